Background: an optimization exercise with open tools, aiming at small area. Do not read the settings as production practice. Only simulation tests tie the RTL to the original design; equivalence was not proved. Order is by start time. A run may have started before the one above it ended, and the first run may already hold edits. Not every run is shown, and edits may drop behaviour that the tests do not exercise. No activity file was given, so power comes from the tool's default toggle rates.

**flow/run.sh**
```bash
#!/bin/bash
# synth_recipe.tcl (not shown) runs the flow's synth.tcl, then flattens the netlist and writes it again
# the make line also repeats each setting of config.mk as NAME=value (left out here)
make -C /OpenROAD-flow-scripts/flow DESIGN_CONFIG=/design/flow/config.mk WORK_HOME=/design/flow/orfs CLKGATE_MAP_FILE= SYNTH_SCRIPT=/design/flow/synth_recipe.tcl finish
```
**flow/config.mk**
```make
export PLATFORM = sky130hd
export DESIGN_NAME = hk_filter_chain
export DESIGN_NICKNAME = hk_filter_chain
export VERILOG_FILES = /design/flow/design.v
export SDC_FILE = /design/flow/constraint.sdc
export NUM_CORES = 4
export LEC_CHECK = 0
export CAP_MARGIN = 20
export CORE_MARGIN = 2
export CORE_UTILIZATION = 40
export SLEW_MARGIN = 20
```
**flow/constraint.sdc**
```tcl
create_clock -name core_clock -period 18.0 [get_ports {clk}]
set_input_delay 3.6000 -clock core_clock [delete_from_list [all_inputs] [get_ports {clk}]]
set_output_delay 3.6000 -clock core_clock [all_outputs]
set_load 0.01 [all_outputs]
```
**flow/design.v**
```verilog
module hk_filter_chain (
    input  wire        clk,
    input  wire        rst,           
    input  wire        run,           
    input  wire        sync,          
    input  wire [1:0]  cfg_order,     
    input  wire [2:0]  cfg_dec,       
    input  wire [9:0]  cfg_avg_m,     
    input  wire        cfg_lin_en,
    input  wire        mod_bit,
    input  wire        lin_we,
    input  wire [5:0]  lin_addr,
    input  wire [31:0] lin_wdata,
    output reg         word_valid,
    output reg  [2:0]  word_seq,
    output reg         word_settling,
    output reg  [23:0] word_code,
    output reg  [31:0] word_val
);
    reg        run_q;
    reg [1:0]  order_r;
    reg [2:0]  dec_r;
    reg [9:0]  avg_m_r;
    reg        lin_en_r;
    wire       first   = run & ~run_q;           
    wire       do_sync = run & run_q & sync;     
    wire       dec_rst = first | do_sync;
    always @(posedge clk) begin
        if (rst)
            run_q <= 1'b0;
        else
            run_q <= run;
        if (first) begin
            order_r  <= cfg_order;
            dec_r    <= cfg_dec;
            avg_m_r  <= cfg_avg_m;
            lin_en_r <= cfg_lin_en;
        end
    end
    localparam AW = 45;
    reg  [AW-1:0] int1, int2, int3, int4;
    reg  [AW-1:0] comb1, comb2, comb3, comb4;
    reg  [10:0]   dcnt;          
    reg  [2:0]    jcnt;          
    reg           rst_mode;      
    wire [AW-1:0] x    = {{(AW-1){1'b0}}, mod_bit};
    wire [AW-1:0] int1_n = int1 + x;
    wire [AW-1:0] int2_n = int2 + int1_n;
    wire [AW-1:0] int3_n = int3 + int2_n;
    wire [AW-1:0] int4_n = int4 + int3_n;
    wire [10:0]   dlast = (11'd16 << dec_r) - 11'd1;
    wire          dec_evt = run & ~dec_rst & (dcnt == dlast);
    reg  [AW-1:0] acc_n;
    always @(*) begin
        case (order_r)
            2'd0:    acc_n = int1_n;
            2'd1:    acc_n = int2_n;
            2'd2:    acc_n = int3_n;
            default: acc_n = int4_n;
        endcase
    end
    wire [AW-1:0] c1 = acc_n - comb1;
    wire [AW-1:0] c2 = c1 - comb2;
    wire [AW-1:0] c3 = c2 - comb3;
    wire [AW-1:0] c4 = c3 - comb4;
    reg  [AW-1:0] sinc_out;
    always @(*) begin
        case (order_r)
            2'd0:    sinc_out = c1;
            2'd1:    sinc_out = c2;
            2'd2:    sinc_out = c3;
            default: sinc_out = c4;
        endcase
    end
    reg           s1_valid;
    reg           s1_rst;
    reg           s1_settle;     
    reg           s1_drop;       
    reg  [AW-1:0] s1_sum;
    wire [2:0]    n_ord = {1'b0, order_r} + 3'd1;
    wire          in_settle = (jcnt < n_ord);
    always @(posedge clk) begin
        if (run) begin
            if (dec_rst) begin
                int1  <= x;
                int2  <= x;
                int3  <= x;
                int4  <= x;
                comb1 <= {AW{1'b0}};
                comb2 <= {AW{1'b0}};
                comb3 <= {AW{1'b0}};
                comb4 <= {AW{1'b0}};
                dcnt  <= 11'd1;
                jcnt  <= 3'd0;
                rst_mode <= do_sync;
            end else begin
                int1 <= int1_n;
                int2 <= int2_n;
                int3 <= int3_n;
                int4 <= int4_n;
                if (dec_evt) begin
                    dcnt  <= 11'd0;
                    comb1 <= acc_n;
                    comb2 <= c1;
                    comb3 <= c2;
                    comb4 <= c3;
                    if (jcnt != 3'd5)
                        jcnt <= jcnt + 3'd1;
                end else begin
                    dcnt <= dcnt + 11'd1;
                end
            end
        end
    end
    always @(posedge clk) begin
        if (rst) begin
            s1_valid <= 1'b0;
            s1_rst   <= 1'b0;
        end else begin
            s1_valid <= dec_evt;
            s1_rst   <= dec_rst;
        end
        s1_sum    <= sinc_out;
        s1_settle <= in_settle;
        s1_drop   <= in_settle & ~rst_mode;
    end
    wire [5:0]  shift_s = n_ord * ({3'd0, dec_r} + 6'd4);    
    wire [AW+19:0] up_val = {20'd0, s1_sum} << (6'd24 - shift_s);
    wire [5:0]  dn_sh   = shift_s - 6'd24;
    wire [AW-1:0] dn_q  = s1_sum >> dn_sh;
    wire [AW-1:0] dn_mask = ({AW{1'b1}} << dn_sh);
    wire [AW-1:0] dn_rem  = s1_sum & ~dn_mask;
    wire [AW-1:0] dn_half = {{(AW-1){1'b0}}, 1'b1} << (dn_sh - 6'd1);
    wire        dn_up   = (dn_rem > dn_half) | ((dn_rem == dn_half) & dn_q[0]);
    wire [AW-1:0] dn_val = dn_q + {{(AW-1){1'b0}}, dn_up};
    wire [AW-1:0] norm   = (shift_s <= 6'd24) ? up_val[AW-1:0] : dn_val;
    wire [23:0] code_n   = norm[24] ? 24'h7fffff : (norm[23:0] ^ 24'h800000);
    reg         s2_valid;
    reg         s2_rst;
    reg         s2_settle;
    reg  [23:0] s2_code;
    always @(posedge clk) begin
        if (rst) begin
            s2_valid <= 1'b0;
            s2_rst   <= 1'b0;
        end else begin
            s2_valid <= s1_valid & ~s1_drop;
            s2_rst   <= s1_rst;
        end
        s2_code   <= code_n;
        s2_settle <= s1_settle;
    end
    reg  [9:0]  mcnt;
    reg  [33:0] avg_sum;
    reg         avg_settle;
    reg  [2:0]  seq_cnt;
    wire [33:0] code_ext  = {{10{s2_code[23]}}, s2_code};
    wire [33:0] sum_n     = (mcnt == 10'd0) ? code_ext : avg_sum + code_ext;
    wire        settle_n  = (mcnt == 10'd0) ? s2_settle : (avg_settle | s2_settle);
    wire        avg_done  = s2_valid & (mcnt == avg_m_r);
    always @(posedge clk) begin
        if (rst || s2_rst) begin
            mcnt    <= 10'd0;
            seq_cnt <= 3'd0;
        end else if (s2_valid) begin
            avg_sum    <= sum_n;
            avg_settle <= settle_n;
            if (avg_done) begin
                mcnt    <= 10'd0;
                seq_cnt <= seq_cnt + 3'd1;
            end else begin
                mcnt <= mcnt + 10'd1;
            end
        end
    end
    reg         dv_busy;
    reg  [3:0]  dv_step;
    reg         dv_neg;
    reg         dv_settle;
    reg         dv_lin_en;
    reg  [2:0]  dv_seq;
    reg  [10:0] dv_m;
    reg  [11:0] dv_rem;
    reg  [23:0] dv_q;           
    wire [33:0] mag_n = sum_n[33] ? (34'd0 - sum_n) : sum_n;
    wire [10:0] m_val = {1'b0, avg_m_r} + 11'd1;
    wire [11:0] r_a   = {dv_rem[10:0], dv_q[23]};
    wire        b_a   = (r_a >= {1'b0, dv_m});
    wire [11:0] r_a2  = b_a ? (r_a - {1'b0, dv_m}) : r_a;
    wire [11:0] r_b   = {r_a2[10:0], dv_q[22]};
    wire        b_b   = (r_b >= {1'b0, dv_m});
    wire [11:0] r_b2  = b_b ? (r_b - {1'b0, dv_m}) : r_b;
    wire [12:0] rem2    = {dv_rem, 1'b0};
    wire        rnd_up  = (rem2 > {2'b00, dv_m}) | ((rem2 == {2'b00, dv_m}) & dv_q[0]);
    wire [23:0] q_rnd   = dv_q + {23'd0, rnd_up};
    wire [23:0] avg_code = dv_neg ? (24'd0 - q_rnd) : q_rnd;
    reg         ln_valid;
    reg         ln_settle;
    reg         ln_lin_en;
    reg  [2:0]  ln_seq;
    reg  [23:0] ln_code;
    always @(posedge clk) begin
        if (rst) begin
            dv_busy  <= 1'b0;
            ln_valid <= 1'b0;
        end else begin
            ln_valid <= 1'b0;
            if (avg_done) begin
                dv_busy   <= 1'b1;
                dv_step   <= 4'd0;
                dv_neg    <= sum_n[33];
                dv_settle <= settle_n;
                dv_lin_en <= lin_en_r;
                dv_seq    <= seq_cnt;
                dv_m      <= m_val;
                dv_rem    <= {2'b00, mag_n[33:24]};
                dv_q      <= mag_n[23:0];
            end else if (dv_busy) begin
                if (dv_step == 4'd12) begin
                    dv_busy   <= 1'b0;
                    ln_valid  <= 1'b1;
                    ln_settle <= dv_settle;
                    ln_lin_en <= dv_lin_en;
                    ln_seq    <= dv_seq;
                    ln_code   <= dv_settle ? 24'd0 : avg_code;
                end else begin
                    dv_step <= dv_step + 4'd1;
                    dv_rem  <= r_b2;
                    dv_q    <= {dv_q[21:0], b_a, b_b};
                end
            end
        end
    end
    reg [31:0] lin_tab [0:32];
    always @(posedge clk) begin
        if (lin_we && (lin_addr <= 6'd32))
            lin_tab[lin_addr] <= lin_wdata;
    end
    wire [23:0] u_off = ln_code ^ 24'h800000;       
    wire [4:0]  seg   = u_off[23:19];
    wire [18:0] frac  = u_off[18:0];
    wire [31:0] y_lo  = lin_tab[seg];
    wire [31:0] y_hi  = lin_tab[seg + 6'd1];
    wire signed [32:0] y_diff = $signed({y_hi[31], y_hi}) - $signed({y_lo[31], y_lo});
    wire signed [52:0] prod   = y_diff * $signed({1'b0, frac});
    wire [33:0] p_q    = prod[52:19];
    wire [18:0] p_r    = prod[18:0];
    wire        p_up   = (p_r > 19'h40000) | ((p_r == 19'h40000) & p_q[0]);
    wire [31:0] y_lin  = y_lo + p_q[31:0] + {31'd0, p_up};
    wire [31:0] val_n  = ln_settle ? 32'd0 :
                         ln_lin_en ? y_lin : {{8{ln_code[23]}}, ln_code};
    always @(posedge clk) begin
        if (rst)
            word_valid <= 1'b0;
        else
            word_valid <= ln_valid;
        word_seq      <= ln_seq;
        word_settling <= ln_settle;
        word_code     <= ln_code;
        word_val      <= val_n;
    end
endmodule
```
==> flow_summary_export.csv, run 1 <==
group,metric,value,unit
worst_setup_path,required,18640,ps
floorplan,initial_utilization,40.26,%
timing,period_needed,16990,ps
floorplan,fp.dieH,567.5,um
detailed_routing,ant_nets,0,
global_routing,grt_usage,23.47,%
floorplan,fp.dieW,567.5,um
floorplan,num_rows,206,
timing,setup_viol,0,
worst_setup_path,max_stage_delay,510,ps
worst_setup_path,ff2ff_setup_slack,1220,ps
finish,fin_util,44.63,%
detailed_routing,drc,0,
synth,seq_area_frac_synth,39.48,%
clocking,clk_pin_slew,60,ps
synth,syn_avg_cell_area,11.23,um2
floorplan,coreArea,315500,um2
global_routing,grt_pass1_wl,583.4,mm
synth,synth_compound_area_share,11.87,%
clocking,cts-buffers-inserted,193,
clocking,clock_path_buffers,4,
outcome,outcome,"complete, no violations",
timing,final.setup.tns,0,ps
worst_setup_path,startpoint_type,"input port",
synth,ys_seq_elements,1721,
worst_setup_path,r2r-start,"ln_code[21]$_SDFFCE_PP0P_",
timing,max-slew-margin-rel,20.37,%
timing,finalMaxSlewViolations,0,
clocking,ctsHoldBuffers,0,
synth,syn_inst,11306,
detailed_routing,dr_total_vias,92777,
timing,finalHoldViolCount,0,
finish,drive_above_1_share,11.84,%
timing,post-route-period-util,94.42,%
min_path,min_from,"ln_settle$_DFFE_PP_",
finish,finalNetCount,12692,
min_path,hold-path-cell-count,0,
clocking,cts.sinks,1721,
finish,area_growth,10.84,%
clocking,htree_levels,4,
detailed_routing,wirelength,383.2,mm
synth,synthAdderAreaFrac,16.23,%
synth,synthFlopType,"edfxtp_1",
placement,post-dp-hpwl,258.0,mm
detailed_routing,avgViaCountPerCell,5.912,
synth,muxShareOfSynthArea,12.44,%
placement,io_buffers,120,
global_routing,grt-ovfl-total,0,
worst_setup_path,r2r_cells,53,
timing,worst_slew_pin_slew,1194,ps
timing,hold_ws,334.4,ps
synth,yosys_warnings,1,
clocking,tritoncts,"built",
worst_setup_path,critical_path_class,"input port to flip-flop",
synth,synth-xor-area-share,4.208,%
synth,synth_cell_type_count,110,
floorplan,ios,121,
placement,gp_congestion,0.9295,
min_path,hold_path_end,"word_settling$_DFF_P_",
global_routing,antenna_found_initial,21,
synth,syn_area,127000,um2
worst_setup_path,worstPathArrival,17640,ps
synth,synth_comb_area_leader,"adder cells",
timing,fin_worst_skew,117.7,ps
synth,async_reset_ff_share,0,%
detailed_routing,dr.pass1.iters,7,
worst_setup_path,r2r_end,"word_val[31]$_SDFF_PP0_",
floorplan,fp.dieArea,322100,um2
global_routing,grt_pass1_vias,93806,
detailed_routing,wl_per_cell,24.42,um
timing,fmax,0.05884,GHz
synth,synth-edff-count,1568,
clocking,cts_root_buf,"clkbuf_16",
worst_setup_path,worstSetupEndpointType,"flip-flop",
clocking,worstSkewPairLatency,920,ps
worst_setup_path,cp_slowest_cell,"clkdlybuf4s50_1",
synth,synth_simple_gate_area_share,11.12,%
min_path,hold_path_class,"flip-flop to flip-flop",
finish,nFillCells,28810,
synth,synth_fp_nets,12640,
global_routing,grt_start_max_net_pins,257,
job,max_cap_viol_count,0,
clocking,postCtsSetupRepairBufs,0,
detailed_routing,drtIter0Drc,9348,
timing,rsz0062_at_grt,"no",
worst_setup_path,cp_max_fo,7,
## sequential cells by signal (all words and copies together) (netlist names), 32 cells and up
signal	cells
lin_tab	1056
comb1	45
comb2	45
comb3	45
comb4	45
int1	45
int2	45
int3	45
int4	45
s1_sum	45
avg_sum	34
word_val	32
## worst max-delay path by stage
| stage | start | to | slack [ps] |
|---|---|---|---|
| 2_1_floorplan | mod_bit | s1_sum[44]$_DFF_P_ | 1980 |
| 3_3_place_gp | mod_bit | s1_sum[44]$_DFF_P_ | 410 |
| 3_5_place_dp | mod_bit | s1_sum[44]$_DFF_P_ | 170 |
| 4_1_cts | mod_bit | s1_sum[44]$_DFF_P_ | 940 |
| 5_1_grt | mod_bit | s1_sum[44]$_DFF_P_ | 10 |
| 6_report | mod_bit | s1_sum[44]$_DFF_P_ | 1010 |
## per-layer routing
layer  GRT usage, %  vias to the layer above  part of all wire (%)
li1               -                    41344                     -
met1          32.43                    46778                    42
met2          37.40                     3911                    46
met3          4.515                      740                   8.6
met4          6.955                        4                   3.2
met5              0                        -                0.0070
## cells in the final DEF, fill, tap and decap left out, drive strengths merged, types with 59 or more instances in the layout
cell / netlist / layout
edfxtp: 1568 / 1568
inv: 985 / 993
nand2: 912 / 912
a21oi: 718 / 718
ha: 652 / 652
fa: 622 / 622
and2: 561 / 561
nor2: 549 / 549
mux4: 499 / 499
o21ai: 465 / 465
xnor2: 393 / 393
mux2i: 372 / 372
buf: 107 / 327
a21o: 251 / 251
clkbuf: 467 / 233
xor2: 205 / 205
nand3: 189 / 189
dfxtp: 153 / 153
nor3: 112 / 112
nor2b: 105 / 105
clkdlybuf4s50: 0 / 103
nand4: 100 / 100
nand2b: 94 / 94
a211oi: 90 / 90
clkinv: 1 / 86
o221ai: 85 / 85
o21bai: 82 / 82
o22ai: 80 / 80
mux2: 75 / 75
o21a: 74 / 74
and3: 69 / 69
o211ai: 59 / 59
## kinds of logic after synthesis
| kind of cell | count (synthesis) |
|---|---|
| AOI/OAI and AO/OA | 2336 |
| and+or+nand+nor | 2868 |
| xor gates and xnor gates | 601 |
| buffers and inverters | 1560 |
| adders and majority gates | 1274 |
| muxes | 946 |
| DFF | 1721 |
## metrics by stage
step | std cells | setup slack [ps] | cell area [um2]
3_3_place_gp | 15321 | 408.2 | 134200
2_1_floorplan | 11306 | 1975 | 127000
5_1_grt | 15686 | 11.21 | 140800
3_5_place_dp | 15322 | 174.7 | 134300
6_report | 15692 | 1005 | 140800
4_1_cts | 15680 | 939.1 | 140800
## what timing repair did
| action | 4_1_cts | 5_1_grt |
|---|---|---|
| hold endpoints to repair | 0 | 0 |
| endpoints found under the setup margin | 0 | 4 |
| gates resized for setup | 0 | 10 |
## synth_stat cells (104+ instances only)
cell | n | share of area (%)
edfxtp_1 | 1568 | 37
inv_1 | 979 | 2.9
nand2_1 | 912 | 2.7
a21oi_1 | 716 | 2.8
ha_1 | 652 | 6.4
fa_1 | 622 | 9.8
and2_1 | 559 | 2.8
nor2_1 | 549 | 1.6
mux4_2 | 499 | 8.8
clkbuf_1 | 467 | 1.4
o21ai_0 | 451 | 1.8
xnor2_1 | 390 | 2.7
mux2i_1 | 372 | 2.9
a21o_1 | 249 | 1.5
xor2_1 | 203 | 1.4
nand3_1 | 189 | 0.74
dfxtp_1 | 153 | 2.4
nor3_1 | 110 | 0.43
nor2b_1 | 104 | 0.51
## critical path, delay by kind of cell
kind | cells | cell delay, ps
AO/OA/AOI/OAI | 27 | 5140
XOR/XNOR | 9 | 2050
adder cells (fa/ha/maj) | 9 | 3010
buffers and inverters | 1 | 510
AND/OR/NAND/NOR | 18 | 3320
## layout make-up
class	count	area [um2]	area share [%]
clock inverter	126	1368	0.9713
timing repair buffer	431	3580	2.543
inverter	986	3702	2.630
multi-input combinational	8025	71620	50.87
sequential	1721	50150	35.62
antenna	11	27.53	0.01955
tap	4160	5205	3.697
clock buffer	232	5145	3.654
Power of run 1 is not shown: default switching activity piles up to over one toggle a cycle in this logic, so the estimate is an artifact.
==> inputs of run 2 (changes only) <==
==> flow/design.v (replaced) <==
module hk_rca #(parameter W = 8) (
    input  wire [W-1:0] a,
    input  wire [W-1:0] b,
    input  wire         ci,
    output wire [W-1:0] s,
    output wire         co
);
    wire [W:0] c;
    assign c[0] = ci;
    genvar i;
    generate
        for (i = 0; i < W; i = i + 1) begin : g
            assign s[i]   = a[i] ^ b[i] ^ c[i];
            assign c[i+1] = (a[i] & b[i]) | (c[i] & (a[i] ^ b[i]));
        end
    endgenerate
    assign co = c[W];
endmodule
module hk_inc1 #(parameter W = 8) (
    input  wire [W-1:0] a,
    input  wire [W-1:0] b,
    input  wire         ci,
    output wire [W-1:0] s,
    output wire         co
);
    wire [W:0] c;
    assign c[0] = ci;
    genvar i;
    generate
        for (i = 0; i < W; i = i + 1) begin : g
            wire t = b[i] | c[i];
            assign s[i]   = a[i] ^ t;
            assign c[i+1] = a[i] & t;
        end
    endgenerate
    assign co = c[W];
endmodule
module hk_filter_chain (
    input  wire        clk,
    input  wire        rst,           
    input  wire        run,           
    input  wire        sync,          
    input  wire [1:0]  cfg_order,     
    input  wire [2:0]  cfg_dec,       
    input  wire [9:0]  cfg_avg_m,     
    input  wire        cfg_lin_en,
    input  wire        mod_bit,
    input  wire        lin_we,
    input  wire [5:0]  lin_addr,
    input  wire [31:0] lin_wdata,
    output wire        word_valid,
    output wire [2:0]  word_seq,
    output wire        word_settling,
    output wire [23:0] word_code,
    output wire [31:0] word_val
);
    reg        run_q;
    reg [1:0]  order_r;
    reg [2:0]  dec_r;
    reg [9:0]  avg_m_r;
    reg        lin_en_r;
    wire       first   = run & ~run_q;           
    wire       do_sync = run & run_q & sync;     
    wire       dec_rst = first | do_sync;
    always @(posedge clk) begin
        run_q <= ~rst & run;
        if (first) begin
            order_r  <= cfg_order;
            dec_r    <= cfg_dec;
            avg_m_r  <= cfg_avg_m;
            lin_en_r <= cfg_lin_en;
        end
    end
    wire [2:0] n_ord = {1'b0, order_r} + 3'd1;
    reg  [5:0] sh;
    always @(*) begin
        case (order_r)
            2'd0:    sh = 6'd40 - {3'd0, dec_r};
            2'd1:    sh = 6'd36 - {2'd0, dec_r, 1'b0};
            2'd2:    sh = 6'd32 - ({3'd0, dec_r} + {2'd0, dec_r, 1'b0});
            default: sh = 6'd28 - {1'd0, dec_r, 2'b0};
        endcase
    end
    wire [43:0] onehot = 44'd1 << sh;
    reg         x_d;                        
    reg  [21:0] i1l, i1h, i2l, i2h, i3l, i3h, i4l, i4h;
    reg         c1, c2, c3, c4;             
    wire [21:0] i1l_n, i1h_n, i2l_n, i2h_n, i3l_n, i3h_n, i4l_n, i4h_n;
    wire        c1_n, c2_n, c3_n, c4_n;
    hk_inc1 #(22) u_i1l (.a(i1l), .b(mod_bit ? onehot[21:0]  : 22'd0), .ci(1'b0), .s(i1l_n), .co(c1_n));
    hk_inc1 #(22) u_i1h (.a(i1h), .b(x_d     ? onehot[43:22] : 22'd0), .ci(c1),   .s(i1h_n), .co());
    hk_rca  #(22) u_i2l (.a(i2l), .b(i1l), .ci(1'b0), .s(i2l_n), .co(c2_n));
    hk_rca  #(22) u_i2h (.a(i2h), .b(i1h), .ci(c2),   .s(i2h_n), .co());
    hk_rca  #(22) u_i3l (.a(i3l), .b(i2l), .ci(1'b0), .s(i3l_n), .co(c3_n));
    hk_rca  #(22) u_i3h (.a(i3h), .b(i2h), .ci(c3),   .s(i3h_n), .co());
    hk_rca  #(22) u_i4l (.a(i4l), .b(i3l), .ci(1'b0), .s(i4l_n), .co(c4_n));
    hk_rca  #(22) u_i4h (.a(i4h), .b(i3h), .ci(c4),   .s(i4h_n), .co());
    always @(posedge clk) begin
        x_d <= mod_bit;
        i1l <= i1l_n;  i1h <= i1h_n;  c1 <= c1_n;
        i2l <= i2l_n;  i2h <= i2h_n;  c2 <= c2_n;
        i3l <= i3l_n;  i3h <= i3h_n;  c3 <= c3_n;
        i4l <= i4l_n;  i4h <= i4h_n;  c4 <= c4_n;
    end
    reg  [10:0] dcnt;
    wire [10:0] dmask   = ~(11'h7ff << ({1'b0, dec_r} + 4'd4));
    wire        dec_evt = run & ~dec_rst & ((dcnt | ~dmask) == 11'h7ff);
    reg  [2:0]  jcnt;           
    reg         rst_mode;       
    reg  [9:0]  mcnt;           
    reg  [2:0]  seq_cnt;
    wire        in_settle = (jcnt < n_ord);
    wire        a_drop    = in_settle & ~rst_mode;
    wire        a_last    = (mcnt == avg_m_r);
    wire        a_start   = (mcnt == 10'd0);
    always @(posedge clk) begin
        dcnt <= dec_rst ? 11'd1 : dcnt + 11'd1;
        if (dec_rst) begin
            jcnt     <= 3'd0;
            rst_mode <= do_sync;
            mcnt     <= 10'd0;
            seq_cnt  <= 3'd0;
        end else if (dec_evt) begin
            if (jcnt != 3'd4)
                jcnt <= jcnt + 3'd1;
            if (!a_drop) begin
                mcnt <= a_last ? 10'd0 : mcnt + 10'd1;
                if (a_last)
                    seq_cnt <= seq_cnt + 3'd1;
            end
        end
    end
    reg        p_drop, p_start, p_last, p_set, p_sat, p_lin;
    reg [1:0]  p_n;
    reg [2:0]  p_seq;
    reg [9:0]  dm;              
    always @(posedge clk) begin
        if (dec_evt) begin
            p_drop  <= a_drop;
            p_start <= a_start;
            p_last  <= a_last;
            p_set   <= in_settle & rst_mode;
            p_sat   <= mod_bit;
            p_n     <= order_r;
            p_seq   <= seq_cnt;
            p_lin   <= lin_en_r;
        end
        if (dec_evt & ~a_drop & a_last)
            dm <= avg_m_r;
    end
    reg ev1, ev2, ev3, ev4, pr1, pr2, pr3, pr4, cons;
    wire ld = (p_n == 2'd0) ? ev1 : (p_n == 2'd1) ? ev2 : (p_n == 2'd2) ? ev3 : ev4;
    wire proc = pr1 | pr2 | pr3 | pr4;
    always @(posedge clk) begin
        if (rst) begin
            ev1 <= 1'b0; ev2 <= 1'b0; ev3 <= 1'b0; ev4 <= 1'b0;
            pr1 <= 1'b0; pr2 <= 1'b0; pr3 <= 1'b0; pr4 <= 1'b0;
            cons <= 1'b0;
        end else begin
            ev1 <= dec_evt; ev2 <= ev1; ev3 <= ev2; ev4 <= ev3;
            pr1 <= ld; pr2 <= pr1; pr3 <= pr2; pr4 <= pr3;
            cons <= pr4;
        end
    end
    reg  [21:0] lo_sel, hi_sel;
    always @(*) begin
        case (p_n)
            2'd0:    begin lo_sel = i1l; hi_sel = i1h; end
            2'd1:    begin lo_sel = i2l; hi_sel = i2h; end
            2'd2:    begin lo_sel = i3l; hi_sel = i3h; end
            default: begin lo_sel = i4l; hi_sel = i4h; end
        endcase
    end
    reg  [43:0] X;
    reg  [43:0] cr1, cr2, cr3, cr4;      
    reg         cy1, cy2, cy3, cy4;      
    wire [10:0] d1, d2, d3, d4;
    wire        o1, o2, o3, o4;
    hk_rca #(11) u_c1 (.a(X[10:0]), .b(~cr1[10:0]), .ci(pr1 | cy1), .s(d1), .co(o1));
    hk_rca #(11) u_c2 (.a(d1),      .b(~cr2[10:0]), .ci(pr1 | cy2), .s(d2), .co(o2));
    hk_rca #(11) u_c3 (.a(d2),      .b(~cr3[10:0]), .ci(pr1 | cy3), .s(d3), .co(o3));
    hk_rca #(11) u_c4 (.a(d3),      .b(~cr4[10:0]), .ci(pr1 | cy4), .s(d4), .co(o4));
    wire [10:0] cN = (p_n == 2'd0) ? d1 : (p_n == 2'd1) ? d2 : (p_n == 2'd2) ? d3 : d4;
    always @(posedge clk) begin
        X[43:33] <= cN;
        X[32:22] <= pr1 ? hi_sel[21:11] : X[43:33];
        X[21:11] <= ld ? lo_sel[21:11] : (pr1 ? hi_sel[10:0] : X[32:22]);
        X[10:0]  <= ld ? lo_sel[10:0] : X[21:11];
        cr1 <= {proc ? X[10:0] : cr1[10:0], cr1[43:11]};
        cr2 <= {proc ? d1      : cr2[10:0], cr2[43:11]};
        cr3 <= {proc ? d2      : cr3[10:0], cr3[43:11]};
        cr4 <= {proc ? d3      : cr4[10:0], cr4[43:11]};
        cy1 <= o1; cy2 <= o2; cy3 <= o3; cy4 <= o4;
    end
    wire [23:0] q_c    = X[43:20];
    wire        up_c   = X[19] & ((|X[18:0]) | X[20]);
    wire        sat_z  = ~(|X) & p_sat;           
    wire [23:0] addend = sat_z ? 24'hffffff : q_c;
    wire        acin   = up_c & ~(&q_c);
    reg  [33:0] S;
    reg         s_set;
    wire [9:0]  hm = {1'b0, avg_m_r[9:1]} + {9'd0, avg_m_r[0]};    
    wire [33:0] base = p_start ? (p_last ? 34'd0 : {24'd0, hm}) : S;
    wire [23:0] sn_lo;
    wire        sn_co;
    wire [9:0]  sn_hi;
    hk_rca  #(24) u_av  (.a(base[23:0]), .b(addend), .ci(acin), .s(sn_lo), .co(sn_co));
    hk_inc1 #(10) u_avh (.a(base[33:24]), .b(10'd0), .ci(sn_co), .s(sn_hi), .co());
    wire [33:0] s_new = {sn_hi, sn_lo};
    wire        set_new = (~p_start & s_set) | p_set;
    always @(posedge clk) begin
        if (cons & ~p_drop) begin
            S     <= s_new;
            s_set <= set_new;
        end
    end
    wire load_div = cons & ~p_drop & p_last;
    localparam ST_IDLE = 3'd0, ST_DIV = 3'd1, ST_WAIT = 3'd2, ST_DC = 3'd3,
               ST_BOOTH = 3'd4, ST_OUT = 3'd5, ST_PAUSE = 3'd6;
    reg  [2:0]  st;
    reg  [3:0]  cnt;
    reg  [9:0]  R;
    reg  [23:0] Q;
    reg         l_set, l_lin;
    reg  [2:0]  l_seq;
    wire [10:0] ra = {R, Q[23]};
    wire [10:0] sa, sb;
    wire        ge_a, ge_b;
    hk_rca #(11) u_da (.a(ra), .b({1'b1, ~dm}), .ci(1'b0), .s(sa), .co(ge_a));
    wire [9:0]  ra2 = ge_a ? sa[9:0] : ra[9:0];
    wire [10:0] rb = {ra2, Q[22]};
    hk_rca #(11) u_db (.a(rb), .b({1'b1, ~dm}), .ci(1'b0), .s(sb), .co(ge_b));
    wire [9:0]  rb2 = ge_b ? sb[9:0] : rb[9:0];
    wire        q0  = ge_b & ~((cnt == 4'd11) & dm[0] & ~(|rb2));
    reg  [5:0]    r;
    reg  [1055:0] ring;
    wire [6:0]    dw   = {1'b0, lin_addr} - {1'b0, r} - 7'd1;
    wire [5:0]    wpos = dw[6] ? (dw[5:0] + 6'd33) : dw[5:0];
    wire          wen  = lin_we & (lin_addr <= 6'd32);
    integer p;
    always @(posedge clk) begin
        r <= (r >= 6'd32) ? 6'd0 : r + 6'd1;
        for (p = 0; p < 33; p = p + 1) begin
            if (wen && (wpos == p))
                ring[p*32 +: 32] <= (p % 2 == 1) ? ~lin_wdata : lin_wdata;
            else if (p == 32)
                ring[p*32 +: 32] <= ring[31:0];
            else
                ring[p*32 +: 32] <= ~ring[(p+1)*32 +: 32];
        end
    end
    wire [4:0]  kk   = Q[23:19];
    wire [6:0]  dp   = {2'b0, kk} - {1'b0, r};
    wire [5:0]  pos  = dp[6] ? (dp[5:0] + 6'd33) : dp[5:0];
    wire        hit  = (st == ST_WAIT) & (pos[1:0] == 2'b00);
    reg  [3:0]  tsel;
    wire [3:0]  tix  = (st == ST_DC) ? tsel : pos[5:2];
    reg  [31:0] tapv;
    always @(*) begin
        case (tix)
            4'd0:    tapv = ring[0*128 +: 32];
            4'd1:    tapv = ring[1*128 +: 32];
            4'd2:    tapv = ring[2*128 +: 32];
            4'd3:    tapv = ring[3*128 +: 32];
            4'd4:    tapv = ring[4*128 +: 32];
            4'd5:    tapv = ring[5*128 +: 32];
            4'd6:    tapv = ring[6*128 +: 32];
            4'd7:    tapv = ring[7*128 +: 32];
            default: tapv = ring[8*128 +: 32];
        endcase
    end
    reg  [31:0] YL;
    reg  [32:0] Dr;
    reg  [31:0] A;
    reg  [1:0]  lb;
    reg         stk;
    reg  [2:0]  dg;
    wire [32:0] dsub;
    hk_rca #(33) u_ds (.a({tapv[31], tapv}), .b(~{YL[31], YL}), .ci(1'b1), .s(dsub), .co());
    wire [20:0] fe = {1'b0, Q[18:0], 1'b0};
    reg  [2:0]  dnext;
    always @(*) begin
        case (cnt)
            4'd0:    dnext = fe[2:0];
            4'd1:    dnext = fe[4:2];
            4'd2:    dnext = fe[6:4];
            4'd3:    dnext = fe[8:6];
            4'd4:    dnext = fe[10:8];
            4'd5:    dnext = fe[12:10];
            4'd6:    dnext = fe[14:12];
            4'd7:    dnext = fe[16:14];
            4'd8:    dnext = fe[18:16];
            default: dnext = fe[20:18];
        endcase
    end
    wire        b_one = dg[1] ^ dg[0];
    wire        b_two = (dg[2] ^ dg[1]) & ~(dg[1] ^ dg[0]);
    wire        b_neg = dg[2];
    wire [33:0] b_mag = b_one ? {Dr[32], Dr} : (b_two ? {Dr, 1'b0} : 34'd0);
    wire [33:0] bsum;
    hk_rca #(34) u_bo (.a({A[31], A[31], A}), .b(b_neg ? ~b_mag : b_mag), .ci(b_neg),
                       .s(bsum), .co());
    wire [31:0] q19 = {A[30:0], lb[1]};
    wire        up_l = lb[0] & (stk | lb[1]);
    wire [31:0] ylin;
    hk_rca #(32) u_fin (.a(YL), .b(q19), .ci(up_l), .s(ylin), .co());
    always @(posedge clk) begin
        if (rst) begin
            st <= ST_IDLE;
        end else if (load_div) begin
            st <= (dm == 10'd0) ? ST_WAIT : ST_DIV;
        end else begin
            case (st)
                ST_DIV:   if (cnt == 4'd11) st <= ST_WAIT;
                ST_WAIT:  if (hit) st <= ST_DC;
                ST_DC:    st <= (cnt == 4'd0) ? ST_BOOTH : ST_PAUSE;
                ST_PAUSE: if (cnt == 4'd0) st <= ST_BOOTH;
                ST_BOOTH: if (cnt == 4'd10) st <= ST_OUT;
                ST_OUT:   st <= ST_IDLE;
                default:  st <= ST_IDLE;
            endcase
        end
        if (load_div) begin
            R     <= s_new[33:24];
            Q     <= s_new[23:0];
            l_set <= set_new;
            l_seq <= p_seq;
            l_lin <= p_lin;
        end else if (st == ST_DIV) begin
            R <= rb2;
            Q <= {Q[21:0], ge_a, q0};
        end
        if (load_div)
            cnt <= (dm == 10'd0) ? 4'd12 : 4'd0;
        else
            cnt <= cnt + 4'd1;
        tsel <= pos[5:2];
        if (hit)
            YL <= tapv;
        if (st == ST_DC)
            Dr <= dsub;
        if (st == ST_BOOTH) begin
            A   <= bsum[33:2];
            lb  <= bsum[1:0];
            stk <= stk | lb[1] | lb[0];
        end else begin
            A   <= 32'd0;
            lb  <= 2'd0;
            stk <= 1'b0;
        end
        dg <= dnext;
    end
    wire [23:0] code = Q ^ 24'h800000;
    assign word_valid    = (st == ST_OUT);
    assign word_seq      = l_seq;
    assign word_settling = l_set;
    assign word_code     = l_set ? 24'd0 : code;
    assign word_val      = l_set ? 32'd0 :
                           l_lin ? ylin : {{8{code[23]}}, code};
endmodule
==> flow_summary_export.csv, run 2 <==
group,metric,value,unit
finish,layout_common_cells,"dfxtp_1 (1551), mux2i_1 (1061), inv_1 (308), fa_1 (308), nor2_1 (250)",
worst_setup_path,r2r_end,"Dr[31]$_DFFE_PP_",
timing,max-slew-margin-rel,22.27,%
placement,gp_congestion,0.8745,
pwr,vdd_ir_drop_max,0.0001149,V
timing,final.setup.tns,0,ps
detailed_routing,drc,0,
min_path,hold_path_class,"flip-flop to flip-flop",
clocking,cts.sinks,1730,
worst_setup_path,r2r_cells,46,
pwr,power_density,146.2,nW/um2
detailed_routing,dr_total_vias,39823,
placement,dp_worst_setup_slack,596.7,ps
global_routing,grt_usage,20.32,%
worst_setup_path,critical_path_class,"flip-flop to flip-flop",
clocking,cts-buffers-inserted,174,
timing,fin_worst_skew,38.80,ps
synth,syn_inst,5290,
pwr,p_leak,0.03660,uW
floorplan,fp.dieH,412.9,um
synth,syn_avg_cell_area,12.64,um2
global_routing,grt_pass1_vias,39903,
worst_setup_path,startpoint_type,"flip-flop",
detailed_routing,wl_per_cell,22.74,um
job,max_cap_viol_count,0,
synth,seq_area_frac_synth,54.43,%
clocking,tritoncts,"built",
detailed_routing,drtIter0Drc,3433,
min_path,min_from,"cr3[24]$_DFF_P_",
detailed_routing,avgViaCountPerCell,5.210,
timing,finalHoldViolCount,0,
worst_setup_path,path_buf_inv,4,
worst_setup_path,r2r-start,"Q[19]$_DFFE_PP_",
timing,rsz0062_at_grt,"no",
synth,ys_seq_elements,1730,
finish,area_growth,13.76,%
placement,post-dp-hpwl,106.3,mm
worst_setup_path,required,18530,ps
worst_setup_path,cp_slowest_cell,"a32o_4",
placement,placed_cells,7319,
timing,post-route-period-util,95.74,%
floorplan,initial_utilization,40.14,%
finish,stdcell_area,76100,um2
clocking,htree_levels,4,
timing,final.setup.worst_slack,766.9,ps
placement,io_buffers,120,
detailed_routing,dr.pass1.iters,8,
synth,synth_top_area_share,46.48,%
floorplan,num_rows,150,
clocking,worstSkewPairLatency,820,ps
finish,regMostFlops,"ring",
min_path,hold-path-cell-count,0,
worst_setup_path,crit_top_cell,"fa_1",
worst_setup_path,cp.depth,46,
worst_setup_path,startpoint,"Q[19]$_DFFE_PP_",
timing,worst_slew_pin_slew,1166,ps
timing,setup_viol,0,
synth,synth-edff-count,177,
finish,largest_reg_flops,1056,
outcome,outcome,"complete, no violations",
floorplan,fp.dieW,412.9,um
synth,synth_common_cells,"dfxtp_1 (1553), mux2i_1 (1062), inv_1 (309), fa_1 (308), nor2_1 (251)",
worst_setup_path,path_delay_family,"adder cells",
clocking,cts_root_buf,"clkbuf_16",
timing,fmax,0.05803,GHz
timing,period_needed,17230,ps
clocking,clk_pin_slew,60,ps
global_routing,antenna_found_initial,12,
worst_setup_path,max_stage_delay,460,ps
global_routing,grt_pass1_wl,259.9,mm
synth,synth_area_leaders,"dfxtp_1 (46%), mux2i_1 (16%), fa_1 (9.2%)",
synth,yosysMostFrequentCell,"dfxtp_1",
finish,seqCellArea,36410,um2
detailed_routing,wirelength,173.8,mm
synth,yosys_warnings,1,
finish,drive_above_1_share,10.02,%
timing,finalMaxSlewViolations,0,
synth,async_reset_ff_share,0,%
worst_setup_path,cp_max_fo,37,
worst_setup_path,worstPathArrival,17770,ps
min_path,hold_path_end,"cr3[13]$_DFF_P_",
detailed_routing,ant_nets,0,
synth,synthFlopType,"dfxtp_1",
synth,synth_cell_type_count,89,
synth,synth_top_area_cell,"dfxtp_1",
finish,fin_cells,7643,
finish,multi_input_comb_area,28210,um2
worst_setup_path,ff2ff_setup_slack,770,ps
placement,place_area,70120,um2
floorplan,fp.dieArea,170500,um2
finish,nFillCells,14964,
floorplan,ios,121,
synth,syn_area,66890,um2
global_routing,grt-ovfl-total,0,
global_routing,grt_start_max_net_pins,78,
finish,layout_commonest_cell,"dfxtp_1",
worst_setup_path,worstSetupEndpointType,"flip-flop",
synth,synth_fp_nets,5764,
floorplan,coreArea,166700,um2
clocking,clock_path_buffers,3,
finish,finalNetCount,5767,
==> run 2: cell count changes after synthesis, moves of 243 or more <==
cell,before,now
dfxtp_1,153,1553
edfxtp_1,1568,177
nand2_1,912,116
mux2i_1,372,1062
inv_1,979,309
a21oi_1,716,121
and2_1,559,12
ha_1,652,106
mux4_2,499,48
xnor2_1,390,44
o21ai_0,451,110
fa_1,622,308
nor2_1,549,251
clkbuf_1,467,224
==> run 2: cell families (layout without fill, tap and decap cells) <==
group                      after synthesis  count (layout)  synth area share (%)
muxes                                 1182            1182                 18.72
buffers and inverters                  659             807                 3.895
adders and majority gates              414             414                 11.20
other                                    0               1                     0
xor gates and xnor gates                69              69                0.9241
and+or+nand+nor                        639             639                 4.579
DFF                                   1730            1730                 54.43
AOI/OAI and AO/OA                      597             597                 6.255
==> run 2: repair_timing <==
item,CTS,global route
hold buffers,0,0
setup buffers,0,0
hold endpoints to repair,0,0
endpoints found under the setup margin,0,1
gates resized for setup,0,1
==> run 2: metal layers <==
metal  up-vias  part of all wire (%)  GRT usage (%)
met2      1099                    44          30.63
met4         8                   2.4          5.824
met5         -                 0.033              0
li1      18395                     -              -
met3       260                   6.0          4.019
met1     20061                    48          29.50
==> run 2: worst max path at each step <==
stage	slack, ps	to
floorplan	1370	Dr[31]$_DFFE_PP_
global placement	810	Dr[31]$_DFFE_PP_
detailed placement	600	Dr[31]$_DFFE_PP_
CTS	600	Dr[31]$_DFFE_PP_
global route	0.7	Dr[31]$_DFFE_PP_
finish	770	Dr[31]$_DFFE_PP_
==> run 2: power breakdown <==
group          switching [uW]  leakage [uW]  total [uW]  internal [uW]
Sequential                476        0.0149        5160           4680
Clock                    1560       0.00290        3680           2120
Combinational            1280        0.0188        2290           1010
Total                    3320        0.0366       11100           7810
==> run 2: area by class of cell <==
type                    instances  area share (%)
well taps                    2204           3.624
clock buffers                 257           6.741
multi-input cells            2901           37.07
repair buffers                175           2.164
diodes                          1        0.003288
inverters                     311           1.534
flip-flops and latches       1730           47.84
clock inverters                64           1.019
==> run 2: stage by stage <==
step / utilization (%) / hold slack (ps) / total power (uW)
6_report: 45.66 / 307.4 / 11130
5_1_grt: 45.66 / 320.5 / 11750
4_1_cts: 45.62 / 310.3 / 11220
3_5_place_dp: 42.07 / 312.1 / 7510
3_3_place_gp: 42.07 / 309.7 / 7410
2_1_floorplan: - / 309.6 / 6606
==> inputs of run 3 (changes only) <==
--- a/flow/config.mk
+++ b/flow/config.mk
@@ -5,7 +5,8 @@
 export SDC_FILE = /design/flow/constraint.sdc
 export NUM_CORES = 4
 export LEC_CHECK = 0
-export CAP_MARGIN = 20
+export ABC_AREA = 1
+export CAP_MARGIN = 5
 export CORE_MARGIN = 2
 export CORE_UTILIZATION = 40
-export SLEW_MARGIN = 20
+export SLEW_MARGIN = 5
==> flow_summary_export.csv, run 3 <==
group,metric,value,unit
synth,synth_fp_nets,8394,
synth,synth_area_leaders,"dfxtp_1 (44%), fa_1 (8.6%), nand2_1 (8.5%)",
worst_setup_path,r2r_cells,50,
synth,yosys_warnings,1,
worst_setup_path,critical_path_class,"flip-flop to flip-flop",
global_routing,antenna_found_initial,18,
worst_setup_path,r2r_end,"Dr[31]$_DFFE_PP_",
timing,finalMaxSlewViolations,0,
detailed_routing,drc,0,
worst_setup_path,worstSetupEndpointType,"flip-flop",
global_routing,grt_start_max_net_pins,89,
finish,layout_common_cells,"nand2_1 (1605), dfxtp_1 (1553), inv_1 (1251)",
global_routing,grt.busiest_layer,"met2",
pwr,vdd_ir_drop_max,0.0001382,V
synth,async_reset_ff_share,0,%
finish,area_growth,11.79,%
synth,synth_top_area_share,43.61,%
clocking,clk_pin_slew,60,ps
synth,synth_top_area_cell,"dfxtp_1",
floorplan,fp.dieH,426.2,um
clocking,ctsHoldBuffers,0,
global_routing,grt_use_met3,2.898,%
timing,final.setup.tns,0,ps
min_path,min_from,"cr2[41]$_DFF_P_",
clocking,tritoncts,"built",
global_routing,grt_pass1_vias,49814,
worst_setup_path,cp_max_fo,44,
synth,synth_common_cells,"nand2_1 (1606), dfxtp_1 (1553), inv_1 (1252), o21ai_0 (819), nor2_1 (361)",
synth,syn_area,71290,um2
timing,setup_viol,0,
placement,post-dp-hpwl,121.0,mm
outcome,outcome,"complete, no violations",
timing,finalHoldViolCount,0,
detailed_routing,wl_per_cell,18.94,um
worst_setup_path,r2r-start,"Q[19]$_DFFE_PP_",
worst_setup_path,required,18540,ps
synth,syn_avg_cell_area,9.001,um2
placement,dp_worst_setup_slack,938.6,ps
worst_setup_path,max_stage_delay,450,ps
placement,gp_congestion,0.8915,
min_path,hold_path_end,"cr2[30]$_DFF_P_",
detailed_routing,dr.pass1.iters,6,
global_routing,grt_pass1_wl,300.3,mm
worst_setup_path,startpoint_type,"flip-flop",
finish,drive_above_1_share,9.492,%
synth,yosysMostFrequentCell,"nand2_1",
floorplan,ios,121,
synth,ys_seq_elements,1730,
clocking,worstSkewPairLatency,810,ps
timing,post-route-period-util,94.42,%
finish,layout_commonest_cell,"nand2_1",
synth,synth-edff-count,177,
clocking,cts-buffers-inserted,178,
timing,rsz0062_at_grt,"no",
finish,finalNetCount,8309,
finish,largest_reg_flops,1056,
timing,fin_worst_skew,44.74,ps
detailed_routing,ant_nets,0,
floorplan,num_rows,154,
synth,seq_area_frac_synth,51.07,%
worst_setup_path,ff2ff_setup_slack,1010,ps
pwr,p_leak,0.03656,uW
clocking,cts_root_buf,"clkbuf_16",
global_routing,gr-usage-met1,28.35,%
detailed_routing,dr_total_vias,51115,
detailed_routing,avgViaCountPerCell,4.952,
clocking,cts.sinks,1730,
floorplan,coreArea,176700,um2
synth,synth_cell_type_count,59,
placement,io_buffers,120,
min_path,hold_path_class,"flip-flop to flip-flop",
synth,syn_inst,7920,
clocking,clock_path_buffers,3,
detailed_routing,wirelength,195.5,mm
timing,period_needed,16990,ps
global_routing,grt-ovfl-total,0,
timing,fmax,0.05884,GHz
timing,worst_slew_pin_slew,1084,ps
job,max_cap_viol_count,0,
finish,regMostFlops,"ring",
worst_setup_path,cp_slowest_cell,"fa_1",
timing,max-slew-margin-rel,27.65,%
clocking,htree_levels,4,
synth,synthFlopType,"dfxtp_1",
worst_setup_path,crit_top_cell,"fa_1",
floorplan,fp.dieW,426.2,um
detailed_routing,drtIter0Drc,4410,
min_path,hold-path-cell-count,0,
pwr,power_density,160.9,nW/um2
floorplan,initial_utilization,40.35,%
global_routing,use_met2,35.94,%
global_routing,grt_usage,21.57,%
floorplan,fp.dieArea,181600,um2
worst_setup_path,worstPathArrival,17540,ps
timing,final.setup.worst_slack,1005,ps
## run 3: changes by cell type after synthesis, moves of 110 or more
cell / before / now
nand4_1: 26 / 226
nor2_1: 251 / 361
o21ai_0: 110 / 819
mux2i_1: 1062 / 3
inv_1: 309 / 1252
nand2_1: 116 / 1606
o21ai_2: 0 / 313
## run 3: cell families (layout without fill, tap and decap cells)
kind of cell	count (synthesis)	in the layout	synth area share [%]
adder cells (fa/ha/maj)	414	414	10.51
AO/OA/AOI/OAI	1523	1523	12.92
XOR/XNOR	62	62	0.7828
multiplexers	3	3	0.04213
flip-flops	1730	1730	51.07
other	0	7	0
buffers and inverters	1721	1776	9.915
AND/OR/NAND/NOR	2467	2467	14.76
## run 3: cell type report
cell class	instances	area (um2)
clock buffers	266	5251
multi-input cells	4469	27910
repair buffers	192	1742
clock inverters	54	696.9
inverters	1264	4746
flip-flops and latches	1730	36400
well taps	2340	2928
fillers	16880	97000
diodes	7	17.52
## run 3: through the flow
stage | hold WS, ps | cells | instance area, um2 | util [%] | power, uW
global placement | 309.7 | 9995 | 73720 | 41.72 | 9085
global route | 301.9 | 10320 | 79690 | 45.10 | 13750
CTS | 299.2 | 10315 | 79670 | 45.09 | 12970
detailed placement | 312.1 | 9995 | 73720 | 41.72 | 9189
floorplan | 309.6 | 7920 | 71290 | - | 7919
finish | 295.3 | 10322 | 79690 | 45.10 | 12820
## run 3: per-layer routing
layer / share of wire, % / wire length (um) / up-vias
met5: 0.10 / 200 / -
met4: 3.8 / 7381 / 2
met3: 5.3 / 10360 / 331
met2: 47 / 92630 / 1403
met1: 43 / 84890 / 24528
li1: - / - / 24851
## run 3: worst max-delay path by stage
stage	depth (start not counted)	start	slack, ps	endpoint
6_report	50	Q[19]$_DFFE_PP_	1010	Dr[31]$_DFFE_PP_
4_1_cts	50	Q[19]$_DFFE_PP_	830	Dr[31]$_DFFE_PP_
3_3_place_gp	50	Q[19]$_DFFE_PP_	1240	Dr[31]$_DFFE_PP_
5_1_grt	49	Q[19]$_DFFE_PP_	40	Dr[31]$_DFFE_PP_
2_1_floorplan	46	st[1]$_SDFFE_PP0P_	1110	Dr[31]$_DFFE_PP_
3_5_place_dp	50	Q[19]$_DFFE_PP_	940	Dr[31]$_DFFE_PP_
## run 3: repair_timing
action,4_1_cts,5_1_grt
gates resized for setup,0,1
endpoints found under the setup margin,0,1
setup buffers,0,0
## run 3: power by group
group          switching (uW)  internal (uW)  total [uW]
Sequential                528           4950        5480
Combinational            2160           1450        3600
Clock                    1570           2170        3740
Total                    4260           8560       12800
## run 3: worst max-delay path: cells and delay by family, from the launching register on
kind	cells	cell delay (ps)
DFF	1	380
adders and majority gates	34	14140
buffers and inverters	6	780
and+or+nand+nor	10	1380
==> inputs of run 4 (changes only) <==
--- a/flow/design.v
+++ b/flow/design.v
@@ -82,19 +82,27 @@
         endcase
     end
     wire [43:0] onehot = 44'd1 << sh;
+    reg  [1:0]  p_n;
     reg         x_d;                        
     reg  [21:0] i1l, i1h, i2l, i2h, i3l, i3h, i4l, i4h;
     reg         c1, c2, c3, c4;             
+    wire        en1 = (p_n == 2'd3);
+    wire        en2 = (p_n == 2'd2);
+    wire        en3 = (p_n == 2'd1);
+    wire        en4 = (p_n == 2'd0);
+    wire [21:0] inj_l = mod_bit ? onehot[21:0]  : 22'd0;
+    wire [21:0] inj_h = x_d     ? onehot[43:22] : 22'd0;
+    wire        dump_l, dump_h;
     wire [21:0] i1l_n, i1h_n, i2l_n, i2h_n, i3l_n, i3h_n, i4l_n, i4h_n;
     wire        c1_n, c2_n, c3_n, c4_n;
-    hk_inc1 #(22) u_i1l (.a(i1l), .b(mod_bit ? onehot[21:0]  : 22'd0), .ci(1'b0), .s(i1l_n), .co(c1_n));
-    hk_inc1 #(22) u_i1h (.a(i1h), .b(x_d     ? onehot[43:22] : 22'd0), .ci(c1),   .s(i1h_n), .co());
-    hk_rca  #(22) u_i2l (.a(i2l), .b(i1l), .ci(1'b0), .s(i2l_n), .co(c2_n));
-    hk_rca  #(22) u_i2h (.a(i2h), .b(i1h), .ci(c2),   .s(i2h_n), .co());
-    hk_rca  #(22) u_i3l (.a(i3l), .b(i2l), .ci(1'b0), .s(i3l_n), .co(c3_n));
-    hk_rca  #(22) u_i3h (.a(i3h), .b(i2h), .ci(c3),   .s(i3h_n), .co());
-    hk_rca  #(22) u_i4l (.a(i4l), .b(i3l), .ci(1'b0), .s(i4l_n), .co(c4_n));
-    hk_rca  #(22) u_i4h (.a(i4h), .b(i3h), .ci(c4),   .s(i4h_n), .co());
+    hk_inc1 #(22) u_i1l (.a(i1l), .b(en1 ? inj_l : 22'd0), .ci(1'b0), .s(i1l_n), .co(c1_n));
+    hk_inc1 #(22) u_i1h (.a(i1h), .b(en1 ? inj_h : 22'd0), .ci(c1),   .s(i1h_n), .co());
+    hk_rca  #(22) u_i2l (.a(i2l), .b(en2 ? inj_l : i1l), .ci(1'b0), .s(i2l_n), .co(c2_n));
+    hk_rca  #(22) u_i2h (.a(i2h), .b(en2 ? inj_h : i1h), .ci(c2),   .s(i2h_n), .co());
+    hk_rca  #(22) u_i3l (.a(i3l), .b(en3 ? inj_l : i2l), .ci(1'b0), .s(i3l_n), .co(c3_n));
+    hk_rca  #(22) u_i3h (.a(i3h), .b(en3 ? inj_h : i2h), .ci(c3),   .s(i3h_n), .co());
+    hk_rca  #(22) u_i4l (.a(dump_l ? 22'd0 : i4l), .b(en4 ? inj_l : i3l), .ci(1'b0), .s(i4l_n), .co(c4_n));
+    hk_rca  #(22) u_i4h (.a(dump_h ? 22'd0 : i4h), .b(en4 ? inj_h : i3h), .ci(c4),   .s(i4h_n), .co());
     always @(posedge clk) begin
         x_d <= mod_bit;
         i1l <= i1l_n;  i1h <= i1h_n;  c1 <= c1_n;
@@ -131,7 +139,6 @@
         end
     end
     reg        p_drop, p_start, p_last, p_set, p_sat, p_lin;
-    reg [1:0]  p_n;
     reg [2:0]  p_seq;
     reg [9:0]  dm;              
     always @(posedge clk) begin
@@ -162,35 +169,26 @@
             cons <= pr4;
         end
     end
-    reg  [21:0] lo_sel, hi_sel;
-    always @(*) begin
-        case (p_n)
-            2'd0:    begin lo_sel = i1l; hi_sel = i1h; end
-            2'd1:    begin lo_sel = i2l; hi_sel = i2h; end
-            2'd2:    begin lo_sel = i3l; hi_sel = i3h; end
-            default: begin lo_sel = i4l; hi_sel = i4h; end
-        endcase
-    end
+    assign dump_l = ld;
+    assign dump_h = pr1;
     reg  [43:0] X;
-    reg  [43:0] cr1, cr2, cr3, cr4;      
-    reg         cy1, cy2, cy3, cy4;      
-    wire [10:0] d1, d2, d3, d4;
-    wire        o1, o2, o3, o4;
-    hk_rca #(11) u_c1 (.a(X[10:0]), .b(~cr1[10:0]), .ci(pr1 | cy1), .s(d1), .co(o1));
-    hk_rca #(11) u_c2 (.a(d1),      .b(~cr2[10:0]), .ci(pr1 | cy2), .s(d2), .co(o2));
+    reg  [43:0] cr2, cr3, cr4;           
+    reg         cy2, cy3, cy4;           
+    wire [10:0] d2, d3, d4;
+    wire        o2, o3, o4;
+    hk_rca #(11) u_c2 (.a(X[10:0]), .b(~cr2[10:0]), .ci(pr1 | cy2), .s(d2), .co(o2));
     hk_rca #(11) u_c3 (.a(d2),      .b(~cr3[10:0]), .ci(pr1 | cy3), .s(d3), .co(o3));
     hk_rca #(11) u_c4 (.a(d3),      .b(~cr4[10:0]), .ci(pr1 | cy4), .s(d4), .co(o4));
-    wire [10:0] cN = (p_n == 2'd0) ? d1 : (p_n == 2'd1) ? d2 : (p_n == 2'd2) ? d3 : d4;
+    wire [10:0] cN = (p_n == 2'd0) ? X[10:0] : (p_n == 2'd1) ? d2 : (p_n == 2'd2) ? d3 : d4;
     always @(posedge clk) begin
         X[43:33] <= cN;
-        X[32:22] <= pr1 ? hi_sel[21:11] : X[43:33];
-        X[21:11] <= ld ? lo_sel[21:11] : (pr1 ? hi_sel[10:0] : X[32:22]);
-        X[10:0]  <= ld ? lo_sel[10:0] : X[21:11];
-        cr1 <= {proc ? X[10:0] : cr1[10:0], cr1[43:11]};
-        cr2 <= {proc ? d1      : cr2[10:0], cr2[43:11]};
+        X[32:22] <= pr1 ? i4h[21:11] : X[43:33];
+        X[21:11] <= ld ? i4l[21:11] : (pr1 ? i4h[10:0] : X[32:22]);
+        X[10:0]  <= ld ? i4l[10:0] : X[21:11];
+        cr2 <= {proc ? X[10:0] : cr2[10:0], cr2[43:11]};
         cr3 <= {proc ? d2      : cr3[10:0], cr3[43:11]};
         cr4 <= {proc ? d3      : cr4[10:0], cr4[43:11]};
-        cy1 <= o1; cy2 <= o2; cy3 <= o3; cy4 <= o4;
+        cy2 <= o2; cy3 <= o3; cy4 <= o4;
     end
     wire [23:0] q_c    = X[43:20];
     wire        up_c   = X[19] & ((|X[18:0]) | X[20]);
--- a/flow/config.mk
+++ b/flow/config.mk
@@ -5,8 +5,7 @@
 export SDC_FILE = /design/flow/constraint.sdc
 export NUM_CORES = 4
 export LEC_CHECK = 0
-export ABC_AREA = 1
-export CAP_MARGIN = 5
+export CAP_MARGIN = 20
 export CORE_MARGIN = 2
 export CORE_UTILIZATION = 40
-export SLEW_MARGIN = 5
+export SLEW_MARGIN = 20
==> flow_summary_export.csv, run 4 <==
group,metric,value,unit
synth,yosysMostFrequentCell,"dfxtp_1",
worst_setup_path,cp.depth,44,
synth,syn_inst,5766,
timing,finalHoldViolCount,0,
timing,final.setup.tns,0,ps
placement,gp_congestion,0.8450,
min_path,min_from,"cr2[23]$_DFF_P_",
placement,placed_cells,7777,
worst_setup_path,r2r_cells,44,
pwr,vdd_ir_drop_max,0.00009540,V
floorplan,fp.dieArea,171200,um2
finish,layout_commonest_cell,"dfxtp_1",
detailed_routing,dr.pass1.iters,8,
floorplan,coreArea,167000,um2
finish,area_growth,13.63,%
global_routing,grt-ovfl-total,0,
detailed_routing,avgViaCountPerCell,5.232,
finish,largest_reg_flops,1056,
floorplan,fp.dieH,413.8,um
finish,regMostFlops,"ring",
clocking,cts_root_buf,"clkbuf_16",
worst_setup_path,r2r_end,"Dr[31]$_DFFE_PP_",
timing,finalMaxSlewViolations,0,
min_path,hold_path_class,"flip-flop to flip-flop",
outcome,outcome,"complete, no violations",
synth,synth_cell_type_count,71,
floorplan,fp.dieW,413.8,um
clocking,worstSkewPairLatency,830,ps
worst_setup_path,critical_path_class,"flip-flop to flip-flop",
synth,ys_seq_elements,1685,
detailed_routing,wl_per_cell,22.53,um
global_routing,grt_start_max_net_pins,70,
detailed_routing,drtIter0Drc,3288,
pwr,swShare,29.49,%
global_routing,antenna_found_initial,19,
timing,final.setup.worst_slack,656.8,ps
min_path,hold-path-cell-count,0,
clocking,clk_pin_slew,60,ps
floorplan,num_rows,150,
placement,post-dp-hpwl,114.5,mm
timing,period_needed,17340,ps
min_path,hold_path_end,"cr2[12]$_DFF_P_",
timing,max-slew-margin-rel,22.11,%
timing,fmax,0.05766,GHz
finish,drive_above_1_share,8.510,%
synth,synth_common_cells,"dfxtp_1 (1508), mux2i_1 (1078), inv_1 (464), fa_1 (297), nand2_1 (281)",
timing,worst_slew_pin_slew,1168,ps
placement,dp_worst_setup_slack,390.8,ps
placement,io_buffers,120,
worst_setup_path,required,18550,ps
detailed_routing,drc,0,
detailed_routing,wirelength,182.4,mm
worst_setup_path,cp_slowest_cell,"or4_1",
pwr,power_density,143.1,nW/um2
pwr,p_total,10930,uW
synth,syn_area,67180,um2
clocking,cts.sinks,1685,
synth,synth-edff-count,177,
worst_setup_path,cp_max_fo,14,
synth,seq_area_frac_synth,52.85,%
pwr,seqPwrFrac,46.0,%
worst_setup_path,startpoint_type,"flip-flop",
synth,synth_top_area_cell,"dfxtp_1",
global_routing,grt_pass1_vias,41662,
synth,synth_top_area_share,44.94,%
worst_setup_path,ff2ff_setup_slack,660,ps
finish,finalNetCount,6209,
worst_setup_path,max_stage_delay,600,ps
finish,fin_cells,8093,
global_routing,grt_usage,21.15,%
finish,layout_common_cells,"dfxtp_1 (1506), mux2i_1 (1077), inv_1 (462)",
synth,synth_fp_nets,6228,
timing,setup_viol,0,
pwr,internal_power,7704,uW
clocking,cts-buffers-inserted,171,
worst_setup_path,crit_top_cell,"fa_1",
clocking,clock_path_buffers,3,
synth,synth_area_leaders,"dfxtp_1 (45%), mux2i_1 (16%), fa_1 (8.9%)",
finish,nFillCells,15314,
finish,fin_util,45.70,%
synth,yosys_warnings,1,
worst_setup_path,worstSetupEndpointType,"flip-flop",
clocking,tritoncts,"built",
detailed_routing,ant_nets,0,
global_routing,grt_pass1_wl,271.8,mm
pwr,p_leak,0.03716,uW
worst_setup_path,path_delay_family,"adder cells",
pwr,power_frac_clock,33.0,%
synth,synthFlopType,"dfxtp_1",
floorplan,initial_utilization,40.22,%
timing,fin_worst_skew,64.21,ps
timing,post-route-period-util,96.35,%
detailed_routing,dr_total_vias,42344,
synth,async_reset_ff_share,0,%
clocking,htree_levels,4,
synth,syn_avg_cell_area,11.65,um2
floorplan,ios,121,
worst_setup_path,r2r-start,"r[1]$_SDFF_PP0_",
clocking,ctsHoldBuffers,0,
job,max_cap_viol_count,0,
worst_setup_path,worstPathArrival,17890,ps
pwr,pwr-share-comb,21.0,%
worst_setup_path,path_buf_inv,3,
pwr,power.switching,3221,uW
## run 4: changes by cell type after synthesis, sizes merged, moves of 52 or more
cell and change:
a22oi +81, nand4 -167, buf -52, o21ai -1117, nand3 -80, inv -792, nand2 -1349, mux2 +69
nor3 +75, nor2b +53, a21oi +99, mux2i +1075, nor2 -140
## run 4: worst max-delay path by stage
stage                                from               end  slack, ps
after floorplan           Q[19]$_DFFE_PP_  Dr[31]$_DFFE_PP_       1400
after global placement    Q[19]$_DFFE_PP_  Dr[31]$_DFFE_PP_        600
after detailed placement  Q[19]$_DFFE_PP_  Dr[31]$_DFFE_PP_        390
after CTS                 Q[19]$_DFFE_PP_  Dr[31]$_DFFE_PP_        280
after global routing      r[1]$_SDFF_PP0_  Dr[31]$_DFFE_PP_         -2
final                     r[1]$_SDFF_PP0_  Dr[31]$_DFFE_PP_        660
## run 4: what timing repair did
action | in CTS | in global routing
endpoints found under the setup margin | 0 | 2
gates resized for setup | 0 | 6
setup buffers | 0 | 1
## run 4: logic make-up (layout without fill, tap and decap cells)
logic type | after synthesis | after routing | synth area share [%]
flops | 1685 | 1685 | 52.85
mux | 1157 | 1157 | 17.55
simple gates | 930 | 930 | 6.459
buf+inv | 858 | 979 | 4.984
compound gates | 669 | 669 | 6.500
fa+ha+maj | 402 | 402 | 10.81
xor+xnor | 65 | 65 | 0.8474
other cells | 0 | 2 | 0
## run 4: through the flow
stage	hold WS [ps]	cell area [um2]
detailed placement	312.1	70510
CTS	274.0	76300
global placement	310.0	70510
finish	279.3	76340
floorplan	309.6	67180
global route	282.4	76340
## run 4: per-layer routing
metal,track usage (%),part of all wire (%),wire (um),vias to the layer above
li1,-,-,-,19642
met1,30.96,48,86720,21297
met2,32.83,45,82310,1153
met3,3.110,5.3,9720,246
met4,4.979,2.0,3570,6
met5,0,0.018,33,-
## run 4: final cells by class
| class | instances | area [um2] | area share (%) |
|---|---|---|---|
| inverter | 468 | 1757 | 2.301 |
| tap | 2204 | 2758 | 3.613 |
| timing repair buffer | 198 | 1787 | 2.341 |
| clock inverter | 57 | 701.9 | 0.9195 |
| sequential | 1685 | 35510 | 46.51 |
| antenna | 2 | 5.005 | 0.006556 |
| multi-input combinational | 3223 | 28740 | 37.65 |
| clock buffer | 256 | 5084 | 6.660 |
## run 4: power by group through the flow
stage	registers [uW]	clock network, uW	logic [uW]
2_1_floorplan	4940	0	1740
4_1_cts	5030	3670	2330
3_5_place_dp	5100	0	2310
6_report	5030	3610	2290
5_1_grt	5100	3820	2670
3_3_place_gp	5090	0	2210
==> inputs of run 5 (changes only) <==
--- a/flow/config.mk
+++ b/flow/config.mk
@@ -8,4 +8,7 @@
 export CAP_MARGIN = 20
 export CORE_MARGIN = 2
 export CORE_UTILIZATION = 40
+export CTS_BUF_LIST = sky130_fd_sc_hd__clkbuf_16
+export CTS_CLUSTER_DIAMETER = 45
+export CTS_CLUSTER_SIZE = 25
 export SLEW_MARGIN = 20
==> flow_summary_export.csv, run 5 <==
group,metric,value,unit
worst_setup_path,critical_path_class,"flip-flop to flip-flop",
synth,synthFlopType,"dfxtp_1",
detailed_routing,drc,0,
synth,syn_avg_cell_area,11.65,um2
worst_setup_path,r2r_end,"Dr[31]$_DFFE_PP_",
detailed_routing,wirelength,182.3,mm
worst_setup_path,max_stage_delay,610,ps
worst_setup_path,r2r-start,"r[1]$_SDFF_PP0_",
synth,seq_area_frac_synth,52.85,%
floorplan,num_rows,150,
synth,syn_inst,5766,
timing,post-route-period-util,96.03,%
timing,setup_viol,0,
synth,async_reset_ff_share,0,%
finish,area_growth,14.53,%
global_routing,grt_pass1_vias,41705,
placement,post-dp-hpwl,114.5,mm
pwr,p_leak,0.03743,uW
timing,fmax,0.05785,GHz
worst_setup_path,cp_max_fo,14,
timing,period_needed,17290,ps
clocking,htree_levels,4,
finish,finalNetCount,6214,
job,max_cap_viol_count,0,
finish,largest_reg_flops,1056,
worst_setup_path,worstPathArrival,17870,ps
synth,synth_top_area_cell,"dfxtp_1",
worst_setup_path,crit_top_cell,"fa_1",
clocking,clk_pin_slew,80,ps
synth,yosys_warnings,1,
worst_setup_path,worstSetupEndpointType,"flip-flop",
floorplan,ios,121,
floorplan,coreArea,167000,um2
timing,worst_slew_pin_slew,1176,ps
detailed_routing,wl_per_cell,22.47,um
detailed_routing,drtIter0Drc,3271,
placement,gp_congestion,0.8450,
worst_setup_path,cp_slowest_cell,"or4_1",
timing,finalMaxSlewViolations,0,
finish,nFillCells,15247,
detailed_routing,avgViaCountPerCell,5.229,
finish,fin_cells,8115,
floorplan,fp.dieArea,171200,um2
timing,rsz0062_at_grt,"no",
synth,synth_cell_type_count,71,
synth,yosysMostFrequentCell,"dfxtp_1",
synth,synth_common_cells,"dfxtp_1 (1508), mux2i_1 (1078), inv_1 (464), fa_1 (297), nand2_1 (281)",
floorplan,initial_utilization,40.22,%
global_routing,grt_pass1_wl,272.3,mm
placement,io_buffers,120,
clocking,cts_root_buf,"clkbuf_16",
timing,final.setup.tns,0,ps
global_routing,grt_start_max_net_pins,70,
finish,seqCellArea,35510,um2
detailed_routing,dr_total_vias,42437,
global_routing,grt-ovfl-total,0,
min_path,hold_path_end,"cr2[16]$_DFF_P_",
min_path,hold_path_class,"flip-flop to flip-flop",
finish,multi_input_comb_area,28740,um2
worst_setup_path,startpoint_type,"flip-flop",
clocking,ctsHoldBuffers,0,
synth,synth_area_leaders,"dfxtp_1 (45%), mux2i_1 (16%), fa_1 (8.9%)",
clocking,tritoncts,"built",
worst_setup_path,required,18590,ps
detailed_routing,dr.pass1.iters,7,
global_routing,grt_usage,21.18,%
finish,drive_above_1_share,9.076,%
synth,synth-edff-count,177,
clocking,cts.sinks,1685,
synth,synth_top_area_share,44.94,%
outcome,outcome,"complete, no violations",
min_path,hold-path-cell-count,0,
detailed_routing,ant_nets,0,
clocking,worstSkewPairLatency,860,ps
min_path,min_from,"cr2[27]$_DFF_P_",
worst_setup_path,r2r_cells,44,
worst_setup_path,ff2ff_setup_slack,710,ps
finish,regMostFlops,"ring",
synth,ys_seq_elements,1685,
pwr,power_density,145.8,nW/um2
floorplan,fp.dieH,413.8,um
timing,finalHoldViolCount,0,
clocking,cts-buffers-inserted,176,
placement,placed_cells,7777,
global_routing,antenna_found_initial,19,
timing,fin_worst_skew,90.18,ps
pwr,vdd_ir_drop_max,0.0001001,V
finish,layout_commonest_cell,"dfxtp_1",
pwr,p_total,11220,uW
floorplan,fp.dieW,413.8,um
synth,syn_area,67180,um2
synth,synth_fp_nets,6228,
timing,max-slew-margin-rel,21.61,%
clocking,clock_path_buffers,3,
finish,layout_common_cells,"dfxtp_1 (1506), mux2i_1 (1077), inv_1 (473)",
==> run 5: area by class of cell <==
class / instances / area share (%)
inverter: 468 / 2.283
timing repair buffer: 198 / 2.322
multi-input combinational: 3223 / 37.35
clock inverter: 153 / 2.475
sequential: 1685 / 46.15
tap: 2204 / 3.584
clock buffer: 179 / 5.822
antenna: 5 / 0.01626
==> run 5: cells by family (layout without fill, tap and decap cells) <==
logic type               after synthesis  in the layout  synth area share [%]
buffers and inverters                858            998                 4.984
XOR/XNOR                              65             65                0.8474
AO/OA/AOI/OAI                        669            669                 6.500
other                                  0              5                     0
adder cells (fa/ha/maj)              402            402                 10.81
multiplexers                        1157           1157                 17.55
AND/OR/NAND/NOR                      930            930                 6.459
flip-flops                          1685           1685                 52.85
==> run 5: power by group <==
part | internal, uW | switching (uW) | total, uW
Combinational | 1010 | 1280 | 2290
Clock | 2150 | 1750 | 3900
Sequential | 4630 | 395 | 5020
Total | 7790 | 3430 | 11200
==> run 5: layer usage <==
layer	share of wire (%)	vias up	GRT usage, %
met5	0.018	-	0
met4	2.1	6	5.104
met3	5.4	244	3.194
met2	45	1143	32.98
met1	47	21337	30.82
li1	-	19707	-
==> run 5: metrics by stage <==
stage / worst slack, ps / hold slack [ps] / util [%] / cell area [um2]
after floorplan: 1396 / 309.6 / - / 67180
after global placement: 599.0 / 310.0 / 42.21 / 70510
after detailed placement: 390.8 / 312.1 / 42.21 / 70510
after CTS: 336.8 / 267.5 / 46.04 / 76900
after global routing: 37.12 / 275.3 / 46.06 / 76930
final: 714.0 / 264.5 / 46.06 / 76940
==> run 5: worst max path at each step <==
stage | from | endpoint | slack [ps] | depth (start not counted)
final | r[1]$_SDFF_PP0_ | Dr[31]$_DFFE_PP_ | 710 | 44
after global routing | Q[19]$_DFFE_PP_ | Dr[31]$_DFFE_PP_ | 40 | 45
after CTS | Q[19]$_DFFE_PP_ | Dr[31]$_DFFE_PP_ | 340 | 45
after detailed placement | Q[19]$_DFFE_PP_ | Dr[31]$_DFFE_PP_ | 390 | 45
after global placement | Q[19]$_DFFE_PP_ | Dr[31]$_DFFE_PP_ | 600 | 45
after floorplan | Q[19]$_DFFE_PP_ | Dr[31]$_DFFE_PP_ | 1400 | 49
==> run 5: worst max-delay path: cells and delay by family, from the launching register on <==
kind	cells	cell delay [ps]
XOR/XNOR	1	180
flip-flops	1	470
AO/OA/AOI/OAI	4	1160
adder cells (fa/ha/maj)	33	13960
AND/OR/NAND/NOR	3	840
buffers and inverters	3	420
==> run 5: repair_timing <==
action | 4_1_cts | 5_1_grt
gates resized for setup | 0 | 5
setup buffers | 0 | 1
endpoints found under the setup margin | 0 | 2
==> inputs of run 6 (changes only) <==
==> flow/design.v: back to that of run 2 <==
--- a/flow/config.mk
+++ b/flow/config.mk
@@ -9,6 +9,6 @@
 export CORE_MARGIN = 2
 export CORE_UTILIZATION = 40
 export CTS_BUF_LIST = sky130_fd_sc_hd__clkbuf_16
-export CTS_CLUSTER_DIAMETER = 45
-export CTS_CLUSTER_SIZE = 25
+export CTS_CLUSTER_DIAMETER = 120
+export CTS_CLUSTER_SIZE = 24
 export SLEW_MARGIN = 20
==> flow_summary_export.csv, run 6 <==
group,metric,value,unit
timing,finalHoldViolCount,0,
global_routing,grt_pass1_vias,38640,
min_path,hold_path_class,"flip-flop to flip-flop",
worst_setup_path,required,18450,ps
finish,area_growth,8.288,%
timing,worst_slew_pin_slew,1187,ps
pwr,pwr-share-comb,24.0,%
detailed_routing,wl_met2,76.26,mm
detailed_routing,dr_total_vias,39068,
floorplan,fp.dieArea,170500,um2
floorplan,coreArea,166700,um2
synth,ys_seq_elements,1730,
synth,syn_inst,5290,
finish,finalNetCount,5676,
timing,max-slew-margin-rel,20.89,%
synth,synthFlopType,"dfxtp_1",
floorplan,num_rows,150,
timing,finalMaxSlewViolations,0,
finish,drive_above_1_share,6.833,%
timing,fmax,0.05801,GHz
pwr,internal_power,6526,uW
synth,synth_top_area_cell,"dfxtp_1",
worst_setup_path,max_stage_delay,550,ps
clocking,ctsHoldBuffers,0,
pwr,p_leak,0.03486,uW
timing,final.setup.tns,0,ps
synth,syn_area,66890,um2
worst_setup_path,startpoint,"Q[19]$_DFFE_PP_",
pwr,seqPwrFrac,54.2,%
clocking,tritoncts,"built",
synth,syn_avg_cell_area,12.64,um2
worst_setup_path,worstPathArrival,17690,ps
detailed_routing,drtIter0Drc,3611,
synth,yosys_warnings,1,
timing,rsz0062_at_grt,"no",
detailed_routing,drt-met1-wl,83.81,mm
worst_setup_path,r2r-start,"Q[19]$_DFFE_PP_",
finish,multi_input_comb_area,28220,um2
synth,seq_area_frac_synth,54.43,%
placement,io_buffers,120,
synth,async_reset_ff_share,0,%
worst_setup_path,startpoint_type,"flip-flop",
clocking,cts_root_buf,"clkbuf_16",
synth,synth_area_leaders,"dfxtp_1 (46%), mux2i_1 (16%), fa_1 (9.2%)",
worst_setup_path,path_buf_inv,4,
detailed_routing,highest-signal-layer,"met5",
pwr,p_total,9508,uW
pwr,power.switching,2982,uW
detailed_routing,avgViaCountPerCell,5.257,
finish,largest_reg_flops,1056,
placement,post-dp-hpwl,106.3,mm
clocking,worstSkewPairLatency,720,ps
synth,synth_common_cells,"dfxtp_1 (1553), mux2i_1 (1062), inv_1 (309), fa_1 (308), nor2_1 (251)",
detailed_routing,drc,0,
detailed_routing,ant_nets,0,
worst_setup_path,cp_slowest_cell,"fa_1",
finish,layout_common_cells,"dfxtp_1 (1551), mux2i_1 (1061), inv_1 (325)",
floorplan,initial_utilization,40.14,%
outcome,outcome,"complete, no violations",
global_routing,grt_start_max_net_pins,78,
pwr,vdd_ir_drop_max,0.00007434,V
synth,synth_fp_nets,5764,
floorplan,fp.dieH,412.9,um
pwr,power_frac_clock,21.7,%
worst_setup_path,worstSetupEndpointType,"flip-flop",
worst_setup_path,critical_path_class,"flip-flop to flip-flop",
synth,synth_cell_type_count,89,
finish,seqCellArea,36410,um2
clocking,htree_levels,3,
placement,gp_congestion,0.8745,
timing,post-route-period-util,95.77,%
min_path,min_from,"cr4[29]$_DFF_P_",
clocking,cts-buffers-inserted,82,
floorplan,fp.dieW,412.9,um
detailed_routing,wl_per_cell,23.15,um
worst_setup_path,cp_max_fo,29,
synth,yosysMostFrequentCell,"dfxtp_1",
global_routing,grt-ovfl-total,0,
timing,period_needed,17240,ps
synth,synth-edff-count,177,
synth,synth_top_area_share,46.48,%
global_routing,grt_usage,19.91,%
pwr,swShare,31.37,%
finish,regMostFlops,"ring",
global_routing,grt_pass1_wl,256.1,mm
timing,setup_viol,0,
clocking,cts.sinks,1730,
detailed_routing,dr.pass1.iters,8,
clocking,clk_pin_slew,100,ps
detailed_routing,dr_wl_met3,9.020,mm
detailed_routing,wirelength,172.0,mm
worst_setup_path,path_delay_family,"adder cells",
finish,nFillCells,15283,
job,max_cap_viol_count,0,
global_routing,antenna_found_initial,11,
finish,layout_commonest_cell,"dfxtp_1",
pwr,power_density,131.3,nW/um2
timing,fin_worst_skew,37.55,ps
floorplan,ios,121,
clocking,clock_path_buffers,3,
worst_setup_path,crit_top_cell,"fa_1",
==> run 6: cell types whose count changed in the layout (fill, tap and decap cells not counted), sizes merged, moves of 23 or more <==
cell    previous run  this run
inv              534       329
nand2            281       130
clkbuf           179        83
a21oi            217       123
nor3             103         9
clkinv            58         6
dfxtp           1508      1553
mux4              10        48
nand4             59        26
buf               78        55
o22a               0        23
==> run 6: cell type report <==
cell class / count / share of cell area (%)
Inverter: 311 / 1.612
Multi-Input combinational cell: 2902 / 38.96
Clock inverter: 24 / 0.2384
Timing Repair Buffer: 175 / 2.246
Antenna cell: 2 / 0.006910
Tap cell: 2204 / 3.807
Clock buffer: 83 / 2.867
Sequential cell: 1730 / 50.26
==> run 6: path summary, 6_finish.rpt <==
path                                         end  slack [ps]  cells past startpoint
worst max register to register  Dr[31]$_DFFE_PP_         760                     46
worst min register to register   cr4[18]$_DFF_P_         320                      0
worst max-delay path            Dr[31]$_DFFE_PP_         760                     46
worst min-delay path             cr4[18]$_DFF_P_         320                      0
==> run 6: per-stage QoR <==
| stage | util (%) | cell area, um2 | instances | hold slack [ps] | setup WS [ps] |
|---|---|---|---|---|---|
| after floorplan | - | 66890 | 5290 | 309.6 | 1372 |
| after global placement | 42.07 | 70120 | 7319 | 309.7 | 814.4 |
| after detailed placement | 42.07 | 70120 | 7319 | 312.1 | 596.7 |
| after CTS | 43.42 | 72370 | 7426 | 318.3 | 577.9 |
| after global routing | 43.46 | 72430 | 7429 | 329.7 | 53.38 |
| final | 43.46 | 72430 | 7431 | 315.7 | 761.9 |
==> run 6: logic make-up (layout without fill, tap and decap cells) <==
family | Yosys count | after routing | synth area share [%]
buffers and inverters | 659 | 593 | 3.895
AND/OR/NAND/NOR | 639 | 639 | 4.579
flip-flops | 1730 | 1730 | 54.43
adder cells (fa/ha/maj) | 414 | 414 | 11.20
other | 0 | 2 | 0
multiplexers | 1182 | 1182 | 18.72
AO/OA/AOI/OAI | 597 | 598 | 6.255
XOR/XNOR | 69 | 69 | 0.9241
==> run 6: power groups by stage <==
stage	clock (uW)	sequential [uW]	combinational (uW)
global route	2260	5250	2590
global placement	0	5230	2180
detailed placement	0	5240	2270
floorplan	0	5080	1530
finish	2070	5160	2290
CTS	2130	5150	2300
==> run 6: layer usage <==
metal  vias up  track usage (%)
li1      18089                -
met1     19790            30.02
met2      1015            30.60
met3       170            2.318
met4         4            4.182
met5         -                0
==> run 6: repair_timing <==
action	CTS	global route
setup endpoints to repair	0	1
setup buffers	0	1
resized for setup	0	1
==> inputs of run 7 (changes only) <==
--- a/flow/config.mk
+++ b/flow/config.mk
@@ -9,6 +9,6 @@
 export CORE_MARGIN = 2
 export CORE_UTILIZATION = 40
 export CTS_BUF_LIST = sky130_fd_sc_hd__clkbuf_16
-export CTS_CLUSTER_DIAMETER = 120
-export CTS_CLUSTER_SIZE = 24
+export CTS_CLUSTER_DIAMETER = 80
+export CTS_CLUSTER_SIZE = 30
 export SLEW_MARGIN = 20
==> flow_summary_export.csv, run 7 <==
group,metric,value,unit
outcome,outcome,"complete, no violations",
placement,placed_cells,7319,
worst_setup_path,cp_slowest_cell,"a32o_4",
min_path,hold_path_class,"flip-flop to flip-flop",
finish,fin_cells,7452,
clocking,cts.sinks,1730,
pwr,power_density,132.4,nW/um2
synth,synth-edff-count,177,
timing,finalHoldViolCount,0,
finish,area_growth,8.760,%
min_path,hold-path-cell-count,0,
synth,synth_simple_gate_area_share,4.579,%
clocking,clk_pin_slew,110,ps
floorplan,fp.dieW,412.9,um
finish,drive_above_1_share,7.299,%
synth,synth_comb_area_leader,"multiplexers",
synth,synth_area_leaders,"dfxtp_1 (46%), mux2i_1 (16%), fa_1 (9.2%)",
synth,syn_avg_cell_area,12.64,um2
clocking,worstSkewPairLatency,750,ps
placement,post-dp-hpwl,106.3,mm
clocking,tritoncts,"built",
finish,layout_common_cells,"dfxtp_1 (1551), mux2i_1 (1061), inv_1 (320)",
synth,seq_area_frac_synth,54.43,%
worst_setup_path,crit_top_cell,"fa_1",
placement,dp_worst_setup_slack,596.7,ps
timing,period_needed,17290,ps
finish,regMostFlops,"ring",
worst_setup_path,critical_path_class,"flip-flop to flip-flop",
synth,async_reset_ff_share,0,%
synth,synthFlopType,"dfxtp_1",
global_routing,grt_usage,19.84,%
global_routing,grt_pass1_vias,38647,
timing,final.setup.worst_slack,705.4,ps
detailed_routing,avgViaCountPerCell,5.248,
synth,synth_compound_area_share,6.255,%
worst_setup_path,cp_max_fo,37,
timing,finalMaxSlewViolations,0,
global_routing,antenna_found_initial,12,
detailed_routing,wl_per_cell,22.90,um
worst_setup_path,r2r_end,"Dr[31]$_DFFE_PP_",
min_path,hold_path_end,"cr1[1]$_DFF_P_",
synth,syn_inst,5290,
finish,nFillCells,15245,
synth,synth_common_cells,"dfxtp_1 (1553), mux2i_1 (1062), inv_1 (309), fa_1 (308), nor2_1 (251)",
finish,finalNetCount,5671,
floorplan,coreArea,166700,um2
timing,worst_slew_pin_slew,1176,ps
synth,ys_seq_elements,1730,
worst_setup_path,startpoint,"Q[19]$_DFFE_PP_",
synth,yosys_warnings,1,
finish,fin_util,43.65,%
clocking,cts_root_buf,"clkbuf_16",
timing,post-route-period-util,96.08,%
worst_setup_path,worstSetupEndpointType,"flip-flop",
detailed_routing,wirelength,170.7,mm
worst_setup_path,startpoint_type,"flip-flop",
timing,setup_viol,0,
synth,synth_top_area_cell,"dfxtp_1",
timing,max-slew-margin-rel,21.61,%
pwr,p_total,9632,uW
placement,gp_congestion,0.8745,
clocking,clock_path_buffers,3,
floorplan,num_rows,150,
detailed_routing,ant_nets,0,
synth,yosysMostFrequentCell,"dfxtp_1",
timing,fmax,0.05782,GHz
synth,synthAdderAreaFrac,11.20,%
floorplan,ios,121,
synth,muxShareOfSynthArea,18.72,%
timing,final.setup.tns,0,ps
detailed_routing,drtIter0Drc,3625,
min_path,min_from,"cr1[12]$_DFF_P_",
synth,synth_top_area_share,46.48,%
job,max_cap_viol_count,0,
pwr,vdd_ir_drop_max,0.00007766,V
worst_setup_path,ff2ff_setup_slack,710,ps
synth,synth_cell_type_count,89,
synth,synth-xor-area-share,0.9241,%
worst_setup_path,r2r-start,"Q[19]$_DFFE_PP_",
worst_setup_path,max_stage_delay,460,ps
worst_setup_path,r2r_cells,46,
timing,rsz0062_at_grt,"no",
global_routing,grt_pass1_wl,255.4,mm
floorplan,initial_utilization,40.14,%
global_routing,grt_start_max_net_pins,78,
detailed_routing,dr_total_vias,39109,
worst_setup_path,worstPathArrival,17770,ps
finish,layout_commonest_cell,"dfxtp_1",
floorplan,fp.dieArea,170500,um2
placement,io_buffers,120,
synth,synth_fp_nets,5764,
detailed_routing,dr.pass1.iters,9,
clocking,htree_levels,3,
finish,largest_reg_flops,1056,
global_routing,grt-ovfl-total,0,
pwr,p_leak,0.03498,uW
floorplan,fp.dieH,412.9,um
timing,fin_worst_skew,54.88,ps
clocking,cts-buffers-inserted,79,
worst_setup_path,required,18480,ps
detailed_routing,drc,0,
synth,syn_area,66890,um2
[run 7: cell types whose count changed in the layout (fill, tap and decap cells not counted), sizes merged]
cell / previous run / this run
clkbuf: 83 / 80
a32o: 5 / 4
diode: 2 / 1
clkinvlp: 0 / 2
buf: 55 / 54
inv: 329 / 341
clkinv: 6 / 18
bufinv: 0 / 1
[run 7: worst max-delay path: cells and delay by family (launching register included)]
kind | cells | cell delay (ps)
DFF | 1 | 390
adders and majority gates | 34 | 14100
xor gates and xnor gates | 2 | 320
buffers and inverters | 4 | 440
and+or+nand+nor | 3 | 590
AOI/OAI and AO/OA | 3 | 1200
[run 7: worst max-delay path by stage]
stage,end,slack (ps)
6_report,Dr[31]$_DFFE_PP_,710
5_1_grt,Dr[31]$_DFFE_PP_,20
4_1_cts,Dr[31]$_DFFE_PP_,600
3_5_place_dp,Dr[31]$_DFFE_PP_,600
3_3_place_gp,Dr[31]$_DFFE_PP_,810
2_1_floorplan,Dr[31]$_DFFE_PP_,1370
[run 7: per-stage QoR]
stage | area [um2] | hold slack (ps)
floorplan | 66890 | 309.6
detailed placement | 70120 | 312.1
finish | 72750 | 323.6
global route | 72750 | 338.6
CTS | 72710 | 327.5
global placement | 70120 | 309.7
[run 7: where the power goes]
| part | switching, uW | internal, uW | leakage [uW] | total, uW |
|---|---|---|---|---|
| registers | 474 | 4670 | 0.0149 | 5150 |
| clock network | 1310 | 884 | 0.00129 | 2200 |
| logic | 1280 | 1010 | 0.0188 | 2280 |
[run 7: metal layers]
layer  up-vias  share of wire [%]  global-route usage [%]
met5         -              0.024                       0
li1      18117                  -                       -
met4         6                1.7                   3.887
met1     19844                 49                   29.85
met2       965                 44                   30.62
met3       177                5.1                   2.424
[run 7: final cells by class]
type / instances / area, um2 / area share, %
Antenna cell: 1 / 2.502 / 0.003440
Inverter: 311 / 1167 / 1.605
Sequential cell: 1730 / 36410 / 50.05
Tap cell: 2204 / 2758 / 3.791
Timing Repair Buffer: 174 / 1619 / 2.226
Clock buffer: 80 / 2002 / 2.752
Clock inverter: 51 / 584.3 / 0.8032
Multi-Input combinational cell: 2901 / 28210 / 38.78
[run 7: what timing repair did]
| action | CTS | global route |
|---|---|---|
| hold buffers | 0 | 0 |
| setup buffers | 0 | 0 |
| gates resized for setup | 0 | 1 |
| setup endpoints to repair | 0 | 1 |
[run 7: logic make-up (layout without fill, tap and decap cells)]
family | Yosys count | count (layout)
flip-flops | 1730 | 1730
multiplexers | 1182 | 1182
buffers and inverters | 659 | 616
AND/OR/NAND/NOR | 639 | 639
AO/OA/AOI/OAI | 597 | 597
adder cells (fa/ha/maj) | 414 | 414
XOR/XNOR | 69 | 69
other | 0 | 1
==> inputs of run 8 (changes only) <==
--- a/flow/design.v
+++ b/flow/design.v
@@ -232,21 +232,34 @@
     hk_rca #(11) u_db (.a(rb), .b({1'b1, ~dm}), .ci(1'b0), .s(sb), .co(ge_b));
     wire [9:0]  rb2 = ge_b ? sb[9:0] : rb[9:0];
     wire        q0  = ge_b & ~((cnt == 4'd11) & dm[0] & ~(|rb2));
-    reg  [5:0]    r;
+    reg  [5:0]    r, r1;
     reg  [1055:0] ring;
-    wire [6:0]    dw   = {1'b0, lin_addr} - {1'b0, r} - 7'd1;
-    wire [5:0]    wpos = dw[6] ? (dw[5:0] + 6'd33) : dw[5:0];
-    wire          wen  = lin_we & (lin_addr <= 6'd32);
+    wire [6:0]    dw    = {1'b0, lin_addr} - {1'b0, r} - 7'd1;
+    wire [5:0]    wpos  = dw[6] ? (dw[5:0] + 6'd33) : dw[5:0];
+    wire [6:0]    dwb   = {1'b0, lin_addr} - {1'b0, r1};
+    wire [5:0]    wposb = dwb[6] ? (dwb[5:0] + 6'd33) : dwb[5:0];
+    wire          wen   = lin_we & (lin_addr <= 6'd32);
+    reg  [32:0]   wsel, wseln;
     integer p;
+    always @(*) begin
+        for (p = 0; p < 33; p = p + 1) begin
+            wsel[p]  = wen & (wpos == p);
+            wseln[p] = ~(wen & (wposb == p));
+        end
+    end
     always @(posedge clk) begin
-        r <= (r >= 6'd32) ? 6'd0 : r + 6'd1;
+        r  <= (r >= 6'd32) ? 6'd0 : r + 6'd1;
+        r1 <= (r >= 6'd31) ? r - 6'd31 : r + 6'd2;
         for (p = 0; p < 33; p = p + 1) begin
-            if (wen && (wpos == p))
-                ring[p*32 +: 32] <= (p % 2 == 1) ? ~lin_wdata : lin_wdata;
-            else if (p == 32)
-                ring[p*32 +: 32] <= ring[31:0];
+            if (p == 32)
+                ring[p*32 +: 32] <= ~((~ring[31:0] | {32{wsel[p]}}) &
+                                      (~lin_wdata | {32{wseln[p]}}));
+            else if (p % 2 == 1)
+                ring[p*32 +: 32] <= ~((ring[(p+1)*32 +: 32] | {32{wsel[p]}}) &
+                                      (lin_wdata | {32{wseln[p]}}));
             else
-                ring[p*32 +: 32] <= ~ring[(p+1)*32 +: 32];
+                ring[p*32 +: 32] <= ~((ring[(p+1)*32 +: 32] | {32{wsel[p]}}) &
+                                      (~lin_wdata | {32{wseln[p]}}));
         end
     end
     wire [4:0]  kk   = Q[23:19];
--- a/flow/config.mk
+++ b/flow/config.mk
@@ -9,6 +9,6 @@
 export CORE_MARGIN = 2
 export CORE_UTILIZATION = 40
 export CTS_BUF_LIST = sky130_fd_sc_hd__clkbuf_16
-export CTS_CLUSTER_DIAMETER = 80
-export CTS_CLUSTER_SIZE = 30
+export CTS_CLUSTER_DIAMETER = 120
+export CTS_CLUSTER_SIZE = 24
 export SLEW_MARGIN = 20
==> flow_summary_export.csv, run 8 <==
group,metric,value,unit
outcome,outcome,"complete, no violations",
floorplan,fp.dieArea,167200,um2
synth,synth_common_cells,"dfxtp_1 (1559), o22ai_1 (548), o2bb2ai_1 (512), fa_1 (309), inv_1 (290)",
timing,rsz0062_at_grt,"no",
global_routing,grt_pass1_vias,43173,
floorplan,fp.dieH,408.8,um
worst_setup_path,startpoint_type,"flip-flop",
floorplan,ios,121,
finish,layout_common_cells,"dfxtp_1 (1558), o22ai_1 (548), o2bb2ai_1 (512)",
clocking,clock_path_buffers,3,
detailed_routing,wirelength,193.9,mm
global_routing,grt-ovfl-total,0,
finish,fin_util,43.76,%
detailed_routing,drtIter0Drc,4454,
finish,drive_above_1_share,7.896,%
min_path,hold_path_class,"flip-flop to flip-flop",
worst_setup_path,crit_top_cell,"fa_1",
timing,setup_viol,0,
finish,fin_cells,7583,
worst_setup_path,cp_max_fo,26,
placement,io_buffers,120,
synth,ys_seq_elements,1736,
synth,syn_avg_cell_area,11.89,um2
worst_setup_path,required,18470,ps
detailed_routing,dr.pass1.iters,7,
synth,synth_fp_nets,5993,
timing,max-slew-margin-rel,17.59,%
synth,yosysMostFrequentCell,"dfxtp_1",
clocking,cts.sinks,1736,
synth,synth_top_area_share,47.60,%
timing,finalHoldViolCount,0,
timing,fin_worst_skew,51.88,ps
floorplan,fp.dieW,408.8,um
synth,syn_inst,5512,
synth,synth_cell_type_count,85,
timing,worst_slew_pin_slew,1230,ps
worst_setup_path,path_buf_inv,5,
pwr,p_total,9661,uW
clocking,htree_levels,3,
finish,antenna_cells,0,
worst_setup_path,cp_slowest_cell,"fa_1",
synth,synth_area_leaders,"dfxtp_1 (48%), fa_1 (9.4%), edfxtp_1 (8.1%)",
finish,stdcell_area,71220,um2
pwr,power_density,135.6,nW/um2
finish,largest_reg_flops,1056,
synth,synth_top_area_cell,"dfxtp_1",
global_routing,grt_usage,22.70,%
placement,placed_cells,7470,
placement,gp_congestion,0.8758,
finish,regMostFlops,"ring",
synth,seq_area_frac_synth,55.71,%
detailed_routing,ant_nets,0,
synth,synthFlopType,"dfxtp_1",
placement,place_area,68850,um2
clocking,clk_pin_slew,100,ps
detailed_routing,drc,0,
clocking,tritoncts,"built",
worst_setup_path,critical_path_class,"flip-flop to flip-flop",
timing,fmax,0.05810,GHz
finish,finalNetCount,5865,
synth,syn_area,65560,um2
timing,period_needed,17210,ps
finish,layout_commonest_cell,"dfxtp_1",
worst_setup_path,worstSetupEndpointType,"flip-flop",
timing,final.setup.tns,0,ps
worst_setup_path,max_stage_delay,520,ps
pwr,vdd_ir_drop_max,0.0001103,V
floorplan,initial_utilization,40.28,%
global_routing,grt_pass1_wl,287.2,mm
detailed_routing,dr_total_vias,44161,
clocking,cts_root_buf,"clkbuf_16",
worst_setup_path,path_delay_family,"adder cells",
synth,async_reset_ff_share,0,%
timing,post-route-period-util,95.63,%
finish,nFillCells,15081,
global_routing,grt_start_max_net_pins,70,
placement,post-dp-hpwl,127.2,mm
clocking,ctsHoldBuffers,0,
floorplan,coreArea,162800,um2
detailed_routing,wl_per_cell,25.57,um
job,max_cap_viol_count,0,
floorplan,num_rows,148,
finish,area_growth,8.638,%
pwr,p_leak,0.02686,uW
timing,finalMaxSlewViolations,0,
synth,synth-edff-count,177,
detailed_routing,avgViaCountPerCell,5.824,
clocking,cts-buffers-inserted,83,
synth,yosys_warnings,1,
global_routing,antenna_found_initial,15,
worst_setup_path,worstPathArrival,17680,ps
clocking,worstSkewPairLatency,750,ps
==> run 8: cell count changes after synthesis, sizes merged, moves of 24 or more <==
| cell | before | now |
|---|---|---|
| a22o | 4 | 53 |
| nand2 | 130 | 164 |
| clkbuf | 224 | 248 |
| o2bb2ai | 0 | 512 |
| buf | 124 | 220 |
| nor3 | 9 | 66 |
| o22ai | 47 | 548 |
| mux2 | 72 | 35 |
| mux2i | 1062 | 73 |
| a222oi | 51 | 18 |
==> run 8: logic make-up after synthesis <==
logic type               after synthesis  share of synthesized area, %
AO/OA/AOI/OAI                       1651                         18.28
XOR/XNOR                              79                         1.143
adder cells (fa/ha/maj)              421                         11.57
buffers and inverters                761                         4.689
flip-flops                          1736                         55.71
multiplexers                         157                         3.405
AND/OR/NAND/NOR                      707                         5.199
==> run 8: final timing paths <==
check                  startpoint  cells past startpoint  slack, ps               end
setup / recovery  Q[19]$_DFFE_PP_                     49        790  Dr[31]$_DFFE_PP_
hold reg to reg   cr2[27]$_DFF_P_                      0        320   cr2[16]$_DFF_P_
setup reg to reg  Q[19]$_DFFE_PP_                     49        790  Dr[31]$_DFFE_PP_
hold / removal    cr2[27]$_DFF_P_                      0        320   cr2[16]$_DFF_P_
==> run 8: area by class of cell <==
class	count	area, um2	share of cell area, %
inverters	293	1100	1.544
repair buffers	255	2218	3.115
well taps	2175	2721	3.821
clock buffers	84	2102	2.951
clock inverters	25	220.2	0.3092
multi-input cells	3015	26340	36.98
flip-flops and latches	1736	36530	51.28
==> run 8: what timing repair did <==
item                                    CTS  global route
endpoints found under the setup margin    0             2
setup buffers                             0             3
resized for setup                         0             4
==> run 8: metal layers <==
metal | track usage, % | routed length [um]
met4 | 8.201 | 7658
met1 | 30.76 | 82640
met5 | 0 | 147
met3 | 4.287 | 14790
met2 | 36.18 | 88660
==> run 8: worst register-to-register path: cells and delay by family (launching register included) <==
kind | cells | cell delay (ps)
simple gates | 2 | 110
buf+inv | 5 | 560
compound gates | 6 | 1320
flops | 1 | 390
fa+ha+maj | 35 | 14490
mux | 1 | 90
==> run 8: report_power, final <==
part	switching [uW]	internal [uW]	total, uW
Combinational	1200	990	2190
Sequential	564	4800	5360
Clock	1250	860	2110
==> run 8: stage by stage <==
step	hold slack, ps	setup WS [ps]
6_report	319.9	787.0
5_1_grt	326.4	45.27
4_1_cts	322.5	501.4
3_5_place_dp	312.1	522.0
3_3_place_gp	309.7	852.1
2_1_floorplan	309.6	1434
==> inputs of run 9 (changes only) <==
--- a/flow/config.mk
+++ b/flow/config.mk
@@ -7,7 +7,7 @@
 export LEC_CHECK = 0
 export CAP_MARGIN = 20
 export CORE_MARGIN = 2
-export CORE_UTILIZATION = 40
+export CORE_UTILIZATION = 60
 export CTS_BUF_LIST = sky130_fd_sc_hd__clkbuf_16
 export CTS_CLUSTER_DIAMETER = 120
 export CTS_CLUSTER_SIZE = 24
==> flow_summary_export.csv, run 9 <==
group,metric,value,unit
worst_setup_path,required,18470,ps
placement,io_buffers,120,
global_routing,grt_usage,33.14,%
placement,post-dp-hpwl,120.9,mm
finish,area_growth,7.090,%
synth,syn_avg_cell_area,11.89,um2
synth,yosys_warnings,1,
detailed_routing,ant_nets,0,
detailed_routing,avgViaCountPerCell,6.422,
outcome,outcome,"complete, no violations",
finish,drive_above_1_share,7.717,%
placement,dp_worst_setup_slack,869.5,ps
floorplan,coreArea,108600,um2
finish,nFillCells,8466,
global_routing,grt_pass1_wl,277.3,mm
finish,regMostFlops,"ring",
floorplan,fp.dieH,334.6,um
finish,layout_commonest_cell,"dfxtp_1",
timing,setup_viol,0,
synth,syn_area,65560,um2
floorplan,num_rows,121,
pwr,vdd_ir_drop_max,0.0001086,V
pwr,power_density,137.1,nW/um2
finish,layout_common_cells,"dfxtp_1 (1558), o22ai_1 (548), o2bb2ai_1 (512)",
floorplan,ios,121,
clocking,cts.sinks,1736,
detailed_routing,dr_total_vias,43809,
worst_setup_path,max_stage_delay,450,ps
clocking,cts-buffers-inserted,82,
detailed_routing,dr.pass1.iters,6,
clocking,htree_levels,3,
worst_setup_path,critical_path_class,"flip-flop to flip-flop",
clocking,cts_root_buf,"clkbuf_16",
finish,largest_reg_flops,1056,
worst_setup_path,worstPathArrival,17600,ps
synth,synth_common_cells,"dfxtp_1 (1559), o22ai_1 (548), o2bb2ai_1 (512), fa_1 (309), inv_1 (290)",
timing,max-slew-margin-rel,16.03,%
clocking,clk_pin_slew,100,ps
job,max_cap_viol_count,0,
worst_setup_path,r2r_end,"Dr[31]$_DFFE_PP_",
worst_setup_path,worstSetupEndpointType,"flip-flop",
timing,rsz0062_at_grt,"no",
detailed_routing,wl_per_cell,27.33,um
synth,synth_top_area_share,47.60,%
timing,worst_slew_pin_slew,1246,ps
pwr,p_leak,0.02682,uW
worst_setup_path,startpoint,"Q[19]$_DFFE_PP_",
finish,finalNetCount,5864,
synth,synth_area_leaders,"dfxtp_1 (48%), fa_1 (9.4%), edfxtp_1 (8.1%)",
worst_setup_path,cp_max_fo,5,
synth,synthFlopType,"dfxtp_1",
clocking,ctsHoldBuffers,0,
clocking,tritoncts,"built",
placement,gp_congestion,0.8854,
clocking,cts_resized,0,
clocking,postCtsSetupRepairBufs,0,
pwr,p_total,9624,uW
timing,fmax,0.05836,GHz
min_path,hold_path_class,"flip-flop to flip-flop",
floorplan,fp.dieArea,111900,um2
global_routing,grt_pass1_vias,41864,
detailed_routing,drc,0,
synth,async_reset_ff_share,0,%
worst_setup_path,r2r_cells,46,
floorplan,initial_utilization,60.40,%
detailed_routing,drtIter0Drc,4467,
finish,seqCellArea,36530,um2
synth,seq_area_frac_synth,55.71,%
synth,ys_seq_elements,1736,
timing,period_needed,17130,ps
clocking,clock_path_buffers,3,
finish,fin_cells,6822,
timing,finalHoldViolCount,0,
global_routing,antenna_found_initial,6,
worst_setup_path,crit_end,"Dr[31]$_DFFE_PP_",
worst_setup_path,ff2ff_setup_slack,870,ps
clocking,worstSkewPairLatency,730,ps
synth,yosysMostFrequentCell,"dfxtp_1",
worst_setup_path,cp_slowest_cell,"fa_1",
placement,placed_cells,6712,
global_routing,grt-ovfl-total,0,
synth,synth_top_area_cell,"dfxtp_1",
synth,syn_inst,5512,
timing,final.setup.tns,0,ps
timing,fin_worst_skew,37.19,ps
timing,finalMaxSlewViolations,0,
floorplan,fp.dieW,334.6,um
synth,synth_cell_type_count,85,
detailed_routing,wirelength,186.5,mm
worst_setup_path,crit_top_cell,"fa_1",
timing,final.setup.worst_slack,866.0,ps
timing,post-route-period-util,95.19,%
synth,synth-edff-count,177,
synth,synth_fp_nets,5993,
worst_setup_path,startpoint_type,"flip-flop",
worst_setup_path,r2r-start,"Q[19]$_DFFE_PP_",
finish,multi_input_comb_area,26330,um2
global_routing,grt_start_max_net_pins,69,
==> run 9: cell types whose count changed in the layout (fill, tap and decap cells not counted), moves of 4 or more <==
cell,delta
buf_2,+6
clkdlybuf4s50_1,-6
diode_2,+4
nand2_1,+11
nand2_2,-11
==> run 9: where the power goes <==
| group | leakage [uW] | total (uW) | internal [uW] | switching [uW] |
|---|---|---|---|---|
| logic | 0.0108 | 2200 | 983 | 1220 |
| clock network | 0.00115 | 2070 | 846 | 1230 |
| registers | 0.0149 | 5350 | 4800 | 551 |
| total | 0.0268 | 9620 | 6630 | 3000 |
==> run 9: worst min-delay path by stage <==
stage	start	endpoint	slack, ps	depth (start not counted)
floorplan	cr1[11]$_DFF_P_	cr1[0]$_DFF_P_	310	0
detailed placement	cr1[31]$_DFF_P_	cr1[20]$_DFF_P_	310	0
global placement	cr3[19]$_DFF_P_	cr3[8]$_DFF_P_	310	0
global route	cr1[43]$_DFF_P_	cr1[32]$_DFF_P_	330	0
finish	cr4[32]$_DFF_P_	cr4[21]$_DFF_P_	320	0
CTS	cr4[32]$_DFF_P_	cr4[21]$_DFF_P_	320	0
==> run 9: layer usage <==
metal,part of all wire (%),track usage [%],vias up
met5,0.0070,0,-
met4,3.5,10.93,2
met3,8.4,5.835,336
met2,44,49.67,1866
met1,45,48.90,22035
li1,-,-,19570
==> run 9: cell families after synthesis <==
| group | Yosys count | share of synthesized area [%] |
|---|---|---|
| mux | 157 | 3.405 |
| xor+xnor | 79 | 1.143 |
| compound gates | 1651 | 18.28 |
| simple gates | 707 | 5.199 |
| buf+inv | 761 | 4.689 |
| fa+ha+maj | 421 | 11.57 |
| flops | 1736 | 55.71 |
==> run 9: critical path: cells and delay by family, from the launching register on <==
family                   cells  cell delay, ps
AND/OR/NAND/NOR              2             380
buffers and inverters        3             240
flip-flops                   1             390
AO/OA/AOI/OAI                5             980
XOR/XNOR                     2             650
adder cells (fa/ha/maj)     34           14220
==> run 9: layout make-up <==
cell class                      instances  share of cell area [%]
Antenna cell                            4                 0.01426
Tap cell                             1414                   2.520
Clock inverter                         22                  0.2655
Clock buffer                           83                   2.958
Timing Repair Buffer                  255                   3.147
Inverter                              293                   1.566
Sequential cell                      1736                   52.03
Multi-Input combinational cell       3015                   37.50
==> run 9: per-stage QoR <==
step	cell area [um2]	hold WS, ps	utilization [%]
after floorplan	65560	309.6	-
after global placement	67910	309.5	62.56
after detailed placement	67940	312.1	62.59
after CTS	70210	324.7	64.68
after global routing	70200	328.2	64.67
final	70210	323.9	64.68
==> inputs of run 10 (changes only) <==
--- a/flow/config.mk
+++ b/flow/config.mk
@@ -7,7 +7,7 @@
 export LEC_CHECK = 0
 export CAP_MARGIN = 20
 export CORE_MARGIN = 2
-export CORE_UTILIZATION = 60
+export CORE_UTILIZATION = 75
 export CTS_BUF_LIST = sky130_fd_sc_hd__clkbuf_16
 export CTS_CLUSTER_DIAMETER = 120
 export CTS_CLUSTER_SIZE = 24
==> flow_summary_export.csv, run 10 <==
group,metric,value,unit
detailed_routing,dr_total_vias,45299,
worst_setup_path,max_stage_delay,490,ps
placement,placed_cells,6448,
finish,drive_above_1_share,7.687,%
placement,gp_congestion,0.9415,
worst_setup_path,r2r-start,"Q[19]$_DFFE_PP_",
global_routing,grt-ovfl-total,0,
synth,synth-edff-count,177,
timing,final.setup.worst_slack,725.5,ps
synth,seq_area_frac_synth,55.71,%
global_routing,antenna_found_initial,9,
synth,synth_cell_type_count,85,
min_path,hold-path-cell-count,0,
synth,yosys_warnings,1,
timing,worst_slew_pin_slew,1216,ps
worst_setup_path,worstSetupEndpointType,"flip-flop",
pwr,vdd_ir_drop_max,0.0001237,V
min_path,hold_path_class,"flip-flop to flip-flop",
placement,post-dp-hpwl,120.0,mm
global_routing,grt_usage,40.51,%
pwr,power_density,138.6,nW/um2
synth,async_reset_ff_share,0,%
synth,synth_fp_nets,5993,
floorplan,fp.dieArea,89800,um2
detailed_routing,wirelength,183.5,mm
pwr,power_frac_clock,21.1,%
timing,setup_viol,0,
floorplan,fp.dieH,299.7,um
worst_setup_path,path_delay_family,"adder cells",
synth,syn_area,65560,um2
timing,period_needed,17270,ps
clocking,worstSkewPairLatency,700,ps
min_path,hold_path_end,"cr4[9]$_DFF_P_",
worst_setup_path,cp_slowest_cell,"fa_1",
worst_setup_path,ff2ff_setup_slack,730,ps
worst_setup_path,r2r_end,"Dr[31]$_DFFE_PP_",
synth,syn_avg_cell_area,11.89,um2
clocking,cts.sinks,1736,
global_routing,grt_start_max_net_pins,70,
min_path,min_from,"cr4[20]$_DFF_P_",
finish,area_growth,6.443,%
worst_setup_path,r2r_cells,46,
finish,finalNetCount,5858,
worst_setup_path,crit_top_cell,"fa_1",
finish,regMostFlops,"ring",
detailed_routing,dr.pass1.iters,10,
clocking,clk_pin_slew,100,ps
clocking,htree_levels,3,
finish,fin_cells,6561,
clocking,tritoncts,"built",
timing,final.setup.tns,0,ps
detailed_routing,wl_per_cell,27.97,um
clocking,clock_path_buffers,3,
worst_setup_path,required,18430,ps
worst_setup_path,startpoint_type,"flip-flop",
detailed_routing,avgViaCountPerCell,6.904,
global_routing,grt_pass1_vias,44057,
timing,max-slew-margin-rel,18.58,%
global_routing,grt_pass1_wl,273.6,mm
timing,post-route-period-util,95.97,%
detailed_routing,drc,0,
synth,synth_top_area_cell,"dfxtp_1",
detailed_routing,drtIter0Drc,5547,
synth,synthFlopType,"dfxtp_1",
synth,ys_seq_elements,1736,
synth,yosysMostFrequentCell,"dfxtp_1",
floorplan,initial_utilization,75.57,%
pwr,internal_power,6633,uW
pwr,swShare,31.40,%
synth,synth_top_area_share,47.60,%
placement,dp_worst_setup_slack,651.2,ps
clocking,cts_root_buf,"clkbuf_16",
timing,fmax,0.05789,GHz
finish,layout_common_cells,"dfxtp_1 (1558), o22ai_1 (548), o2bb2ai_1 (512)",
worst_setup_path,cp_max_fo,5,
floorplan,num_rows,108,
placement,io_buffers,120,
synth,synth_area_leaders,"dfxtp_1 (48%), fa_1 (9.4%), edfxtp_1 (8.1%)",
finish,layout_commonest_cell,"dfxtp_1",
worst_setup_path,worstPathArrival,17700,ps
clocking,ctsHoldBuffers,0,
clocking,cts-buffers-inserted,82,
floorplan,ios,121,
pwr,power.switching,3036,uW
synth,synth_common_cells,"dfxtp_1 (1559), o22ai_1 (548), o2bb2ai_1 (512), fa_1 (309), inv_1 (290)",
outcome,outcome,"complete, no violations",
timing,fin_worst_skew,39.32,ps
clocking,postCtsSetupRepairBufs,0,
floorplan,fp.dieW,299.7,um
worst_setup_path,critical_path_class,"flip-flop to flip-flop",
synth,syn_inst,5512,
timing,rsz0062_at_grt,"no",
worst_setup_path,path_buf_inv,3,
floorplan,coreArea,86750,um2
timing,finalHoldViolCount,0,
pwr,seqPwrFrac,55.5,%
pwr,pwr-share-comb,23.4,%
clocking,cts_resized,0,
timing,finalMaxSlewViolations,0,
finish,largest_reg_flops,1056,
job,max_cap_viol_count,0,
detailed_routing,ant_nets,0,
pwr,p_leak,0.02679,uW
[run 10: cell counts after synthesis]
Identical to the previous run, type by type.
[run 10: final cells by class]
cell class              instances  area [um2]
diodes                          7       17.52
clock buffers                  82        2052
clock inverters                24       203.9
fillers                      5084       16970
inverters                     293        1100
multi-input cells            3015       26310
flip-flops and latches       1736       36530
well taps                    1155        1445
repair buffers                249        2131
[run 10: metal layers]
| metal | track usage [%] | wire [um] | vias to the layer above |
|---|---|---|---|
| li1 | - | - | 19585 |
| met1 | 55.38 | 70730 | 22322 |
| met2 | 61.02 | 81260 | 2796 |
| met3 | 10.81 | 22200 | 594 |
| met4 | 18.79 | 9312 | 2 |
| met5 | 0 | 13 | - |
[run 10: stage by stage]
stage	hold WS, ps	util [%]	instance area, um2	power [uW]
floorplan	309.6	-	65560	6704
global placement	309.7	77.83	67520	7413
detailed placement	312.1	77.87	67560	7589
CTS	316.3	80.47	69810	9613
global route	320.5	80.43	69780	10120
finish	315.2	80.44	69780	9669
[run 10: how the worst max path moves through the flow]
| stage | cells after the start | start | to | slack (ps) |
|---|---|---|---|---|
| detailed placement | 45 | Q[19]$_DFFE_PP_ | Dr[31]$_DFFE_PP_ | 650 |
| floorplan | 43 | st[2]$_SDFFE_PP0P_ | Dr[31]$_DFFE_PP_ | 1430 |
| CTS | 45 | Q[19]$_DFFE_PP_ | Dr[31]$_DFFE_PP_ | 520 |
| global route | 46 | Q[19]$_DFFE_PP_ | Dr[31]$_DFFE_PP_ | 30 |
| finish | 46 | Q[19]$_DFFE_PP_ | Dr[31]$_DFFE_PP_ | 730 |
| global placement | 45 | Q[19]$_DFFE_PP_ | Dr[31]$_DFFE_PP_ | 890 |
[run 10: cell families after synthesis]
kind of cell | share of synthesized area, %
flip-flops | 55.71
AO/OA/AOI/OAI | 18.28
buffers and inverters | 4.689
AND/OR/NAND/NOR | 5.199
adder cells (fa/ha/maj) | 11.57
multiplexers | 3.405
XOR/XNOR | 1.143
[run 10: power groups by stage]
stage,Combinational [uW],Sequential (uW),Clock (uW)
final,2260,5370,2040
after global placement,2020,5390,0
after CTS,2230,5350,2040
after floorplan,1470,5230,0
after detailed placement,2160,5430,0
after global routing,2510,5440,2160
==> inputs of run 11 (changes only) <==
--- a/flow/config.mk
+++ b/flow/config.mk
@@ -5,10 +5,10 @@
 export SDC_FILE = /design/flow/constraint.sdc
 export NUM_CORES = 4
 export LEC_CHECK = 0
-export CAP_MARGIN = 20
+export CAP_MARGIN = 0
 export CORE_MARGIN = 2
-export CORE_UTILIZATION = 75
+export CORE_UTILIZATION = 40
 export CTS_BUF_LIST = sky130_fd_sc_hd__clkbuf_16
 export CTS_CLUSTER_DIAMETER = 120
 export CTS_CLUSTER_SIZE = 24
-export SLEW_MARGIN = 20
+export SLEW_MARGIN = 0
==> flow_summary_export.csv, run 11 <==
group,metric,value,unit
finish,nFillCells,15111,
worst_setup_path,startpoint_type,"flip-flop",
floorplan,ios,121,
synth,synth-edff-count,177,
synth,yosysMostFrequentCell,"dfxtp_1",
detailed_routing,wirelength,193.5,mm
floorplan,fp.dieW,408.8,um
min_path,hold_path_end,"cr3[11]$_DFF_P_",
global_routing,grt_pass1_vias,43335,
pwr,p_leak,0.02685,uW
finish,largest_reg_flops,1056,
min_path,hold_path_class,"flip-flop to flip-flop",
global_routing,grt.busiest_layer,"met2",
timing,finalMaxSlewViolations,0,
clocking,cts.sinks,1736,
global_routing,use_met2,35.99,%
synth,yosys_warnings,1,
synth,synth_top_area_cell,"dfxtp_1",
global_routing,gr-usage-met1,30.51,%
synth,async_reset_ff_share,0,%
timing,worst_slew_pin_slew,1360,ps
timing,finalHoldViolCount,0,
synth,seq_area_frac_synth,55.71,%
worst_setup_path,required,18490,ps
clocking,ctsHoldBuffers,0,
floorplan,initial_utilization,40.28,%
synth,synthFlopType,"dfxtp_1",
worst_setup_path,worstSetupEndpointType,"flip-flop",
worst_setup_path,cp_slowest_cell,"fa_1",
timing,rsz0062_at_grt,"no",
worst_setup_path,critical_path_class,"flip-flop to flip-flop",
finish,seqCellArea,36530,um2
worst_setup_path,r2r-start,"Q[19]$_DFFE_PP_",
synth,synth_fp_nets,5993,
placement,post-dp-hpwl,127.3,mm
timing,final.setup.worst_slack,817.0,ps
synth,synth_area_leaders,"dfxtp_1 (48%), fa_1 (9.4%), edfxtp_1 (8.1%)",
synth,ys_seq_elements,1736,
worst_setup_path,worstPathArrival,17670,ps
worst_setup_path,r2r_end,"Dr[31]$_DFFE_PP_",
global_routing,grt_usage,22.75,%
finish,layout_commonest_cell,"dfxtp_1",
clocking,tritoncts,"built",
finish,drive_above_1_share,7.806,%
finish,finalNetCount,5864,
floorplan,num_rows,148,
synth,syn_avg_cell_area,11.89,um2
detailed_routing,drtIter0Drc,4547,
timing,fmax,0.05820,GHz
placement,dp_worst_setup_slack,458.1,ps
detailed_routing,avgViaCountPerCell,5.805,
worst_setup_path,ff2ff_setup_slack,820,ps
synth,synth_top_area_share,47.60,%
detailed_routing,dr.pass1.iters,7,
clocking,cts_root_buf,"clkbuf_16",
clocking,clock_path_buffers,3,
floorplan,coreArea,162800,um2
worst_setup_path,r2r_cells,49,
synth,synth_cell_type_count,85,
worst_setup_path,cp_max_fo,26,
placement,gp_congestion,0.8758,
clocking,htree_levels,3,
finish,multi_input_comb_area,26320,um2
clocking,clk_pin_slew,100,ps
timing,setup_viol,0,
synth,synth_common_cells,"dfxtp_1 (1559), o22ai_1 (548), o2bb2ai_1 (512), fa_1 (309), inv_1 (290)",
detailed_routing,wl_per_cell,25.52,um
global_routing,antenna_found_initial,15,
finish,regMostFlops,"ring",
clocking,cts-buffers-inserted,83,
min_path,min_from,"cr3[22]$_DFF_P_",
timing,final.setup.tns,0,ps
timing,post-route-period-util,95.46,%
outcome,outcome,"complete, no violations",
worst_setup_path,max_stage_delay,510,ps
global_routing,grt_start_max_net_pins,70,
floorplan,fp.dieArea,167200,um2
detailed_routing,dr_total_vias,44022,
placement,place_area,68840,um2
timing,period_needed,17180,ps
finish,stdcell_area,71230,um2
placement,io_buffers,120,
min_path,hold-path-cell-count,0,
finish,area_growth,8.642,%
finish,layout_common_cells,"dfxtp_1 (1558), o22ai_1 (548), o2bb2ai_1 (512)",
timing,fin_worst_skew,56.61,ps
clocking,worstSkewPairLatency,750,ps
detailed_routing,drc,0,
job,max_cap_viol_count,0,
synth,syn_inst,5512,
global_routing,grt_use_met3,4.761,%
global_routing,grt_pass1_wl,287.5,mm
pwr,power_density,135.7,nW/um2
timing,max-slew-margin-rel,9.205,%
pwr,vdd_ir_drop_max,0.00008926,V
worst_setup_path,crit_top_cell,"fa_1",
detailed_routing,ant_nets,0,
synth,syn_area,65560,um2
floorplan,fp.dieH,408.8,um
global_routing,grt-ovfl-total,0,
run 11: logic make-up (layout without fill, tap and decap cells):
group / after synthesis / count (layout) / synth area share [%]
and+or+nand+nor: 707 / 707 / 5.199
DFF: 1736 / 1736 / 55.71
other: 0 / 2 / 0
muxes: 157 / 157 / 3.405
xor gates and xnor gates: 79 / 79 / 1.143
adders and majority gates: 421 / 421 / 11.57
buffers and inverters: 761 / 655 / 4.689
AOI/OAI and AO/OA: 1651 / 1651 / 18.28
run 11: final cells by class:
| type | count | area share [%] |
|---|---|---|
| repair buffers | 254 | 3.134 |
| clock inverters | 25 | 0.3408 |
| inverters | 293 | 1.544 |
| clock buffers | 83 | 2.916 |
| diodes | 2 | 0.007027 |
| flip-flops and latches | 1736 | 51.28 |
| well taps | 2175 | 3.821 |
| multi-input cells | 3015 | 36.96 |
run 11: worst max-delay path by stage:
stage / from / to / depth (start not counted)
after floorplan: st[2]$_SDFFE_PP0P_ / Dr[31]$_DFFE_PP_ / 43
after global placement: Q[19]$_DFFE_PP_ / Dr[31]$_DFFE_PP_ / 49
after detailed placement: Q[19]$_DFFE_PP_ / Dr[31]$_DFFE_PP_ / 49
after CTS: Q[19]$_DFFE_PP_ / Dr[31]$_DFFE_PP_ / 49
after global routing: Q[19]$_DFFE_PP_ / Dr[31]$_DFFE_PP_ / 49
final: Q[19]$_DFFE_PP_ / Dr[31]$_DFFE_PP_ / 49
run 11: worst max-delay path, delay by kind of cell, from the launching register on:
kind | cells | cell delay, ps
adder cells (fa/ha/maj) | 35 | 14440
AO/OA/AOI/OAI | 6 | 1320
buffers and inverters | 5 | 550
flip-flops | 1 | 390
AND/OR/NAND/NOR | 2 | 120
multiplexers | 1 | 90
run 11: per-stage QoR:
stage	std cells	utilization, %	hold WS (ps)	power, uW
after floorplan	5512	-	309.6	6704
after global placement	7469	42.29	309.7	7488
after detailed placement	7469	42.29	312.1	7603
after CTS	7577	43.72	285.8	9711
after global routing	7582	43.76	305.9	10210
final	7583	43.76	289.1	9664
run 11: what timing repair did:
item	4_1_cts	5_1_grt
setup buffers	0	3
resized for setup	0	4
setup endpoints to repair	0	2
run 11: routing by layer:
layer  vias up  routed length [um]
met3       386               14550
met4        22                8028
met1     22296               82450
met2      1688               88330
li1      19630                   -
met5         -                 138
run 11: power by group:
group	switching, uW	internal, uW
combinational	1200	989
sequential	564	4800
clock	1250	866
total	3010	6650
==> inputs of run 12 (changes only) <==
--- a/flow/design.v
+++ b/flow/design.v
@@ -82,25 +82,44 @@
         endcase
     end
     wire [43:0] onehot = 44'd1 << sh;
-    reg         x_d;                        
-    reg  [21:0] i1l, i1h, i2l, i2h, i3l, i3h, i4l, i4h;
-    reg         c1, c2, c3, c4;             
-    wire [21:0] i1l_n, i1h_n, i2l_n, i2h_n, i3l_n, i3h_n, i4l_n, i4h_n;
-    wire        c1_n, c2_n, c3_n, c4_n;
-    hk_inc1 #(22) u_i1l (.a(i1l), .b(mod_bit ? onehot[21:0]  : 22'd0), .ci(1'b0), .s(i1l_n), .co(c1_n));
-    hk_inc1 #(22) u_i1h (.a(i1h), .b(x_d     ? onehot[43:22] : 22'd0), .ci(c1),   .s(i1h_n), .co());
-    hk_rca  #(22) u_i2l (.a(i2l), .b(i1l), .ci(1'b0), .s(i2l_n), .co(c2_n));
-    hk_rca  #(22) u_i2h (.a(i2h), .b(i1h), .ci(c2),   .s(i2h_n), .co());
-    hk_rca  #(22) u_i3l (.a(i3l), .b(i2l), .ci(1'b0), .s(i3l_n), .co(c3_n));
-    hk_rca  #(22) u_i3h (.a(i3h), .b(i2h), .ci(c3),   .s(i3h_n), .co());
-    hk_rca  #(22) u_i4l (.a(i4l), .b(i3l), .ci(1'b0), .s(i4l_n), .co(c4_n));
-    hk_rca  #(22) u_i4h (.a(i4h), .b(i3h), .ci(c4),   .s(i4h_n), .co());
+    reg         ph;                         
+    reg         par;                        
+    reg  [4:0]  xh;                         
+    reg  [4:0]  y_r;
+    wire [5:0]  hist = {xh, mod_bit};
+    wire [4:0]  w    = par ? hist[5:1] : hist[4:0];
+    reg  [4:0]  y;
+    always @(*) begin
+        case (order_r)
+            2'd0:    y = {4'd0, w[0]} + {4'd0, w[1]};
+            2'd1:    y = {4'd0, w[0]} + {3'd0, w[1], 1'b0} + {4'd0, w[2]};
+            2'd2:    y = {4'd0, w[0]} + {3'd0, w[1], 1'b0} + {4'd0, w[1]} +
+                         {3'd0, w[2], 1'b0} + {4'd0, w[2]} + {4'd0, w[3]};
+            default: y = {4'd0, w[0]} + {2'd0, w[1], 2'b0} + {2'd0, w[2], 2'b0} +
+                         {3'd0, w[2], 1'b0} + {2'd0, w[3], 2'b0} + {4'd0, w[4]};
+        endcase
+    end
+    wire [4:0]  yv   = ph ? y_r : y;
+    wire [43:0] yfull = {39'd0, yv} << sh;
+    wire [21:0] inj  = ph ? yfull[43:22] : yfull[21:0];
+    reg  [21:0] a1, b1, a2, b2, a3, b3, a4, b4;    
+    reg         c1, c2, c3, c4;
+    wire [21:0] s1, s2, s3, s4;
+    wire        o1n, o2n, o3n, o4n;
+    hk_rca #(22) u_i1 (.a(a1), .b(inj), .ci(ph & c1), .s(s1), .co(o1n));
+    hk_rca #(22) u_i2 (.a(a2), .b(a1),  .ci(ph & c2), .s(s2), .co(o2n));
+    hk_rca #(22) u_i3 (.a(a3), .b(a2),  .ci(ph & c3), .s(s3), .co(o3n));
+    hk_rca #(22) u_i4 (.a(a4), .b(a3),  .ci(ph & c4), .s(s4), .co(o4n));
     always @(posedge clk) begin
-        x_d <= mod_bit;
-        i1l <= i1l_n;  i1h <= i1h_n;  c1 <= c1_n;
-        i2l <= i2l_n;  i2h <= i2h_n;  c2 <= c2_n;
-        i3l <= i3l_n;  i3h <= i3h_n;  c3 <= c3_n;
-        i4l <= i4l_n;  i4h <= i4h_n;  c4 <= c4_n;
+        ph  <= ~ph & ~rst;
+        xh  <= {xh[3:0], mod_bit};
+        y_r <= y;
+        if (dec_rst)
+            par <= ~ph;
+        a1 <= b1;  b1 <= s1;  c1 <= o1n;
+        a2 <= b2;  b2 <= s2;  c2 <= o2n;
+        a3 <= b3;  b3 <= s3;  c3 <= o3n;
+        a4 <= b4;  b4 <= s4;  c4 <= o4n;
     end
     reg  [10:0] dcnt;
     wire [10:0] dmask   = ~(11'h7ff << ({1'b0, dec_r} + 4'd4));
@@ -148,27 +167,31 @@
         if (dec_evt & ~a_drop & a_last)
             dm <= avg_m_r;
     end
-    reg ev1, ev2, ev3, ev4, pr1, pr2, pr3, pr4, cons;
-    wire ld = (p_n == 2'd0) ? ev1 : (p_n == 2'd1) ? ev2 : (p_n == 2'd2) ? ev3 : ev4;
+    reg  [3:0] cd;
+    reg  pr1, pr2, pr3, pr4, cons;
+    wire ld = (cd == 4'd1);
     wire proc = pr1 | pr2 | pr3 | pr4;
     always @(posedge clk) begin
         if (rst) begin
-            ev1 <= 1'b0; ev2 <= 1'b0; ev3 <= 1'b0; ev4 <= 1'b0;
+            cd  <= 4'd0;
             pr1 <= 1'b0; pr2 <= 1'b0; pr3 <= 1'b0; pr4 <= 1'b0;
             cons <= 1'b0;
         end else begin
-            ev1 <= dec_evt; ev2 <= ev1; ev3 <= ev2; ev4 <= ev3;
+            if (dec_evt)
+                cd <= {order_r, 1'b0} + 4'd2 + {3'd0, par};
+            else if (cd != 4'd0)
+                cd <= cd - 4'd1;
             pr1 <= ld; pr2 <= pr1; pr3 <= pr2; pr4 <= pr3;
             cons <= pr4;
         end
     end
-    reg  [21:0] lo_sel, hi_sel;
+    reg  [21:0] hd_sel;                  
     always @(*) begin
         case (p_n)
-            2'd0:    begin lo_sel = i1l; hi_sel = i1h; end
-            2'd1:    begin lo_sel = i2l; hi_sel = i2h; end
-            2'd2:    begin lo_sel = i3l; hi_sel = i3h; end
-            default: begin lo_sel = i4l; hi_sel = i4h; end
+            2'd0:    hd_sel = a1;
+            2'd1:    hd_sel = a2;
+            2'd2:    hd_sel = a3;
+            default: hd_sel = a4;
         endcase
     end
     reg  [43:0] X;
@@ -183,9 +206,9 @@
     wire [10:0] cN = (p_n == 2'd0) ? d1 : (p_n == 2'd1) ? d2 : (p_n == 2'd2) ? d3 : d4;
     always @(posedge clk) begin
         X[43:33] <= cN;
-        X[32:22] <= pr1 ? hi_sel[21:11] : X[43:33];
-        X[21:11] <= ld ? lo_sel[21:11] : (pr1 ? hi_sel[10:0] : X[32:22]);
-        X[10:0]  <= ld ? lo_sel[10:0] : X[21:11];
+        X[32:22] <= pr1 ? hd_sel[21:11] : X[43:33];
+        X[21:11] <= ld ? hd_sel[21:11] : (pr1 ? hd_sel[10:0] : X[32:22]);
+        X[10:0]  <= ld ? hd_sel[10:0] : X[21:11];
         cr1 <= {proc ? X[10:0] : cr1[10:0], cr1[43:11]};
         cr2 <= {proc ? d1      : cr2[10:0], cr2[43:11]};
         cr3 <= {proc ? d2      : cr3[10:0], cr3[43:11]};
--- a/flow/config.mk
+++ b/flow/config.mk
@@ -5,10 +5,10 @@
 export SDC_FILE = /design/flow/constraint.sdc
 export NUM_CORES = 4
 export LEC_CHECK = 0
-export CAP_MARGIN = 0
+export CAP_MARGIN = 20
 export CORE_MARGIN = 2
-export CORE_UTILIZATION = 40
+export CORE_UTILIZATION = 60
 export CTS_BUF_LIST = sky130_fd_sc_hd__clkbuf_16
 export CTS_CLUSTER_DIAMETER = 120
 export CTS_CLUSTER_SIZE = 24
-export SLEW_MARGIN = 0
+export SLEW_MARGIN = 20
==> flow_summary_export.csv, run 12 <==
group,metric,value,unit
outcome,outcome,"complete, no violations",
placement,placed_cells,6772,
finish,largest_reg_flops,1056,
synth,synth_top_area_cell,"dfxtp_1",
clocking,cts_root_buf,"clkbuf_16",
synth,synth_comb_area_leader,"compound AO/OA/AOI/OAI gates",
synth,synth_top_area_share,48.30,%
placement,io_buffers,120,
finish,layout_commonest_cell,"dfxtp_1",
synth,syn_avg_cell_area,11.64,um2
placement,dp_worst_setup_slack,423.5,ps
detailed_routing,wl_per_cell,26.69,um
detailed_routing,dr.pass1.iters,7,
timing,period_needed,17270,ps
synth,syn_area,65030,um2
timing,post-route-period-util,95.97,%
synth,seq_area_frac_synth,56.52,%
clocking,cts-buffers-inserted,82,
timing,max-slew-margin-rel,14.35,%
timing,setup_viol,0,
global_routing,grt_usage,32.70,%
pwr,vdd_ir_drop_max,0.0001761,V
finish,fin_cells,6881,
finish,drive_above_1_share,7.615,%
global_routing,grt_start_max_net_pins,68,
worst_setup_path,required,18460,ps
timing,finalMaxSlewViolations,0,
worst_setup_path,crit_top_cell,"fa_1",
global_routing,grt_pass1_wl,275.2,mm
clocking,ctsHoldBuffers,0,
synth,yosysMostFrequentCell,"dfxtp_1",
worst_setup_path,worstPathArrival,17740,ps
worst_setup_path,r2r-start,"Q[19]$_DFFE_PP_",
floorplan,fp.dieH,333.2,um
synth,muxShareOfSynthArea,2.647,%
floorplan,coreArea,107400,um2
placement,gp_congestion,0.9311,
timing,worst_slew_pin_slew,1268,ps
detailed_routing,avgViaCountPerCell,6.463,
finish,regMostFlops,"ring",
synth,synth-edff-count,178,
min_path,min_from,"cr3[19]$_DFF_P_",
finish,area_growth,7.540,%
synth,synth_fp_nets,6003,
worst_setup_path,cp_max_fo,8,
timing,final.setup.tns,0,ps
detailed_routing,drc,0,
floorplan,num_rows,120,
clocking,cts.sinks,1747,
finish,seqCellArea,36760,um2
synth,synth_area_leaders,"dfxtp_1 (48%), fa_1 (8.4%), edfxtp_1 (8.2%)",
clocking,clk_pin_slew,100,ps
synth,synth_common_cells,"dfxtp_1 (1569), o22ai_1 (560), o2bb2ai_1 (512), clkbuf_1 (325), inv_1 (297)",
worst_setup_path,cp_slowest_cell,"xnor2_1",
global_routing,antenna_found_initial,2,
synth,syn_inst,5589,
detailed_routing,drtIter0Drc,5043,
detailed_routing,wirelength,183.7,mm
pwr,power_density,171.6,nW/um2
global_routing,grt-ovfl-total,0,
clocking,clock_path_buffers,3,
synth,async_reset_ff_share,0,%
pwr,p_leak,0.02605,uW
worst_setup_path,startpoint_type,"flip-flop",
synth,yosys_warnings,1,
timing,fin_worst_skew,31.68,ps
worst_setup_path,worstSetupEndpointType,"flip-flop",
pwr,p_total,12000,uW
finish,layout_common_cells,"dfxtp_1 (1568), o22ai_1 (560), o2bb2ai_1 (512)",
finish,nFillCells,8380,
floorplan,initial_utilization,60.58,%
timing,fmax,0.05789,GHz
worst_setup_path,startpoint,"Q[19]$_DFFE_PP_",
clocking,htree_levels,3,
detailed_routing,dr_total_vias,44472,
job,max_cap_viol_count,0,
floorplan,ios,121,
placement,post-dp-hpwl,123.7,mm
detailed_routing,ant_nets,0,
synth,synth_cell_type_count,92,
worst_setup_path,critical_path_class,"flip-flop to flip-flop",
synth,synth_compound_area_share,19.17,%
finish,multi_input_comb_area,25690,um2
global_routing,grt_pass1_vias,42312,
synth,ys_seq_elements,1747,
finish,fin_util,65.14,%
synth,synthFlopType,"dfxtp_1",
synth,synth-xor-area-share,0.9947,%
clocking,tritoncts,"built",
floorplan,fp.dieW,333.2,um
min_path,hold_path_class,"flip-flop to flip-flop",
synth,synth_simple_gate_area_share,5.870,%
worst_setup_path,max_stage_delay,470,ps
timing,finalHoldViolCount,0,
timing,final.setup.worst_slack,726.1,ps
clocking,worstSkewPairLatency,710,ps
finish,finalNetCount,5867,
synth,synthAdderAreaFrac,9.974,%
floorplan,fp.dieArea,111000,um2
[run 12: worst paths after layout]
kind	slack, ps	cells past startpoint	end
worst max register to register	730	44	Dr[31]$_DFFE_PP_
worst min-delay path	320	0	cr3[8]$_DFF_P_
worst max-delay path	730	44	Dr[31]$_DFFE_PP_
worst min register to register	320	0	cr3[8]$_DFF_P_
[run 12: cell type report]
type / instances / share of cell area (%)
repair buffers: 273 / 3.360
flip-flops and latches: 1747 / 52.56
well taps: 1403 / 2.510
inverters: 301 / 1.616
clock inverters: 25 / 0.2755
clock buffers: 82 / 2.934
multi-input cells: 3048 / 36.74
diodes: 2 / 0.007156
[run 12: where the power goes]
part | leakage, uW | internal, uW | switching [uW]
registers | 0.0150 | 5090 | 641
logic | 0.00985 | 1830 | 2390
clock network | 0.00116 | 837 | 1220
[run 12: logic make-up (layout without fill, tap and decap cells)]
family / after synthesis / after routing
buffers and inverters: 794 / 681
and+or+nand+nor: 765 / 765
DFF: 1747 / 1747
other: 0 / 2
muxes: 132 / 132
xor gates and xnor gates: 73 / 73
AOI/OAI and AO/OA: 1724 / 1724
adders and majority gates: 354 / 354
[run 12: critical path, delay by kind of cell, from the launching register on]
kind	cells	cell delay, ps
buf+inv	2	150
compound gates	5	1490
xor+xnor	1	470
simple gates	2	440
fa+ha+maj	34	14030
flops	1	400
[run 12: repair_timing]
item,in CTS,in global routing
gates resized for setup,0,4
setup buffers,0,0
setup endpoints to repair,0,2
[run 12: through the flow]
step | hold slack [ps] | cell area, um2
after global routing | 318.2 | 69930
after global placement | 309.7 | 67610
final | 317.2 | 69930
after floorplan | 309.6 | 65030
after CTS | 313.1 | 69860
after detailed placement | 312.1 | 67620
[run 12: metal layers]
metal  wire (um)  global-route usage (%)  up-vias
met3       13710                   4.268      327
met5           0                       0        -
met1       81070                   47.72    22319
li1            -                       -    19921
met4        6975                   12.12        0
met2       81910                   50.04     1905
==> inputs of run 13 (changes only) <==
--- a/flow/design.v
+++ b/flow/design.v
@@ -194,7 +194,8 @@
             default: hd_sel = a4;
         endcase
     end
-    reg  [43:0] X;
+    reg  [32:0] X;                       
+    reg         z0;                      
     reg  [43:0] cr1, cr2, cr3, cr4;      
     reg         cy1, cy2, cy3, cy4;      
     wire [10:0] d1, d2, d3, d4;
@@ -205,25 +206,27 @@
     hk_rca #(11) u_c4 (.a(d3),      .b(~cr4[10:0]), .ci(pr1 | cy4), .s(d4), .co(o4));
     wire [10:0] cN = (p_n == 2'd0) ? d1 : (p_n == 2'd1) ? d2 : (p_n == 2'd2) ? d3 : d4;
     always @(posedge clk) begin
-        X[43:33] <= cN;
-        X[32:22] <= pr1 ? hd_sel[21:11] : X[43:33];
+        X[32:22] <= pr1 ? hd_sel[21:11] : cN;
         X[21:11] <= ld ? hd_sel[21:11] : (pr1 ? hd_sel[10:0] : X[32:22]);
         X[10:0]  <= ld ? hd_sel[10:0] : X[21:11];
+        if (pr1)
+            z0 <= |cN;
         cr1 <= {proc ? X[10:0] : cr1[10:0], cr1[43:11]};
         cr2 <= {proc ? d1      : cr2[10:0], cr2[43:11]};
         cr3 <= {proc ? d2      : cr3[10:0], cr3[43:11]};
         cr4 <= {proc ? d3      : cr4[10:0], cr4[43:11]};
         cy1 <= o1; cy2 <= o2; cy3 <= o3; cy4 <= o4;
     end
-    wire [23:0] q_c    = X[43:20];
-    wire        up_c   = X[19] & ((|X[18:0]) | X[20]);
-    wire        sat_z  = ~(|X) & p_sat;           
-    wire [23:0] addend = sat_z ? 24'hffffff : q_c;
-    wire        acin   = up_c & ~(&q_c);
+    wire [23:0] q_c    = X[32:9];
+    wire        up_c   = X[8] & ((|X[7:0]) | z0 | X[9]);
+    wire        sat_z  = ~((|X) | z0) & p_sat;    
+    wire        a_add  = cons & ~p_drop;          
+    wire [23:0] addend = ~a_add ? 24'd0 : sat_z ? 24'hffffff : q_c;
+    wire        acin   = a_add & up_c & ~(&q_c);
     reg  [33:0] S;
     reg         s_set;
     wire [9:0]  hm = {1'b0, avg_m_r[9:1]} + {9'd0, avg_m_r[0]};    
-    wire [33:0] base = p_start ? (p_last ? 34'd0 : {24'd0, hm}) : S;
+    wire [33:0] base = (a_add & p_start) ? (p_last ? 34'd0 : {24'd0, hm}) : S;
     wire [23:0] sn_lo;
     wire        sn_co;
     wire [9:0]  sn_hi;
@@ -232,10 +235,9 @@
     wire [33:0] s_new = {sn_hi, sn_lo};
     wire        set_new = (~p_start & s_set) | p_set;
     always @(posedge clk) begin
-        if (cons & ~p_drop) begin
-            S     <= s_new;
+        S <= s_new;                               
+        if (a_add)
             s_set <= set_new;
-        end
     end
     wire load_div = cons & ~p_drop & p_last;
     localparam ST_IDLE = 3'd0, ST_DIV = 3'd1, ST_WAIT = 3'd2, ST_DC = 3'd3,
==> flow_summary_export.csv, run 13 <==
group,metric,value,unit
worst_setup_path,r2r_cells,45,
timing,max-slew-margin-rel,25.51,%
synth,synth_cell_type_count,93,
detailed_routing,wl_per_cell,26.77,um
pwr,vdd_ir_drop_max,0.0001771,V
global_routing,grt_pass1_vias,42404,
synth,synth_top_area_share,49.24,%
timing,fmax,0.05816,GHz
synth,synth-edff-count,145,
timing,rsz0062_at_grt,"no",
clocking,worstSkewPairLatency,730,ps
min_path,hold-path-cell-count,0,
detailed_routing,dr.pass1.iters,6,
synth,syn_area,64730,um2
floorplan,coreArea,107100,um2
clocking,clock_path_buffers,3,
placement,io_buffers,120,
pwr,p_total,12360,uW
synth,seq_area_frac_synth,55.96,%
detailed_routing,drtIter0Drc,4196,
timing,finalHoldViolCount,0,
global_routing,grt_usage,33.21,%
worst_setup_path,critical_path_class,"flip-flop to flip-flop",
synth,yosys_warnings,1,
synth,synth_fp_nets,6023,
placement,gp_congestion,0.9395,
finish,drive_above_1_share,8.206,%
worst_setup_path,required,18460,ps
timing,period_needed,17190,ps
floorplan,num_rows,120,
global_routing,antenna_found_initial,7,
global_routing,grt-ovfl-total,0,
detailed_routing,avgViaCountPerCell,6.367,
finish,regMostFlops,"ring",
synth,async_reset_ff_share,0,%
outcome,outcome,"complete, no violations",
synth,synthFlopType,"dfxtp_1",
global_routing,grt_start_max_net_pins,78,
clocking,clk_pin_slew,110,ps
floorplan,fp.dieArea,110500,um2
timing,setup_viol,0,
worst_setup_path,cp_slowest_cell,"fa_1",
worst_setup_path,max_stage_delay,530,ps
finish,largest_reg_flops,1056,
worst_setup_path,crit_top_cell,"fa_1",
synth,yosysMostFrequentCell,"dfxtp_1",
finish,area_growth,7.430,%
detailed_routing,ant_nets,0,
placement,post-dp-hpwl,128.3,mm
detailed_routing,dr_total_vias,43939,
min_path,hold_path_class,"flip-flop to flip-flop",
global_routing,grt_pass1_wl,278.3,mm
synth,ys_seq_elements,1737,
clocking,cts-buffers-inserted,82,
floorplan,ios,121,
detailed_routing,wirelength,184.7,mm
timing,final.setup.tns,0,ps
detailed_routing,drc,0,
pwr,power_density,177.7,nW/um2
clocking,cts.sinks,1737,
timing,fin_worst_skew,40.45,ps
worst_setup_path,startpoint_type,"flip-flop",
synth,synth_common_cells,"dfxtp_1 (1592), o22ai_1 (556), o2bb2ai_1 (512), clkbuf_1 (322), inv_1 (286)",
finish,layout_common_cells,"dfxtp_1 (1591), o22ai_1 (555), o2bb2ai_1 (512)",
timing,post-route-period-util,95.52,%
synth,synth_area_leaders,"dfxtp_1 (49%), fa_1 (8.5%), o2bb2ai_1 (6.9%)",
worst_setup_path,worstPathArrival,17650,ps
synth,syn_inst,5609,
synth,synth_top_area_cell,"dfxtp_1",
synth,syn_avg_cell_area,11.54,um2
worst_setup_path,cp_max_fo,16,
timing,worst_slew_pin_slew,1117,ps
finish,finalNetCount,5888,
clocking,tritoncts,"built",
finish,layout_commonest_cell,"dfxtp_1",
timing,finalMaxSlewViolations,0,
floorplan,fp.dieH,332.5,um
clocking,cts_root_buf,"clkbuf_16",
pwr,p_leak,0.02625,uW
worst_setup_path,worstSetupEndpointType,"flip-flop",
floorplan,fp.dieW,332.5,um
clocking,htree_levels,3,
floorplan,initial_utilization,60.47,%
job,max_cap_viol_count,0,
clocking,ctsHoldBuffers,0,
[run 13: changes by cell type after synthesis, sizes merged, moves of 13 or more]
cell and delta:
nand2 +74, edfxtp -33, nor2 -28, mux2 +26, dfxtp +23, nor3 +21, o21a +21, o21ai -21
a211oi -17, and2 +15, nand3 +15, a21oi -13
[run 13: worst paths after layout]
| check | start | end | slack, ps |
|---|---|---|---|
| worst max-delay path | Q[19]$_DFFE_PP_ | Dr[31]$_DFFE_PP_ | 810 |
| worst min-delay path | b3[21]$_DFF_P_ | a3[21]$_DFF_P_ | 330 |
| worst max register to register | Q[19]$_DFFE_PP_ | Dr[31]$_DFFE_PP_ | 810 |
| worst min register to register | b3[21]$_DFF_P_ | a3[21]$_DFF_P_ | 330 |
[run 13: timing repair]
action / CTS / global route
endpoints found under the setup margin: 0 / 2
gates resized for setup: 0 / 6
setup buffers: 0 / 6
[run 13: layout make-up]
| class | instances | area [um2] |
|---|---|---|
| multi-input combinational | 3086 | 25800 |
| fill | 8406 | 37510 |
| clock buffer | 83 | 2077 |
| sequential | 1737 | 36230 |
| tap | 1403 | 1755 |
| inverter | 288 | 1081 |
| clock inverter | 23 | 200.2 |
| antenna | 2 | 5.005 |
| timing repair buffer | 279 | 2395 |
[run 13: cell families (layout without fill, tap and decap cells)]
logic type / after synthesis / after routing / synth area share [%]
AOI/OAI and AO/OA: 1700 / 1700 / 19.08
xor gates and xnor gates: 73 / 73 / 1.057
adders and majority gates: 354 / 354 / 10.02
buffers and inverters: 786 / 673 / 4.805
DFF: 1737 / 1737 / 55.96
muxes: 146 / 146 / 2.888
other: 0 / 2 / 0
and+or+nand+nor: 813 / 813 / 6.187
[run 13: worst max-delay path, delay by kind of cell (launching register included)]
kind                     cells  cell delay, ps
AND/OR/NAND/NOR              1              80
buffers and inverters        3             380
flip-flops                   1             390
AO/OA/AOI/OAI                6            1610
adder cells (fa/ha/maj)     34           14420
multiplexers                 1              70
[run 13: routing by layer]
metal | up-vias | GRT usage (%) | part of all wire (%)
li1 | 19941 | - | -
met1 | 22079 | 44.99 | 42
met2 | 1585 | 53.96 | 47
met3 | 330 | 5.148 | 6.8
met4 | 4 | 12.70 | 4.1
met5 | - | 0 | 0.016
[run 13: power by group]
group	total [uW]	switching [uW]	internal [uW]
sequential	5700	630	5070
clock	2060	1220	847
combinational	4590	2650	1950
[run 13: through the flow]
step	hold WS (ps)	setup WS (ps)	instances	cell area [um2]	utilization, %
floorplan	309.6	1551	5609	64730	-
finish	328.2	805.7	6901	69540	64.96
detailed placement	312.1	492.1	6786	67160	62.74
CTS	327.5	460.9	6892	69440	64.86
global route	335.1	18.13	6900	69540	64.96
global placement	309.5	743.0	6786	67160	62.74
==> inputs of run 14 (changes only) <==
--- a/flow/design.v
+++ b/flow/design.v
@@ -81,7 +81,10 @@
             default: sh = 6'd28 - {1'd0, dec_r, 2'b0};
         endcase
     end
-    wire [43:0] onehot = 44'd1 << sh;
+    reg  [3:0]  cd;                         
+    reg  [1:0]  p_n;                        
+    wire        ld = (cd == 4'd1);
+    reg         pr1, pr2, pr3, pr4, cons;
     reg         ph;                         
     reg         par;                        
     reg  [4:0]  xh;                         
@@ -106,10 +109,15 @@
     reg         c1, c2, c3, c4;
     wire [21:0] s1, s2, s3, s4;
     wire        o1n, o2n, o3n, o4n;
-    hk_rca #(22) u_i1 (.a(a1), .b(inj), .ci(ph & c1), .s(s1), .co(o1n));
-    hk_rca #(22) u_i2 (.a(a2), .b(a1),  .ci(ph & c2), .s(s2), .co(o2n));
-    hk_rca #(22) u_i3 (.a(a3), .b(a2),  .ci(ph & c3), .s(s3), .co(o3n));
-    hk_rca #(22) u_i4 (.a(a4), .b(a3),  .ci(ph & c4), .s(s4), .co(o4n));
+    wire        dump = ld | pr1;
+    wire        dp1 = dump & (p_n == 2'd0);
+    wire        dp2 = dump & (p_n == 2'd1);
+    wire        dp3 = dump & (p_n == 2'd2);
+    wire        dp4 = dump & (p_n == 2'd3);
+    hk_rca #(22) u_i1 (.a(dp1 ? 22'd0 : a1), .b(inj), .ci(ph & c1), .s(s1), .co(o1n));
+    hk_rca #(22) u_i2 (.a(dp2 ? 22'd0 : a2), .b(a1),  .ci(ph & c2), .s(s2), .co(o2n));
+    hk_rca #(22) u_i3 (.a(dp3 ? 22'd0 : a3), .b(a2),  .ci(ph & c3), .s(s3), .co(o3n));
+    hk_rca #(22) u_i4 (.a(dp4 ? 22'd0 : a4), .b(a3),  .ci(ph & c4), .s(s4), .co(o4n));
     always @(posedge clk) begin
         ph  <= ~ph & ~rst;
         xh  <= {xh[3:0], mod_bit};
@@ -150,7 +158,6 @@
         end
     end
     reg        p_drop, p_start, p_last, p_set, p_sat, p_lin;
-    reg [1:0]  p_n;
     reg [2:0]  p_seq;
     reg [9:0]  dm;              
     always @(posedge clk) begin
@@ -167,9 +174,6 @@
         if (dec_evt & ~a_drop & a_last)
             dm <= avg_m_r;
     end
-    reg  [3:0] cd;
-    reg  pr1, pr2, pr3, pr4, cons;
-    wire ld = (cd == 4'd1);
     wire proc = pr1 | pr2 | pr3 | pr4;
     always @(posedge clk) begin
         if (rst) begin
@@ -196,26 +200,24 @@
     end
     reg  [32:0] X;                       
     reg         z0;                      
-    reg  [43:0] cr1, cr2, cr3, cr4;      
-    reg         cy1, cy2, cy3, cy4;      
-    wire [10:0] d1, d2, d3, d4;
-    wire        o1, o2, o3, o4;
-    hk_rca #(11) u_c1 (.a(X[10:0]), .b(~cr1[10:0]), .ci(pr1 | cy1), .s(d1), .co(o1));
-    hk_rca #(11) u_c2 (.a(d1),      .b(~cr2[10:0]), .ci(pr1 | cy2), .s(d2), .co(o2));
+    reg  [43:0] cr2, cr3, cr4;           
+    reg         cy2, cy3, cy4;           
+    wire [10:0] d2, d3, d4;
+    wire        o2, o3, o4;
+    hk_rca #(11) u_c2 (.a(X[10:0]), .b(~cr2[10:0]), .ci(pr1 | cy2), .s(d2), .co(o2));
     hk_rca #(11) u_c3 (.a(d2),      .b(~cr3[10:0]), .ci(pr1 | cy3), .s(d3), .co(o3));
     hk_rca #(11) u_c4 (.a(d3),      .b(~cr4[10:0]), .ci(pr1 | cy4), .s(d4), .co(o4));
-    wire [10:0] cN = (p_n == 2'd0) ? d1 : (p_n == 2'd1) ? d2 : (p_n == 2'd2) ? d3 : d4;
+    wire [10:0] cN = (p_n == 2'd0) ? X[10:0] : (p_n == 2'd1) ? d2 : (p_n == 2'd2) ? d3 : d4;
     always @(posedge clk) begin
         X[32:22] <= pr1 ? hd_sel[21:11] : cN;
         X[21:11] <= ld ? hd_sel[21:11] : (pr1 ? hd_sel[10:0] : X[32:22]);
         X[10:0]  <= ld ? hd_sel[10:0] : X[21:11];
         if (pr1)
             z0 <= |cN;
-        cr1 <= {proc ? X[10:0] : cr1[10:0], cr1[43:11]};
-        cr2 <= {proc ? d1      : cr2[10:0], cr2[43:11]};
+        cr2 <= {proc ? X[10:0] : cr2[10:0], cr2[43:11]};
         cr3 <= {proc ? d2      : cr3[10:0], cr3[43:11]};
         cr4 <= {proc ? d3      : cr4[10:0], cr4[43:11]};
-        cy1 <= o1; cy2 <= o2; cy3 <= o3; cy4 <= o4;
+        cy2 <= o2; cy3 <= o3; cy4 <= o4;
     end
     wire [23:0] q_c    = X[32:9];
     wire        up_c   = X[8] & ((|X[7:0]) | z0 | X[9]);
==> flow_summary_export.csv, run 14 <==
group,metric,value,unit
synth,yosys_warnings,1,
worst_setup_path,path_buf_inv,3,
detailed_routing,drtIter0Drc,5099,
synth,synth_top_area_cell,"dfxtp_1",
detailed_routing,drc,0,
finish,layout_commonest_cell,"dfxtp_1",
timing,setup_viol,0,
timing,worst_slew_pin_slew,1203,ps
floorplan,ios,121,
finish,largest_reg_flops,1056,
pwr,power_density,161.3,nW/um2
clocking,clock_path_buffers,3,
floorplan,coreArea,105600,um2
worst_setup_path,r2r_cells,46,
finish,area_growth,6.541,%
synth,seq_area_frac_synth,55.09,%
detailed_routing,avgViaCountPerCell,6.493,
timing,post-route-period-util,95.88,%
worst_setup_path,crit_top_cell,"fa_1",
detailed_routing,dr.pass1.iters,9,
floorplan,fp.dieArea,109500,um2
detailed_routing,dr_total_vias,44239,
min_path,hold_path_class,"flip-flop to flip-flop",
finish,finalNetCount,5804,
synth,synth_top_area_share,48.30,%
worst_setup_path,crit_end,"Dr[31]$_DFFE_PP_",
pwr,p_total,11020,uW
outcome,outcome,"complete, no violations",
worst_setup_path,path_delay_family,"adder cells",
worst_setup_path,max_stage_delay,460,ps
worst_setup_path,r2r-start,"Q[19]$_DFFE_PP_",
worst_setup_path,worstSetupEndpointType,"flip-flop",
clocking,postCtsSetupRepairBufs,0,
synth,syn_avg_cell_area,11.53,um2
pwr,seqPwrFrac,49.7,%
worst_setup_path,required,18460,ps
synth,synthFlopType,"dfxtp_1",
global_routing,grt-ovfl-total,0,
finish,regMostFlops,"ring",
clocking,htree_levels,3,
floorplan,fp.dieH,330.9,um
global_routing,grt_usage,34.62,%
worst_setup_path,cp_max_fo,6,
global_routing,gr-usage-met1,47.29,%
timing,period_needed,17260,ps
detailed_routing,wl_per_cell,28.07,um
global_routing,antenna_found_initial,2,
detailed_routing,ant_nets,0,
timing,hold_ws,320.8,ps
worst_setup_path,critical_path_class,"flip-flop to flip-flop",
timing,fmax,0.05794,GHz
worst_setup_path,worstPathArrival,17720,ps
pwr,power_frac_clock,18.4,%
synth,syn_area,64120,um2
synth,synth_area_leaders,"dfxtp_1 (48%), fa_1 (8.2%), edfxtp_1 (6.8%)",
floorplan,initial_utilization,60.74,%
clocking,cts-buffers-inserted,80,
worst_setup_path,ff2ff_setup_slack,740,ps
timing,final.setup.tns,0,ps
worst_setup_path,cp.depth,46,
synth,synth_fp_nets,5965,
global_routing,use_met2,53.72,%
pwr,p_leak,0.02605,uW
global_routing,grt.busiest_layer,"met2",
job,max_cap_viol_count,0,
global_routing,grt_use_met3,5.468,%
clocking,clk_pin_slew,100,ps
clocking,cts_root_buf,"clkbuf_16",
global_routing,grt_pass1_vias,42464,
timing,finalMaxSlewViolations,0,
pwr,vdd_ir_drop_max,0.0001660,V
synth,synth-edff-count,145,
timing,fin_worst_skew,34.38,ps
synth,synth_cell_type_count,98,
worst_setup_path,r2r_end,"Dr[31]$_DFFE_PP_",
worst_setup_path,startpoint_type,"flip-flop",
worst_setup_path,cp_slowest_cell,"fa_1",
synth,synth_common_cells,"dfxtp_1 (1547), o22ai_1 (540), o2bb2ai_1 (483), inv_1 (283), nand2_1 (276)",
pwr,power.switching,3784,uW
global_routing,grt_start_max_net_pins,67,
finish,layout_common_cells,"dfxtp_1 (1546), o22ai_1 (540), o2bb2ai_1 (483)",
timing,max-slew-margin-rel,19.82,%
pwr,swShare,34.34,%
clocking,cts.sinks,1692,
global_routing,grt_pass1_wl,280.1,mm
timing,rsz0062_at_grt,"no",
detailed_routing,wirelength,191.2,mm
synth,syn_inst,5562,
clocking,tritoncts,"built",
finish,drive_above_1_share,8.449,%
pwr,internal_power,7237,uW
worst_setup_path,startpoint,"Q[19]$_DFFE_PP_",
synth,yosysMostFrequentCell,"dfxtp_1",
timing,finalHoldViolCount,0,
placement,post-dp-hpwl,122.6,mm
synth,async_reset_ff_share,0,%
placement,io_buffers,120,
synth,ys_seq_elements,1692,
clocking,worstSkewPairLatency,700,ps
placement,gp_congestion,0.9323,
floorplan,num_rows,119,
pwr,pwr-share-comb,31.9,%
floorplan,fp.dieW,330.9,um
[run 14: cell types whose count changed after synthesis, moves of 30 or more]
| cell | previous run | this run |
|---|---|---|
| a21oi_1 | 137 | 107 |
| and2_1 | 31 | 93 |
| buf_4 | 2 | 41 |
| clkbuf_1 | 322 | 272 |
| dfxtp_1 | 1592 | 1547 |
| nand2_1 | 218 | 276 |
| o22ai_2 | 1 | 49 |
[run 14: cell type report]
cell class	count	area, um2
fill	8361	37250
sequential	1692	35330
multi-input combinational	3087	25720
timing repair buffer	252	2235
clock buffer	85	2127
tap	1391	1740
inverter	288	1081
clock inverter	17	81.33
antenna	1	2.502
[run 14: worst min-delay path by stage]
stage	startpoint	to	slack [ps]	depth (start not counted)
floorplan	b1[0]$_DFF_P_	a1[0]$_DFF_P_	310	0
global placement	cr3[28]$_DFF_P_	cr3[17]$_DFF_P_	310	0
detailed placement	b1[1]$_DFF_P_	a1[1]$_DFF_P_	310	0
CTS	b4[4]$_DFF_P_	a4[4]$_DFF_P_	330	0
global route	b4[4]$_DFF_P_	a4[4]$_DFF_P_	340	0
finish	b4[4]$_DFF_P_	a4[4]$_DFF_P_	320	0
[run 14: kinds of logic after synthesis]
logic type                 share of synthesized area, %
AOI/OAI and AO/OA                                 18.63
DFF                                               55.09
muxes                                             2.912
adders and majority gates                         9.773
buffers and inverters                             5.247
xor gates and xnor gates                          1.169
and+or+nand+nor                                   7.177
[run 14: power by group through the flow]
stage / sequential (uW) / clock [uW] / combinational, uW
floorplan: 5270 / 0 / 2440
global placement: 5530 / 0 / 3420
detailed placement: 5540 / 0 / 3510
CTS: 5470 / 2050 / 3540
global route: 5560 / 2170 / 3950
finish: 5480 / 2030 / 3510
[run 14: metrics by stage]
step | utilization, % | std cells | setup WS (ps) | instance area [um2]
6_report | 64.71 | 6813 | 742.2 | 68310
5_1_grt | 64.71 | 6812 | 62.91 | 68310
4_1_cts | 64.66 | 6810 | 591.4 | 68260
3_5_place_dp | 62.57 | 6708 | 609.4 | 66050
3_3_place_gp | 62.55 | 6707 | 737.3 | 66030
2_1_floorplan | - | 5562 | 1384 | 64120
[run 14: layer usage]
layer,up-vias,routed length [um]
met5,-,7
met2,2006,85570
met1,22201,79050
li1,19597,-
met3,433,15010
met4,2,11600
[run 14: what timing repair did]
action | CTS | global route
hold buffers | 0 | 0
resized for setup | 0 | 1
endpoints found under the hold margin | 0 | 0
setup endpoints to repair | 0 | 1
==> inputs of run 15 (changes only) <==
--- a/flow/config.mk
+++ b/flow/config.mk
@@ -11,4 +11,5 @@
 export CTS_BUF_LIST = sky130_fd_sc_hd__clkbuf_16
 export CTS_CLUSTER_DIAMETER = 120
 export CTS_CLUSTER_SIZE = 24
+export GPL_TIMING_DRIVEN = 0
 export SLEW_MARGIN = 20
==> flow_summary_export.csv, run 15 <==
group,metric,value,unit
clocking,htree_levels,3,
floorplan,fp.dieArea,109500,um2
timing,rsz0062_at_grt,"no",
floorplan,initial_utilization,60.74,%
synth,synth_cell_type_count,98,
finish,drive_above_1_share,9.152,%
detailed_routing,dr.pass1.iters,7,
detailed_routing,wl_per_cell,27.11,um
finish,finalNetCount,6164,
detailed_routing,drtIter0Drc,5092,
timing,final.setup.tns,0,ps
synth,synth-xor-area-share,1.169,%
synth,synth_top_area_cell,"dfxtp_1",
timing,final.setup.worst_slack,575.9,ps
synth,synth-edff-count,145,
synth,synth_fp_nets,5965,
floorplan,fp.dieH,330.9,um
job,max_cap_viol_count,0,
synth,syn_inst,5562,
worst_setup_path,max_stage_delay,470,ps
clocking,clk_pin_slew,110,ps
global_routing,grt_pass1_wl,283.7,mm
synth,yosysMostFrequentCell,"dfxtp_1",
detailed_routing,wirelength,194.6,mm
timing,period_needed,17420,ps
worst_setup_path,cp_max_fo,10,
timing,fin_worst_skew,50.18,ps
worst_setup_path,cp_slowest_cell,"fa_1",
outcome,outcome,"complete, no violations",
clocking,cts_root_buf,"clkbuf_16",
timing,max-slew-margin-rel,16.53,%
pwr,power.switching,4013,uW
global_routing,grt_usage,35.17,%
timing,post-route-period-util,96.80,%
synth,synthFlopType,"dfxtp_1",
timing,finalMaxSlewViolations,0,
global_routing,grt_pass1_vias,42897,
global_routing,grt_start_max_net_pins,42,
synth,synth_common_cells,"dfxtp_1 (1547), o22ai_1 (540), o2bb2ai_1 (483), inv_1 (283), nand2_1 (276)",
placement,dp_worst_setup_slack,-1497,ps
clocking,clock_path_buffers,3,
detailed_routing,ant_nets,0,
pwr,swShare,35.60,%
placement,io_buffers,88,
worst_setup_path,path_delay_family,"adder cells",
pwr,seqPwrFrac,48.5,%
timing,worst_slew_pin_slew,1247,ps
clocking,cts-buffers-inserted,80,
synth,yosys_warnings,1,
timing,hold_ws,322.7,ps
clocking,cts.sinks,1692,
synth,seq_area_frac_synth,55.09,%
synth,synthAdderAreaFrac,9.773,%
timing,fmax,0.05739,GHz
min_path,hold_path_class,"flip-flop to flip-flop",
timing,setup_viol,0,
synth,synth_top_area_share,48.30,%
detailed_routing,drc,0,
finish,layout_commonest_cell,"dfxtp_1",
synth,async_reset_ff_share,0,%
timing,finalHoldViolCount,0,
finish,nFillCells,8417,
finish,area_growth,8.401,%
floorplan,fp.dieW,330.9,um
floorplan,coreArea,105600,um2
pwr,power_frac_clock,18.0,%
worst_setup_path,crit_top_cell,"fa_1",
worst_setup_path,worstSetupEndpointType,"flip-flop",
pwr,pwr-share-comb,33.5,%
placement,place_area,66890,um2
synth,syn_avg_cell_area,11.53,um2
finish,regMostFlops,"ring",
synth,synth_compound_area_share,18.63,%
finish,stdcell_area,69500,um2
pwr,p_leak,0.02665,uW
worst_setup_path,startpoint_type,"flip-flop",
global_routing,antenna_found_initial,10,
synth,synth_comb_area_leader,"compound AO/OA/AOI/OAI gates",
pwr,power_density,162.2,nW/um2
clocking,tritoncts,"built",
finish,layout_common_cells,"dfxtp_1 (1543), o22ai_1 (540), o2bb2ai_1 (483)",
synth,synth_area_leaders,"dfxtp_1 (48%), fa_1 (8.2%), edfxtp_1 (6.8%)",
detailed_routing,avgViaCountPerCell,6.318,
synth,syn_area,64120,um2
detailed_routing,dr_total_vias,45366,
worst_setup_path,path_buf_inv,3,
floorplan,ios,121,
worst_setup_path,critical_path_class,"flip-flop to flip-flop",
clocking,worstSkewPairLatency,740,ps
pwr,vdd_ir_drop_max,0.0001825,V
synth,muxShareOfSynthArea,2.912,%
pwr,internal_power,7261,uW
placement,gp_congestion,0.9681,
synth,ys_seq_elements,1692,
global_routing,grt-ovfl-total,0,
floorplan,num_rows,119,
placement,post-dp-hpwl,143.5,mm
synth,synth_simple_gate_area_share,7.177,%
worst_setup_path,worstPathArrival,17870,ps
worst_setup_path,required,18450,ps
finish,largest_reg_flops,1056,
[run 15: worst reg2reg max path: cells and delay by family, from the launching register on]
family | cells | cell delay (ps)
adders and majority gates | 33 | 13820
and+or+nand+nor | 3 | 610
buffers and inverters | 3 | 650
AOI/OAI and AO/OA | 6 | 1680
DFF | 1 | 420
[run 15: power groups by stage]
stage               Combinational (uW)  Sequential [uW]  Clock (uW)
floorplan                         2440             5270           0
global route                      4150             5540        2180
global placement                  3530             5520           0
CTS                               3730             5460        2040
finish                            3770             5470        2030
detailed placement                3650             5530           0
[run 15: final cells by class]
type	instances	area, um2	area share (%)
flip-flops and latches	1692	35330	50.83
well taps	1391	1740	2.504
multi-input cells	3087	25660	36.92
inverters	288	1084	1.559
plain buffers	494	2337	3.363
repair buffers	118	1125	1.618
clock buffers	82	2052	2.952
diodes	9	22.52	0.03240
clock inverters	19	151.4	0.2178
[run 15: cell families (layout without fill, tap and decap cells)]
kind of cell	after synthesis	after routing
AO/OA/AOI/OAI	1605	1605
adder cells (fa/ha/maj)	343	343
buffers and inverters	783	1001
multiplexers	137	137
AND/OR/NAND/NOR	922	922
flip-flops	1692	1692
other	0	9
XOR/XNOR	80	80
[run 15: per-layer routing]
metal,vias to the layer above,track usage (%),wire length [um]
met1,22506,47.78,79930
met5,-,0,47
met2,2116,55.41,88690
met4,8,14.75,8958
met3,419,6.803,17020
li1,20317,-,-
[run 15: path summary, 6_finish.rpt]
kind | to | start | slack [ps] | depth (start not counted)
worst min-delay path | cr4[21]$_DFF_P_ | cr4[32]$_DFF_P_ | 320 | 0
worst min register to register | cr4[21]$_DFF_P_ | cr4[32]$_DFF_P_ | 320 | 0
worst max-delay path | Dr[31]$_DFFE_PP_ | Q[19]$_DFFE_PP_ | 580 | 45
worst max register to register | Dr[31]$_DFFE_PP_ | Q[19]$_DFFE_PP_ | 580 | 45
[run 15: timing repair]
action / CTS / global route
setup buffers: 7 / 11
endpoints found under the hold margin: 0 / 0
pin swaps: 6 / 9
hold buffers: 0 / 0
endpoints found under the setup margin: 5 / 3
gates resized for setup: 25 / 37
[run 15: per-stage QoR]
stage / util (%) / total power (uW) / instances
floorplan: - / 7704 / 5562
global placement: 63.22 / 9050 / 7041
detailed placement: 63.37 / 9182 / 7051
CTS: 65.61 / 11220 / 7158
global route: 65.82 / 11870 / 7173
finish: 65.84 / 11270 / 7180
==> inputs of run 16 (changes only) <==
--- a/flow/config.mk
+++ b/flow/config.mk
@@ -8,8 +8,7 @@
 export CAP_MARGIN = 20
 export CORE_MARGIN = 2
 export CORE_UTILIZATION = 60
-export CTS_BUF_LIST = sky130_fd_sc_hd__clkbuf_16
-export CTS_CLUSTER_DIAMETER = 120
-export CTS_CLUSTER_SIZE = 24
-export GPL_TIMING_DRIVEN = 0
+export CTS_BUF_LIST = sky130_fd_sc_hd__clkbuf_8
+export CTS_CLUSTER_DIAMETER = 50
+export CTS_CLUSTER_SIZE = 16
 export SLEW_MARGIN = 20
==> flow_summary_export.csv, run 16 <==
group,metric,value,unit
outcome,outcome,"complete, no violations",
timing,finalHoldViolCount,0,
synth,synth_cell_type_count,98,
finish,largest_reg_flops,1056,
pwr,vdd_ir_drop_max,0.0001622,V
pwr,power_density,163.0,nW/um2
finish,area_growth,7.509,%
placement,io_buffers,120,
worst_setup_path,crit_top_cell,"fa_1",
clocking,ctsHoldBuffers,0,
timing,fmax,0.05787,GHz
finish,finalNetCount,5871,
placement,gp_congestion,0.9323,
finish,drive_above_1_share,10.46,%
synth,syn_inst,5562,
worst_setup_path,worstPathArrival,17890,ps
worst_setup_path,path_buf_inv,3,
timing,setup_viol,0,
worst_setup_path,startpoint,"Q[19]$_DFFE_PP_",
clocking,clk_pin_slew,90,ps
detailed_routing,drc,0,
synth,synth_top_area_share,48.30,%
detailed_routing,avgViaCountPerCell,6.439,
global_routing,grt_usage,34.89,%
worst_setup_path,cp.depth,46,
worst_setup_path,ff2ff_setup_slack,720,ps
detailed_routing,wirelength,192.3,mm
clocking,worstSkewPairLatency,900,ps
floorplan,fp.dieArea,109500,um2
detailed_routing,dr_total_vias,44672,
job,max_cap_viol_count,0,
worst_setup_path,critical_path_class,"flip-flop to flip-flop",
timing,finalMaxSlewViolations,0,
floorplan,initial_utilization,60.74,%
clocking,htree_levels,4,
worst_setup_path,r2r_end,"Dr[31]$_DFFE_PP_",
synth,syn_area,64120,um2
worst_setup_path,r2r_cells,46,
global_routing,grt-ovfl-total,0,
worst_setup_path,r2r-start,"Q[19]$_DFFE_PP_",
synth,ys_seq_elements,1692,
clocking,cts_resized,0,
pwr,p_leak,0.02640,uW
worst_setup_path,crit_end,"Dr[31]$_DFFE_PP_",
floorplan,ios,121,
detailed_routing,dr.pass1.iters,7,
finish,regMostFlops,"ring",
timing,fin_worst_skew,50.86,ps
global_routing,grt_pass1_vias,42931,
global_routing,antenna_found_initial,3,
clocking,tritoncts,"built",
synth,syn_avg_cell_area,11.53,um2
placement,post-dp-hpwl,122.6,mm
min_path,hold_path_class,"flip-flop to flip-flop",
global_routing,grt_pass1_wl,281.4,mm
timing,period_needed,17280,ps
synth,yosysMostFrequentCell,"dfxtp_1",
synth,synth_top_area_cell,"dfxtp_1",
synth,synth_fp_nets,5965,
timing,post-route-period-util,96.00,%
synth,seq_area_frac_synth,55.09,%
synth,synth-edff-count,145,
clocking,cts.sinks,1692,
detailed_routing,drtIter0Drc,4865,
floorplan,fp.dieW,330.9,um
clocking,clock_path_buffers,3,
floorplan,num_rows,119,
synth,async_reset_ff_share,0,%
clocking,postCtsSetupRepairBufs,0,
timing,rsz0062_at_grt,"no",
synth,yosys_warnings,1,
floorplan,coreArea,105600,um2
global_routing,grt_start_max_net_pins,67,
worst_setup_path,cp_slowest_cell,"fa_1",
synth,synth_common_cells,"dfxtp_1 (1547), o22ai_1 (540), o2bb2ai_1 (483), inv_1 (283), nand2_1 (276)",
synth,synthFlopType,"dfxtp_1",
detailed_routing,wl_per_cell,27.71,um
finish,layout_commonest_cell,"dfxtp_1",
worst_setup_path,max_stage_delay,460,ps
worst_setup_path,path_delay_family,"adder cells",
clocking,cts-buffers-inserted,147,
floorplan,fp.dieH,330.9,um
detailed_routing,ant_nets,0,
worst_setup_path,cp_max_fo,6,
worst_setup_path,startpoint_type,"flip-flop",
worst_setup_path,worstSetupEndpointType,"flip-flop",
timing,final.setup.tns,0,ps
finish,layout_common_cells,"dfxtp_1 (1546), o22ai_1 (540), o2bb2ai_1 (483)",
timing,max-slew-margin-rel,18.57,%
synth,synth_area_leaders,"dfxtp_1 (48%), fa_1 (8.2%), edfxtp_1 (6.8%)",
finish,fin_util,65.30,%
worst_setup_path,required,18610,ps
timing,worst_slew_pin_slew,1221,ps
clocking,cts_root_buf,"clkbuf_8",
run 16: layer usage:
layer	vias up	GRT usage [%]	share of wire, %
li1	19778	-	-
met1	22366	47.45	41
met2	2077	53.86	45
met3	449	5.869	8.0
met4	2	18.29	5.9
met5	-	0.04348	0.0036
run 16: worst min-delay path by stage:
stage | slack [ps] | cells past startpoint | to | start
2_1_floorplan | 310 | 0 | a1[0]$_DFF_P_ | b1[0]$_DFF_P_
3_3_place_gp | 310 | 0 | cr3[17]$_DFF_P_ | cr3[28]$_DFF_P_
3_5_place_dp | 310 | 0 | a1[1]$_DFF_P_ | b1[1]$_DFF_P_
4_1_cts | 320 | 0 | a1[5]$_DFF_P_ | b1[5]$_DFF_P_
5_1_grt | 320 | 0 | a1[5]$_DFF_P_ | b1[5]$_DFF_P_
6_report | 320 | 0 | a1[5]$_DFF_P_ | b1[5]$_DFF_P_
run 16: cell type report:
cell class              count  area, um2
flip-flops and latches   1692      35330
multi-input cells        3087      25720
diodes                      1      2.502
clock inverters            73      709.4
clock buffers             154       2120
repair buffers            252       2235
fillers                  8380      36630
inverters                 288       1081
well taps                1391       1740
run 16: logic make-up after synthesis:
| group | count (synthesis) | synth area share, % |
|---|---|---|
| buffers and inverters | 783 | 5.247 |
| AND/OR/NAND/NOR | 922 | 7.177 |
| adder cells (fa/ha/maj) | 343 | 9.773 |
| AO/OA/AOI/OAI | 1605 | 18.63 |
| multiplexers | 137 | 2.912 |
| XOR/XNOR | 80 | 1.169 |
| flip-flops | 1692 | 55.09 |
run 16: power breakdown:
group / leakage, uW / internal (uW) / switching, uW / total [uW]
Combinational: 0.0104 / 1500 / 2020 / 3520
Clock: 0.00149 / 933 / 1310 / 2240
Sequential: 0.0145 / 4890 / 591 / 5480
run 16: per-stage QoR:
step | hold slack (ps) | instances | setup WS, ps | total power (uW) | cell area (um2)
finish | 318.1 | 6938 | 720.1 | 11240 | 68930
detailed placement | 312.1 | 6708 | 609.4 | 9050 | 66050
global route | 321.6 | 6938 | 59.22 | 11900 | 68930
floorplan | 309.6 | 5562 | 1384 | 7704 | 64120
global placement | 309.6 | 6707 | 737.3 | 8948 | 66030
CTS | 318.3 | 6935 | 579.1 | 11270 | 68880
==> inputs of run 17 (changes only) <==
--- a/flow/config.mk
+++ b/flow/config.mk
@@ -9,6 +9,6 @@
 export CORE_MARGIN = 2
 export CORE_UTILIZATION = 60
 export CTS_BUF_LIST = sky130_fd_sc_hd__clkbuf_8
-export CTS_CLUSTER_DIAMETER = 50
-export CTS_CLUSTER_SIZE = 16
+export CTS_CLUSTER_DIAMETER = 80
+export CTS_CLUSTER_SIZE = 14
 export SLEW_MARGIN = 20
==> flow_summary_export.csv, run 17 <==
group,metric,value,unit
clocking,ctsHoldBuffers,0,
synth,ys_seq_elements,1692,
global_routing,grt_pass1_vias,42879,
synth,synth_top_area_share,48.30,%
clocking,cts_resized,0,
worst_setup_path,r2r_cells,46,
timing,fin_worst_skew,53.80,ps
min_path,hold_path_class,"flip-flop to flip-flop",
timing,post-route-period-util,96.09,%
worst_setup_path,cp_max_fo,6,
worst_setup_path,crit_top_cell,"fa_1",
pwr,power_density,160.4,nW/um2
floorplan,fp.dieH,330.9,um
placement,gp_congestion,0.9323,
detailed_routing,drtIter0Drc,4923,
worst_setup_path,r2r_end,"Dr[31]$_DFFE_PP_",
synth,yosysMostFrequentCell,"dfxtp_1",
synth,seq_area_frac_synth,55.09,%
clocking,tritoncts,"built",
job,max_cap_viol_count,0,
detailed_routing,avgViaCountPerCell,6.455,
global_routing,grt_pass1_wl,281.0,mm
clocking,cts_root_buf,"clkbuf_8",
timing,worst_slew_pin_slew,1194,ps
synth,synth_common_cells,"dfxtp_1 (1547), o22ai_1 (540), o2bb2ai_1 (483), inv_1 (283), nand2_1 (276)",
detailed_routing,dr_total_vias,44477,
worst_setup_path,critical_path_class,"flip-flop to flip-flop",
detailed_routing,dr_wl_met3,15.95,mm
global_routing,grt-ovfl-total,0,
timing,final.setup.tns,0,ps
pwr,p_total,10960,uW
pwr,vdd_ir_drop_max,0.0001736,V
finish,drive_above_1_share,9.569,%
global_routing,grt_start_max_net_pins,67,
synth,synth_area_leaders,"dfxtp_1 (48%), fa_1 (8.2%), edfxtp_1 (6.8%)",
detailed_routing,highest-signal-layer,"met5",
worst_setup_path,worstSetupEndpointType,"flip-flop",
finish,layout_commonest_cell,"dfxtp_1",
finish,largest_reg_flops,1056,
timing,finalHoldViolCount,0,
synth,synth-edff-count,145,
detailed_routing,dr.pass1.iters,8,
clocking,htree_levels,4,
min_path,min_from,"b4[15]$_DFF_P_",
outcome,outcome,"complete, no violations",
detailed_routing,wl_met2,85.66,mm
placement,io_buffers,120,
floorplan,ios,121,
global_routing,antenna_found_initial,3,
timing,period_needed,17300,ps
detailed_routing,drt-met1-wl,78.53,mm
finish,regMostFlops,"ring",
clocking,clock_path_buffers,3,
floorplan,coreArea,105600,um2
worst_setup_path,startpoint,"Q[19]$_DFFE_PP_",
finish,finalNetCount,5863,
timing,fmax,0.05782,GHz
floorplan,num_rows,119,
clocking,clk_pin_slew,100,ps
detailed_routing,drc,0,
clocking,cts.sinks,1692,
timing,setup_viol,0,
worst_setup_path,r2r-start,"Q[19]$_DFFE_PP_",
floorplan,initial_utilization,60.74,%
worst_setup_path,startpoint_type,"flip-flop",
worst_setup_path,worstPathArrival,17940,ps
synth,synth_top_area_cell,"dfxtp_1",
timing,finalMaxSlewViolations,0,
detailed_routing,wl_per_cell,27.85,um
clocking,worstSkewPairLatency,890,ps
synth,syn_area,64120,um2
detailed_routing,wirelength,191.9,mm
synth,synth_fp_nets,5965,
timing,max-slew-margin-rel,20.39,%
worst_setup_path,required,18640,ps
worst_setup_path,ff2ff_setup_slack,700,ps
floorplan,fp.dieW,330.9,um
finish,area_growth,6.500,%
synth,synthFlopType,"dfxtp_1",
synth,async_reset_ff_share,0,%
synth,syn_inst,5562,
clocking,postCtsSetupRepairBufs,0,
pwr,p_leak,0.02612,uW
clocking,cts-buffers-inserted,139,
synth,synth_cell_type_count,98,
synth,yosys_warnings,1,
global_routing,grt_usage,34.83,%
floorplan,fp.dieArea,109500,um2
detailed_routing,ant_nets,0,
worst_setup_path,max_stage_delay,460,ps
timing,hold_ws,315.7,ps
worst_setup_path,crit_end,"Dr[31]$_DFFE_PP_",
placement,post-dp-hpwl,122.6,mm
synth,syn_avg_cell_area,11.53,um2
finish,layout_common_cells,"dfxtp_1 (1546), o22ai_1 (540), o2bb2ai_1 (483)",
timing,rsz0062_at_grt,"no",
worst_setup_path,cp_slowest_cell,"fa_1",
==> run 17: cell count changes in the layout (fill, tap and decap cells not counted), sizes merged <==
cell and change:
diode +1, clkinvlp -8, clkinv -22, clkbuf -12, bufinv -7
==> run 17: critical path: cells and delay by family (launching register included) <==
kind                     cells  cell delay (ps)
XOR/XNOR                     2              430
flip-flops                   1              390
buffers and inverters        3              260
adder cells (fa/ha/maj)     34            14400
AO/OA/AOI/OAI                3              830
AND/OR/NAND/NOR              4              760
==> run 17: cell type report <==
| class | instances | area, um2 |
|---|---|---|
| repair buffers | 252 | 2235 |
| diodes | 2 | 5.005 |
| inverters | 288 | 1081 |
| fillers | 8410 | 37280 |
| multi-input cells | 3087 | 25710 |
| clock buffers | 142 | 1954 |
| flip-flops and latches | 1692 | 35330 |
| well taps | 1391 | 1740 |
| clock inverters | 36 | 231.5 |
==> run 17: cell families after synthesis <==
family                   share of synthesized area [%]
flip-flops                                       55.09
adder cells (fa/ha/maj)                          9.773
AO/OA/AOI/OAI                                    18.63
AND/OR/NAND/NOR                                  7.177
XOR/XNOR                                         1.169
buffers and inverters                            5.247
multiplexers                                     2.912
==> run 17: layer usage <==
metal / track usage (%) / vias to the layer above
met5: 0.04348 / -
met4: 19.15 / 2
met3: 5.905 / 489
met2: 53.58 / 2149
met1: 47.15 / 22134
li1: - / 19703
==> run 17: worst min-delay path by stage <==
stage / slack [ps] / endpoint / depth (start not counted)
after floorplan: 310 / a1[0]$_DFF_P_ / 0
after global placement: 310 / cr3[17]$_DFF_P_ / 0
after detailed placement: 310 / a1[1]$_DFF_P_ / 0
after CTS: 310 / a4[15]$_DFF_P_ / 0
after global routing: 320 / a4[15]$_DFF_P_ / 0
final: 320 / a4[15]$_DFF_P_ / 0
==> run 17: per-stage QoR <==
stage	util, %	instances	area (um2)	setup WS [ps]
after CTS	64.64	6886	68230	601.9
after global placement	62.55	6707	66030	737.3
final	64.68	6890	68280	704.7
after floorplan	-	5562	64120	1384
after global routing	64.68	6889	68280	27.42
after detailed placement	62.57	6708	66050	609.4
==> run 17: where the power goes <==
group          internal [uW]  total, uW  switching (uW)
combinational           1500       3510            2010
sequential              4890       5480             592
clock                    741       1970            1230
total                   7130      11000            3830
==> inputs of run 18 (changes only) <==
--- a/flow/design.v
+++ b/flow/design.v
@@ -296,18 +296,11 @@
     reg  [3:0]  tsel;
     wire [3:0]  tix  = (st == ST_DC) ? tsel : pos[5:2];
     reg  [31:0] tapv;
+    integer t;
     always @(*) begin
-        case (tix)
-            4'd0:    tapv = ring[0*128 +: 32];
-            4'd1:    tapv = ring[1*128 +: 32];
-            4'd2:    tapv = ring[2*128 +: 32];
-            4'd3:    tapv = ring[3*128 +: 32];
-            4'd4:    tapv = ring[4*128 +: 32];
-            4'd5:    tapv = ring[5*128 +: 32];
-            4'd6:    tapv = ring[6*128 +: 32];
-            4'd7:    tapv = ring[7*128 +: 32];
-            default: tapv = ring[8*128 +: 32];
-        endcase
+        tapv = 32'd0;
+        for (t = 0; t < 9; t = t + 1)
+            tapv = tapv | (ring[t*128 +: 32] & {32{tix == t}});
     end
     reg  [31:0] YL;
     reg  [32:0] Dr;
--- a/flow/config.mk
+++ b/flow/config.mk
@@ -8,7 +8,7 @@
 export CAP_MARGIN = 20
 export CORE_MARGIN = 2
 export CORE_UTILIZATION = 60
-export CTS_BUF_LIST = sky130_fd_sc_hd__clkbuf_8
-export CTS_CLUSTER_DIAMETER = 80
-export CTS_CLUSTER_SIZE = 14
+export CTS_BUF_LIST = sky130_fd_sc_hd__clkbuf_16
+export CTS_CLUSTER_DIAMETER = 120
+export CTS_CLUSTER_SIZE = 24
 export SLEW_MARGIN = 20
==> flow_summary_export.csv, run 18 <==
group,metric,value,unit
synth,synth_top_area_cell,"dfxtp_1",
clocking,cts_root_buf,"clkbuf_16",
min_path,hold_path_class,"flip-flop to flip-flop",
detailed_routing,wirelength,194.4,mm
timing,finalHoldViolCount,0,
pwr,seqPwrFrac,51.3,%
worst_setup_path,startpoint_type,"flip-flop",
finish,layout_common_cells,"dfxtp_1 (1546), o22ai_1 (1049), nand2_1 (302)",
timing,setup_viol,0,
job,max_cap_viol_count,0,
clocking,postCtsSetupRepairBufs,0,
synth,synth_common_cells,"dfxtp_1 (1547), o22ai_1 (1049), nand2_1 (307), inv_1 (264), fa_1 (263)",
pwr,pwr-share-comb,29.5,%
placement,dp_worst_setup_slack,522.6,ps
worst_setup_path,cp_slowest_cell,"dfxtp_1",
global_routing,antenna_found_initial,7,
pwr,p_total,10530,uW
synth,synth_top_area_share,49.03,%
synth,synth-xor-area-share,1.149,%
finish,largest_reg_flops,1056,
synth,synth_cell_type_count,92,
floorplan,num_rows,119,
synth,yosys_warnings,1,
clocking,tritoncts,"built",
pwr,power_density,156.1,nW/um2
worst_setup_path,worstPathArrival,17670,ps
floorplan,ios,121,
finish,drive_above_1_share,8.460,%
finish,layout_commonest_cell,"dfxtp_1",
worst_setup_path,critical_path_class,"flip-flop to flip-flop",
floorplan,coreArea,104800,um2
clocking,worstSkewPairLatency,690,ps
worst_setup_path,crit_top_cell,"fa_1",
finish,area_growth,6.795,%
timing,finalMaxSlewViolations,0,
worst_setup_path,worstSetupEndpointType,"flip-flop",
floorplan,fp.dieArea,107900,um2
timing,worst_slew_pin_slew,1202,ps
pwr,power.switching,3467,uW
clocking,cts.sinks,1692,
global_routing,grt_pass1_vias,43518,
pwr,internal_power,7061,uW
synth,syn_inst,5629,
global_routing,grt_pass1_wl,284.3,mm
synth,ys_seq_elements,1692,
worst_setup_path,r2r-start,"st[2]$_SDFFE_PP0P_",
detailed_routing,drc,0,
worst_setup_path,startpoint,"st[2]$_SDFFE_PP0P_",
detailed_routing,dr_total_vias,45785,
pwr,p_leak,0.02547,uW
detailed_routing,drtIter0Drc,5617,
worst_setup_path,path_buf_inv,3,
placement,io_buffers,120,
detailed_routing,dr.pass1.iters,7,
placement,post-dp-hpwl,116.8,mm
finish,finalNetCount,5891,
timing,final.setup.worst_slack,784.0,ps
synth,synth_compound_area_share,17.24,%
clocking,htree_levels,3,
timing,fmax,0.05809,GHz
synth,synthFlopType,"dfxtp_1",
synth,async_reset_ff_share,0,%
timing,final.setup.tns,0,ps
placement,place_area,65220,um2
global_routing,grt_start_max_net_pins,94,
worst_setup_path,path_delay_family,"adder cells",
timing,post-route-period-util,95.64,%
min_path,min_from,"b2[17]$_DFF_P_",
clocking,clk_pin_slew,100,ps
floorplan,fp.dieW,328.5,um
clocking,cts-buffers-inserted,80,
floorplan,initial_utilization,60.26,%
pwr,vdd_ir_drop_max,0.0001257,V
worst_setup_path,cp_max_fo,14,
global_routing,grt_usage,35.39,%
pwr,swShare,32.93,%
synth,synth_fp_nets,6032,
global_routing,grt-ovfl-total,0,
placement,gp_congestion,0.9396,
finish,fin_util,64.35,%
synth,synthAdderAreaFrac,9.921,%
worst_setup_path,required,18450,ps
clocking,clock_path_buffers,3,
detailed_routing,avgViaCountPerCell,6.630,
timing,max-slew-margin-rel,19.86,%
floorplan,fp.dieH,328.5,um
synth,syn_avg_cell_area,11.22,um2
finish,stdcell_area,67450,um2
synth,synth_simple_gate_area_share,8.154,%
timing,fin_worst_skew,29.99,ps
synth,muxShareOfSynthArea,2.637,%
detailed_routing,ant_nets,0,
timing,rsz0062_at_grt,"no",
pwr,power_frac_clock,19.2,%
synth,seq_area_frac_synth,55.93,%
outcome,outcome,"complete, no violations",
synth,synth-edff-count,145,
worst_setup_path,max_stage_delay,520,ps
synth,syn_area,63160,um2
synth,synth_comb_area_leader,"compound AO/OA/AOI/OAI gates",
finish,regMostFlops,"ring",
timing,period_needed,17220,ps
synth,synth_area_leaders,"dfxtp_1 (49%), o22ai_1 (10%), fa_1 (8.3%)",
synth,yosysMostFrequentCell,"dfxtp_1",
detailed_routing,wl_per_cell,28.15,um
[run 18: cell types whose count changed in the layout (fill, tap and decap cells not counted), moves of 12 or more]
| cell | delta |
|---|---|
| nor2_2 | -14 |
| clkbuf_16 | +83 |
| o2bb2ai_1 | -478 |
| clkbuf_8 | -142 |
| inv_1 | -24 |
| nand4_1 | +34 |
| o22ai_2 | -28 |
| or2_2 | +71 |
| o22ai_1 | +509 |
| buf_4 | -21 |
| nand2_1 | +26 |
| a22oi_1 | +20 |
| o221a_2 | +12 |
[run 18: metrics by stage]
| stage | cells | hold WS, ps |
|---|---|---|
| 2_1_floorplan | 5629 | 309.6 |
| 3_3_place_gp | 6795 | 309.7 |
| 3_5_place_dp | 6796 | 312.1 |
| 4_1_cts | 6898 | 321.5 |
| 5_1_grt | 6899 | 325.7 |
| 6_report | 6906 | 316.2 |
[run 18: per-layer routing]
layer,track usage [%],up-vias,routed length (um)
met1,50.36,22751,81670
met4,13.44,4,7765
met2,52.93,2513,83940
met5,0,-,77
li1,-,20009,-
met3,7.918,508,20960
[run 18: worst register-to-register path: cells and delay by family (launching register included)]
family / cells / cell delay [ps]
fa+ha+maj: 32 / 13720
simple gates: 3 / 850
mux: 1 / 240
buf+inv: 3 / 640
compound gates: 3 / 1020
flops: 1 / 520
[run 18: repair_timing]
item / in CTS / in global routing
hold buffers: 0 / 0
gates resized for setup: 0 / 4
setup endpoints to repair: 0 / 2
[run 18: power groups by stage]
stage	Sequential, uW	Clock [uW]	Combinational [uW]
2_1_floorplan	5260	0	2200
3_3_place_gp	5450	0	2960
3_5_place_dp	5460	0	3050
4_1_cts	5380	2040	3080
5_1_grt	5490	2160	3480
6_report	5400	2020	3110
[run 18: cell families (layout without fill, tap and decap cells)]
logic type,Yosys count,after routing
flip-flops,1692,1692
buffers and inverters,721,600
AO/OA/AOI/OAI,1641,1641
other,0,7
AND/OR/NAND/NOR,1032,1032
multiplexers,122,122
XOR/XNOR,78,78
adder cells (fa/ha/maj),343,343
[run 18: final timing paths]
kind / end / slack [ps] / cells past startpoint
worst max-delay path: Dr[31]$_DFFE_PP_ / 780 / 42
worst min-delay path: a2[17]$_DFF_P_ / 320 / 0
worst min register to register: a2[17]$_DFF_P_ / 320 / 0
worst max register to register: Dr[31]$_DFFE_PP_ / 780 / 42
[run 18: cell type report]
| type | count | area [um2] |
|---|---|---|
| fill | 8442 | 37370 |
| sequential | 1692 | 35330 |
| multi-input combinational | 3216 | 25130 |
| clock buffer | 83 | 2077 |
| timing repair buffer | 229 | 2039 |
| tap | 1391 | 1740 |
| inverter | 269 | 1013 |
| clock inverter | 19 | 108.9 |
| antenna | 7 | 17.52 |
==> inputs of run 19 (changes only) <==
--- a/flow/design.v
+++ b/flow/design.v
@@ -294,13 +294,13 @@
     wire [5:0]  pos  = dp[6] ? (dp[5:0] + 6'd33) : dp[5:0];
     wire        hit  = (st == ST_WAIT) & (pos[1:0] == 2'b00);
     reg  [3:0]  tsel;
-    wire [3:0]  tix  = (st == ST_DC) ? tsel : pos[5:2];
     reg  [31:0] tapv;
     integer t;
     always @(*) begin
         tapv = 32'd0;
         for (t = 0; t < 9; t = t + 1)
-            tapv = tapv | (ring[t*128 +: 32] & {32{tix == t}});
+            tapv = tapv | (ring[t*128 +: 32] &
+                           {32{(st == ST_DC) ? (tsel == t) : (pos[5:2] == t)}});
     end
     reg  [31:0] YL;
     reg  [32:0] Dr;
@@ -312,19 +312,11 @@
     hk_rca #(33) u_ds (.a({tapv[31], tapv}), .b(~{YL[31], YL}), .ci(1'b1), .s(dsub), .co());
     wire [20:0] fe = {1'b0, Q[18:0], 1'b0};
     reg  [2:0]  dnext;
+    integer di;
     always @(*) begin
-        case (cnt)
-            4'd0:    dnext = fe[2:0];
-            4'd1:    dnext = fe[4:2];
-            4'd2:    dnext = fe[6:4];
-            4'd3:    dnext = fe[8:6];
-            4'd4:    dnext = fe[10:8];
-            4'd5:    dnext = fe[12:10];
-            4'd6:    dnext = fe[14:12];
-            4'd7:    dnext = fe[16:14];
-            4'd8:    dnext = fe[18:16];
-            default: dnext = fe[20:18];
-        endcase
+        dnext = 3'd0;
+        for (di = 0; di < 10; di = di + 1)
+            dnext = dnext | (fe[2*di +: 3] & {3{cnt == di}});
     end
     wire        b_one = dg[1] ^ dg[0];
     wire        b_two = (dg[2] ^ dg[1]) & ~(dg[1] ^ dg[0]);
==> flow_summary_export.csv, run 19 <==
group,metric,value,unit
global_routing,grt_start_max_net_pins,87,
finish,nFillCells,8285,
min_path,hold_path_class,"flip-flop to flip-flop",
synth,synth_top_area_share,49.26,%
pwr,p_leak,0.02563,uW
detailed_routing,wirelength,198.7,mm
global_routing,grt-ovfl-total,0,
timing,max-slew-margin-rel,21.90,%
placement,io_buffers,120,
synth,synth_fp_nets,6070,
clocking,worstSkewPairLatency,730,ps
floorplan,initial_utilization,60.57,%
clocking,tritoncts,"built",
floorplan,num_rows,118,
detailed_routing,dr_total_vias,45835,
clocking,htree_levels,3,
clocking,cts_root_buf,"clkbuf_16",
global_routing,grt_pass1_wl,289.9,mm
worst_setup_path,cp_slowest_cell,"or4_1",
detailed_routing,drtIter0Drc,6047,
timing,fmax,0.05775,GHz
finish,largest_reg_flops,1056,
pwr,swShare,33.67,%
synth,synth_common_cells,"dfxtp_1 (1547), o22ai_1 (1061), nand2_1 (333), fa_1 (263), inv_1 (259)",
synth,synth_cell_type_count,90,
placement,dp_worst_setup_slack,420.1,ps
floorplan,fp.dieW,327.7,um
worst_setup_path,required,18430,ps
timing,post-route-period-util,96.20,%
timing,fin_worst_skew,59.20,ps
worst_setup_path,critical_path_class,"flip-flop to flip-flop",
placement,post-dp-hpwl,124.7,mm
detailed_routing,drc,0,
floorplan,coreArea,103800,um2
pwr,power_density,156.1,nW/um2
pwr,power.switching,3546,uW
finish,finalNetCount,5933,
finish,stdcell_area,67470,um2
floorplan,fp.dieArea,107400,um2
global_routing,grt_pass1_vias,43339,
placement,place_area,65130,um2
pwr,power_frac_clock,19.2,%
worst_setup_path,worstPathArrival,17750,ps
worst_setup_path,startpoint_type,"flip-flop",
timing,finalHoldViolCount,0,
pwr,vdd_ir_drop_max,0.0001223,V
floorplan,ios,121,
timing,final.setup.worst_slack,684.1,ps
synth,synth-edff-count,145,
floorplan,fp.dieH,327.7,um
finish,layout_commonest_cell,"dfxtp_1",
detailed_routing,avgViaCountPerCell,6.608,
synth,syn_inst,5668,
synth,synth_top_area_cell,"dfxtp_1",
pwr,seqPwrFrac,50.4,%
synth,syn_area,62870,um2
synth,seq_area_frac_synth,56.19,%
worst_setup_path,crit_top_cell,"fa_1",
finish,layout_common_cells,"dfxtp_1 (1545), o22ai_1 (1060), nand2_1 (330)",
clocking,cts.sinks,1692,
pwr,internal_power,6985,uW
synth,synthFlopType,"dfxtp_1",
pwr,pwr-share-comb,30.4,%
worst_setup_path,max_stage_delay,580,ps
clocking,clock_path_buffers,3,
outcome,outcome,"complete, no violations",
detailed_routing,wl_per_cell,28.65,um
timing,rsz0062_at_grt,"no",
job,max_cap_viol_count,0,
finish,area_growth,7.328,%
detailed_routing,dr.pass1.iters,6,
synth,yosys_warnings,1,
synth,syn_avg_cell_area,11.09,um2
worst_setup_path,ff2ff_setup_slack,680,ps
clocking,clk_pin_slew,100,ps
timing,final.setup.tns,0,ps
clocking,ctsHoldBuffers,0,
worst_setup_path,cp_max_fo,12,
placement,gp_congestion,0.9409,
worst_setup_path,worstSetupEndpointType,"flip-flop",
clocking,cts-buffers-inserted,80,
timing,period_needed,17320,ps
synth,synth_area_leaders,"dfxtp_1 (49%), o22ai_1 (11%), fa_1 (8.4%)",
timing,worst_slew_pin_slew,1167,ps
timing,setup_viol,0,
finish,regMostFlops,"ring",
synth,yosysMostFrequentCell,"dfxtp_1",
finish,drive_above_1_share,7.455,%
detailed_routing,ant_nets,0,
timing,finalMaxSlewViolations,0,
global_routing,antenna_found_initial,6,
global_routing,grt_usage,36.41,%
synth,async_reset_ff_share,0,%
synth,ys_seq_elements,1692,
==> run 19: kinds of logic after synthesis <==
family                   Yosys count  share of synthesized area, %
AND/OR/NAND/NOR                 1037                         8.035
adder cells (fa/ha/maj)          342                         9.947
AO/OA/AOI/OAI                   1659                         17.13
flip-flops                      1692                         56.19
XOR/XNOR                          78                         1.134
buffers and inverters            715                         4.627
multiplexers                     145                         2.936
==> run 19: path summary, 6_finish.rpt <==
kind,to,startpoint,cells after the start
min,a4[18]$_DFF_P_,b4[18]$_DFF_P_,0
min reg2reg,a4[18]$_DFF_P_,b4[18]$_DFF_P_,0
max reg2reg,Dr[31]$_DFFE_PP_,Q[19]$_DFFE_PP_,46
max,Dr[31]$_DFFE_PP_,Q[19]$_DFFE_PP_,46
==> run 19: through the flow <==
stage                     hold WS, ps  total power [uW]  util (%)  cells
after global routing            335.2             11150     65.00   6933
final                           324.0             10530     65.01   6936
after global placement          309.5              8392     62.71   6821
after floorplan                 309.6              7381         -   5668
after detailed placement        312.1              8505     62.75   6823
after CTS                       328.0             10500     64.91   6927
==> run 19: final cells by class <==
cell class / instances / area, um2 / share of cell area (%)
Clock inverter: 23 / 207.7 / 0.3078
Tap cell: 1380 / 1727 / 2.559
Clock buffer: 81 / 2027 / 3.004
Timing Repair Buffer: 232 / 2064 / 3.060
Inverter: 264 / 992.2 / 1.470
Sequential cell: 1692 / 35330 / 52.36
Antenna cell: 3 / 7.507 / 0.01113
Multi-Input combinational cell: 3261 / 25120 / 37.23
==> run 19: what timing repair did <==
action,4_1_cts,5_1_grt
setup endpoints to repair,0,2
setup buffers,0,6
gates resized for setup,0,12
==> run 19: worst max-delay path: cells and delay by family (launching register included) <==
kind / cells / cell delay (ps)
AOI/OAI and AO/OA: 2 / 400
adders and majority gates: 34 / 14280
xor gates and xnor gates: 1 / 190
buffers and inverters: 5 / 600
and+or+nand+nor: 4 / 1150
DFF: 1 / 430
==> run 19: routing by layer <==
| layer | global-route usage, % | share of wire [%] |
|---|---|---|
| met1 | 53.12 | 42 |
| met2 | 53.15 | 42 |
| met3 | 7.868 | 11 |
| met4 | 13.99 | 4.7 |
| met5 | 0 | 0.0055 |
==> run 19: power groups by stage <==
| stage | sequential, uW | clock, uW | combinational (uW) |
|---|---|---|---|
| global route | 5390 | 2170 | 3600 |
| finish | 5310 | 2020 | 3200 |
| CTS | 5290 | 2040 | 3160 |
| detailed placement | 5370 | 0 | 3140 |
| floorplan | 5170 | 0 | 2210 |
| global placement | 5360 | 0 | 3040 |

## separate check: timing with driven ports
Ports are ideal in the flow. The routed layouts listed here were re-timed in OpenROAD.
Step 1, drivers: a clkbuf_16 drives clk and a buf_2 each remaining input, both assumed.
Step 2 adds t to the input delays and takes it off the output delays; t is the mean of the earliest and latest rising clock arrival at the registers after step 1. Input paths then give back, and output paths get back, about the clock's delay inside the block.
a / b / c = no drivers / after step 1 / after step 2; a / b = the first two.
| run | shift t [ns] | setup slack, ns | pins driven straight from the clock port |
|---|---|---|---|
| run 1 | 0.946 | 1.005 / 1.066 / 0.120 | 1 |
| run 2 | 0.885 | 0.767 / 0.767 / 0.767 | 1 |
| run 3 | 0.878 | 1.005 / 1.005 / 1.005 | 1 |
| run 4 | 0.881 | 0.657 / 0.657 / 0.657 | 1 |
| run 5 | 0.901 | 0.714 / 0.714 / 0.714 | 1 |
| run 6 | 0.790 | 0.762 / 0.762 / 0.762 | 1 |
| run 7 | 0.808 | 0.705 / 0.705 / 0.705 | 1 |
| run 8 | 0.802 | 0.787 / 0.787 / 0.787 | 1 |
| run 9 | 0.780 | 0.866 / 0.866 / 0.866 | 1 |
| run 10 | 0.754 | 0.726 / 0.726 / 0.726 | 1 |
| run 11 | 0.804 | 0.817 / 0.817 / 0.817 | 1 |
| run 12 | 0.768 | 0.726 / 0.726 / 0.726 | 1 |
| run 13 | 0.786 | 0.806 / 0.806 / 0.806 | 1 |
| run 14 | 0.756 | 0.742 / 0.742 / 0.742 | 1 |
| run 15 | 0.774 | 0.576 / 0.576 / 0.576 | 1 |
| run 16 | 0.941 | 0.720 / 0.720 / 0.720 | 1 |
| run 17 | 0.933 | 0.705 / 0.705 / 0.705 | 1 |
| run 18 | 0.756 | 0.784 / 0.784 / 0.784 | 1 |
| run 19 | 0.776 | 0.684 / 0.684 / 0.652 | 1 |
After both steps setup and hold are still met in every run listed. The setup slack of run 1, which loses most, moves by +0.061 ns with the drivers and by -0.885 ns with both steps.
